This is an optimization exercise on Yosys and OpenROAD, whose aim is small area and a short achievable clock period, not a production implementation.
The RTL was checked by simulation tests, not by an equivalence proof against the original design.
Order is by start time. A run may have started before the one above it ended, and the first run may already hold edits.
Some runs may be left out. An edit can pass the tests and still lose a function that they never use.
No activity file was given, so power comes from the tool's default toggle rates.

[flow/run.sh]
#!/bin/bash
# synth_recipe.tcl (not shown) runs the flow's synth.tcl, then flattens the netlist and writes it again
# the make line also repeats each setting of config.mk as NAME=value (left out here)
make -C /OpenROAD-flow-scripts/flow DESIGN_CONFIG=/design/flow/config.mk WORK_HOME=/design/flow/orfs CLKGATE_MAP_FILE= SYNTH_SCRIPT=/design/flow/synth_recipe.tcl finish
[flow/config.mk]
export PLATFORM = sky130hd
export DESIGN_NAME = dmd_top
export DESIGN_NICKNAME = dmd_top
export VERILOG_FILES = /design/flow/design.v
export SDC_FILE = /design/flow/constraint.sdc
export NUM_CORES = 4
export LEC_CHECK = 0
export CAP_MARGIN = 20
export CORE_MARGIN = 2
export CORE_UTILIZATION = 40
export SETUP_SLACK_MARGIN = 1.0
export SLEW_MARGIN = 20
export SYNTH_MEMORY_MAX_BITS = 65536
[flow/constraint.sdc]
create_clock -name core_clock -period 20.0 [get_ports {clk}]
set_input_delay 4.0000 -clock core_clock [delete_from_list [all_inputs] [get_ports {clk}]]
set_output_delay 4.0000 -clock core_clock [all_outputs]
set_load 0.01 [all_outputs]
[flow/design.v]
module dmd_qlut (
    input  wire [7:0]  r,
    output wire [17:0] c0,
    output wire [17:0] s0
);
  reg [35:0] cs;
  always @* begin
    case (r)
      8'd0: cs = {18'd131072, 18'd0};
      8'd1: cs = {18'd131070, 18'd804};
      8'd2: cs = {18'd131062, 18'd1608};
      8'd3: cs = {18'd131050, 18'd2413};
      8'd4: cs = {18'd131033, 18'd3217};
      8'd5: cs = {18'd131010, 18'd4021};
      8'd6: cs = {18'd130983, 18'd4824};
      8'd7: cs = {18'd130951, 18'd5628};
      8'd8: cs = {18'd130914, 18'd6431};
      8'd9: cs = {18'd130872, 18'd7235};
      8'd10: cs = {18'd130825, 18'd8037};
      8'd11: cs = {18'd130774, 18'd8840};
      8'd12: cs = {18'd130717, 18'd9642};
      8'd13: cs = {18'd130655, 18'd10444};
      8'd14: cs = {18'd130589, 18'd11246};
      8'd15: cs = {18'd130517, 18'd12047};
      8'd16: cs = {18'd130441, 18'd12847};
      8'd17: cs = {18'd130360, 18'd13647};
      8'd18: cs = {18'd130273, 18'd14447};
      8'd19: cs = {18'd130182, 18'd15246};
      8'd20: cs = {18'd130086, 18'd16045};
      8'd21: cs = {18'd129985, 18'd16843};
      8'd22: cs = {18'd129880, 18'd17640};
      8'd23: cs = {18'd129769, 18'd18436};
      8'd24: cs = {18'd129653, 18'd19232};
      8'd25: cs = {18'd129533, 18'd20027};
      8'd26: cs = {18'd129408, 18'd20822};
      8'd27: cs = {18'd129277, 18'd21615};
      8'd28: cs = {18'd129142, 18'd22408};
      8'd29: cs = {18'd129002, 18'd23200};
      8'd30: cs = {18'd128858, 18'd23991};
      8'd31: cs = {18'd128708, 18'd24782};
      8'd32: cs = {18'd128553, 18'd25571};
      8'd33: cs = {18'd128394, 18'd26359};
      8'd34: cs = {18'd128230, 18'd27147};
      8'd35: cs = {18'd128061, 18'd27933};
      8'd36: cs = {18'd127887, 18'd28718};
      8'd37: cs = {18'd127709, 18'd29502};
      8'd38: cs = {18'd127525, 18'd30285};
      8'd39: cs = {18'd127337, 18'd31067};
      8'd40: cs = {18'd127144, 18'd31848};
      8'd41: cs = {18'd126946, 18'd32627};
      8'd42: cs = {18'd126744, 18'd33406};
      8'd43: cs = {18'd126536, 18'd34183};
      8'd44: cs = {18'd126324, 18'd34959};
      8'd45: cs = {18'd126107, 18'd35733};
      8'd46: cs = {18'd125886, 18'd36506};
      8'd47: cs = {18'd125659, 18'd37278};
      8'd48: cs = {18'd125428, 18'd38048};
      8'd49: cs = {18'd125192, 18'd38817};
      8'd50: cs = {18'd124952, 18'd39585};
      8'd51: cs = {18'd124706, 18'd40350};
      8'd52: cs = {18'd124457, 18'd41115};
      8'd53: cs = {18'd124202, 18'd41878};
      8'd54: cs = {18'd123943, 18'd42639};
      8'd55: cs = {18'd123679, 18'd43399};
      8'd56: cs = {18'd123410, 18'd44157};
      8'd57: cs = {18'd123137, 18'd44913};
      8'd58: cs = {18'd122859, 18'd45668};
      8'd59: cs = {18'd122576, 18'd46421};
      8'd60: cs = {18'd122289, 18'd47172};
      8'd61: cs = {18'd121997, 18'd47922};
      8'd62: cs = {18'd121701, 18'd48669};
      8'd63: cs = {18'd121400, 18'd49415};
      8'd64: cs = {18'd121095, 18'd50159};
      8'd65: cs = {18'd120785, 18'd50901};
      8'd66: cs = {18'd120470, 18'd51641};
      8'd67: cs = {18'd120151, 18'd52380};
      8'd68: cs = {18'd119827, 18'd53116};
      8'd69: cs = {18'd119499, 18'd53850};
      8'd70: cs = {18'd119166, 18'd54582};
      8'd71: cs = {18'd118829, 18'd55312};
      8'd72: cs = {18'd118488, 18'd56041};
      8'd73: cs = {18'd118142, 18'd56766};
      8'd74: cs = {18'd117791, 18'd57490};
      8'd75: cs = {18'd117436, 18'd58212};
      8'd76: cs = {18'd117077, 18'd58931};
      8'd77: cs = {18'd116713, 18'd59649};
      8'd78: cs = {18'd116345, 18'd60364};
      8'd79: cs = {18'd115972, 18'd61076};
      8'd80: cs = {18'd115595, 18'd61787};
      8'd81: cs = {18'd115214, 18'd62495};
      8'd82: cs = {18'd114828, 18'd63201};
      8'd83: cs = {18'd114438, 18'd63904};
      8'd84: cs = {18'd114044, 18'd64605};
      8'd85: cs = {18'd113645, 18'd65304};
      8'd86: cs = {18'd113243, 18'd66000};
      8'd87: cs = {18'd112836, 18'd66693};
      8'd88: cs = {18'd112424, 18'd67384};
      8'd89: cs = {18'd112009, 18'd68073};
      8'd90: cs = {18'd111589, 18'd68759};
      8'd91: cs = {18'd111165, 18'd69442};
      8'd92: cs = {18'd110737, 18'd70123};
      8'd93: cs = {18'd110304, 18'd70801};
      8'd94: cs = {18'd109868, 18'd71477};
      8'd95: cs = {18'd109427, 18'd72150};
      8'd96: cs = {18'd108982, 18'd72820};
      8'd97: cs = {18'd108534, 18'd73487};
      8'd98: cs = {18'd108081, 18'd74152};
      8'd99: cs = {18'd107624, 18'd74813};
      8'd100: cs = {18'd107162, 18'd75472};
      8'd101: cs = {18'd106697, 18'd76128};
      8'd102: cs = {18'd106228, 18'd76782};
      8'd103: cs = {18'd105755, 18'd77432};
      8'd104: cs = {18'd105278, 18'd78079};
      8'd105: cs = {18'd104797, 18'd78724};
      8'd106: cs = {18'd104312, 18'd79366};
      8'd107: cs = {18'd103823, 18'd80004};
      8'd108: cs = {18'd103330, 18'd80640};
      8'd109: cs = {18'd102833, 18'd81272};
      8'd110: cs = {18'd102333, 18'd81902};
      8'd111: cs = {18'd101828, 18'd82528};
      8'd112: cs = {18'd101320, 18'd83151};
      8'd113: cs = {18'd100808, 18'd83771};
      8'd114: cs = {18'd100292, 18'd84388};
      8'd115: cs = {18'd99772, 18'd85002};
      8'd116: cs = {18'd99249, 18'd85613};
      8'd117: cs = {18'd98722, 18'd86220};
      8'd118: cs = {18'd98191, 18'd86824};
      8'd119: cs = {18'd97656, 18'd87425};
      8'd120: cs = {18'd97118, 18'd88023};
      8'd121: cs = {18'd96576, 18'd88617};
      8'd122: cs = {18'd96030, 18'd89208};
      8'd123: cs = {18'd95481, 18'd89795};
      8'd124: cs = {18'd94929, 18'd90379};
      8'd125: cs = {18'd94372, 18'd90960};
      8'd126: cs = {18'd93812, 18'd91538};
      8'd127: cs = {18'd93249, 18'd92111};
      8'd128: cs = {18'd92682, 18'd92682};
      8'd129: cs = {18'd92111, 18'd93249};
      8'd130: cs = {18'd91538, 18'd93812};
      8'd131: cs = {18'd90960, 18'd94372};
      8'd132: cs = {18'd90379, 18'd94929};
      8'd133: cs = {18'd89795, 18'd95481};
      8'd134: cs = {18'd89208, 18'd96030};
      8'd135: cs = {18'd88617, 18'd96576};
      8'd136: cs = {18'd88023, 18'd97118};
      8'd137: cs = {18'd87425, 18'd97656};
      8'd138: cs = {18'd86824, 18'd98191};
      8'd139: cs = {18'd86220, 18'd98722};
      8'd140: cs = {18'd85613, 18'd99249};
      8'd141: cs = {18'd85002, 18'd99772};
      8'd142: cs = {18'd84388, 18'd100292};
      8'd143: cs = {18'd83771, 18'd100808};
      8'd144: cs = {18'd83151, 18'd101320};
      8'd145: cs = {18'd82528, 18'd101828};
      8'd146: cs = {18'd81902, 18'd102333};
      8'd147: cs = {18'd81272, 18'd102833};
      8'd148: cs = {18'd80640, 18'd103330};
      8'd149: cs = {18'd80004, 18'd103823};
      8'd150: cs = {18'd79366, 18'd104312};
      8'd151: cs = {18'd78724, 18'd104797};
      8'd152: cs = {18'd78079, 18'd105278};
      8'd153: cs = {18'd77432, 18'd105755};
      8'd154: cs = {18'd76782, 18'd106228};
      8'd155: cs = {18'd76128, 18'd106697};
      8'd156: cs = {18'd75472, 18'd107162};
      8'd157: cs = {18'd74813, 18'd107624};
      8'd158: cs = {18'd74152, 18'd108081};
      8'd159: cs = {18'd73487, 18'd108534};
      8'd160: cs = {18'd72820, 18'd108982};
      8'd161: cs = {18'd72150, 18'd109427};
      8'd162: cs = {18'd71477, 18'd109868};
      8'd163: cs = {18'd70801, 18'd110304};
      8'd164: cs = {18'd70123, 18'd110737};
      8'd165: cs = {18'd69442, 18'd111165};
      8'd166: cs = {18'd68759, 18'd111589};
      8'd167: cs = {18'd68073, 18'd112009};
      8'd168: cs = {18'd67384, 18'd112424};
      8'd169: cs = {18'd66693, 18'd112836};
      8'd170: cs = {18'd66000, 18'd113243};
      8'd171: cs = {18'd65304, 18'd113645};
      8'd172: cs = {18'd64605, 18'd114044};
      8'd173: cs = {18'd63904, 18'd114438};
      8'd174: cs = {18'd63201, 18'd114828};
      8'd175: cs = {18'd62495, 18'd115214};
      8'd176: cs = {18'd61787, 18'd115595};
      8'd177: cs = {18'd61076, 18'd115972};
      8'd178: cs = {18'd60364, 18'd116345};
      8'd179: cs = {18'd59649, 18'd116713};
      8'd180: cs = {18'd58931, 18'd117077};
      8'd181: cs = {18'd58212, 18'd117436};
      8'd182: cs = {18'd57490, 18'd117791};
      8'd183: cs = {18'd56766, 18'd118142};
      8'd184: cs = {18'd56041, 18'd118488};
      8'd185: cs = {18'd55312, 18'd118829};
      8'd186: cs = {18'd54582, 18'd119166};
      8'd187: cs = {18'd53850, 18'd119499};
      8'd188: cs = {18'd53116, 18'd119827};
      8'd189: cs = {18'd52380, 18'd120151};
      8'd190: cs = {18'd51641, 18'd120470};
      8'd191: cs = {18'd50901, 18'd120785};
      8'd192: cs = {18'd50159, 18'd121095};
      8'd193: cs = {18'd49415, 18'd121400};
      8'd194: cs = {18'd48669, 18'd121701};
      8'd195: cs = {18'd47922, 18'd121997};
      8'd196: cs = {18'd47172, 18'd122289};
      8'd197: cs = {18'd46421, 18'd122576};
      8'd198: cs = {18'd45668, 18'd122859};
      8'd199: cs = {18'd44913, 18'd123137};
      8'd200: cs = {18'd44157, 18'd123410};
      8'd201: cs = {18'd43399, 18'd123679};
      8'd202: cs = {18'd42639, 18'd123943};
      8'd203: cs = {18'd41878, 18'd124202};
      8'd204: cs = {18'd41115, 18'd124457};
      8'd205: cs = {18'd40350, 18'd124706};
      8'd206: cs = {18'd39585, 18'd124952};
      8'd207: cs = {18'd38817, 18'd125192};
      8'd208: cs = {18'd38048, 18'd125428};
      8'd209: cs = {18'd37278, 18'd125659};
      8'd210: cs = {18'd36506, 18'd125886};
      8'd211: cs = {18'd35733, 18'd126107};
      8'd212: cs = {18'd34959, 18'd126324};
      8'd213: cs = {18'd34183, 18'd126536};
      8'd214: cs = {18'd33406, 18'd126744};
      8'd215: cs = {18'd32627, 18'd126946};
      8'd216: cs = {18'd31848, 18'd127144};
      8'd217: cs = {18'd31067, 18'd127337};
      8'd218: cs = {18'd30285, 18'd127525};
      8'd219: cs = {18'd29502, 18'd127709};
      8'd220: cs = {18'd28718, 18'd127887};
      8'd221: cs = {18'd27933, 18'd128061};
      8'd222: cs = {18'd27147, 18'd128230};
      8'd223: cs = {18'd26359, 18'd128394};
      8'd224: cs = {18'd25571, 18'd128553};
      8'd225: cs = {18'd24782, 18'd128708};
      8'd226: cs = {18'd23991, 18'd128858};
      8'd227: cs = {18'd23200, 18'd129002};
      8'd228: cs = {18'd22408, 18'd129142};
      8'd229: cs = {18'd21615, 18'd129277};
      8'd230: cs = {18'd20822, 18'd129408};
      8'd231: cs = {18'd20027, 18'd129533};
      8'd232: cs = {18'd19232, 18'd129653};
      8'd233: cs = {18'd18436, 18'd129769};
      8'd234: cs = {18'd17640, 18'd129880};
      8'd235: cs = {18'd16843, 18'd129985};
      8'd236: cs = {18'd16045, 18'd130086};
      8'd237: cs = {18'd15246, 18'd130182};
      8'd238: cs = {18'd14447, 18'd130273};
      8'd239: cs = {18'd13647, 18'd130360};
      8'd240: cs = {18'd12847, 18'd130441};
      8'd241: cs = {18'd12047, 18'd130517};
      8'd242: cs = {18'd11246, 18'd130589};
      8'd243: cs = {18'd10444, 18'd130655};
      8'd244: cs = {18'd9642, 18'd130717};
      8'd245: cs = {18'd8840, 18'd130774};
      8'd246: cs = {18'd8037, 18'd130825};
      8'd247: cs = {18'd7235, 18'd130872};
      8'd248: cs = {18'd6431, 18'd130914};
      8'd249: cs = {18'd5628, 18'd130951};
      8'd250: cs = {18'd4824, 18'd130983};
      8'd251: cs = {18'd4021, 18'd131010};
      8'd252: cs = {18'd3217, 18'd131033};
      8'd253: cs = {18'd2413, 18'd131050};
      8'd254: cs = {18'd1608, 18'd131062};
      8'd255: cs = {18'd804, 18'd131070};
      default: cs = 36'd0;
    endcase
  end
  assign c0 = cs[35:18];
  assign s0 = cs[17:0];
endmodule
module dmd_narrow #(
    parameter IW   = 39,
    parameter DROP = 19,
    parameter OW   = 18
) (
    input  wire [IW-1:0] x,
    output wire [OW-1:0] y,
    output wire          sat
);
  localparam QW = IW - DROP;
  wire [QW-1:0] q    = x[IW-1:DROP];             
  wire          half = x[DROP-1];
  wire          rest = |x[DROP-2:0];
  wire          up   = half & (rest | q[0]);
  wire [QW:0]   qr   = {q[QW-1], q} + {{QW{1'b0}}, up};
  wire          fits = (&qr[QW:OW-1]) | ~(|qr[QW:OW-1]);
  assign sat = ~fits;
  assign y   = fits ? qr[OW-1:0] : {qr[QW], {(OW-1){~qr[QW]}}};
endmodule
module dmd_osc (
    input  wire [9:0]  th,
    output reg  [18:0] c,
    output reg  [18:0] s
);
  wire [17:0] c0, s0;
  dmd_qlut u_lut (
      .r (th[7:0]),
      .c0(c0),
      .s0(s0)
  );
  wire [18:0] pc = {1'b0, c0};
  wire [18:0] ps = {1'b0, s0};
  always @* begin
    case (th[9:8])
      2'd0: begin c = pc;  s = ps;  end
      2'd1: begin c = -ps; s = pc;  end
      2'd2: begin c = -pc; s = -ps; end
      default: begin c = ps;  s = -pc; end
    endcase
  end
endmodule
module dmd_top (
    input  wire        clk,
    input  wire        rst,
    input  wire [47:0] cfg_freq,      
    input  wire [2:0]  cfg_mode,      
    input  wire [17:0] cfg_ax0_i,
    input  wire [17:0] cfg_ax0_q,
    input  wire [17:0] cfg_ax1_i,
    input  wire [17:0] cfg_ax1_q,
    input  wire [35:0] cfg_t0,
    input  wire [35:0] cfg_t1,
    input  wire [35:0] cfg_t2,
    input  wire        s_valid,
    input  wire        s_start,       
    input  wire [11:0] s_len,         
    input  wire [47:0] s_phase,       
    input  wire [15:0] s_y,           
    input  wire [35:0] s_w,           
    output reg         res_valid,
    output reg  [35:0] res_i,
    output reg  [35:0] res_q,
    output reg  [1:0]  res_state,
    output reg  [3:0]  res_flags      
);
  reg        active;
  reg [47:0] ph;
  reg [4:0]  k;           
  reg [11:0] g;           
  reg [11:0] last_g;      
  reg [38:0] acc_i;
  reg [38:0] acc_q;
  wire        take     = s_valid & (active | s_start);
  wire [47:0] phase    = s_start ? s_phase : ph;
  wire [4:0]  k_cur    = s_start ? 5'd0 : k;
  wire [11:0] g_cur    = s_start ? 12'd0 : g;
  wire [11:0] last_cur = s_start ? s_len - 12'd1 : last_g;
  wire [18:0] osc_c, osc_s;
  dmd_osc u_osc (
      .th(phase[47:38]),
      .c (osc_c),
      .s (osc_s)
  );
  wire signed [34:0] prod_i = $signed(s_y) * $signed(osc_c);
  wire signed [34:0] prod_q = $signed(s_y) * $signed(osc_s);
  wire [38:0] acc_i_base = (k_cur == 5'd0) ? 39'd0 : acc_i;
  wire [38:0] acc_q_base = (k_cur == 5'd0) ? 39'd0 : acc_q;
  wire [38:0] acc_i_new  = acc_i_base + {{4{prod_i[34]}}, prod_i};
  wire [38:0] acc_q_new  = acc_q_base - {{4{prod_q[34]}}, prod_q};
  wire group_end = take & (k_cur == 5'd31);
  wire win_end   = group_end & (g_cur == last_cur);
  wire [17:0] dec_i, dec_q;
  wire        sat_i, sat_q;
  dmd_narrow #(.IW(39), .DROP(19), .OW(18)) u_nd_i (.x(acc_i_new), .y(dec_i), .sat(sat_i));
  dmd_narrow #(.IW(39), .DROP(19), .OW(18)) u_nd_q (.x(acc_q_new), .y(dec_q), .sat(sat_q));
  always @(posedge clk) begin
    if (rst) begin
      active <= 1'b0;
    end else if (take) begin
      active <= ~win_end;
    end
  end
  always @(posedge clk) begin
    if (take) begin
      ph     <= phase + cfg_freq;
      k      <= k_cur + 5'd1;
      g      <= group_end ? g_cur + 12'd1 : g_cur;
      last_g <= last_cur;
      acc_i  <= acc_i_new;
      acc_q  <= acc_q_new;
    end
  end
  reg        d_valid;
  reg        d_first;
  reg        d_last;
  reg [17:0] d_i;
  reg [17:0] d_q;
  reg        d_sat;
  reg [35:0] d_w;
  always @(posedge clk) begin
    if (rst) begin
      d_valid <= 1'b0;
    end else begin
      d_valid <= group_end;
    end
  end
  always @(posedge clk) begin
    if (group_end) begin
      d_first <= (g_cur == 12'd0);
      d_last  <= win_end;
      d_i     <= dec_i;
      d_q     <= dec_q;
      d_sat   <= sat_i | sat_q;
      d_w     <= s_w;
    end
  end
  reg [48:0] ai;
  reg [48:0] aq;
  reg        sdec;
  wire signed [17:0] w_i = d_w[35:18];
  wire signed [17:0] w_q = d_w[17:0];
  wire signed [35:0] m_ii = $signed(d_i) * w_i;
  wire signed [35:0] m_qq = $signed(d_q) * w_q;
  wire signed [35:0] m_iq = $signed(d_i) * w_q;
  wire signed [35:0] m_qi = $signed(d_q) * w_i;
  wire [48:0] ai_base = d_first ? 49'd0 : ai;
  wire [48:0] aq_base = d_first ? 49'd0 : aq;
  wire [48:0] ai_new  = ai_base + {{13{m_ii[35]}}, m_ii} - {{13{m_qq[35]}}, m_qq};
  wire [48:0] aq_new  = aq_base + {{13{m_iq[35]}}, m_iq} + {{13{m_qi[35]}}, m_qi};
  wire        sdec_new = (d_first ? 1'b0 : sdec) | d_sat;
  wire [35:0] int_i, int_q;
  wire        sat_ii, sat_iq;
  dmd_narrow #(.IW(49), .DROP(12), .OW(36)) u_ni_i (.x(ai_new), .y(int_i), .sat(sat_ii));
  dmd_narrow #(.IW(49), .DROP(12), .OW(36)) u_ni_q (.x(aq_new), .y(int_q), .sat(sat_iq));
  reg        iq_valid;
  reg [35:0] iq_i;
  reg [35:0] iq_q;
  reg        iq_sdec;
  reg        iq_sint;
  always @(posedge clk) begin
    if (d_valid) begin
      ai   <= ai_new;
      aq   <= aq_new;
      sdec <= sdec_new;
    end
  end
  always @(posedge clk) begin
    if (rst) begin
      iq_valid <= 1'b0;
    end else begin
      iq_valid <= d_valid & d_last;
    end
  end
  always @(posedge clk) begin
    if (d_valid & d_last) begin
      iq_i    <= int_i;
      iq_q    <= int_q;
      iq_sdec <= sdec_new;
      iq_sint <= sat_ii | sat_iq;
    end
  end
  wire signed [53:0] x0_i = $signed(iq_i) * $signed(cfg_ax0_i);
  wire signed [53:0] x0_q = $signed(iq_q) * $signed(cfg_ax0_q);
  wire signed [53:0] x1_i = $signed(iq_i) * $signed(cfg_ax1_i);
  wire signed [53:0] x1_q = $signed(iq_q) * $signed(cfg_ax1_q);
  wire [54:0] sum0 = {x0_i[53], x0_i} + {x0_q[53], x0_q};
  wire [54:0] sum1 = {x1_i[53], x1_i} + {x1_q[53], x1_q};
  wire [35:0] p0, p1;
  wire        sat_p0, sat_p1;
  dmd_narrow #(.IW(55), .DROP(17), .OW(36)) u_np0 (.x(sum0), .y(p0), .sat(sat_p0));
  dmd_narrow #(.IW(55), .DROP(17), .OW(36)) u_np1 (.x(sum1), .y(p1), .sat(sat_p1));
  wire ge0  = $signed(p0) >= $signed(cfg_t0);
  wire ge1  = $signed(p0) >= $signed(cfg_t1);
  wire ge2  = $signed(p0) >= $signed(cfg_t2);
  wire ge1b = $signed(p1) >= $signed(cfg_t1);
  reg [1:0] state;
  always @* begin
    case (cfg_mode)
      3'd1:    state = {1'b0, ge0};
      3'd2:    state = {1'b0, ge0} + {1'b0, ge1} + {1'b0, ge2};
      3'd3:    state = {ge1b, ge0};
      3'd4:    state = ge1b ? 2'd2 : {1'b0, ge0};
      default: state = 2'd0;
    endcase
  end
  wire [36:0] diff  = {p0[35], p0} - {cfg_t0[35], cfg_t0};
  wire [36:0] adiff = diff[36] ? -diff : diff;
  wire        margin = ((cfg_mode == 3'd1) | (cfg_mode == 3'd4)) & ~cfg_t2[35] &
                       (adiff < {1'b0, cfg_t2});
  always @(posedge clk) begin
    if (rst) begin
      res_valid <= 1'b0;
    end else begin
      res_valid <= iq_valid;
    end
  end
  always @(posedge clk) begin
    if (iq_valid) begin
      res_i     <= iq_i;
      res_q     <= iq_q;
      res_state <= state;
      res_flags <= {margin, sat_p0 | sat_p1, iq_sint, iq_sdec};
    end
  end
endmodule
==> impl_results.md, run 1 <==
- Vert. Die Dim: ~720 microns
- Setup skew after layout: between 100 and 150 ps
- Setup TNS: 0 ps
- Initial antenna violation count: 63
- Tightest slew margin relative to the limit: 18.81%
- Capture point of the worst reg-to-reg path: res_flags[3]
- Launching point of the worst reg2reg path: iq_q[7]
- Max Buffers Root-to-Sink: 4
- Data arrival time of the critical path: between 15000 and 20000 ps
- Synth async-reset ratio: 0%
- Endpoint type of the worst setup path: flop
- Synthesized area: between 0.2 and 0.25 sq mm
- Crit Path Class: primary input to flop
- Vias per std cell: roughly 5.3
- CTS sink cnt: around 490
- Startpoint class of the critical path: primary input
- Worst min path class: flop to flop
- R2r setup slk: 3710 ps
- Overall via count from detail_route: 163073
- Worst Hold Endpoint: res_q[34]
- Share of final-layout standard cells stronger than drive strength 1: around 7.0%
- Fin util: roughly 44%
- Seq. cell area: roughly 0.015 sq mm
- Synthesis Warnings: 3
- Area of placed instances: around 0.23 sq mm
- Top-count cell post-synth: sky130_fd_sc_hd__inv_1
- Post-synth EDFFs: about 480
- Setup-violating endpoint count in the final report: 0
- Net count reported at finish: 30088
- Most instantiated flip-flop cell in the synthesis netlist: sky130_fd_sc_hd__edfxtp_1
- Measured slew at the worst slew-check pin: 1218 ps
- Proportion of synthesized chip area in sequential cells: around 7%
- Synthesized netlist net count: 29613
- GRT overflow: 0
- Average wire per standard cell: 22.85 microns
- Number of buffers added by the clock tree synthesis step: 76
- Number of distinct library cells after synthesis: 104
- Post-route DRC violation count: 0
- Cell taking the most area after synthesis: sky130_fd_sc_hd__fa_1
- Share of the synthesized area in the top cell type: a little under half
- Count of state elements after synthesis: 485
- Crit path max-delay cell type: sky130_fd_sc_hd__nor4b_1
- Unrepaired setup endpoints after global routing: true
- Vias in the first global route: around 170k
- Worst endpoint required time: ~21000 ps
- Maximum number of pins on one net before global-route repair: ~80
- Most used cell, CP: sky130_fd_sc_hd__fa_1
- Global-route wire length before repair: between 1000000 and 1500000 microns
- Maximum fanout along the worst path: 22
- Overall die area: roughly 0.52 sq mm
- Fmax: between 50 and 60 MHz
- Final GP Congestion: 1.029
- Post-detailed-routing wire length: roughly 700000 microns
- Post-placement cell count: 30484
- Pre-antenna DRT Iters: 8
- Most numerous cell types in the synthesized netlist: sky130_fd_sc_hd__inv_1 (4783), sky130_fd_sc_hd__fa_1 (4706), sky130_fd_sc_hd__nand2_1 (3337), sky130_fd_sc_hd__and2_1 (1659), sky130_fd_sc_hd__ha_1 (1371)
- Final Hold Viols: 0
- Clock Pin Slew Worst Setup and Hold Paths: 70 ps
- Number of I/O pins: roughly 430
- Peak per-stage delay on the critical path: between 700 and 800 ps
- Synthesis-to-finish area growth: 10.13%
- 1st-iter DRT viols: about 12000
- Outcome: timing/DRC/antenna clean
- Number of placement rows: 264
- CTS tree: done
- Clk Tree Root Cell: sky130_fd_sc_hd__clkbuf_16
- Detailed placement HPWL: around 580000 microns
- Final critical-path required period: approximately 19000 ps
- Worst-Skew Late Latency: approximately 860 ps
- Initial core utilization: between 40 and 50%
- Final number of max-transition violations: 0
- Largest cells by area after synthesis: sky130_fd_sc_hd__fa_1 (45%), sky130_fd_sc_hd__inv_1 (8.6%), sky130_fd_sc_hd__ha_1 (8.3%)
- Worst-case reg-to-reg path depth: between 60 and 70
- Post-synthesis average cell area: about 9.0 sq um
- Max capacitance violation total: 0
- Post-route antenna net violation count: 0
- Post-Synthesis Cells: 23189
- Final standard cell count with taps included and fillers excluded: ~30000
- Area of all placed cells without fillers: between 0.2 and 0.25 sq mm
- Filler instances: ~50000
- Final cycle utilization of the critical path: ~93%
- Number of buffer cells added on primary ports: ~430
- Floorplan core area: approximately 0.52 sq mm
- Area of the multi-input gates: 0.1708 sq mm
- Start point of the worst min-delay path: iq_q[34]
- Maximum level of the CTS H-tree: 3
- Die Span X: around 720 microns
- Number of cells on the worst hold path: 0
- All-Layer GR Usage: between 20 and 30%
-- registers in the layout, indices dropped and copies added (netlist names), 5 cells and up --
register,count
acc_q,39
res_q,36
last_g,12
ph,48
iq_q,36
acc_i,39
d_i,18
k,5
ai,49
d_q,18
res_i,36
g,12
aq,49
iq_i,36
d_w,36
-- cells in the final DEF, fill, tap and decap left out, drive strengths merged, types with 162 or more instances in the layout --
| cell | count |
|---|---|
| and2 | 1660 |
| nor3 | 243 |
| o21ai | 558 |
| nor2b | 162 |
| xnor2 | 520 |
| ha | 1371 |
| edfxtp | 481 |
| inv | 4789 |
| nor2 | 632 |
| fa | 4706 |
| buf | 1246 |
| nand2 | 3337 |
| nand2b | 280 |
| a21oi | 798 |
| a21o | 259 |
| clkdlybuf4s50 | 403 |
| xor2 | 283 |
| nand3 | 246 |
-- timing repair --
item	in CTS	in global routing
hold endpoints to repair	0	0
gates resized for setup	10	113
hold buffers	0	0
setup buffers	0	13
cloned	0	3
pin swaps	0	33
setup endpoints to repair	1	39
-- worst max-delay path: cells and delay by family --
family                     cells  cell delay [ps]
buffers and inverters          8             1310
AOI/OAI and AO/OA             21             3970
and+or+nand+nor               19             4660
xor gates and xnor gates       3              440
adders and majority gates     11             4860
-- area by class of cell --
cell class	instances	area share, %
Clock buffer	87	0.8498
Clock inverter	44	0.2107
Timing Repair inverter	1	0.002189
Inverter	4789	7.869
Timing Repair Buffer	1670	6.188
Antenna cell	18	0.01970
Multi-Input combinational cell	16641	74.72
Sequential cell	485	6.355
Tap cell	6916	3.785
-- layer usage --
metal | global-route usage, % | up-vias | wire length, microns
met2 | 44.59 | 5761 | 327300
met4 | 11.36 | 14 | 36700
met5 | 0 | - | 90
met1 | 35.33 | 84194 | 289000
li1 | - | 71796 | -
met3 | 3.745 | 1308 | 47080
-- per-stage QoR --
step                      hold slack [ps]  setup slack, ps
after floorplan                     400.3             1176
after global placement              436.8           -134.8
after detailed placement            435.1           -299.8
after CTS                           448.6             1007
after global routing                457.8            865.1
final                               445.9             1432
-- worst max path at each step --
stage | endpoint | startpoint
6_report | res_flags[3] | cfg_ax0_q[1]
5_1_grt | res_flags[3] | cfg_ax0_q[1]
4_1_cts | res_flags[3] | cfg_ax0_i[3]
3_5_place_dp | res_flags[3] | cfg_ax0_i[6]
3_3_place_gp | res_flags[3] | cfg_ax0_i[6]
2_1_floorplan | res_flags[3] | cfg_ax0_i[0]
-- cell families after synthesis --
family                     count (synthesis)  share of synthesized area (%)
and+or+nand+nor                         7051                          16.33
adders and majority gates               6077                          53.64
buffers and inverters                   6063                          11.00
AOI/OAI and AO/OA                       2612                          8.126
xor gates and xnor gates                 803                          3.391
DFF                                      485                          6.995
muxes                                     98                         0.5243
Power of run 1 is left out: the tool's default activity adds up to more than one toggle a clock period on the data nets, which glitch-free logic cannot reach.
==> inputs of run 2 (changes only) <==
==> flow/design.v (replaced) <==
module dmd_qlut (
    input  wire [7:0]  r,
    output wire [17:0] c0,
    output wire [17:0] s0
);
  reg [35:0] cs;
  always @* begin
    case (r)
      8'd0: cs = {18'd131072, 18'd0};
      8'd1: cs = {18'd131070, 18'd804};
      8'd2: cs = {18'd131062, 18'd1608};
      8'd3: cs = {18'd131050, 18'd2413};
      8'd4: cs = {18'd131033, 18'd3217};
      8'd5: cs = {18'd131010, 18'd4021};
      8'd6: cs = {18'd130983, 18'd4824};
      8'd7: cs = {18'd130951, 18'd5628};
      8'd8: cs = {18'd130914, 18'd6431};
      8'd9: cs = {18'd130872, 18'd7235};
      8'd10: cs = {18'd130825, 18'd8037};
      8'd11: cs = {18'd130774, 18'd8840};
      8'd12: cs = {18'd130717, 18'd9642};
      8'd13: cs = {18'd130655, 18'd10444};
      8'd14: cs = {18'd130589, 18'd11246};
      8'd15: cs = {18'd130517, 18'd12047};
      8'd16: cs = {18'd130441, 18'd12847};
      8'd17: cs = {18'd130360, 18'd13647};
      8'd18: cs = {18'd130273, 18'd14447};
      8'd19: cs = {18'd130182, 18'd15246};
      8'd20: cs = {18'd130086, 18'd16045};
      8'd21: cs = {18'd129985, 18'd16843};
      8'd22: cs = {18'd129880, 18'd17640};
      8'd23: cs = {18'd129769, 18'd18436};
      8'd24: cs = {18'd129653, 18'd19232};
      8'd25: cs = {18'd129533, 18'd20027};
      8'd26: cs = {18'd129408, 18'd20822};
      8'd27: cs = {18'd129277, 18'd21615};
      8'd28: cs = {18'd129142, 18'd22408};
      8'd29: cs = {18'd129002, 18'd23200};
      8'd30: cs = {18'd128858, 18'd23991};
      8'd31: cs = {18'd128708, 18'd24782};
      8'd32: cs = {18'd128553, 18'd25571};
      8'd33: cs = {18'd128394, 18'd26359};
      8'd34: cs = {18'd128230, 18'd27147};
      8'd35: cs = {18'd128061, 18'd27933};
      8'd36: cs = {18'd127887, 18'd28718};
      8'd37: cs = {18'd127709, 18'd29502};
      8'd38: cs = {18'd127525, 18'd30285};
      8'd39: cs = {18'd127337, 18'd31067};
      8'd40: cs = {18'd127144, 18'd31848};
      8'd41: cs = {18'd126946, 18'd32627};
      8'd42: cs = {18'd126744, 18'd33406};
      8'd43: cs = {18'd126536, 18'd34183};
      8'd44: cs = {18'd126324, 18'd34959};
      8'd45: cs = {18'd126107, 18'd35733};
      8'd46: cs = {18'd125886, 18'd36506};
      8'd47: cs = {18'd125659, 18'd37278};
      8'd48: cs = {18'd125428, 18'd38048};
      8'd49: cs = {18'd125192, 18'd38817};
      8'd50: cs = {18'd124952, 18'd39585};
      8'd51: cs = {18'd124706, 18'd40350};
      8'd52: cs = {18'd124457, 18'd41115};
      8'd53: cs = {18'd124202, 18'd41878};
      8'd54: cs = {18'd123943, 18'd42639};
      8'd55: cs = {18'd123679, 18'd43399};
      8'd56: cs = {18'd123410, 18'd44157};
      8'd57: cs = {18'd123137, 18'd44913};
      8'd58: cs = {18'd122859, 18'd45668};
      8'd59: cs = {18'd122576, 18'd46421};
      8'd60: cs = {18'd122289, 18'd47172};
      8'd61: cs = {18'd121997, 18'd47922};
      8'd62: cs = {18'd121701, 18'd48669};
      8'd63: cs = {18'd121400, 18'd49415};
      8'd64: cs = {18'd121095, 18'd50159};
      8'd65: cs = {18'd120785, 18'd50901};
      8'd66: cs = {18'd120470, 18'd51641};
      8'd67: cs = {18'd120151, 18'd52380};
      8'd68: cs = {18'd119827, 18'd53116};
      8'd69: cs = {18'd119499, 18'd53850};
      8'd70: cs = {18'd119166, 18'd54582};
      8'd71: cs = {18'd118829, 18'd55312};
      8'd72: cs = {18'd118488, 18'd56041};
      8'd73: cs = {18'd118142, 18'd56766};
      8'd74: cs = {18'd117791, 18'd57490};
      8'd75: cs = {18'd117436, 18'd58212};
      8'd76: cs = {18'd117077, 18'd58931};
      8'd77: cs = {18'd116713, 18'd59649};
      8'd78: cs = {18'd116345, 18'd60364};
      8'd79: cs = {18'd115972, 18'd61076};
      8'd80: cs = {18'd115595, 18'd61787};
      8'd81: cs = {18'd115214, 18'd62495};
      8'd82: cs = {18'd114828, 18'd63201};
      8'd83: cs = {18'd114438, 18'd63904};
      8'd84: cs = {18'd114044, 18'd64605};
      8'd85: cs = {18'd113645, 18'd65304};
      8'd86: cs = {18'd113243, 18'd66000};
      8'd87: cs = {18'd112836, 18'd66693};
      8'd88: cs = {18'd112424, 18'd67384};
      8'd89: cs = {18'd112009, 18'd68073};
      8'd90: cs = {18'd111589, 18'd68759};
      8'd91: cs = {18'd111165, 18'd69442};
      8'd92: cs = {18'd110737, 18'd70123};
      8'd93: cs = {18'd110304, 18'd70801};
      8'd94: cs = {18'd109868, 18'd71477};
      8'd95: cs = {18'd109427, 18'd72150};
      8'd96: cs = {18'd108982, 18'd72820};
      8'd97: cs = {18'd108534, 18'd73487};
      8'd98: cs = {18'd108081, 18'd74152};
      8'd99: cs = {18'd107624, 18'd74813};
      8'd100: cs = {18'd107162, 18'd75472};
      8'd101: cs = {18'd106697, 18'd76128};
      8'd102: cs = {18'd106228, 18'd76782};
      8'd103: cs = {18'd105755, 18'd77432};
      8'd104: cs = {18'd105278, 18'd78079};
      8'd105: cs = {18'd104797, 18'd78724};
      8'd106: cs = {18'd104312, 18'd79366};
      8'd107: cs = {18'd103823, 18'd80004};
      8'd108: cs = {18'd103330, 18'd80640};
      8'd109: cs = {18'd102833, 18'd81272};
      8'd110: cs = {18'd102333, 18'd81902};
      8'd111: cs = {18'd101828, 18'd82528};
      8'd112: cs = {18'd101320, 18'd83151};
      8'd113: cs = {18'd100808, 18'd83771};
      8'd114: cs = {18'd100292, 18'd84388};
      8'd115: cs = {18'd99772, 18'd85002};
      8'd116: cs = {18'd99249, 18'd85613};
      8'd117: cs = {18'd98722, 18'd86220};
      8'd118: cs = {18'd98191, 18'd86824};
      8'd119: cs = {18'd97656, 18'd87425};
      8'd120: cs = {18'd97118, 18'd88023};
      8'd121: cs = {18'd96576, 18'd88617};
      8'd122: cs = {18'd96030, 18'd89208};
      8'd123: cs = {18'd95481, 18'd89795};
      8'd124: cs = {18'd94929, 18'd90379};
      8'd125: cs = {18'd94372, 18'd90960};
      8'd126: cs = {18'd93812, 18'd91538};
      8'd127: cs = {18'd93249, 18'd92111};
      8'd128: cs = {18'd92682, 18'd92682};
      default: cs = 36'd0;
    endcase
  end
  assign c0 = cs[35:18];
  assign s0 = cs[17:0];
endmodule
module dmd_narrow #(
    parameter QW = 20,
    parameter OW = 18
) (
    input  wire [QW-1:0] q,
    input  wire          tie,
    output wire [OW-1:0] y,
    output wire          sat
);
  wire [QW-1:0] qr   = {q[QW-1:1], q[0] & ~tie};
  wire          fits = (&q[QW-1:OW-1]) | ~(|q[QW-1:OW-1]);
  assign sat = ~fits;
  assign y   = fits ? qr[OW-1:0] : {q[QW-1], {(OW-1){~q[QW-1]}}};
endmodule
module dmd_osc (
    input  wire [9:0]  th,
    output wire [17:0] mc,
    output wire [17:0] ms,
    output wire        nc,
    output wire        ns
);
  wire [7:0]  r    = th[7:0];
  wire        oct  = r[7];
  wire [7:0]  idx  = oct ? (8'd0 - r) : r;    
  wire [17:0] tc, ts;
  dmd_qlut u_lut (
      .r (idx),
      .c0(tc),
      .s0(ts)
  );
  wire swap = oct ^ th[8];
  assign mc = swap ? ts : tc;
  assign ms = swap ? tc : ts;
  assign nc = th[9] ^ th[8];
  assign ns = th[9];
endmodule
module dmd_top (
    input  wire        clk,
    input  wire        rst,
    input  wire [47:0] cfg_freq,      
    input  wire [2:0]  cfg_mode,      
    input  wire [17:0] cfg_ax0_i,
    input  wire [17:0] cfg_ax0_q,
    input  wire [17:0] cfg_ax1_i,
    input  wire [17:0] cfg_ax1_q,
    input  wire [35:0] cfg_t0,
    input  wire [35:0] cfg_t1,
    input  wire [35:0] cfg_t2,
    input  wire        s_valid,
    input  wire        s_start,       
    input  wire [11:0] s_len,         
    input  wire [47:0] s_phase,       
    input  wire [15:0] s_y,           
    input  wire [35:0] s_w,           
    output reg         res_valid,
    output reg  [35:0] res_i,
    output reg  [35:0] res_q,
    output reg  [1:0]  res_state,
    output reg  [3:0]  res_flags      
);
  reg [47:0] freq;
  reg        active;
  reg [4:0]  kcnt;        
  reg [11:0] rem;         
  reg [47:0] ph;          
  wire take = s_valid & (active | s_start);
  wire gend = take & ~s_start & (kcnt == 5'd31);
  wire wend = gend & (rem == 12'd1);
  always @(posedge clk) begin
    freq <= cfg_freq;
  end
  always @(posedge clk) begin
    if (rst) begin
      active <= 1'b0;
    end else if (take) begin
      active <= ~wend;
    end
  end
  always @(posedge clk) begin
    if (take) begin
      kcnt <= s_start ? 5'd1 : kcnt + 5'd1;
      ph   <= s_start ? s_phase : ph + freq;
    end
    if (take & s_start) begin
      rem <= s_len;
    end else if (gend) begin
      rem <= rem - 12'd1;
    end
  end
  reg [15:0] y1;
  reg        v1, f1, e1, l1;
  always @(posedge clk) begin
    y1 <= s_y;
    v1 <= ~rst & take;
    e1 <= ~rst & gend;
    f1 <= s_start | (kcnt == 5'd0);
    l1 <= wend;
  end
  wire [17:0] mc_w, ms_w;
  wire        nc_w, ns_w;
  dmd_osc u_osc (
      .th(ph[47:38]),
      .mc(mc_w),
      .ms(ms_w),
      .nc(nc_w),
      .ns(ns_w)
  );
  reg [17:0] mc2, ms2;
  reg        nc2, ns2;
  reg [15:0] y2;
  reg        v2, f2, e2, l2;
  always @(posedge clk) begin
    mc2 <= mc_w;
    ms2 <= ms_w;
    nc2 <= nc_w;
    ns2 <= ns_w;
    y2  <= y1;
    v2  <= ~rst & v1;
    e2  <= ~rst & e1;
    f2  <= f1;
    l2  <= l1;
  end
  reg  [38:0] acc_i, acc_q;
  wire [38:0] acc_i_base = f2 ? (39'd1 << 18) : acc_i;
  wire [38:0] acc_q_base = f2 ? (39'd1 << 18) : acc_q;
  wire [38:0] acc_i_new, acc_q_new;
  dmd_mac u_mac_i (.acc(acc_i_base), .y(y2), .m(mc2), .flip(nc2),  .sum(acc_i_new));
  dmd_mac u_mac_q (.acc(acc_q_base), .y(y2), .m(ms2), .flip(~ns2), .sum(acc_q_new));
  reg e3, l3;
  always @(posedge clk) begin
    if (v2) begin
      acc_i <= acc_i_new;
      acc_q <= acc_q_new;
    end
    e3 <= ~rst & e2;
    l3 <= l2;
  end
  wire [17:0] dn_i, dn_q;
  wire        dsat_i, dsat_q;
  dmd_narrow #(.QW(20), .OW(18)) u_nd_i (.q(acc_i[38:19]), .tie(~|acc_i[18:0]), .y(dn_i), .sat(dsat_i));
  dmd_narrow #(.QW(20), .OW(18)) u_nd_q (.q(acc_q[38:19]), .tie(~|acc_q[18:0]), .y(dn_q), .sat(dsat_q));
  localparam [2:0] S_IDLE = 3'd0, S_B = 3'd1, S_R = 3'd2, S_C = 3'd3,
                   S_P1 = 3'd4, S_P2 = 3'd5, S_P3 = 3'd6;
  reg [2:0]  st;
  reg [3:0]  j;
  reg        lastg;       
  reg        firstg;      
  reg        nf;          
  reg [17:0] d_i, d_q;    
  reg [2:0]  dga1, dgb1, dga2, dgb2;    
  reg [48:0] ai, aq;
  reg        sdec, sint, sproj;
  reg        ge0, ge1, ge2, ge1b, mg;
  function [2:0] benc;
    input [2:0] b;    
    begin
      benc[2] = b[2] & ~(b[1] & b[0]);
      benc[1] = b[1] ^ b[0];
      benc[0] = (b[2] & ~b[1] & ~b[0]) | (~b[2] & b[1] & b[0]);
    end
  endfunction
  function [2:0] bneg;
    input [2:0] e;
    begin
      bneg = {~e[2] & (e[1] | e[0]), e[1], e[0]};
    end
  endfunction
  function [2:0] axdig;
    input [17:0] a;
    input [3:0]  k;
    begin
      case (k)
        4'd0:    axdig = benc({a[1:0], 1'b0});
        4'd1:    axdig = benc(a[3:1]);
        4'd2:    axdig = benc(a[5:3]);
        4'd3:    axdig = benc(a[7:5]);
        4'd4:    axdig = benc(a[9:7]);
        4'd5:    axdig = benc(a[11:9]);
        4'd6:    axdig = benc(a[13:11]);
        4'd7:    axdig = benc(a[15:13]);
        4'd8:    axdig = benc(a[17:15]);
        default: axdig = 3'd0;
      endcase
    end
  endfunction
  wire in_b = (st == S_B);
  wire in_c = (st == S_C);
  wire run  = in_b | in_c;
  wire clr  = (j == 4'd0) & ((in_b & firstg) | in_c);
  wire [48:0] bias = in_c ? (49'd1 << 16) : (49'd1 << 11);
  wire [48:0] t1_in = clr ? bias : ai;
  wire [48:0] t2_in = clr ? bias : aq;
  wire [48:0] r1, r2;
  dmd_dp u_dp1 (.t(t1_in), .xa(res_i), .xb(res_q), .da(dga1), .db(dgb1), .r(r1));
  dmd_dp u_dp2 (.t(t2_in), .xa(res_i), .xb(res_q), .da(dga2), .db(dgb2), .r(r2));
  wire [48:0] ai_full = {ai[30:0], d_i};
  wire [48:0] aq_full = {aq[30:0], d_q};
  wire [35:0] ii, qq;
  wire        isat_i, isat_q;
  dmd_narrow #(.QW(37), .OW(36)) u_ni_i (.q(ai_full[48:12]), .tie(~|ai_full[11:0]), .y(ii), .sat(isat_i));
  dmd_narrow #(.QW(37), .OW(36)) u_ni_q (.q(aq_full[48:12]), .tie(~|aq_full[11:0]), .y(qq), .sat(isat_q));
  wire [35:0] p0, p1;
  wire        psat0, psat1;
  dmd_narrow #(.QW(38), .OW(36)) u_np0 (.q({ai[36:0], d_i[17]}), .tie(~|d_i[16:0]), .y(p0), .sat(psat0));
  dmd_narrow #(.QW(38), .OW(36)) u_np1 (.q({aq[36:0], d_q[17]}), .tie(~|d_q[16:0]), .y(p1), .sat(psat1));
  wire [35:0] pp0 = ai[35:0];
  wire [35:0] pp1 = aq[35:0];
  wire [35:0] t0r = {d_i, d_q};
  wire signed [36:0] u  = $signed({pp0[35], pp0}) - $signed({t0r[35], t0r});
  wire signed [36:0] au = u[36] ? -u : u;
  reg [1:0] state;
  always @* begin
    case (cfg_mode)
      3'd1:    state = {1'b0, ge0};
      3'd2:    state = {1'b0, ge0} + {1'b0, ge1} + {1'b0, ge2};
      3'd3:    state = {ge1b, ge0};
      3'd4:    state = ge1b ? 2'd2 : {1'b0, ge0};
      default: state = 2'd0;
    endcase
  end
  wire margin = ((cfg_mode == 3'd1) | (cfg_mode == 3'd4)) & mg;
  wire [3:0] jn = j + 4'd1;
  always @(posedge clk) begin
    if (rst) begin
      st <= S_IDLE;
      nf <= 1'b1;
    end else begin
      case (st)
        S_B:  if (j == 4'd8) st <= S_R;
        S_R:  begin
                st <= lastg ? S_C : S_IDLE;
                nf <= lastg;
              end
        S_C:  if (j == 4'd8) st <= S_P1;
        S_P1: st <= S_P2;
        S_P2: st <= S_P3;
        S_P3: st <= S_IDLE;
        default: if (e3) st <= S_B;
      endcase
    end
  end
  always @(posedge clk) begin
    res_valid <= ~rst & (st == S_P3);
  end
  always @(posedge clk) begin
    j <= (run && j != 4'd8) ? jn : 4'd0;
    if (e3) begin
      lastg  <= l3;
      firstg <= nf;
      sdec   <= (nf ? 1'b0 : sdec) | dsat_i | dsat_q;
    end
    if (e3) begin
      d_i <= dn_i;
      d_q <= dn_q;
    end else if (run) begin
      d_i <= {r1[1:0], d_i[17:2]};
      d_q <= {r2[1:0], d_q[17:2]};
    end else if (st == S_P1) begin
      d_i <= cfg_t0[35:18];
      d_q <= cfg_t0[17:0];
    end
    if (e3) begin
      dga1 <= benc({dn_i[1:0], 1'b0});
      dgb2 <= benc({dn_i[1:0], 1'b0});
      dga2 <= benc({dn_q[1:0], 1'b0});
      dgb1 <= bneg(benc({dn_q[1:0], 1'b0}));
    end else if (in_b) begin
      dga1 <= benc(d_i[3:1]);
      dgb2 <= benc(d_i[3:1]);
      dga2 <= benc(d_q[3:1]);
      dgb1 <= bneg(benc(d_q[3:1]));
    end else begin
      dga1 <= axdig(cfg_ax0_i, in_c ? jn : 4'd0);
      dgb1 <= axdig(cfg_ax0_q, in_c ? jn : 4'd0);
      dga2 <= axdig(cfg_ax1_i, in_c ? jn : 4'd0);
      dgb2 <= axdig(cfg_ax1_q, in_c ? jn : 4'd0);
    end
    if (run) begin
      ai <= {{2{r1[48]}}, r1[48:2]};
      aq <= {{2{r2[48]}}, r2[48:2]};
    end else if (st == S_R) begin
      ai <= ai_full;
      aq <= aq_full;
    end else if (st == S_P1) begin
      ai <= {{13{p0[35]}}, p0};
      aq <= {{13{p1[35]}}, p1};
    end
    if (gend) begin
      res_i <= {{18{s_w[35]}}, s_w[35:18]};
      res_q <= {{18{s_w[17]}}, s_w[17:0]};
    end else if (st == S_R && lastg) begin
      res_i <= ii;
      res_q <= qq;
    end
    if (st == S_R) sint <= isat_i | isat_q;
    if (st == S_P1) sproj <= psat0 | psat1;
    if (st == S_P2) begin
      ge0  <= ~u[36];
      ge1  <= $signed(pp0) >= $signed(cfg_t1);
      ge2  <= $signed(pp0) >= $signed(cfg_t2);
      ge1b <= $signed(pp1) >= $signed(cfg_t1);
      mg   <= $signed(au) < $signed({cfg_t2[35], cfg_t2});
    end
    if (st == S_P3) begin
      res_state <= state;
      res_flags <= {margin, sproj, sint, sdec};
    end
  end
endmodule
module dmd_mac (
    input  wire [38:0] acc,
    input  wire [15:0] y,
    input  wire [17:0] m,
    input  wire        flip,
    output wire [38:0] sum
);
  localparam [38:0] K = 39'd0 - (39'd21845 << 19);    
  wire [16:0] yb = {y, 1'b0};
  wire [38:0] row [0:7];
  wire [38:0] negs;
  genvar i;
  generate
    for (i = 0; i < 8; i = i + 1) begin : g_row
      wire        b1  = yb[2*i+2];
      wire        b0  = yb[2*i+1];
      wire        bm  = yb[2*i];
      wire        one = b0 ^ bm;
      wire        two = (b1 & ~b0 & ~bm) | (~b1 & b0 & bm);
      wire        neg = (b1 & ~(b0 & bm)) ^ flip;
      wire [18:0] p   = ({19{one}} & {1'b0, m}) | ({19{two}} & {m, 1'b0});
      wire [19:0] r   = {~neg, p ^ {19{neg}}};
      assign row[i]      = {19'd0, r} << (2 * i);
      assign negs[2*i]   = neg;
      assign negs[2*i+1] = 1'b0;
    end
  endgenerate
  assign negs[38:16] = 23'd0;
  assign sum = acc + row[0] + row[1] + row[2] + row[3] + row[4] + row[5] + row[6] + row[7]
             + negs + K;
endmodule
module dmd_dp (
    input  wire [48:0] t,
    input  wire [35:0] xa,
    input  wire [35:0] xb,
    input  wire [2:0]  da,
    input  wire [2:0]  db,
    output wire [48:0] r
);
  localparam [48:0] K = 49'd0 - (49'd1 << 37);    
  wire [36:0] pa = ({37{da[1]}} & {xa[35], xa}) | ({37{da[0]}} & {xa, 1'b0});
  wire [36:0] pb = ({37{db[1]}} & {xb[35], xb}) | ({37{db[0]}} & {xb, 1'b0});
  wire [36:0] ra = pa ^ {37{da[2]}};
  wire [36:0] rb = pb ^ {37{db[2]}};
  assign r = t + {12'd0, ~ra[36], ra[35:0]} + {12'd0, ~rb[36], rb[35:0]}
           + {48'd0, da[2]} + {48'd0, db[2]} + K;
endmodule
==> impl_results.md, run 2 <==
- Multiplexer share of the synthesized area: 0.6141% (was 0.5243%)
- Post-route DRC violation count: 0 (unchanged)
- Proportion of synthesized chip area in sequential cells: 21.90% (was 6.995%)
- Synthesis Warnings: 3 (unchanged)
- Number of buffer cells added on primary ports: 425 (unchanged)
- Setup skew after layout: 36.97 ps (was 132.1 ps)
- Vert. Die Dim: 403.3 microns (was 724.5 microns)
- Number of buffers added by the clock tree synthesis step: 70 (was 76)
- Final critical-path required period: 8150 ps (was 18570 ps)
- Most instantiated flip-flop cell in the synthesis netlist: sky130_fd_sc_hd__edfxtp_1 (unchanged)
- All-Layer GR Usage: 30.35% (was 26.90%)
- Filler instances: 15499 (was 50622)
- Max Buffers Root-to-Sink: 3 (was 4)
- Synthesis-to-finish area growth: 13.52% (was 10.13%)
- Startpoint class of the critical path: flop (was primary input)
- Overall die area: 0.1626 sq mm (was 0.5248 sq mm)
- Number of distinct library cells after synthesis: 86 (was 104)
- Overall via count from detail_route: 59684 (was 163073)
- Clk Tree Root Cell: sky130_fd_sc_hd__clkbuf_16 (unchanged)
- Most used cell, CP: sky130_fd_sc_hd__fa_1 (unchanged)
- Post-route antenna net violation count: 0 (unchanged)
- Data arrival time of the critical path: 8580 ps (was 19260 ps)
- Number of instances resized during post-cts repair: 0 (was 10)
- Most numerous cell types in the synthesized netlist: sky130_fd_sc_hd__nand2_1 (710), sky130_fd_sc_hd__ha_1 (656), sky130_fd_sc_hd__xnor2_1 (577), sky130_fd_sc_hd__a21oi_1 (563), sky130_fd_sc_hd__o21ai_0 (503) (was sky130_fd_sc_hd__inv_1 (4783), sky130_fd_sc_hd__fa_1 (4706), sky130_fd_sc_hd__nand2_1 (3337), sky130_fd_sc_hd__and2_1 (1659), sky130_fd_sc_hd__ha_1 (1371))
- Peak per-stage delay on the critical path: 940 ps (was 730 ps)
- R2r setup slk: 11850 ps (was 3710 ps)
- XOR/XNOR share of the synthesized area: 10.48% (was 3.391%)
- Top-count cell post-synth: sky130_fd_sc_hd__nand2_1 (was sky130_fd_sc_hd__inv_1)
- Unrepaired setup endpoints after global routing: false (was true)
- Most common cell after layout, fill and taps aside: sky130_fd_sc_hd__nand2_1 (was sky130_fd_sc_hd__inv_1)
- Detailed placement HPWL: 195300 microns (was 575300 microns)
- Setup-violating endpoint count in the final report: 0 (unchanged)
- Worst Hold Endpoint: y2[12] (was res_q[34])
- Pre-antenna DRT Iters: 7 (was 8)
- Critical path, cell by cell: xnor2_1 > clkinv_1 > fa_1 > inv_1 > fa_1 > inv_1 > fa_1 > inv_1 > fa_1 > fa_1 > ha_1 > and3_1 > nand2_1 > or3b_2 > a21o_1 > o21bai_1 > a21oi_1 > o31ai_1 > o21ai_0 > a31oi_1 > xnor2_1
- Maximum fanout along the worst path: 26 (was 22)
- Global-route wire length before repair: 375100 microns (was 1072000 microns)
- Floorplan core area: 0.1584 sq mm (was 0.5169 sq mm)
- Initial core utilization: 40.27% (was 40.16%)
- Most frequent cells in the layout: sky130_fd_sc_hd__nand2_1 (709), sky130_fd_sc_hd__ha_1 (656), sky130_fd_sc_hd__a21oi_1 (563) (was sky130_fd_sc_hd__inv_1 (4780), sky130_fd_sc_hd__fa_1 (4704), sky130_fd_sc_hd__nand2_1 (3335))
- Crit path max-delay cell type: sky130_fd_sc_hd__clkinv_1 (was sky130_fd_sc_hd__nor4b_1)
- Fmax: 122.7 MHz (was 53.86 MHz)
- Worst-case reg-to-reg path depth: 21 (was 61)
- Highest signal layer in the routed design: met5 (unchanged)
- Number of I/O pins: 426 (unchanged)
- Measured slew at the worst slew-check pin: 1142 ps (was 1218 ps)
- Area fraction in compound gates after synthesis: 22.68% (was 8.126%)
- Final cycle utilization of the critical path: 40.75% (was 92.84%)
- Cell taking the most area after synthesis: sky130_fd_sc_hd__edfxtp_1 (was sky130_fd_sc_hd__fa_1)
- Die Span X: 403.3 microns (was 724.5 microns)
- CTS sink cnt: 515 (was 485)
- Count of buffers added by post-CTS timing repair for setup: 0 (unchanged)
- Maximum number of pins on one net before global-route repair: 93 (was 79)
- Share of the synthesized area in the top cell type: 17.19% (was 45.38%)
- Clock Pin Slew Worst Setup and Hold Paths: 70 ps (about the same)
- Capture point of the worst reg-to-reg path: acc_q[37] (was res_flags[3])
- Post-synthesis average cell area: 8.462 sq um (was 8.953 sq um)
- Outcome: timing/DRC/antenna clean (unchanged)
- Share of final-layout standard cells stronger than drive strength 1: 4.276% (was 6.953%)
- Maximum level of the CTS H-tree: 3 (unchanged)
- Wire length on met1: 97410 microns (was 289000 microns)
- Combinational family with the most area after synthesis: adder cells (unchanged)
- Met3 routed WL: 19480 microns (was 47080 microns)
- Max capacitance violation total: 0 (unchanged)
- CP top delay family: adder cells (unchanged)
- Post-synth EDFFs: 365 (was 481)
- Final number of max-transition violations: 0 (unchanged)
- Seq. cell area: 0.01398 sq mm (was 0.01453 sq mm)
- Synthesized area: 0.06377 sq mm (was 0.2076 sq mm)
- Start point of the worst min-delay path: y1[12] (was iq_q[34])
- Count of state elements after synthesis: 515 (was 485)
- Post-Synthesis Cells: 7536 (was 23189)
- Met2 routed WL: 119100 microns (was 327300 microns)
- Final GP Congestion: 0.9855 (was 1.029)
- Area of the multi-input gates: 0.04637 sq mm (was 0.1708 sq mm)
- GRT overflow: 0 (unchanged)
- Endpoint type of the worst setup path: flop (unchanged)
- Setup TNS: 0 ps (unchanged)
- Number of placement rows: 146 (was 264)
- Final Hold Viols: 0 (unchanged)
- Synth async-reset ratio: 0% (unchanged)
- Launching point of the worst reg2reg path: ns2 (was iq_q[7])
- Crit Path Class: flop to flop (was primary input to flop)
- Fin util: 45.71% (was 44.23%)
- Synthesized netlist net count: 8884 (was 29613)
- Pre-CTS worst setup slack: 11920 ps (was -299.8 ps)
- Net count reported at finish: 9010 (was 30088)
- Initial antenna violation count: 16 (was 63)
- 1st-iter DRT viols: 5961 (was 12142)
- Simple-gate share of the synthesized area: 14.78% (was 16.33%)
- Largest cells by area after synthesis: sky130_fd_sc_hd__edfxtp_1 (17%), sky130_fd_sc_hd__ha_1 (13%), sky130_fd_sc_hd__fa_1 (11%) (was sky130_fd_sc_hd__fa_1 (45%), sky130_fd_sc_hd__inv_1 (8.6%), sky130_fd_sc_hd__ha_1 (8.3%))
- Hold buffer count at CTS: 0 (unchanged)
- Buf+Inv Stages, Crit Path: 4 (was 8)
- Worst endpoint required time: 20430 ps (was 20690 ps)
- Largest registers: ai: 49 flops, aq: 49 flops (was ai: 49 flops, aq: 49 flops, ph: 48 flops)
- Post-detailed-routing wire length: 252800 microns (was 700200 microns)
- Tightest slew margin relative to the limit: 23.85% (was 18.81%)
- Number of cells on the worst hold path: 0 (unchanged)
- Worst min path class: flop to flop (unchanged)
- Worst-case setup margin in the final layout: 11850 ps (was 1432 ps)
- Average wire per standard cell: 25.78 microns (was 22.85 microns)
- CTS tree: done (unchanged)
- Vias per std cell: 6.087 (was 5.320)
- Vias in the first global route: 58626 (was 174119)
- Worst-Skew Late Latency: 690 ps (was 860 ps)
- Adder-Cell Fraction of Synth Area: 23.70% (was 53.64%)
## run 2: area by class of cell
class | instances | share of cell area (%)
clock buffers | 88 | 2.686
diodes | 15 | 0.05185
multi-input cells | 6030 | 64.05
clock inverters | 40 | 0.6136
repair buffers | 544 | 7.104
flip-flops and latches | 515 | 19.31
inverters | 501 | 2.601
well taps | 2072 | 3.581
## run 2: worst register-to-register path: stages, from the launching register on
cell and delay [ps]:
sky130_fd_sc_hd__dfxtp_2 580, sky130_fd_sc_hd__xnor2_1 820, sky130_fd_sc_hd__clkinv_1 940, sky130_fd_sc_hd__fa_1 810, sky130_fd_sc_hd__inv_1 50, sky130_fd_sc_hd__fa_1 500, sky130_fd_sc_hd__inv_1 60, sky130_fd_sc_hd__fa_1 540
sky130_fd_sc_hd__inv_1 50, sky130_fd_sc_hd__fa_1 500, sky130_fd_sc_hd__fa_1 410, sky130_fd_sc_hd__ha_1 330, sky130_fd_sc_hd__and3_1 250, sky130_fd_sc_hd__nand2_1 100, sky130_fd_sc_hd__or3b_2 490, sky130_fd_sc_hd__a21o_1 210
sky130_fd_sc_hd__o21bai_1 190, sky130_fd_sc_hd__a21oi_1 150, sky130_fd_sc_hd__o31ai_1 320, sky130_fd_sc_hd__o21ai_0 250, sky130_fd_sc_hd__a31oi_1 260, sky130_fd_sc_hd__xnor2_1 80
## run 2: logic make-up after synthesis
family | Yosys count
mux | 37
fa+ha+maj | 1001
xor+xnor | 763
compound gates | 2250
buf+inv | 991
flops | 515
simple gates | 1979
## run 2: through the flow
stage          instances  hold WS [ps]  area [sq um]
2_1_floorplan       7536         309.6         63770
5_1_grt             9799         332.7         72380
4_1_cts             9790         325.1         72340
3_5_place_dp        9662         312.0         69950
3_3_place_gp        9662         312.5         69940
6_report            9805         323.8         72390
## run 2: routing by layer
layer / vias up / track usage [%]
li1: 27262 / -
met1: 28998 / 36.82
met2: 2777 / 50.47
met3: 639 / 4.949
met4: 8 / 18.37
met5: - / 0
## run 2: worst max-delay path by stage
stage / startpoint / end / slack [ps] / cells past startpoint
floorplan: y2[5] / acc_q[38] / 12570 / 25
global placement: ns2 / acc_q[37] / 12080 / 21
detailed placement: ns2 / acc_q[37] / 11920 / 21
CTS: ns2 / acc_q[37] / 11910 / 21
global route: y2[13] / acc_q[37] / 11390 / 23
finish: ns2 / acc_q[37] / 11850 / 21
Power of run 2 is left out for the same reason.
==> inputs of run 3 (changes only) <==
--- a/flow/design.v
+++ b/flow/design.v
@@ -157,2 +157,653 @@
 endmodule
+module dmd_add #(
+    parameter N = 8
+) (
+    input  wire [N-1:0] a,
+    input  wire [N-1:0] b,
+    input  wire         ci,
+    output wire [N-1:0] s
+);
+  function integer lg2;
+    input integer v;
+    integer k;
+    begin
+      lg2 = 0;
+      for (k = 1; k < v; k = k * 2) lg2 = lg2 + 1;
+    end
+  endfunction
+  localparam L = lg2(N + 1);
+  wire [N:0] g0 = {a & b, ci};
+  wire [N:0] p0 = {a ^ b, 1'b0};
+  wire [N:0] g [0:L];
+  wire [N:0] p [0:L];
+  assign g[0] = g0;
+  assign p[0] = p0;
+  genvar l, i;
+  generate
+    for (l = 0; l < L; l = l + 1) begin : g_lvl
+      for (i = 0; i <= N; i = i + 1) begin : g_bit
+        if ((i >> l) & 1) begin : g_comb
+          localparam integer J = ((i >> (l + 1)) << (l + 1)) + (1 << l) - 1;
+          assign g[l + 1][i] = g[l][i] | (p[l][i] & g[l][J]);
+          assign p[l + 1][i] = p[l][i] & p[l][J];
+        end else begin : g_pass
+          assign g[l + 1][i] = g[l][i];
+          assign p[l + 1][i] = p[l][i];
+        end
+      end
+    end
+  endgenerate
+  assign s = (a ^ b) ^ g[L][N-1:0];
+endmodule
+module dmd_carry #(
+    parameter N = 36
+) (
+    input  wire [N-1:0] a,
+    input  wire [N-1:0] b,
+    input  wire         ci,
+    output wire         co
+);
+  function integer lg2;
+    input integer v;
+    integer k;
+    begin
+      lg2 = 0;
+      for (k = 1; k < v; k = k * 2) lg2 = lg2 + 1;
+    end
+  endfunction
+  localparam M = 1 << lg2(N);
+  reg [M-1:0] g, p;
+  reg         c;
+  integer     i, s;
+  always @* begin
+    g = {M{1'b0}};
+    p = {M{1'b1}};
+    for (i = 0; i < N; i = i + 1) begin
+      g[i] = a[i] & b[i];
+      p[i] = a[i] | b[i];
+    end
+    for (s = 1; s < M; s = s * 2)
+      for (i = 0; i < M; i = i + 2 * s) begin
+        g[i] = g[i + s] | (p[i + s] & g[i]);
+        p[i] = p[i + s] & p[i];
+      end
+    c = g[0] | (p[0] & ci);
+  end
+  assign co = c;
+endmodule
+module dmd_gp #(
+    parameter N = 36,
+    parameter G = 9
+) (
+    input  wire [N-1:0]         a,
+    input  wire [N-1:0]         b,
+    output wire [(N+G-1)/G-1:0] g,
+    output wire [(N+G-1)/G-1:0] p
+);
+  localparam NG = (N + G - 1) / G;
+  genvar k;
+  generate
+    for (k = 0; k < NG; k = k + 1) begin : g_grp
+      localparam LO = k * G;
+      localparam W  = (N - LO < G) ? (N - LO) : G;
+      dmd_carry #(.N(W)) u_g (.a(a[LO +: W]), .b(b[LO +: W]), .ci(1'b0), .co(g[k]));
+      assign p[k] = &(a[LO +: W] | b[LO +: W]);
+    end
+  endgenerate
+endmodule
+module dmd_ge #(
+    parameter N = 36
+) (
+    input  wire [N-1:0] a,
+    input  wire [N-1:0] b,
+    output wire         ge
+);
+  dmd_carry #(.N(N)) u_c (.a({~a[N-1], a[N-2:0]}), .b({b[N-1], ~b[N-2:0]}), .ci(1'b1), .co(ge));
+endmodule
+module dmd_lt3 (
+    input  wire [35:0] x,
+    input  wire [35:0] y,
+    input  wire [35:0] z,
+    output wire        lt
+);
+  wire [37:0] xe = {{2{x[35]}}, x};
+  wire [37:0] ye = {{2{y[35]}}, y};
+  wire [37:0] ze = {{2{z[35]}}, z};
+  wire [37:0] s  = xe ^ ye ^ ze;
+  wire [37:0] c  = (xe & ye) | (xe & ze) | (ye & ze);
+  wire        k;
+  dmd_carry #(.N(37)) u_c (.a(s[36:0]), .b({c[35:0], 1'b1}), .ci(1'b1), .co(k));
+  assign lt = s[37] ^ c[36] ^ k;
+endmodule
+module dmd_mac (
+    input  wire [38:0] acc,
+    input  wire [6:0]  accc,
+    input  wire [7:0]  ng,
+    input  wire [7:0]  d1,
+    input  wire [7:0]  d2,
+    input  wire [17:0] m,
+    output wire [38:0] sum,
+    output wire [6:0]  sumc
+);
+  wire ng0 = ng[0];
+  wire pp0_0 = ((d1[0] & m[0])) ^ ng0;
+  wire pp0_1 = ((d1[0] & m[1]) | (d2[0] & m[0])) ^ ng0;
+  wire pp0_2 = ((d1[0] & m[2]) | (d2[0] & m[1])) ^ ng0;
+  wire pp0_3 = ((d1[0] & m[3]) | (d2[0] & m[2])) ^ ng0;
+  wire pp0_4 = ((d1[0] & m[4]) | (d2[0] & m[3])) ^ ng0;
+  wire pp0_5 = ((d1[0] & m[5]) | (d2[0] & m[4])) ^ ng0;
+  wire pp0_6 = ((d1[0] & m[6]) | (d2[0] & m[5])) ^ ng0;
+  wire pp0_7 = ((d1[0] & m[7]) | (d2[0] & m[6])) ^ ng0;
+  wire pp0_8 = ((d1[0] & m[8]) | (d2[0] & m[7])) ^ ng0;
+  wire pp0_9 = ((d1[0] & m[9]) | (d2[0] & m[8])) ^ ng0;
+  wire pp0_10 = ((d1[0] & m[10]) | (d2[0] & m[9])) ^ ng0;
+  wire pp0_11 = ((d1[0] & m[11]) | (d2[0] & m[10])) ^ ng0;
+  wire pp0_12 = ((d1[0] & m[12]) | (d2[0] & m[11])) ^ ng0;
+  wire pp0_13 = ((d1[0] & m[13]) | (d2[0] & m[12])) ^ ng0;
+  wire pp0_14 = ((d1[0] & m[14]) | (d2[0] & m[13])) ^ ng0;
+  wire pp0_15 = ((d1[0] & m[15]) | (d2[0] & m[14])) ^ ng0;
+  wire pp0_16 = ((d1[0] & m[16]) | (d2[0] & m[15])) ^ ng0;
+  wire pp0_17 = ((d1[0] & m[17]) | (d2[0] & m[16])) ^ ng0;
+  wire pp0_18 = ((d2[0] & m[17])) ^ ng0;
+  wire pps0 = ~ng0;
+  wire ng1 = ng[1];
+  wire pp1_0 = ((d1[1] & m[0])) ^ ng1;
+  wire pp1_1 = ((d1[1] & m[1]) | (d2[1] & m[0])) ^ ng1;
+  wire pp1_2 = ((d1[1] & m[2]) | (d2[1] & m[1])) ^ ng1;
+  wire pp1_3 = ((d1[1] & m[3]) | (d2[1] & m[2])) ^ ng1;
+  wire pp1_4 = ((d1[1] & m[4]) | (d2[1] & m[3])) ^ ng1;
+  wire pp1_5 = ((d1[1] & m[5]) | (d2[1] & m[4])) ^ ng1;
+  wire pp1_6 = ((d1[1] & m[6]) | (d2[1] & m[5])) ^ ng1;
+  wire pp1_7 = ((d1[1] & m[7]) | (d2[1] & m[6])) ^ ng1;
+  wire pp1_8 = ((d1[1] & m[8]) | (d2[1] & m[7])) ^ ng1;
+  wire pp1_9 = ((d1[1] & m[9]) | (d2[1] & m[8])) ^ ng1;
+  wire pp1_10 = ((d1[1] & m[10]) | (d2[1] & m[9])) ^ ng1;
+  wire pp1_11 = ((d1[1] & m[11]) | (d2[1] & m[10])) ^ ng1;
+  wire pp1_12 = ((d1[1] & m[12]) | (d2[1] & m[11])) ^ ng1;
+  wire pp1_13 = ((d1[1] & m[13]) | (d2[1] & m[12])) ^ ng1;
+  wire pp1_14 = ((d1[1] & m[14]) | (d2[1] & m[13])) ^ ng1;
+  wire pp1_15 = ((d1[1] & m[15]) | (d2[1] & m[14])) ^ ng1;
+  wire pp1_16 = ((d1[1] & m[16]) | (d2[1] & m[15])) ^ ng1;
+  wire pp1_17 = ((d1[1] & m[17]) | (d2[1] & m[16])) ^ ng1;
+  wire pp1_18 = ((d2[1] & m[17])) ^ ng1;
+  wire pps1 = ~ng1;
+  wire ng2 = ng[2];
+  wire pp2_0 = ((d1[2] & m[0])) ^ ng2;
+  wire pp2_1 = ((d1[2] & m[1]) | (d2[2] & m[0])) ^ ng2;
+  wire pp2_2 = ((d1[2] & m[2]) | (d2[2] & m[1])) ^ ng2;
+  wire pp2_3 = ((d1[2] & m[3]) | (d2[2] & m[2])) ^ ng2;
+  wire pp2_4 = ((d1[2] & m[4]) | (d2[2] & m[3])) ^ ng2;
+  wire pp2_5 = ((d1[2] & m[5]) | (d2[2] & m[4])) ^ ng2;
+  wire pp2_6 = ((d1[2] & m[6]) | (d2[2] & m[5])) ^ ng2;
+  wire pp2_7 = ((d1[2] & m[7]) | (d2[2] & m[6])) ^ ng2;
+  wire pp2_8 = ((d1[2] & m[8]) | (d2[2] & m[7])) ^ ng2;
+  wire pp2_9 = ((d1[2] & m[9]) | (d2[2] & m[8])) ^ ng2;
+  wire pp2_10 = ((d1[2] & m[10]) | (d2[2] & m[9])) ^ ng2;
+  wire pp2_11 = ((d1[2] & m[11]) | (d2[2] & m[10])) ^ ng2;
+  wire pp2_12 = ((d1[2] & m[12]) | (d2[2] & m[11])) ^ ng2;
+  wire pp2_13 = ((d1[2] & m[13]) | (d2[2] & m[12])) ^ ng2;
+  wire pp2_14 = ((d1[2] & m[14]) | (d2[2] & m[13])) ^ ng2;
+  wire pp2_15 = ((d1[2] & m[15]) | (d2[2] & m[14])) ^ ng2;
+  wire pp2_16 = ((d1[2] & m[16]) | (d2[2] & m[15])) ^ ng2;
+  wire pp2_17 = ((d1[2] & m[17]) | (d2[2] & m[16])) ^ ng2;
+  wire pp2_18 = ((d2[2] & m[17])) ^ ng2;
+  wire pps2 = ~ng2;
+  wire ng3 = ng[3];
+  wire pp3_0 = ((d1[3] & m[0])) ^ ng3;
+  wire pp3_1 = ((d1[3] & m[1]) | (d2[3] & m[0])) ^ ng3;
+  wire pp3_2 = ((d1[3] & m[2]) | (d2[3] & m[1])) ^ ng3;
+  wire pp3_3 = ((d1[3] & m[3]) | (d2[3] & m[2])) ^ ng3;
+  wire pp3_4 = ((d1[3] & m[4]) | (d2[3] & m[3])) ^ ng3;
+  wire pp3_5 = ((d1[3] & m[5]) | (d2[3] & m[4])) ^ ng3;
+  wire pp3_6 = ((d1[3] & m[6]) | (d2[3] & m[5])) ^ ng3;
+  wire pp3_7 = ((d1[3] & m[7]) | (d2[3] & m[6])) ^ ng3;
+  wire pp3_8 = ((d1[3] & m[8]) | (d2[3] & m[7])) ^ ng3;
+  wire pp3_9 = ((d1[3] & m[9]) | (d2[3] & m[8])) ^ ng3;
+  wire pp3_10 = ((d1[3] & m[10]) | (d2[3] & m[9])) ^ ng3;
+  wire pp3_11 = ((d1[3] & m[11]) | (d2[3] & m[10])) ^ ng3;
+  wire pp3_12 = ((d1[3] & m[12]) | (d2[3] & m[11])) ^ ng3;
+  wire pp3_13 = ((d1[3] & m[13]) | (d2[3] & m[12])) ^ ng3;
+  wire pp3_14 = ((d1[3] & m[14]) | (d2[3] & m[13])) ^ ng3;
+  wire pp3_15 = ((d1[3] & m[15]) | (d2[3] & m[14])) ^ ng3;
+  wire pp3_16 = ((d1[3] & m[16]) | (d2[3] & m[15])) ^ ng3;
+  wire pp3_17 = ((d1[3] & m[17]) | (d2[3] & m[16])) ^ ng3;
+  wire pp3_18 = ((d2[3] & m[17])) ^ ng3;
+  wire pps3 = ~ng3;
+  wire ng4 = ng[4];
+  wire pp4_0 = ((d1[4] & m[0])) ^ ng4;
+  wire pp4_1 = ((d1[4] & m[1]) | (d2[4] & m[0])) ^ ng4;
+  wire pp4_2 = ((d1[4] & m[2]) | (d2[4] & m[1])) ^ ng4;
+  wire pp4_3 = ((d1[4] & m[3]) | (d2[4] & m[2])) ^ ng4;
+  wire pp4_4 = ((d1[4] & m[4]) | (d2[4] & m[3])) ^ ng4;
+  wire pp4_5 = ((d1[4] & m[5]) | (d2[4] & m[4])) ^ ng4;
+  wire pp4_6 = ((d1[4] & m[6]) | (d2[4] & m[5])) ^ ng4;
+  wire pp4_7 = ((d1[4] & m[7]) | (d2[4] & m[6])) ^ ng4;
+  wire pp4_8 = ((d1[4] & m[8]) | (d2[4] & m[7])) ^ ng4;
+  wire pp4_9 = ((d1[4] & m[9]) | (d2[4] & m[8])) ^ ng4;
+  wire pp4_10 = ((d1[4] & m[10]) | (d2[4] & m[9])) ^ ng4;
+  wire pp4_11 = ((d1[4] & m[11]) | (d2[4] & m[10])) ^ ng4;
+  wire pp4_12 = ((d1[4] & m[12]) | (d2[4] & m[11])) ^ ng4;
+  wire pp4_13 = ((d1[4] & m[13]) | (d2[4] & m[12])) ^ ng4;
+  wire pp4_14 = ((d1[4] & m[14]) | (d2[4] & m[13])) ^ ng4;
+  wire pp4_15 = ((d1[4] & m[15]) | (d2[4] & m[14])) ^ ng4;
+  wire pp4_16 = ((d1[4] & m[16]) | (d2[4] & m[15])) ^ ng4;
+  wire pp4_17 = ((d1[4] & m[17]) | (d2[4] & m[16])) ^ ng4;
+  wire pp4_18 = ((d2[4] & m[17])) ^ ng4;
+  wire pps4 = ~ng4;
+  wire ng5 = ng[5];
+  wire pp5_0 = ((d1[5] & m[0])) ^ ng5;
+  wire pp5_1 = ((d1[5] & m[1]) | (d2[5] & m[0])) ^ ng5;
+  wire pp5_2 = ((d1[5] & m[2]) | (d2[5] & m[1])) ^ ng5;
+  wire pp5_3 = ((d1[5] & m[3]) | (d2[5] & m[2])) ^ ng5;
+  wire pp5_4 = ((d1[5] & m[4]) | (d2[5] & m[3])) ^ ng5;
+  wire pp5_5 = ((d1[5] & m[5]) | (d2[5] & m[4])) ^ ng5;
+  wire pp5_6 = ((d1[5] & m[6]) | (d2[5] & m[5])) ^ ng5;
+  wire pp5_7 = ((d1[5] & m[7]) | (d2[5] & m[6])) ^ ng5;
+  wire pp5_8 = ((d1[5] & m[8]) | (d2[5] & m[7])) ^ ng5;
+  wire pp5_9 = ((d1[5] & m[9]) | (d2[5] & m[8])) ^ ng5;
+  wire pp5_10 = ((d1[5] & m[10]) | (d2[5] & m[9])) ^ ng5;
+  wire pp5_11 = ((d1[5] & m[11]) | (d2[5] & m[10])) ^ ng5;
+  wire pp5_12 = ((d1[5] & m[12]) | (d2[5] & m[11])) ^ ng5;
+  wire pp5_13 = ((d1[5] & m[13]) | (d2[5] & m[12])) ^ ng5;
+  wire pp5_14 = ((d1[5] & m[14]) | (d2[5] & m[13])) ^ ng5;
+  wire pp5_15 = ((d1[5] & m[15]) | (d2[5] & m[14])) ^ ng5;
+  wire pp5_16 = ((d1[5] & m[16]) | (d2[5] & m[15])) ^ ng5;
+  wire pp5_17 = ((d1[5] & m[17]) | (d2[5] & m[16])) ^ ng5;
+  wire pp5_18 = ((d2[5] & m[17])) ^ ng5;
+  wire pps5 = ~ng5;
+  wire ng6 = ng[6];
+  wire pp6_0 = ((d1[6] & m[0])) ^ ng6;
+  wire pp6_1 = ((d1[6] & m[1]) | (d2[6] & m[0])) ^ ng6;
+  wire pp6_2 = ((d1[6] & m[2]) | (d2[6] & m[1])) ^ ng6;
+  wire pp6_3 = ((d1[6] & m[3]) | (d2[6] & m[2])) ^ ng6;
+  wire pp6_4 = ((d1[6] & m[4]) | (d2[6] & m[3])) ^ ng6;
+  wire pp6_5 = ((d1[6] & m[5]) | (d2[6] & m[4])) ^ ng6;
+  wire pp6_6 = ((d1[6] & m[6]) | (d2[6] & m[5])) ^ ng6;
+  wire pp6_7 = ((d1[6] & m[7]) | (d2[6] & m[6])) ^ ng6;
+  wire pp6_8 = ((d1[6] & m[8]) | (d2[6] & m[7])) ^ ng6;
+  wire pp6_9 = ((d1[6] & m[9]) | (d2[6] & m[8])) ^ ng6;
+  wire pp6_10 = ((d1[6] & m[10]) | (d2[6] & m[9])) ^ ng6;
+  wire pp6_11 = ((d1[6] & m[11]) | (d2[6] & m[10])) ^ ng6;
+  wire pp6_12 = ((d1[6] & m[12]) | (d2[6] & m[11])) ^ ng6;
+  wire pp6_13 = ((d1[6] & m[13]) | (d2[6] & m[12])) ^ ng6;
+  wire pp6_14 = ((d1[6] & m[14]) | (d2[6] & m[13])) ^ ng6;
+  wire pp6_15 = ((d1[6] & m[15]) | (d2[6] & m[14])) ^ ng6;
+  wire pp6_16 = ((d1[6] & m[16]) | (d2[6] & m[15])) ^ ng6;
+  wire pp6_17 = ((d1[6] & m[17]) | (d2[6] & m[16])) ^ ng6;
+  wire pp6_18 = ((d2[6] & m[17])) ^ ng6;
+  wire pps6 = ~ng6;
+  wire ng7 = ng[7];
+  wire pp7_0 = ((d1[7] & m[0])) ^ ng7;
+  wire pp7_1 = ((d1[7] & m[1]) | (d2[7] & m[0])) ^ ng7;
+  wire pp7_2 = ((d1[7] & m[2]) | (d2[7] & m[1])) ^ ng7;
+  wire pp7_3 = ((d1[7] & m[3]) | (d2[7] & m[2])) ^ ng7;
+  wire pp7_4 = ((d1[7] & m[4]) | (d2[7] & m[3])) ^ ng7;
+  wire pp7_5 = ((d1[7] & m[5]) | (d2[7] & m[4])) ^ ng7;
+  wire pp7_6 = ((d1[7] & m[6]) | (d2[7] & m[5])) ^ ng7;
+  wire pp7_7 = ((d1[7] & m[7]) | (d2[7] & m[6])) ^ ng7;
+  wire pp7_8 = ((d1[7] & m[8]) | (d2[7] & m[7])) ^ ng7;
+  wire pp7_9 = ((d1[7] & m[9]) | (d2[7] & m[8])) ^ ng7;
+  wire pp7_10 = ((d1[7] & m[10]) | (d2[7] & m[9])) ^ ng7;
+  wire pp7_11 = ((d1[7] & m[11]) | (d2[7] & m[10])) ^ ng7;
+  wire pp7_12 = ((d1[7] & m[12]) | (d2[7] & m[11])) ^ ng7;
+  wire pp7_13 = ((d1[7] & m[13]) | (d2[7] & m[12])) ^ ng7;
+  wire pp7_14 = ((d1[7] & m[14]) | (d2[7] & m[13])) ^ ng7;
+  wire pp7_15 = ((d1[7] & m[15]) | (d2[7] & m[14])) ^ ng7;
+  wire pp7_16 = ((d1[7] & m[16]) | (d2[7] & m[15])) ^ ng7;
+  wire pp7_17 = ((d1[7] & m[17]) | (d2[7] & m[16])) ^ ng7;
+  wire pp7_18 = ((d2[7] & m[17])) ^ ng7;
+  wire pps7 = ~ng7;
+  wire hs0 = acc[14] ^ pp0_14;
+  wire hc0 = acc[14] & pp0_14;
+  wire fs1 = acc[15] ^ accc[2] ^ pp0_15;
+  wire fc1 = (acc[15] & accc[2]) | (acc[15] & pp0_15) | (accc[2] & pp0_15);
+  wire hs2 = acc[16] ^ pp0_16;
+  wire hc2 = acc[16] & pp0_16;
+  wire hs3 = acc[17] ^ pp0_17;
+  wire hc3 = acc[17] & pp0_17;
+  wire hs4 = acc[18] ^ pp0_18;
+  wire hc4 = acc[18] & pp0_18;
+  wire hs5 = acc[19] ^ pps0;
+  wire hc5 = acc[19] & pps0;
+  wire hs6 = acc[20] ^ accc[3];
+  wire hc6 = acc[20] & accc[3];
+  wire hs7 = acc[8] ^ pp0_8;
+  wire hc7 = acc[8] & pp0_8;
+  wire hs8 = acc[9] ^ pp0_9;
+  wire hc8 = acc[9] & pp0_9;
+  wire fs9 = acc[10] ^ accc[1] ^ pp0_10;
+  wire fc9 = (acc[10] & accc[1]) | (acc[10] & pp0_10) | (accc[1] & pp0_10);
+  wire fs10 = pp1_8 ^ pp2_6 ^ pp3_4;
+  wire fc10 = (pp1_8 & pp2_6) | (pp1_8 & pp3_4) | (pp2_6 & pp3_4);
+  wire fs11 = acc[11] ^ pp0_11 ^ pp1_9;
+  wire fc11 = (acc[11] & pp0_11) | (acc[11] & pp1_9) | (pp0_11 & pp1_9);
+  wire hs12 = pp2_7 ^ pp3_5;
+  wire hc12 = pp2_7 & pp3_5;
+  wire fs13 = acc[12] ^ pp0_12 ^ pp1_10;
+  wire fc13 = (acc[12] & pp0_12) | (acc[12] & pp1_10) | (pp0_12 & pp1_10);
+  wire fs14 = pp2_8 ^ pp3_6 ^ pp4_4;
+  wire fc14 = (pp2_8 & pp3_6) | (pp2_8 & pp4_4) | (pp3_6 & pp4_4);
+  wire hs15 = pp5_2 ^ pp6_0;
+  wire hc15 = pp5_2 & pp6_0;
+  wire fs16 = acc[13] ^ pp0_13 ^ pp1_11;
+  wire fc16 = (acc[13] & pp0_13) | (acc[13] & pp1_11) | (pp0_13 & pp1_11);
+  wire fs17 = pp2_9 ^ pp3_7 ^ pp4_5;
+  wire fc17 = (pp2_9 & pp3_7) | (pp2_9 & pp4_5) | (pp3_7 & pp4_5);
+  wire hs18 = pp5_3 ^ pp6_1;
+  wire hc18 = pp5_3 & pp6_1;
+  wire fs19 = hs0 ^ pp1_12 ^ pp2_10;
+  wire fc19 = (hs0 & pp1_12) | (hs0 & pp2_10) | (pp1_12 & pp2_10);
+  wire fs20 = pp3_8 ^ pp4_6 ^ pp5_4;
+  wire fc20 = (pp3_8 & pp4_6) | (pp3_8 & pp5_4) | (pp4_6 & pp5_4);
+  wire fs21 = pp6_2 ^ pp7_0 ^ ng7;
+  wire fc21 = (pp6_2 & pp7_0) | (pp6_2 & ng7) | (pp7_0 & ng7);
+  wire fs22 = hc0 ^ fs1 ^ pp1_13;
+  wire fc22 = (hc0 & fs1) | (hc0 & pp1_13) | (fs1 & pp1_13);
+  wire fs23 = pp2_11 ^ pp3_9 ^ pp4_7;
+  wire fc23 = (pp2_11 & pp3_9) | (pp2_11 & pp4_7) | (pp3_9 & pp4_7);
+  wire fs24 = pp5_5 ^ pp6_3 ^ pp7_1;
+  wire fc24 = (pp5_5 & pp6_3) | (pp5_5 & pp7_1) | (pp6_3 & pp7_1);
+  wire fs25 = fc1 ^ hs2 ^ pp1_14;
+  wire fc25 = (fc1 & hs2) | (fc1 & pp1_14) | (hs2 & pp1_14);
+  wire fs26 = pp2_12 ^ pp3_10 ^ pp4_8;
+  wire fc26 = (pp2_12 & pp3_10) | (pp2_12 & pp4_8) | (pp3_10 & pp4_8);
+  wire fs27 = pp5_6 ^ pp6_4 ^ pp7_2;
+  wire fc27 = (pp5_6 & pp6_4) | (pp5_6 & pp7_2) | (pp6_4 & pp7_2);
+  wire fs28 = hc2 ^ hs3 ^ pp1_15;
+  wire fc28 = (hc2 & hs3) | (hc2 & pp1_15) | (hs3 & pp1_15);
+  wire fs29 = pp2_13 ^ pp3_11 ^ pp4_9;
+  wire fc29 = (pp2_13 & pp3_11) | (pp2_13 & pp4_9) | (pp3_11 & pp4_9);
+  wire fs30 = pp5_7 ^ pp6_5 ^ pp7_3;
+  wire fc30 = (pp5_7 & pp6_5) | (pp5_7 & pp7_3) | (pp6_5 & pp7_3);
+  wire fs31 = hc3 ^ hs4 ^ pp1_16;
+  wire fc31 = (hc3 & hs4) | (hc3 & pp1_16) | (hs4 & pp1_16);
+  wire fs32 = pp2_14 ^ pp3_12 ^ pp4_10;
+  wire fc32 = (pp2_14 & pp3_12) | (pp2_14 & pp4_10) | (pp3_12 & pp4_10);
+  wire fs33 = pp5_8 ^ pp6_6 ^ pp7_4;
+  wire fc33 = (pp5_8 & pp6_6) | (pp5_8 & pp7_4) | (pp6_6 & pp7_4);
+  wire fs34 = hc4 ^ hs5 ^ pp1_17;
+  wire fc34 = (hc4 & hs5) | (hc4 & pp1_17) | (hs5 & pp1_17);
+  wire fs35 = pp2_15 ^ pp3_13 ^ pp4_11;
+  wire fc35 = (pp2_15 & pp3_13) | (pp2_15 & pp4_11) | (pp3_13 & pp4_11);
+  wire fs36 = pp5_9 ^ pp6_7 ^ pp7_5;
+  wire fc36 = (pp5_9 & pp6_7) | (pp5_9 & pp7_5) | (pp6_7 & pp7_5);
+  wire fs37 = hc5 ^ hs6 ^ pp1_18;
+  wire fc37 = (hc5 & hs6) | (hc5 & pp1_18) | (hs6 & pp1_18);
+  wire fs38 = pp2_16 ^ pp3_14 ^ pp4_12;
+  wire fc38 = (pp2_16 & pp3_14) | (pp2_16 & pp4_12) | (pp3_14 & pp4_12);
+  wire fs39 = pp5_10 ^ pp6_8 ^ pp7_6;
+  wire fc39 = (pp5_10 & pp6_8) | (pp5_10 & pp7_6) | (pp6_8 & pp7_6);
+  wire fs40 = hc6 ^ acc[21] ^ pps1;
+  wire fc40 = (hc6 & acc[21]) | (hc6 & pps1) | (acc[21] & pps1);
+  wire fs41 = pp2_17 ^ pp3_15 ^ pp4_13;
+  wire fc41 = (pp2_17 & pp3_15) | (pp2_17 & pp4_13) | (pp3_15 & pp4_13);
+  wire fs42 = pp5_11 ^ pp6_9 ^ pp7_7;
+  wire fc42 = (pp5_11 & pp6_9) | (pp5_11 & pp7_7) | (pp6_9 & pp7_7);
+  wire fs43 = acc[22] ^ pp2_18 ^ pp3_16;
+  wire fc43 = (acc[22] & pp2_18) | (acc[22] & pp3_16) | (pp2_18 & pp3_16);
+  wire fs44 = pp4_14 ^ pp5_12 ^ pp6_10;
+  wire fc44 = (pp4_14 & pp5_12) | (pp4_14 & pp6_10) | (pp5_12 & pp6_10);
+  wire fs45 = acc[23] ^ pps2 ^ pp3_17;
+  wire fc45 = (acc[23] & pps2) | (acc[23] & pp3_17) | (pps2 & pp3_17);
+  wire hs46 = pp4_15 ^ pp5_13;
+  wire hc46 = pp4_15 & pp5_13;
+  wire fs47 = acc[24] ^ pp3_18 ^ pp4_16;
+  wire fc47 = (acc[24] & pp3_18) | (acc[24] & pp4_16) | (pp3_18 & pp4_16);
+  wire fs48 = acc[25] ^ accc[4] ^ pps3;
+  wire fc48 = (acc[25] & accc[4]) | (acc[25] & pps3) | (accc[4] & pps3);
+  wire hs49 = acc[4] ^ pp0_4;
+  wire hc49 = acc[4] & pp0_4;
+  wire fs50 = acc[5] ^ accc[0] ^ pp0_5;
+  wire fc50 = (acc[5] & accc[0]) | (acc[5] & pp0_5) | (accc[0] & pp0_5);
+  wire fs51 = acc[6] ^ pp0_6 ^ pp1_4;
+  wire fc51 = (acc[6] & pp0_6) | (acc[6] & pp1_4) | (pp0_6 & pp1_4);
+  wire hs52 = pp2_2 ^ pp3_0;
+  wire hc52 = pp2_2 & pp3_0;
+  wire fs53 = acc[7] ^ pp0_7 ^ pp1_5;
+  wire fc53 = (acc[7] & pp0_7) | (acc[7] & pp1_5) | (pp0_7 & pp1_5);
+  wire hs54 = pp2_3 ^ pp3_1;
+  wire hc54 = pp2_3 & pp3_1;
+  wire fs55 = hs7 ^ pp1_6 ^ pp2_4;
+  wire fc55 = (hs7 & pp1_6) | (hs7 & pp2_4) | (pp1_6 & pp2_4);
+  wire fs56 = pp3_2 ^ pp4_0 ^ ng4;
+  wire fc56 = (pp3_2 & pp4_0) | (pp3_2 & ng4) | (pp4_0 & ng4);
+  wire fs57 = hc7 ^ hs8 ^ pp1_7;
+  wire fc57 = (hc7 & hs8) | (hc7 & pp1_7) | (hs8 & pp1_7);
+  wire fs58 = pp2_5 ^ pp3_3 ^ pp4_1;
+  wire fc58 = (pp2_5 & pp3_3) | (pp2_5 & pp4_1) | (pp3_3 & pp4_1);
+  wire fs59 = hc8 ^ fs9 ^ fs10;
+  wire fc59 = (hc8 & fs9) | (hc8 & fs10) | (fs9 & fs10);
+  wire fs60 = pp4_2 ^ pp5_0 ^ ng5;
+  wire fc60 = (pp4_2 & pp5_0) | (pp4_2 & ng5) | (pp5_0 & ng5);
+  wire fs61 = fc9 ^ fc10 ^ fs11;
+  wire fc61 = (fc9 & fc10) | (fc9 & fs11) | (fc10 & fs11);
+  wire fs62 = hs12 ^ pp4_3 ^ pp5_1;
+  wire fc62 = (hs12 & pp4_3) | (hs12 & pp5_1) | (pp4_3 & pp5_1);
+  wire fs63 = fc11 ^ hc12 ^ fs13;
+  wire fc63 = (fc11 & hc12) | (fc11 & fs13) | (hc12 & fs13);
+  wire fs64 = fs14 ^ hs15 ^ ng6;
+  wire fc64 = (fs14 & hs15) | (fs14 & ng6) | (hs15 & ng6);
+  wire fs65 = fc13 ^ fc14 ^ hc15;
+  wire fc65 = (fc13 & fc14) | (fc13 & hc15) | (fc14 & hc15);
+  wire fs66 = fs16 ^ fs17 ^ hs18;
+  wire fc66 = (fs16 & fs17) | (fs16 & hs18) | (fs17 & hs18);
+  wire fs67 = fc16 ^ fc17 ^ hc18;
+  wire fc67 = (fc16 & fc17) | (fc16 & hc18) | (fc17 & hc18);
+  wire fs68 = fs19 ^ fs20 ^ fs21;
+  wire fc68 = (fs19 & fs20) | (fs19 & fs21) | (fs20 & fs21);
+  wire fs69 = fc19 ^ fc20 ^ fc21;
+  wire fc69 = (fc19 & fc20) | (fc19 & fc21) | (fc20 & fc21);
+  wire fs70 = fs22 ^ fs23 ^ fs24;
+  wire fc70 = (fs22 & fs23) | (fs22 & fs24) | (fs23 & fs24);
+  wire fs71 = fc22 ^ fc23 ^ fc24;
+  wire fc71 = (fc22 & fc23) | (fc22 & fc24) | (fc23 & fc24);
+  wire fs72 = fs25 ^ fs26 ^ fs27;
+  wire fc72 = (fs25 & fs26) | (fs25 & fs27) | (fs26 & fs27);
+  wire fs73 = fc25 ^ fc26 ^ fc27;
+  wire fc73 = (fc25 & fc26) | (fc25 & fc27) | (fc26 & fc27);
+  wire fs74 = fs28 ^ fs29 ^ fs30;
+  wire fc74 = (fs28 & fs29) | (fs28 & fs30) | (fs29 & fs30);
+  wire fs75 = fc28 ^ fc29 ^ fc30;
+  wire fc75 = (fc28 & fc29) | (fc28 & fc30) | (fc29 & fc30);
+  wire fs76 = fs31 ^ fs32 ^ fs33;
+  wire fc76 = (fs31 & fs32) | (fs31 & fs33) | (fs32 & fs33);
+  wire fs77 = fc31 ^ fc32 ^ fc33;
+  wire fc77 = (fc31 & fc32) | (fc31 & fc33) | (fc32 & fc33);
+  wire fs78 = fs34 ^ fs35 ^ fs36;
+  wire fc78 = (fs34 & fs35) | (fs34 & fs36) | (fs35 & fs36);
+  wire fs79 = fc34 ^ fc35 ^ fc36;
+  wire fc79 = (fc34 & fc35) | (fc34 & fc36) | (fc35 & fc36);
+  wire fs80 = fs37 ^ fs38 ^ fs39;
+  wire fc80 = (fs37 & fs38) | (fs37 & fs39) | (fs38 & fs39);
+  wire fs81 = fc37 ^ fc38 ^ fc39;
+  wire fc81 = (fc37 & fc38) | (fc37 & fc39) | (fc38 & fc39);
+  wire fs82 = fs40 ^ fs41 ^ fs42;
+  wire fc82 = (fs40 & fs41) | (fs40 & fs42) | (fs41 & fs42);
+  wire fs83 = fc40 ^ fc41 ^ fc42;
+  wire fc83 = (fc40 & fc41) | (fc40 & fc42) | (fc41 & fc42);
+  wire fs84 = fs43 ^ fs44 ^ pp7_8;
+  wire fc84 = (fs43 & fs44) | (fs43 & pp7_8) | (fs44 & pp7_8);
+  wire fs85 = fc43 ^ fc44 ^ fs45;
+  wire fc85 = (fc43 & fc44) | (fc43 & fs45) | (fc44 & fs45);
+  wire fs86 = hs46 ^ pp6_11 ^ pp7_9;
+  wire fc86 = (hs46 & pp6_11) | (hs46 & pp7_9) | (pp6_11 & pp7_9);
+  wire fs87 = fc45 ^ hc46 ^ fs47;
+  wire fc87 = (fc45 & hc46) | (fc45 & fs47) | (hc46 & fs47);
+  wire fs88 = pp5_14 ^ pp6_12 ^ pp7_10;
+  wire fc88 = (pp5_14 & pp6_12) | (pp5_14 & pp7_10) | (pp6_12 & pp7_10);
+  wire fs89 = fc47 ^ fs48 ^ pp4_17;
+  wire fc89 = (fc47 & fs48) | (fc47 & pp4_17) | (fs48 & pp4_17);
+  wire fs90 = pp5_15 ^ pp6_13 ^ pp7_11;
+  wire fc90 = (pp5_15 & pp6_13) | (pp5_15 & pp7_11) | (pp6_13 & pp7_11);
+  wire fs91 = fc48 ^ acc[26] ^ pp4_18;
+  wire fc91 = (fc48 & acc[26]) | (fc48 & pp4_18) | (acc[26] & pp4_18);
+  wire fs92 = pp5_16 ^ pp6_14 ^ pp7_12;
+  wire fc92 = (pp5_16 & pp6_14) | (pp5_16 & pp7_12) | (pp6_14 & pp7_12);
+  wire fs93 = acc[27] ^ pps4 ^ pp5_17;
+  wire fc93 = (acc[27] & pps4) | (acc[27] & pp5_17) | (pps4 & pp5_17);
+  wire hs94 = pp6_15 ^ pp7_13;
+  wire hc94 = pp6_15 & pp7_13;
+  wire fs95 = acc[28] ^ pp5_18 ^ pp6_16;
+  wire fc95 = (acc[28] & pp5_18) | (acc[28] & pp6_16) | (pp5_18 & pp6_16);
+  wire hs96 = acc[29] ^ pps5;
+  wire hc96 = acc[29] & pps5;
+  wire hs97 = acc[30] ^ accc[5];
+  wire hc97 = acc[30] & accc[5];
+  wire hs98 = acc[2] ^ pp0_2;
+  wire hc98 = acc[2] & pp0_2;
+  wire hs99 = acc[3] ^ pp0_3;
+  wire hc99 = acc[3] & pp0_3;
+  wire fs100 = hs49 ^ pp1_2 ^ pp2_0;
+  wire fc100 = (hs49 & pp1_2) | (hs49 & pp2_0) | (pp1_2 & pp2_0);
+  wire fs101 = hc49 ^ fs50 ^ pp1_3;
+  wire fc101 = (hc49 & fs50) | (hc49 & pp1_3) | (fs50 & pp1_3);
+  wire fs102 = fc50 ^ fs51 ^ hs52;
+  wire fc102 = (fc50 & fs51) | (fc50 & hs52) | (fs51 & hs52);
+  wire fs103 = fc51 ^ hc52 ^ fs53;
+  wire fc103 = (fc51 & hc52) | (fc51 & fs53) | (hc52 & fs53);
+  wire fs104 = fc53 ^ hc54 ^ fs55;
+  wire fc104 = (fc53 & hc54) | (fc53 & fs55) | (hc54 & fs55);
+  wire fs105 = fc55 ^ fc56 ^ fs57;
+  wire fc105 = (fc55 & fc56) | (fc55 & fs57) | (fc56 & fs57);
+  wire fs106 = fc57 ^ fc58 ^ fs59;
+  wire fc106 = (fc57 & fc58) | (fc57 & fs59) | (fc58 & fs59);
+  wire fs107 = fc59 ^ fc60 ^ fs61;
+  wire fc107 = (fc59 & fc60) | (fc59 & fs61) | (fc60 & fs61);
+  wire fs108 = fc61 ^ fc62 ^ fs63;
+  wire fc108 = (fc61 & fc62) | (fc61 & fs63) | (fc62 & fs63);
+  wire fs109 = fc63 ^ fc64 ^ fs65;
+  wire fc109 = (fc63 & fc64) | (fc63 & fs65) | (fc64 & fs65);
+  wire fs110 = fc65 ^ fc66 ^ fs67;
+  wire fc110 = (fc65 & fc66) | (fc65 & fs67) | (fc66 & fs67);
+  wire fs111 = fc67 ^ fc68 ^ fs69;
+  wire fc111 = (fc67 & fc68) | (fc67 & fs69) | (fc68 & fs69);
+  wire fs112 = fc69 ^ fc70 ^ fs71;
+  wire fc112 = (fc69 & fc70) | (fc69 & fs71) | (fc70 & fs71);
+  wire fs113 = fc71 ^ fc72 ^ fs73;
+  wire fc113 = (fc71 & fc72) | (fc71 & fs73) | (fc72 & fs73);
+  wire fs114 = fc73 ^ fc74 ^ fs75;
+  wire fc114 = (fc73 & fc74) | (fc73 & fs75) | (fc74 & fs75);
+  wire fs115 = fc75 ^ fc76 ^ fs77;
+  wire fc115 = (fc75 & fc76) | (fc75 & fs77) | (fc76 & fs77);
+  wire fs116 = fc77 ^ fc78 ^ fs79;
+  wire fc116 = (fc77 & fc78) | (fc77 & fs79) | (fc78 & fs79);
+  wire fs117 = fc79 ^ fc80 ^ fs81;
+  wire fc117 = (fc79 & fc80) | (fc79 & fs81) | (fc80 & fs81);
+  wire fs118 = fc81 ^ fc82 ^ fs83;
+  wire fc118 = (fc81 & fc82) | (fc81 & fs83) | (fc82 & fs83);
+  wire fs119 = fc83 ^ fc84 ^ fs85;
+  wire fc119 = (fc83 & fc84) | (fc83 & fs85) | (fc84 & fs85);
+  wire fs120 = fc85 ^ fc86 ^ fs87;
+  wire fc120 = (fc85 & fc86) | (fc85 & fs87) | (fc86 & fs87);
+  wire fs121 = fc87 ^ fc88 ^ fs89;
+  wire fc121 = (fc87 & fc88) | (fc87 & fs89) | (fc88 & fs89);
+  wire fs122 = fc89 ^ fc90 ^ fs91;
+  wire fc122 = (fc89 & fc90) | (fc89 & fs91) | (fc90 & fs91);
+  wire fs123 = fc91 ^ fc92 ^ fs93;
+  wire fc123 = (fc91 & fc92) | (fc91 & fs93) | (fc92 & fs93);
+  wire fs124 = fc93 ^ hc94 ^ fs95;
+  wire fc124 = (fc93 & hc94) | (fc93 & fs95) | (hc94 & fs95);
+  wire fs125 = fc95 ^ hs96 ^ pp6_17;
+  wire fc125 = (fc95 & hs96) | (fc95 & pp6_17) | (hs96 & pp6_17);
+  wire fs126 = hc96 ^ hs97 ^ pp6_18;
+  wire fc126 = (hc96 & hs97) | (hc96 & pp6_18) | (hs97 & pp6_18);
+  wire fs127 = hc97 ^ acc[31] ^ pps6;
+  wire fc127 = (hc97 & acc[31]) | (hc97 & pps6) | (acc[31] & pps6);
+  wire hs128 = acc[0] ^ pp0_0;
+  wire hc128 = acc[0] & pp0_0;
+  wire hs129 = acc[1] ^ pp0_1;
+  wire hc129 = acc[1] & pp0_1;
+  wire fs130 = hs98 ^ pp1_0 ^ ng1;
+  wire fc130 = (hs98 & pp1_0) | (hs98 & ng1) | (pp1_0 & ng1);
+  wire fs131 = hc98 ^ hs99 ^ pp1_1;
+  wire fc131 = (hc98 & hs99) | (hc98 & pp1_1) | (hs99 & pp1_1);
+  wire fs132 = hc99 ^ fs100 ^ ng2;
+  wire fc132 = (hc99 & fs100) | (hc99 & ng2) | (fs100 & ng2);
+  wire fs133 = fc100 ^ fs101 ^ pp2_1;
+  wire fc133 = (fc100 & fs101) | (fc100 & pp2_1) | (fs101 & pp2_1);
+  wire fs134 = fc101 ^ fs102 ^ ng3;
+  wire fc134 = (fc101 & fs102) | (fc101 & ng3) | (fs102 & ng3);
+  wire fs135 = fc102 ^ fs103 ^ hs54;
+  wire fc135 = (fc102 & fs103) | (fc102 & hs54) | (fs103 & hs54);
+  wire fs136 = fc103 ^ fs104 ^ fs56;
+  wire fc136 = (fc103 & fs104) | (fc103 & fs56) | (fs104 & fs56);
+  wire fs137 = fc104 ^ fs105 ^ fs58;
+  wire fc137 = (fc104 & fs105) | (fc104 & fs58) | (fs105 & fs58);
+  wire fs138 = fc105 ^ fs106 ^ fs60;
+  wire fc138 = (fc105 & fs106) | (fc105 & fs60) | (fs106 & fs60);
+  wire fs139 = fc106 ^ fs107 ^ fs62;
+  wire fc139 = (fc106 & fs107) | (fc106 & fs62) | (fs107 & fs62);
+  wire fs140 = fc107 ^ fs108 ^ fs64;
+  wire fc140 = (fc107 & fs108) | (fc107 & fs64) | (fs108 & fs64);
+  wire fs141 = fc108 ^ fs109 ^ fs66;
+  wire fc141 = (fc108 & fs109) | (fc108 & fs66) | (fs109 & fs66);
+  wire fs142 = fc109 ^ fs110 ^ fs68;
+  wire fc142 = (fc109 & fs110) | (fc109 & fs68) | (fs110 & fs68);
+  wire fs143 = fc110 ^ fs111 ^ fs70;
+  wire fc143 = (fc110 & fs111) | (fc110 & fs70) | (fs111 & fs70);
+  wire fs144 = fc111 ^ fs112 ^ fs72;
+  wire fc144 = (fc111 & fs112) | (fc111 & fs72) | (fs112 & fs72);
+  wire fs145 = fc112 ^ fs113 ^ fs74;
+  wire fc145 = (fc112 & fs113) | (fc112 & fs74) | (fs113 & fs74);
+  wire fs146 = fc113 ^ fs114 ^ fs76;
+  wire fc146 = (fc113 & fs114) | (fc113 & fs76) | (fs114 & fs76);
+  wire fs147 = fc114 ^ fs115 ^ fs78;
+  wire fc147 = (fc114 & fs115) | (fc114 & fs78) | (fs115 & fs78);
+  wire fs148 = fc115 ^ fs116 ^ fs80;
+  wire fc148 = (fc115 & fs116) | (fc115 & fs80) | (fs116 & fs80);
+  wire fs149 = fc116 ^ fs117 ^ fs82;
+  wire fc149 = (fc116 & fs117) | (fc116 & fs82) | (fs117 & fs82);
+  wire fs150 = fc117 ^ fs118 ^ fs84;
+  wire fc150 = (fc117 & fs118) | (fc117 & fs84) | (fs118 & fs84);
+  wire fs151 = fc118 ^ fs119 ^ fs86;
+  wire fc151 = (fc118 & fs119) | (fc118 & fs86) | (fs119 & fs86);
+  wire fs152 = fc119 ^ fs120 ^ fs88;
+  wire fc152 = (fc119 & fs120) | (fc119 & fs88) | (fs120 & fs88);
+  wire fs153 = fc120 ^ fs121 ^ fs90;
+  wire fc153 = (fc120 & fs121) | (fc120 & fs90) | (fs121 & fs90);
+  wire fs154 = fc121 ^ fs122 ^ fs92;
+  wire fc154 = (fc121 & fs122) | (fc121 & fs92) | (fs122 & fs92);
+  wire fs155 = fc122 ^ fs123 ^ hs94;
+  wire fc155 = (fc122 & fs123) | (fc122 & hs94) | (fs123 & hs94);
+  wire fs156 = fc123 ^ fs124 ^ pp7_14;
+  wire fc156 = (fc123 & fs124) | (fc123 & pp7_14) | (fs124 & pp7_14);
+  wire fs157 = fc124 ^ fs125 ^ pp7_15;
+  wire fc157 = (fc124 & fs125) | (fc124 & pp7_15) | (fs125 & pp7_15);
+  wire fs158 = fc125 ^ fs126 ^ pp7_16;
+  wire fc158 = (fc125 & fs126) | (fc125 & pp7_16) | (fs126 & pp7_16);
+  wire fs159 = fc126 ^ fs127 ^ pp7_17;
+  wire fc159 = (fc126 & fs127) | (fc126 & pp7_17) | (fs127 & pp7_17);
+  wire fs160 = fc127 ^ acc[32] ^ pp7_18;
+  wire fc160 = (fc127 & acc[32]) | (fc127 & pp7_18) | (acc[32] & pp7_18);
+  wire hs161 = acc[33] ^ pps7;
+  wire hc161 = acc[33] & pps7;
+  wire [38:0] ra = {acc[38], acc[37], acc[36], acc[35], hc161, fc160, fc159, fc158, fc157, fc156, fc155, fc154, fc153, fc152, fc151, fc150, fc149, fc148, fc147, fc146, fc145, fc144, fc143, fc142, fc141, fc140, fc139, fc138, fc137, fc136, fc135, fc134, fc133, fc132, fc131, fc130, hc129, hc128, hs128};
+  wire [38:0] rb = {1'b0, 1'b0, 1'b0, accc[6], acc[34], hs161, fs160, fs159, fs158, fs157, fs156, fs155, fs154, fs153, fs152, fs151, fs150, fs149, fs148, fs147, fs146, fs145, fs144, fs143, fs142, fs141, fs140, fs139, fs138, fs137, fs136, fs135, fs134, fs133, fs132, fs131, fs130, hs129, ng0};
+  assign {sumc[0], sum[4:0]} = {1'b0, ra[4:0]} + {1'b0, rb[4:0]};
+  assign {sumc[1], sum[9:5]} = {1'b0, ra[9:5]} + {1'b0, rb[9:5]};
+  assign {sumc[2], sum[14:10]} = {1'b0, ra[14:10]} + {1'b0, rb[14:10]};
+  assign {sumc[3], sum[19:15]} = {1'b0, ra[19:15]} + {1'b0, rb[19:15]};
+  assign {sumc[4], sum[24:20]} = {1'b0, ra[24:20]} + {1'b0, rb[24:20]};
+  assign {sumc[5], sum[29:25]} = {1'b0, ra[29:25]} + {1'b0, rb[29:25]};
+  assign {sumc[6], sum[34:30]} = {1'b0, ra[34:30]} + {1'b0, rb[34:30]};
+  assign sum[38:35] = ra[38:35] + rb[38:35];
+endmodule
+module dmd_dp (
+    input  wire [48:0] t,
+    input  wire [35:0] xa,
+    input  wire [35:0] xb,
+    input  wire [2:0]  da,
+    input  wire [2:0]  db,
+    output wire [48:0] r
+);
+  wire [36:0] pa = ({37{da[1]}} & {xa[35], xa}) | ({37{da[0]}} & {xa, 1'b0});
+  wire [36:0] pb = ({37{db[1]}} & {xb[35], xb}) | ({37{db[0]}} & {xb, 1'b0});
+  wire [36:0] qa = pa ^ {37{da[2]}};
+  wire [36:0] qb = pb ^ {37{db[2]}};
+  wire [48:0] ra = {12'hfff, ~qa[36], qa[35:0]};
+  wire [48:0] rb = {12'h000, ~qb[36], qb[35:0]};
+  wire [48:0] cs = t ^ ra ^ rb;
+  wire [48:0] cc = (t & ra) | (t & rb) | (ra & rb);
+  dmd_add #(.N(49)) u_add (.a(cs), .b({cc[47:0], da[2]}), .ci(db[2]), .s(r));
+endmodule
 module dmd_osc (
@@ -208,24 +859,37 @@
   reg [47:0] ph;          
+  reg        gnx;         
+  reg        wnx;         
   wire take = s_valid & (active | s_start);
-  wire gend = take & ~s_start & (kcnt == 5'd31);
-  wire wend = gend & (rem == 12'd1);
+  wire gend = s_valid & gnx;
+  wire wend = s_valid & wnx;
+  reg        k30, k31;    
+  wire       k29 = (kcnt == 5'd29);
+  reg        rem1;        
+  wire        active_n = ~rst & (take ? ~wend : active);
+  wire [4:0]  kcnt_n   = take ? (s_start ? 5'd1 : kcnt + 5'd1) : kcnt;
+  wire [11:0] rem_n    = (take & s_start) ? s_len : (gend ? rem - 12'd1 : rem);
+  wire        gnx_n    = active_n & ((k30 & take & ~s_start) | (k31 & ~take));
+  wire [47:0] ph_next;
+  dmd_add #(.N(48)) u_phadd (.a(ph), .b(freq), .ci(1'b0), .s(ph_next));
+  reg [17:0] ax0i, ax0q, ax1i, ax1q;
+  reg [35:0] t2r;
   always @(posedge clk) begin
     freq <= cfg_freq;
+    ax0i <= cfg_ax0_i;
+    ax0q <= cfg_ax0_q;
+    ax1i <= cfg_ax1_i;
+    ax1q <= cfg_ax1_q;
+    t2r  <= cfg_t2;
   end
   always @(posedge clk) begin
-    if (rst) begin
-      active <= 1'b0;
-    end else if (take) begin
-      active <= ~wend;
-    end
-  end
-  always @(posedge clk) begin
+    active <= active_n;
+    kcnt   <= kcnt_n;
+    rem    <= rem_n;
+    k30    <= take ? (~s_start & k29) : k30;
+    k31    <= take ? (~s_start & k30) : k31;
+    rem1   <= (rem == 12'd1);
+    gnx    <= gnx_n;
+    wnx    <= gnx_n & rem1;
     if (take) begin
-      kcnt <= s_start ? 5'd1 : kcnt + 5'd1;
-      ph   <= s_start ? s_phase : ph + freq;
-    end
-    if (take & s_start) begin
-      rem <= s_len;
-    end else if (gend) begin
-      rem <= rem - 12'd1;
+      ph <= s_start ? s_phase : ph_next;
     end
@@ -250,5 +914,14 @@
   );
+  wire [16:0] yb = {y1, 1'b0};
+  wire [7:0]  ydn, yd1, yd2;
+  genvar gi;
+  generate
+    for (gi = 0; gi < 8; gi = gi + 1) begin : g_yenc
+      assign ydn[gi] = yb[2*gi+2] & ~(yb[2*gi+1] & yb[2*gi]);
+      assign yd1[gi] = yb[2*gi+1] ^ yb[2*gi];
+      assign yd2[gi] = (yb[2*gi+2] & ~yb[2*gi+1] & ~yb[2*gi]) | (~yb[2*gi+2] & yb[2*gi+1] & yb[2*gi]);
+    end
+  endgenerate
   reg [17:0] mc2, ms2;
-  reg        nc2, ns2;
-  reg [15:0] y2;
+  reg [7:0]  ngi2, ngq2, d12, d22;
   reg        v2, f2, e2, l2;
@@ -257,5 +930,6 @@
     ms2 <= ms_w;
-    nc2 <= nc_w;
-    ns2 <= ns_w;
-    y2  <= y1;
+    ngi2 <= ydn ^ {8{nc_w}};
+    ngq2 <= ydn ^ {8{~ns_w}};
+    d12 <= yd1;
+    d22 <= yd2;
     v2  <= ~rst & v1;
@@ -265,8 +939,15 @@
   end
+  localparam [38:0] ACC0 = (39'd1 << 18) - (39'd21845 << 24);
   reg  [38:0] acc_i, acc_q;
-  wire [38:0] acc_i_base = f2 ? (39'd1 << 18) : acc_i;
-  wire [38:0] acc_q_base = f2 ? (39'd1 << 18) : acc_q;
+  reg  [6:0]  accc_i, accc_q;
+  wire [38:0] acc_i_base  = f2 ? ACC0 : acc_i;
+  wire [38:0] acc_q_base  = f2 ? ACC0 : acc_q;
+  wire [6:0]  accc_i_base = f2 ? 7'd0 : accc_i;
+  wire [6:0]  accc_q_base = f2 ? 7'd0 : accc_q;
   wire [38:0] acc_i_new, acc_q_new;
-  dmd_mac u_mac_i (.acc(acc_i_base), .y(y2), .m(mc2), .flip(nc2),  .sum(acc_i_new));
-  dmd_mac u_mac_q (.acc(acc_q_base), .y(y2), .m(ms2), .flip(~ns2), .sum(acc_q_new));
+  wire [6:0]  accc_i_new, accc_q_new;
+  dmd_mac u_mac_i (.acc(acc_i_base), .accc(accc_i_base), .ng(ngi2), .d1(d12), .d2(d22), .m(mc2),
+                   .sum(acc_i_new), .sumc(accc_i_new));
+  dmd_mac u_mac_q (.acc(acc_q_base), .accc(accc_q_base), .ng(ngq2), .d1(d12), .d2(d22), .m(ms2),
+                   .sum(acc_q_new), .sumc(accc_q_new));
   reg e3, l3;
@@ -274,4 +955,6 @@
     if (v2) begin
-      acc_i <= acc_i_new;
-      acc_q <= acc_q_new;
+      acc_i  <= acc_i_new;
+      acc_q  <= acc_q_new;
+      accc_i <= accc_i_new;
+      accc_q <= accc_q_new;
     end
@@ -280,9 +963,20 @@
   end
+  function [38:0] cexp;
+    input [6:0] c;
+    integer b;
+    begin
+      cexp = 39'd0;
+      for (b = 0; b < 7; b = b + 1) cexp[5 * (b + 1)] = c[b];
+    end
+  endfunction
+  wire [38:0] acc_i_full, acc_q_full;
+  dmd_add #(.N(39)) u_ra_i (.a(acc_i), .b(cexp(accc_i)), .ci(1'b0), .s(acc_i_full));
+  dmd_add #(.N(39)) u_ra_q (.a(acc_q), .b(cexp(accc_q)), .ci(1'b0), .s(acc_q_full));
   wire [17:0] dn_i, dn_q;
   wire        dsat_i, dsat_q;
-  dmd_narrow #(.QW(20), .OW(18)) u_nd_i (.q(acc_i[38:19]), .tie(~|acc_i[18:0]), .y(dn_i), .sat(dsat_i));
-  dmd_narrow #(.QW(20), .OW(18)) u_nd_q (.q(acc_q[38:19]), .tie(~|acc_q[18:0]), .y(dn_q), .sat(dsat_q));
-  localparam [2:0] S_IDLE = 3'd0, S_B = 3'd1, S_R = 3'd2, S_C = 3'd3,
-                   S_P1 = 3'd4, S_P2 = 3'd5, S_P3 = 3'd6;
-  reg [2:0]  st;
+  dmd_narrow #(.QW(20), .OW(18)) u_nd_i (.q(acc_i_full[38:19]), .tie(~|acc_i_full[18:0]), .y(dn_i), .sat(dsat_i));
+  dmd_narrow #(.QW(20), .OW(18)) u_nd_q (.q(acc_q_full[38:19]), .tie(~|acc_q_full[18:0]), .y(dn_q), .sat(dsat_q));
+  reg        sB, sR, sC, sP1, sP2, sP3;    
+  reg        run;         
+  reg        aen;         
   reg [3:0]  j;
@@ -295,3 +989,3 @@
   reg        sdec, sint, sproj;
-  reg        ge0, ge1, ge2, ge1b, mg;
+  reg        ge0;
   function [2:0] benc;
@@ -328,6 +1022,5 @@
   endfunction
-  wire in_b = (st == S_B);
-  wire in_c = (st == S_C);
-  wire run  = in_b | in_c;
-  wire clr  = (j == 4'd0) & ((in_b & firstg) | in_c);
+  wire in_b = sB;
+  wire in_c = sC;
+  reg  clr;    
   wire [48:0] bias = in_c ? (49'd1 << 16) : (49'd1 << 11);
@@ -350,5 +1043,10 @@
   wire [35:0] pp1 = aq[35:0];
-  wire [35:0] t0r = {d_i, d_q};
-  wire signed [36:0] u  = $signed({pp0[35], pp0}) - $signed({t0r[35], t0r});
-  wire signed [36:0] au = u[36] ? -u : u;
+  wire [35:0] tdr = {d_i, d_q};
+  wire        c_ge0, c_ge2, c_mg, c_ge1, c_ge1b;
+  reg         ge2, mg;
+  dmd_ge #(.N(36)) u_ge0  (.a(pp0), .b(tdr), .ge(c_ge0));
+  dmd_ge #(.N(36)) u_ge2  (.a(pp0), .b(t2r), .ge(c_ge2));
+  dmd_ge #(.N(36)) u_ge1  (.a(pp0), .b(tdr), .ge(c_ge1));
+  dmd_ge #(.N(36)) u_ge1b (.a(pp1), .b(tdr), .ge(c_ge1b));
+  dmd_lt3 u_mg (.x(pp0 ^ {36{~c_ge0}}), .y(tdr ^ {36{c_ge0}}), .z(~t2r), .lt(c_mg));
   reg [1:0] state;
@@ -357,5 +1055,5 @@
       3'd1:    state = {1'b0, ge0};
-      3'd2:    state = {1'b0, ge0} + {1'b0, ge1} + {1'b0, ge2};
-      3'd3:    state = {ge1b, ge0};
-      3'd4:    state = ge1b ? 2'd2 : {1'b0, ge0};
+      3'd2:    state = {1'b0, ge0} + {1'b0, c_ge1} + {1'b0, ge2};
+      3'd3:    state = {c_ge1b, ge0};
+      3'd4:    state = c_ge1b ? 2'd2 : {1'b0, ge0};
       default: state = 2'd0;
@@ -365,19 +1063,21 @@
   wire [3:0] jn = j + 4'd1;
+  wire jl    = (j == 4'd8);
+  wire sB_n  = ~rst & (e3 | (sB & ~jl));
+  wire sR_n  = ~rst & sB & jl;
+  wire sC_n  = ~rst & ((sR & lastg) | (sC & ~jl));
+  wire sP1_n = ~rst & sC & jl;
   always @(posedge clk) begin
+    sB  <= sB_n;
+    sR  <= sR_n;
+    sC  <= sC_n;
+    sP1 <= sP1_n;
+    sP2 <= ~rst & sP1;
+    sP3 <= ~rst & sP2;
+    run <= sB_n | sC_n;
+    clr <= (e3 & nf) | (sR & lastg);
+    aen <= sB_n | sC_n | sR_n | sP1_n;
     if (rst) begin
-      st <= S_IDLE;
       nf <= 1'b1;
-    end else begin
-      case (st)
-        S_B:  if (j == 4'd8) st <= S_R;
-        S_R:  begin
-                st <= lastg ? S_C : S_IDLE;
-                nf <= lastg;
-              end
-        S_C:  if (j == 4'd8) st <= S_P1;
-        S_P1: st <= S_P2;
-        S_P2: st <= S_P3;
-        S_P3: st <= S_IDLE;
-        default: if (e3) st <= S_B;
-      endcase
+    end else if (sR) begin
+      nf <= lastg;
     end
@@ -385,6 +1085,6 @@
   always @(posedge clk) begin
-    res_valid <= ~rst & (st == S_P3);
+    res_valid <= ~rst & sP3;
   end
   always @(posedge clk) begin
-    j <= (run && j != 4'd8) ? jn : 4'd0;
+    j <= (run & ~jl) ? jn : 4'd0;
     if (e3) begin
@@ -400,5 +1100,8 @@
       d_q <= {r2[1:0], d_q[17:2]};
-    end else if (st == S_P1) begin
+    end else if (sP1) begin
       d_i <= cfg_t0[35:18];
       d_q <= cfg_t0[17:0];
+    end else if (sP2) begin
+      d_i <= cfg_t1[35:18];
+      d_q <= cfg_t1[17:0];
     end
@@ -415,16 +1118,10 @@
     end else begin
-      dga1 <= axdig(cfg_ax0_i, in_c ? jn : 4'd0);
-      dgb1 <= axdig(cfg_ax0_q, in_c ? jn : 4'd0);
-      dga2 <= axdig(cfg_ax1_i, in_c ? jn : 4'd0);
-      dgb2 <= axdig(cfg_ax1_q, in_c ? jn : 4'd0);
-    end
-    if (run) begin
-      ai <= {{2{r1[48]}}, r1[48:2]};
-      aq <= {{2{r2[48]}}, r2[48:2]};
-    end else if (st == S_R) begin
-      ai <= ai_full;
-      aq <= aq_full;
-    end else if (st == S_P1) begin
-      ai <= {{13{p0[35]}}, p0};
-      aq <= {{13{p1[35]}}, p1};
+      dga1 <= axdig(ax0i, in_c ? jn : 4'd0);
+      dgb1 <= axdig(ax0q, in_c ? jn : 4'd0);
+      dga2 <= axdig(ax1i, in_c ? jn : 4'd0);
+      dgb2 <= axdig(ax1q, in_c ? jn : 4'd0);
+    end
+    if (aen) begin
+      ai <= run ? {{2{r1[48]}}, r1[48:2]} : sR ? ai_full : {{13{p0[35]}}, p0};
+      aq <= run ? {{2{r2[48]}}, r2[48:2]} : sR ? aq_full : {{13{p1[35]}}, p1};
     end
@@ -433,3 +1130,3 @@
       res_q <= {{18{s_w[17]}}, s_w[17:0]};
-    end else if (st == S_R && lastg) begin
+    end else if (sR & lastg) begin
       res_i <= ii;
@@ -437,12 +1134,10 @@
     end
-    if (st == S_R) sint <= isat_i | isat_q;
-    if (st == S_P1) sproj <= psat0 | psat1;
-    if (st == S_P2) begin
-      ge0  <= ~u[36];
-      ge1  <= $signed(pp0) >= $signed(cfg_t1);
-      ge2  <= $signed(pp0) >= $signed(cfg_t2);
-      ge1b <= $signed(pp1) >= $signed(cfg_t1);
-      mg   <= $signed(au) < $signed({cfg_t2[35], cfg_t2});
+    if (sR) sint <= isat_i | isat_q;
+    if (sP1) sproj <= psat0 | psat1;
+    if (sP2) begin
+      ge0 <= c_ge0;
+      ge2 <= c_ge2;
+      mg  <= c_mg;
     end
-    if (st == S_P3) begin
+    if (sP3) begin
       res_state <= state;
@@ -452,48 +1147 @@
 endmodule
-module dmd_mac (
-    input  wire [38:0] acc,
-    input  wire [15:0] y,
-    input  wire [17:0] m,
-    input  wire        flip,
-    output wire [38:0] sum
-);
-  localparam [38:0] K = 39'd0 - (39'd21845 << 19);    
-  wire [16:0] yb = {y, 1'b0};
-  wire [38:0] row [0:7];
-  wire [38:0] negs;
-  genvar i;
-  generate
-    for (i = 0; i < 8; i = i + 1) begin : g_row
-      wire        b1  = yb[2*i+2];
-      wire        b0  = yb[2*i+1];
-      wire        bm  = yb[2*i];
-      wire        one = b0 ^ bm;
-      wire        two = (b1 & ~b0 & ~bm) | (~b1 & b0 & bm);
-      wire        neg = (b1 & ~(b0 & bm)) ^ flip;
-      wire [18:0] p   = ({19{one}} & {1'b0, m}) | ({19{two}} & {m, 1'b0});
-      wire [19:0] r   = {~neg, p ^ {19{neg}}};
-      assign row[i]      = {19'd0, r} << (2 * i);
-      assign negs[2*i]   = neg;
-      assign negs[2*i+1] = 1'b0;
-    end
-  endgenerate
-  assign negs[38:16] = 23'd0;
-  assign sum = acc + row[0] + row[1] + row[2] + row[3] + row[4] + row[5] + row[6] + row[7]
-             + negs + K;
-endmodule
-module dmd_dp (
-    input  wire [48:0] t,
-    input  wire [35:0] xa,
-    input  wire [35:0] xb,
-    input  wire [2:0]  da,
-    input  wire [2:0]  db,
-    output wire [48:0] r
-);
-  localparam [48:0] K = 49'd0 - (49'd1 << 37);    
-  wire [36:0] pa = ({37{da[1]}} & {xa[35], xa}) | ({37{da[0]}} & {xa, 1'b0});
-  wire [36:0] pb = ({37{db[1]}} & {xb[35], xb}) | ({37{db[0]}} & {xb, 1'b0});
-  wire [36:0] ra = pa ^ {37{da[2]}};
-  wire [36:0] rb = pb ^ {37{db[2]}};
-  assign r = t + {12'd0, ~ra[36], ra[35:0]} + {12'd0, ~rb[36], rb[35:0]}
-           + {48'd0, da[2]} + {48'd0, db[2]} + K;
-endmodule
==> impl_results.md, run 3 <==
- Post-synth EDFFs: 378 (was 365)
- Final Hold Viols: 0 (unchanged)
- Maximum level of the CTS H-tree: 3 (unchanged)
- Post-route DRC violation count: 0 (unchanged)
- Number of buffers added by the clock tree synthesis step: 85 (was 70)
- Vias in the first global route: 53919 (was 58626)
- Setup TNS: 0 ps (unchanged)
- Final cycle utilization of the critical path: 31.84% (was 40.75%)
- Most instantiated flip-flop cell in the synthesis netlist: sky130_fd_sc_hd__edfxtp_1 (unchanged)
- Measured slew at the worst slew-check pin: 1166 ps (was 1142 ps)
- Count of state elements after synthesis: 659 (was 515)
- Most numerous cell types in the synthesized netlist: sky130_fd_sc_hd__xnor2_1 (572), sky130_fd_sc_hd__nand2_1 (494), sky130_fd_sc_hd__inv_1 (486), sky130_fd_sc_hd__a21oi_1 (464), sky130_fd_sc_hd__ha_1 (435) (was sky130_fd_sc_hd__nand2_1 (710), sky130_fd_sc_hd__ha_1 (656), sky130_fd_sc_hd__xnor2_1 (577), sky130_fd_sc_hd__a21oi_1 (563), sky130_fd_sc_hd__o21ai_0 (503))
- Outcome: timing/DRC/antenna clean (unchanged)
- Area of placed instances: 0.06786 sq mm (was 0.06995 sq mm)
- Maximum number of pins on one net before global-route repair: 189 (was 93)
- Number of placement rows: 144 (was 146)
- Post-detailed-routing wire length: 235900 microns (was 252800 microns)
- Post-route antenna net violation count: 0 (unchanged)
- Max Buffers Root-to-Sink: 3 (unchanged)
- Unrepaired setup endpoints after global routing: false (unchanged)
- Synthesis Warnings: 7 (was 3)
- Synthesis-to-finish area growth: 14.26% (was 13.52%)
- Die Span X: 397.7 microns (was 403.3 microns)
- Most common cell after layout, fill and taps aside: sky130_fd_sc_hd__xnor2_1 (was sky130_fd_sc_hd__nand2_1)
- Overall via count from detail_route: 54965 (was 59684)
- CTS tree: done (unchanged)
- Hold buffer count at CTS: 0 (unchanged)
- Number of distinct library cells after synthesis: 97 (was 86)
- Worst endpoint required time: 20490 ps (was 20430 ps)
- Average wire per standard cell: 25.86 microns (was 25.78 microns)
- Share of the synthesized area in the top cell type: 18.31% (was 17.19%)
- Top-count cell post-synth: sky130_fd_sc_hd__xnor2_1 (was sky130_fd_sc_hd__nand2_1)
- Tightest slew margin relative to the limit: 21.77% (was 23.85%)
- Setup-violating endpoint count in the final report: 0 (unchanged)
- Post-Synthesis Cells: 6899 (was 7536)
- Crit Path Class: flop to flop (unchanged)
- Largest cells by area after synthesis: sky130_fd_sc_hd__edfxtp_1 (18%), sky130_fd_sc_hd__fa_1 (12%), sky130_fd_sc_hd__dfxtp_1 (9.1%) (was sky130_fd_sc_hd__edfxtp_1 (17%), sky130_fd_sc_hd__ha_1 (13%), sky130_fd_sc_hd__fa_1 (11%))
- Max capacitance violation total: 0 (unchanged)
- Global-route wire length before repair: 349600 microns (was 375100 microns)
- Proportion of synthesized chip area in sequential cells: 27.38% (was 21.90%)
- Final number of max-transition violations: 0 (unchanged)
- Endpoint type of the worst setup path: flop (unchanged)
- Seq. cell area: 0.01701 sq mm (was 0.01398 sq mm)
- Detailed placement HPWL: 174900 microns (was 195300 microns)
- Final standard cell count with taps included and fillers excluded: 9122 (was 9805)
- Worst hold margin: 326.3 ps (was 323.8 ps)
- Count of buffers added by post-CTS timing repair for setup: 0 (unchanged)
- Clk Tree Root Cell: sky130_fd_sc_hd__clkbuf_16 (unchanged)
- Cell taking the most area after synthesis: sky130_fd_sc_hd__edfxtp_1 (unchanged)
- Initial core utilization: 40.25% (was 40.27%)
- 1st-iter DRT viols: 6406 (was 5961)
- Final critical-path required period: 6368 ps (was 8150 ps)
- Overall die area: 0.1582 sq mm (was 0.1626 sq mm)
- Number of buffer cells added on primary ports: 425 (unchanged)
- Vias per std cell: 6.026 (was 6.087)
- Area of all placed cells without fillers: 0.07085 sq mm (was 0.07239 sq mm)
- Filler instances: 14895 (was 15499)
- Synthesized area: 0.06201 sq mm (was 0.06377 sq mm)
- Post-synthesis average cell area: 8.988 sq um (was 8.462 sq um)
- Synth async-reset ratio: 0% (unchanged)
- Synthesized netlist net count: 8059 (was 8884)
- Maximum fanout along the worst path: 53 (was 26)
- Setup skew after layout: 81.99 ps (was 36.97 ps)
- Worst min path class: flop to flop (unchanged)
- Floorplan core area: 0.1540 sq mm (was 0.1584 sq mm)
- Data arrival time of the critical path: 6860 ps (was 8580 ps)
- Fmax: 157.0 MHz (was 122.7 MHz)
- Pre-antenna DRT Iters: 6 (was 7)
- Most frequent cells in the layout: sky130_fd_sc_hd__xnor2_1 (566), sky130_fd_sc_hd__nand2_1 (492), sky130_fd_sc_hd__inv_1 (485) (was sky130_fd_sc_hd__nand2_1 (709), sky130_fd_sc_hd__ha_1 (656), sky130_fd_sc_hd__a21oi_1 (563))
- Clock Pin Slew Worst Setup and Hold Paths: 60 ps (was 70 ps)
- Initial antenna violation count: 17 (was 16)
- Share of final-layout standard cells stronger than drive strength 1: 4.992% (was 4.276%)
- CTS sink cnt: 659 (was 515)
- Number of I/O pins: 426 (unchanged)
- Number of instances resized during post-cts repair: 0 (unchanged)
- All-Layer GR Usage: 29.15% (was 30.35%)
- Vert. Die Dim: 397.7 microns (was 403.3 microns)
- Post-placement cell count: 8956 (was 9662)
- Startpoint class of the critical path: flop (unchanged)
- Net count reported at finish: 8159 (was 9010)
- Area of the multi-input gates: 0.04138 sq mm (was 0.04637 sq mm)
- GRT overflow: 0 (unchanged)
- Final GP Congestion: 1.011 (was 0.9855)
- Worst-Skew Late Latency: 750 ps (was 690 ps)
- Largest registers: ai: 49 flops, aq: 49 flops (unchanged)
-- run 3: area by class of cell --
class / instances / area share, %
tap: 2044 / 3.610
timing repair buffer: 525 / 7.078
clock buffer: 118 / 3.486
sequential: 659 / 24.01
antenna: 7 / 0.02472
multi-input combinational: 5220 / 58.40
inverter: 508 / 2.691
clock inverter: 41 / 0.6958
-- run 3: kinds of logic (layout without fill, tap and decap cells) --
| group | after synthesis | count (layout) | share of synthesized area, % |
|---|---|---|---|
| multiplexers | 95 | 95 | 1.596 |
| XOR/XNOR | 720 | 720 | 10.17 |
| other | 0 | 7 | 0 |
| flip-flops | 659 | 659 | 27.38 |
| AO/OA/AOI/OAI | 1923 | 1923 | 20.60 |
| buffers and inverters | 1020 | 1192 | 6.197 |
| AND/OR/NAND/NOR | 1643 | 1643 | 12.67 |
| adder cells (fa/ha/maj) | 839 | 839 | 21.40 |
-- run 3: final timing paths --
kind,from,endpoint,slack [ps],cells past startpoint
max,clr,ai[48],13630,17
min,f1,f2,330,0
min reg2reg,f1,f2,330,0
max reg2reg,clr,ai[48],13630,17
-- run 3: metrics by stage --
stage | setup slack, ps | util [%]
detailed placement | 12950 | 44.05
CTS | 13670 | 45.98
finish | 13630 | 45.99
global placement | 12920 | 44.05
floorplan | 13400 | -
global route | 13340 | 45.99
-- run 3: worst max-delay path, cell delays in order (launching register included) --
cell,delay [ps]
sky130_fd_sc_hd__dfxtp_4,760
sky130_fd_sc_hd__buf_4,720
sky130_fd_sc_hd__nor2_1,140
sky130_fd_sc_hd__fa_1,530
sky130_fd_sc_hd__fa_1,450
sky130_fd_sc_hd__a21o_1,180
sky130_fd_sc_hd__a21o_1,220
sky130_fd_sc_hd__a2111oi_2,410
sky130_fd_sc_hd__nor3_1,130
sky130_fd_sc_hd__o211a_1,290
sky130_fd_sc_hd__a221o_1,460
sky130_fd_sc_hd__a21oi_1,410
sky130_fd_sc_hd__o21ai_1,260
sky130_fd_sc_hd__a31oi_1,320
sky130_fd_sc_hd__nor2b_1,110
sky130_fd_sc_hd__o21ai_1,180
sky130_fd_sc_hd__mux2i_1,330
sky130_fd_sc_hd__nor3_1,100
-- run 3: per-layer routing --
layer	GRT usage [%]	part of all wire [%]	vias up
met5	0	0.030	-
met3	6.124	10	470
met4	13.51	4.9	10
li1	-	-	24674
met1	38.21	40	26862
met2	45.95	45	2949
Power of run 3 is not shown: the default activity estimate is doubtful for this run.
==> inputs of run 4 (changes only) <==
==> flow/flow/run.sh (new file) <==
#!/bin/bash
# The standard layout (standard.sh), except that timing repair aims
# for more setup slack than the design's flow settings ask for. The clock
# period, constraints, synthesis, floorplan, power grid and routing are the
# standard ones.
set -euo pipefail
MARGIN=$(cat flow/margin.txt)
# standard synthesis, unchanged
bash standard.sh synth > synth.log 2>&1
# the rest of the standard flow with the larger setup margin
sed -e "s/SETUP_SLACK_MARGIN=[-0-9.]*/SETUP_SLACK_MARGIN=${MARGIN}/" standard.sh > standard_margin.sh
bash standard_margin.sh > layout.log 2>&1
==> flow/flow/margin.txt (new file) <==
14.4
==> flow/standard.sh (new file) <==
#!/bin/bash
# synth_recipe.tcl (not shown) runs the flow's synth.tcl, then flattens the netlist and writes it again
# the make line also repeats each setting of config.mk as NAME=value (left out here)
make -C /OpenROAD-flow-scripts/flow DESIGN_CONFIG=/design/flow/config.mk WORK_HOME=/design/flow/orfs CLKGATE_MAP_FILE= SYNTH_SCRIPT=/design/flow/synth_recipe.tcl "${@:-finish}"
removed: flow/run.sh
==> impl_results.md, run 4 <==
- Worst-Skew Late Latency: 730 ps (was 750 ps)
- Largest cells by area after synthesis: sky130_fd_sc_hd__edfxtp_1 (18%), sky130_fd_sc_hd__fa_1 (12%), sky130_fd_sc_hd__dfxtp_1 (9.1%) (unchanged)
- Startpoint class of the critical path: flop (unchanged)
- Final standard cell count with taps included and fillers excluded: 9216 (was 9122)
- Synth async-reset ratio: 0% (unchanged)
- Detailed placement HPWL: 171000 microns (was 174900 microns)
- Met2 layer usage reported by global route: 44.59% (was 45.95%)
- Count of state elements after synthesis: 659 (unchanged)
- Synthesized netlist net count: 8059 (unchanged)
- Maximum number of pins on one net before global-route repair: 92 (was 189)
- Final cycle utilization of the critical path: 27.83% (was 31.84%)
- Die Span X: 397.7 microns (unchanged)
- Fraction of power consumed by combinational cells: a little over two thirds
- Number of distinct library cells after synthesis: 97 (unchanged)
- Most numerous cell types in the synthesized netlist: sky130_fd_sc_hd__xnor2_1 (572), sky130_fd_sc_hd__nand2_1 (494), sky130_fd_sc_hd__inv_1 (486), sky130_fd_sc_hd__a21oi_1 (464), sky130_fd_sc_hd__ha_1 (435) (unchanged)
- Number of I/O pins: 426 (unchanged)
- Setup-violating endpoint count in the final report: 0 (unchanged)
- Number of buffers added by the clock tree synthesis step: 84 (was 85)
- GRT overflow: 0 (unchanged)
- Largest registers: ai: 49 flops, aq: 49 flops (unchanged)
- Seq pwr share: a little under a fifth
- Number of cells on the worst hold path: 0 (unchanged)
- Final number of max-transition violations: 0 (unchanged)
- Critical path, cell by cell: clkdlybuf4s15_1 (was buf_4 > nor2_1 > fa_1 > fa_1 > a21o_1 > a21o_1 > a2111oi_2 > nor3_1 > o211a_1 > a221o_1 > a21oi_1 > o21ai_1 > a31oi_1 > nor2b_1 > o21ai_1 > mux2i_1 > nor3_1)
- Most instantiated flip-flop cell in the synthesis netlist: sky130_fd_sc_hd__edfxtp_1 (unchanged)
- Cell taking the most area after synthesis: sky130_fd_sc_hd__edfxtp_1 (unchanged)
- Post-route antenna net violation count: 0 (unchanged)
- Worst-case setup margin in the final layout: 14430 ps (was 13630 ps)
- Share of the synthesized area in the top cell type: 18.31% (unchanged)
- Setup skew after layout: 48.46 ps (was 81.99 ps)
- Launching point of the worst reg2reg path: ai[30] (was clr)
- Proportion of synthesized chip area in sequential cells: 27.38% (unchanged)
- Crit path max-delay cell type: sky130_fd_sc_hd__edfxtp_1 (was sky130_fd_sc_hd__dfxtp_4)
- Setup TNS: 0 ps (unchanged)
- Total Power Consumption: approximately 15 mW
- CTS tree: done (unchanged)
- Area of the multi-input gates: 0.04146 sq mm (was 0.04138 sq mm)
- Post-synth EDFFs: 378 (unchanged)
- Synthesis Warnings: 7 (unchanged)
- GRT met3 Usage: 6.554% (was 6.124%)
- Start point of the worst min-delay path: l1 (was f1)
- Filler instances: 14859 (was 14895)
- Maximum fanout along the worst path: 2 (was 53)
- Pre-CTS worst setup slack: 13040 ps (was 12950 ps)
- Outcome: timing/DRC/antenna clean (unchanged)
- Share of final-layout standard cells stronger than drive strength 1: 6.309% (was 4.992%)
- Beginning of the critical path: res_i[16] (was clr)
- Most frequent cells in the layout: sky130_fd_sc_hd__xnor2_1 (566), sky130_fd_sc_hd__nand2_1 (490), sky130_fd_sc_hd__inv_1 (485) (was sky130_fd_sc_hd__xnor2_1 (566), sky130_fd_sc_hd__nand2_1 (492), sky130_fd_sc_hd__inv_1 (485))
- All-Layer GR Usage: 28.69% (was 29.15%)
- Average wire per standard cell: 25.23 microns (was 25.86 microns)
- Met1 routing resource usage after global routing: 37.41% (was 38.21%)
- Synthesized area: 0.06201 sq mm (unchanged)
- Vert. Die Dim: 397.7 microns (unchanged)
- Post-route DRC violation count: 0 (unchanged)
- Crit Path Class: flop to output pin (was flop to flop)
- Data arrival time of the critical path: 1570 ps (was 6860 ps)
- CP top delay family: flip-flops (was compound AO/OA/AOI/OAI gates)
- Top-count cell post-synth: sky130_fd_sc_hd__xnor2_1 (unchanged)
- Pre-antenna DRT Iters: 7 (was 6)
- Int Power: roughly 8.4 mW
- Vias per std cell: 5.998 (was 6.026)
- Clock Pin Slew Worst Setup and Hold Paths: 60 ps (about the same)
- Final GP Congestion: 0.9978 (was 1.011)
- Net count reported at finish: 8237 (was 8159)
- Maximum level of the CTS H-tree: 3 (unchanged)
- Number of buffer cells added on primary ports: 425 (unchanged)
- Most common cell after layout, fill and taps aside: sky130_fd_sc_hd__xnor2_1 (unchanged)
- Final critical-path required period: 5567 ps (was 6368 ps)
- Buf+Inv Stages, Crit Path: 1 (unchanged)
- Cell Pwr Density: approximately 210 mW/mm^2
- Clk Tree Root Cell: sky130_fd_sc_hd__clkbuf_16 (unchanged)
- Tightest slew margin relative to the limit: 22.19% (was 21.77%)
- 1st-iter DRT viols: 6546 (was 6406)
- Initial core utilization: 40.25% (unchanged)
- Final Hold Viols: 0 (unchanged)
- Post-placement cell count: 8946 (was 8956)
- Peak per-stage delay on the critical path: 560 ps (was 760 ps)
- Seq. cell area: 0.01702 sq mm (was 0.01701 sq mm)
- Max Buffers Root-to-Sink: 3 (unchanged)
- Post-detailed-routing wire length: 232600 microns (was 235900 microns)
- Measured slew at the worst slew-check pin: 1167 ps (was 1166 ps)
- IR drop worst, VDD: a little under 0.4 mV
- CTS sink cnt: 659 (unchanged)
- Fmax: 179.6 MHz (was 157.0 MHz)
- Hold buffer count at CTS: 0 (unchanged)
- Worst endpoint required time: 16000 ps (was 20490 ps)
- Post-Synthesis Cells: 6899 (unchanged)
- Switching Fraction: ~44%
- Leak Pwr: 28.15 nW
- Max capacitance violation total: 0 (unchanged)
- Net switching component of the power: between 6 and 7 mW
- Endpoint type of the worst setup path: output pin (was flop)
- Worst-case reg-to-reg path depth: 16 (was 17)
- Floorplan core area: 0.1540 sq mm (unchanged)
- Worst min path class: flop to flop (unchanged)
- Post-synthesis average cell area: 8.988 sq um (unchanged)
- Number of placement rows: 144 (unchanged)
- Vias in the first global route: 54044 (was 53919)
- Worst hold margin: 325.1 ps (was 326.3 ps)
- Total stage count of the critical path: 1 (was 17)
- Initial antenna violation count: 35 (was 17)
- Overall via count from detail_route: 55281 (was 54965)
- Overall die area: 0.1582 sq mm (unchanged)
- Layer carrying the most global-route usage: met2 (unchanged)
- Global-route wire length before repair: 343700 microns (was 349600 microns)
- Synthesis-to-finish area growth: 15.48% (was 14.26%)
- Relative contribution of the clock network to total power: between 10% and 20%
- Unrepaired setup endpoints after global routing: true (was false)
==> run 4: cell count changes in the layout (fill, tap and decap cells not counted), moves of 5 or more <==
cell                              before  now
sky130_fd_sc_hd__clkdlybuf4s50_1     424  345
sky130_fd_sc_hd__dlygate4sd2_1         0   75
sky130_fd_sc_hd__buf_4               100  167
sky130_fd_sc_hd__diode_2               7   23
sky130_fd_sc_hd__clkbuf_1             19    9
sky130_fd_sc_hd__buf_6                 0    7
sky130_fd_sc_hd__clkinv_4              2    7
==> run 4: cell families after synthesis <==
group           synth area share [%]
fa+ha+maj                      21.40
mux                            1.596
buf+inv                        6.197
simple gates                   12.67
flops                          27.38
compound gates                 20.60
xor+xnor                       10.17
==> run 4: through the flow <==
stage	util, %	area, sq um
after CTS	46.37	71430
after global routing	46.48	71600
final	46.49	71610
after global placement	43.99	67770
after floorplan	-	62020
after detailed placement	44.00	67780
==> run 4: path summary, 6_finish.rpt <==
| check | end | slack (ps) |
|---|---|---|
| min reg2reg | l2 | 330 |
| min | l2 | 330 |
| max | res_i[16] | 14430 |
| max reg2reg | mg | 14480 |
==> run 4: what timing repair did <==
action | CTS | global route
pin swaps | 1 | 2
setup buffers | 84 | 4
cloned | 1 | 0
setup endpoints to repair | 232 | 90
resized for setup | 93 | 20
==> run 4: layout make-up <==
class	count	area share (%)
Multi-Input combinational cell	5221	57.90
Sequential cell	659	23.77
Timing Repair Buffer	603	7.793
Tap cell	2044	3.571
Clock buffer	111	3.430
Inverter	508	2.668
Clock inverter	47	0.7915
Antenna cell	23	0.08037
==> run 4: routing by layer <==
layer,part of all wire [%],routed length (microns)
met5,0.021,50
met4,5.4,12470
met3,11,25200
met2,44,102800
met1,40,92010
==> run 4: power by group through the flow <==
stage                     sequential, mW  clock [mW]  combinational, mW
after detailed placement            2.73           0               10.6
after floorplan                     2.50           0               8.42
after global placement              2.73           0               10.3
after global routing                2.73        1.74               12.2
final                               2.72        1.66               10.6
after CTS                           2.70        1.69               10.7
==> inputs of run 5 (changes only) <==
==> flow/flow/margin.txt (replaced) <==
14.8
==> impl_results.md, run 5 <==
- Average wire per standard cell: 25.85 microns (was 25.23 microns)
- R2r setup slk: 14710 ps (was 14480 ps)
- Vert. Die Dim: 397.7 microns (unchanged)
- Post-Synthesis Cells: 6899 (unchanged)
- Critical path, cell by cell: buf_6 (was clkdlybuf4s15_1)
- Largest cells by area after synthesis: sky130_fd_sc_hd__edfxtp_1 (18%), sky130_fd_sc_hd__fa_1 (12%), sky130_fd_sc_hd__dfxtp_1 (9.1%) (unchanged)
- Synthesis-to-finish area growth: 16.25% (was 15.48%)
- Proportion of synthesized chip area in sequential cells: 27.38% (unchanged)
- Count of state elements after synthesis: 659 (unchanged)
- Largest registers: ai: 49 flops, aq: 49 flops (unchanged)
- Area fraction in compound gates after synthesis: 20.60% (unchanged)
- CTS sink cnt: 659 (unchanged)
- IR drop worst, VDD: 0.4027 mV (was 0.3960 mV)
- Die Span X: 397.7 microns (unchanged)
- Most common cell after layout, fill and taps aside: sky130_fd_sc_hd__xnor2_1 (unchanged)
- Number of placement rows: 144 (unchanged)
- Net count reported at finish: 8273 (was 8237)
- Top-count cell post-synth: sky130_fd_sc_hd__xnor2_1 (unchanged)
- Final number of max-transition violations: 0 (unchanged)
- CP top delay family: flip-flops (unchanged)
- Post-synth EDFFs: 378 (unchanged)
- Measured slew at the worst slew-check pin: 1135 ps (was 1167 ps)
- Number of buffers added by the clock tree synthesis step: 83 (was 84)
- Final critical-path required period: 5480 ps (was 5567 ps)
- Worst-Skew Late Latency: 750 ps (was 730 ps)
- Fin util: 46.80% (was 46.49%)
- Clock Pin Slew Worst Setup and Hold Paths: 60 ps (about the same)
- Endpoint type of the worst setup path: output pin (unchanged)
- Worst Hold Endpoint: l3 (was l2)
- Share of the synthesized area in the top cell type: 18.31% (unchanged)
- Synth async-reset ratio: 0% (unchanged)
- Peak per-stage delay on the critical path: 550 ps (was 560 ps)
- Worst endpoint required time: 16000 ps (about the same)
- Capture point of the worst reg-to-reg path: ai[28] (was mg)
- Initial antenna violation count: 22 (was 35)
- Final GP Congestion: 0.9737 (was 0.9978)
- Cell taking the most area after synthesis: sky130_fd_sc_hd__edfxtp_1 (unchanged)
- Start point of the worst min-delay path: l2 (was l1)
- Most numerous cell types in the synthesized netlist: sky130_fd_sc_hd__xnor2_1 (572), sky130_fd_sc_hd__nand2_1 (494), sky130_fd_sc_hd__inv_1 (486), sky130_fd_sc_hd__a21oi_1 (464), sky130_fd_sc_hd__ha_1 (435) (unchanged)
- Crit path max-delay cell type: sky130_fd_sc_hd__edfxtp_1 (unchanged)
- Outcome: timing/DRC/antenna clean (unchanged)
- Post-route antenna net violation count: 0 (unchanged)
- All-Layer GR Usage: 29.33% (was 28.69%)
- Startpoint class of the critical path: flop (unchanged)
- Maximum level of the CTS H-tree: 3 (unchanged)
- Vias per std cell: 6.018 (was 5.998)
- Post-synthesis average cell area: 8.988 sq um (unchanged)
- Number of cells on the worst hold path: 0 (unchanged)
- Crit Path Class: flop to output pin (unchanged)
- Simple-gate share of the synthesized area: 12.67% (unchanged)
- Hold buffer count at CTS: 0 (unchanged)
- XOR/XNOR share of the synthesized area: 10.17% (unchanged)
- Max capacitance violation total: 0 (unchanged)
- Most instantiated flip-flop cell in the synthesis netlist: sky130_fd_sc_hd__edfxtp_1 (unchanged)
- Floorplan core area: 0.1540 sq mm (unchanged)
- Setup-violating endpoint count in the final report: 0 (unchanged)
- Initial core utilization: 40.25% (unchanged)
- Fmax: 182.5 MHz (was 179.6 MHz)
- Cell Pwr Density: 208.1 mW/mm^2 (was 209.2 mW/mm^2)
- Maximum number of pins on one net before global-route repair: 103 (was 92)
- Maximum fanout along the worst path: 2 (unchanged)
- Synthesis Warnings: 7 (unchanged)
- Final cycle utilization of the critical path: 27.40% (was 27.83%)
- Post-route DRC violation count: 0 (unchanged)
- Worst-case reg-to-reg path depth: 20 (was 16)
- Clk Tree Root Cell: sky130_fd_sc_hd__clkbuf_16 (unchanged)
- Combinational family with the most area after synthesis: adder cells (unchanged)
- Vias in the first global route: 54336 (was 54044)
- Share of final-layout standard cells stronger than drive strength 1: 8.519% (was 6.309%)
- Setup TNS: 0 ps (unchanged)
- CTS tree: done (unchanged)
- Synthesized area: 0.06201 sq mm (unchanged)
- GRT overflow: 0 (unchanged)
- Number of I/O pins: 426 (unchanged)
- Number of buffer cells added on primary ports: 425 (unchanged)
- Setup skew after layout: 59.68 ps (was 48.46 ps)
- Max Buffers Root-to-Sink: 3 (unchanged)
- Data arrival time of the critical path: 1480 ps (was 1570 ps)
- Total Power Consumption: 15.00 mW (was 14.98 mW)
- Worst min path class: flop to flop (unchanged)
- Unrepaired setup endpoints after global routing: true (unchanged)
- Launching point of the worst reg2reg path: res_i[7] (was ai[30])
- Adder-Cell Fraction of Synth Area: 21.40% (unchanged)
- Most frequent cells in the layout: sky130_fd_sc_hd__xnor2_1 (564), sky130_fd_sc_hd__nand2_1 (490), sky130_fd_sc_hd__inv_1 (484) (was sky130_fd_sc_hd__xnor2_1 (566), sky130_fd_sc_hd__nand2_1 (490), sky130_fd_sc_hd__inv_1 (485))
- Post-detailed-routing wire length: 238800 microns (was 232600 microns)
- Overall die area: 0.1582 sq mm (unchanged)
- Tightest slew margin relative to the limit: 24.37% (was 22.19%)
- Multiplexer share of the synthesized area: 1.596% (unchanged)
- 1st-iter DRT viols: 6622 (was 6546)
- Pre-antenna DRT Iters: 9 (was 7)
- Final Hold Viols: 0 (unchanged)
- Synthesized netlist net count: 8059 (unchanged)
- Filler instances: 14742 (was 14859)
- Number of distinct library cells after synthesis: 97 (unchanged)
- Buf+Inv Stages, Crit Path: 1 (unchanged)
- Overall via count from detail_route: 55597 (was 55281)
- Leak Pwr: 28.39 nW (was 28.15 nW)
- Detailed placement HPWL: 172500 microns (was 171000 microns)
- Global-route wire length before repair: 352000 microns (was 343700 microns)
-- run 5: changes by cell type in the layout (fill, tap and decap cells not counted), moves of 4 or more --
cell                              previous run  this run
sky130_fd_sc_hd__diode_2                    23        10
sky130_fd_sc_hd__ha_2                        0         4
sky130_fd_sc_hd__inv_4                       6         2
sky130_fd_sc_hd__buf_2                       0        57
sky130_fd_sc_hd__clkinv_2                   10        22
sky130_fd_sc_hd__clkdlybuf4s15_1             4         0
sky130_fd_sc_hd__o21ai_1                   111       107
sky130_fd_sc_hd__dlygate4sd2_1              75         0
sky130_fd_sc_hd__clkbuf_8                   10        15
sky130_fd_sc_hd__a21oi_1                   462       457
sky130_fd_sc_hd__ha_1                      435       430
sky130_fd_sc_hd__buf_6                       7        42
sky130_fd_sc_hd__clkinv_1                   11         2
sky130_fd_sc_hd__buf_4                     167       181
-- run 5: kinds of logic (layout without fill, tap and decap cells) --
logic type | count (synthesis) | count (layout)
fa+ha+maj | 839 | 839
other cells | 0 | 10
xor+xnor | 720 | 720
buf+inv | 1020 | 1302
compound gates | 1923 | 1923
flops | 659 | 659
mux | 95 | 95
simple gates | 1643 | 1646
-- run 5: power breakdown --
part / switching (mW) / leakage, nW / internal [mW]
clock network: 0.700 / 1.48 / 0.955
logic: 5.56 / 21.1 / 5.06
registers: 0.328 / 5.82 / 2.40
-- run 5: cell type report --
| cell class | instances | area, sq um | area share, % |
|---|---|---|---|
| Antenna cell | 10 | 25.02 | 0.03471 |
| Clock buffer | 109 | 2401 | 3.331 |
| Clock inverter | 47 | 606.8 | 0.8418 |
| Inverter | 508 | 1922 | 2.666 |
| Multi-Input combinational cell | 5223 | 41740 | 57.90 |
| Sequential cell | 659 | 17020 | 23.61 |
| Tap cell | 2044 | 2557 | 3.548 |
| Timing Repair Buffer | 638 | 5817 | 8.069 |
-- run 5: per-layer routing --
| metal | up-vias | routed length, microns | track usage (%) |
|---|---|---|---|
| li1 | 24904 | - | - |
| met1 | 27067 | 94010 | 38.38 |
| met2 | 3099 | 106800 | 46.11 |
| met3 | 523 | 25890 | 6.685 |
| met4 | 4 | 12000 | 13.17 |
| met5 | - | 85 | 0 |
-- run 5: per-stage QoR --
step,worst slack (ps),hold WS (ps),instance area (sq um),instances
floorplan,14510,309.6,62080,6899
global placement,13010,310.7,67810,8947
detailed placement,13360,312.1,67820,8947
CTS,14480,317.3,71440,9196
global route,14520,327.9,72090,9237
finish,14520,304.0,72090,9238
-- run 5: how the worst max path moves through the flow --
stage	start	cells after the start	end	slack (ps)
2_1_floorplan	s_start	3	k30	14510
3_3_place_gp	s_valid	5	res_i[0]	13010
3_5_place_dp	s_valid	5	res_i[28]	13360
4_1_cts	res_i[16]	1	res_i[16]	14480
5_1_grt	res_i[16]	1	res_i[16]	14520
6_report	res_i[16]	1	res_i[16]	14520
-- run 5: timing repair --
| action | 4_1_cts | 5_1_grt |
|---|---|---|
| gates resized for setup | 373 | 79 |
| endpoints found under the setup margin | 345 | 254 |
| setup buffers | 91 | 30 |
| pin swaps | 15 | 30 |
| endpoints found under the hold margin | 0 | 0 |
| cloned | 2 | 2 |
==> inputs of run 6 (changes only) <==
--- a/flow/design.v
+++ b/flow/design.v
@@ -868,4 +868,4 @@
   wire        active_n = ~rst & (take ? ~wend : active);
-  wire [4:0]  kcnt_n   = take ? (s_start ? 5'd1 : kcnt + 5'd1) : kcnt;
-  wire [11:0] rem_n    = (take & s_start) ? s_len : (gend ? rem - 12'd1 : rem);
+  wire [4:0]  kcnt_n   = s_valid ? (s_start ? 5'd1 : kcnt + 5'd1) : kcnt;
+  wire [11:0] rem_n    = (s_valid & s_start) ? s_len : (gend ? rem - 12'd1 : rem);
   wire        gnx_n    = active_n & ((k30 & take & ~s_start) | (k31 & ~take));
@@ -887,4 +887,4 @@
     rem    <= rem_n;
-    k30    <= take ? (~s_start & k29) : k30;
-    k31    <= take ? (~s_start & k30) : k31;
+    k30    <= s_valid ? (~s_start & k29) : k30;
+    k31    <= s_valid ? (~s_start & k30) : k31;
     rem1   <= (rem == 12'd1);
@@ -892,3 +892,3 @@
     wnx    <= gnx_n & rem1;
-    if (take) begin
+    if (s_valid) begin
       ph <= s_start ? s_phase : ph_next;
@@ -978,3 +978,3 @@
   dmd_narrow #(.QW(20), .OW(18)) u_nd_q (.q(acc_q_full[38:19]), .tie(~|acc_q_full[18:0]), .y(dn_q), .sat(dsat_q));
-  reg        sB, sR, sC, sP1, sP2, sP3;    
+  reg        sB, sR, sC, sP1, sP2, sP3, sP4;    
   reg        run;         
@@ -1050,3 +1050,3 @@
   dmd_ge #(.N(36)) u_ge1b (.a(pp1), .b(tdr), .ge(c_ge1b));
-  dmd_lt3 u_mg (.x(pp0 ^ {36{~c_ge0}}), .y(tdr ^ {36{c_ge0}}), .z(~t2r), .lt(c_mg));
+  dmd_lt3 u_mg (.x(pp0 ^ {36{~ge0}}), .y(tdr ^ {36{ge0}}), .z(~t2r), .lt(c_mg));
   reg [1:0] state;
@@ -1075,2 +1075,3 @@
     sP3 <= ~rst & sP2;
+    sP4 <= ~rst & sP3;
     run <= sB_n | sC_n;
@@ -1085,3 +1086,3 @@
   always @(posedge clk) begin
-    res_valid <= ~rst & sP3;
+    res_valid <= ~rst & sP4;
   end
@@ -1103,5 +1104,11 @@
       d_q <= cfg_t0[17:0];
-    end else if (sP2) begin
+    end else if (sP3) begin
       d_i <= cfg_t1[35:18];
       d_q <= cfg_t1[17:0];
+    end else if (sP2) begin
+      d_i <= d_i;
+      d_q <= d_q;
+    end else begin
+      d_i <= {r1[1:0], d_i[17:2]};    
+      d_q <= {r2[1:0], d_q[17:2]};
     end
@@ -1127,3 +1134,3 @@
     end
-    if (gend) begin
+    if (gnx) begin
       res_i <= {{18{s_w[35]}}, s_w[35:18]};
@@ -1139,5 +1146,7 @@
       ge2 <= c_ge2;
-      mg  <= c_mg;
     end
     if (sP3) begin
+      mg <= c_mg;
+    end
+    if (sP4) begin
       res_state <= state;
==> flow/flow/margin.txt (replaced) <==
14.9
==> impl_results.md, run 6 <==
- Worst endpoint required time: 16000 ps (about the same)
- Data arrival time of the critical path: 1430 ps (was 1480 ps)
- Largest cells by area after synthesis: sky130_fd_sc_hd__edfxtp_1 (18%), sky130_fd_sc_hd__fa_1 (12%), sky130_fd_sc_hd__dfxtp_1 (9.1%) (unchanged)
- Maximum fanout along the worst path: 2 (unchanged)
- Adder-Cell Fraction of Synth Area: 21.56% (was 21.40%)
- Clock Pin Slew Worst Setup and Hold Paths: 50 ps (was 60 ps)
- Number of buffer cells added on primary ports: 425 (unchanged)
- Max capacitance violation total: 0 (unchanged)
- Measured slew at the worst slew-check pin: 1214 ps (was 1135 ps)
- Detailed placement HPWL: 177100 microns (was 172500 microns)
- Post-detailed-routing wire length: 237500 microns (was 238800 microns)
- Final Hold Viols: 0 (unchanged)
- Final critical-path required period: 5430 ps (was 5480 ps)
- Global-route wire length before repair: 350900 microns (was 352000 microns)
- Critical path, cell by cell: buf_6 (unchanged)
- Synthesized netlist net count: 8094 (was 8059)
- Worst min path class: flop to flop (unchanged)
- Final cycle utilization of the critical path: 27.15% (was 27.40%)
- Outcome: timing/DRC/antenna clean (unchanged)
- Initial antenna violation count: 25 (was 22)
- Area fraction in compound gates after synthesis: 20.46% (was 20.60%)
- Most instantiated flip-flop cell in the synthesis netlist: sky130_fd_sc_hd__edfxtp_1 (unchanged)
- Setup TNS: 0 ps (unchanged)
- Buf+Inv Stages, Crit Path: 1 (unchanged)
- Combinational family with the most area after synthesis: adder cells (unchanged)
- Startpoint class of the critical path: flop (unchanged)
- Count of state elements after synthesis: 660 (was 659)
- Area of placed instances: 0.06787 sq mm (was 0.06782 sq mm)
- Floorplan core area: 0.1539 sq mm (was 0.1540 sq mm)
- Setup skew after layout: 27.70 ps (was 59.68 ps)
- Peak per-stage delay on the critical path: 540 ps (was 550 ps)
- Worst-Skew Late Latency: 710 ps (was 750 ps)
- Final number of max-transition violations: 0 (unchanged)
- Post-placement cell count: 9021 (was 8947)
- Synthesis-to-finish area growth: 15.54% (was 16.25%)
- Most frequent cells in the layout: sky130_fd_sc_hd__inv_1 (547), sky130_fd_sc_hd__nand2_1 (538), sky130_fd_sc_hd__xnor2_1 (523) (was sky130_fd_sc_hd__xnor2_1 (564), sky130_fd_sc_hd__nand2_1 (490), sky130_fd_sc_hd__inv_1 (484))
- CTS tree: done (unchanged)
- Simple-gate share of the synthesized area: 12.91% (was 12.67%)
- Pre-antenna DRT Iters: 7 (was 9)
- Share of the synthesized area in the top cell type: 18.34% (was 18.31%)
- Fmax: 184.2 MHz (was 182.5 MHz)
- Vias per std cell: 5.925 (was 6.018)
- CP top delay family: flip-flops (unchanged)
- Initial core utilization: 40.23% (was 40.25%)
- Maximum number of pins on one net before global-route repair: 79 (was 103)
- Crit path max-delay cell type: sky130_fd_sc_hd__edfxtp_1 (unchanged)
- Cell taking the most area after synthesis: sky130_fd_sc_hd__edfxtp_1 (unchanged)
- Synth async-reset ratio: 0% (unchanged)
- Vert. Die Dim: 397.4 microns (was 397.7 microns)
- Top-count cell post-synth: sky130_fd_sc_hd__inv_1 (was sky130_fd_sc_hd__xnor2_1)
- Tightest slew margin relative to the limit: 18.77% (was 24.37%)
- Synthesis Warnings: 7 (unchanged)
- Post-route DRC violation count: 0 (unchanged)
- Post-Synthesis Cells: 6934 (was 6899)
- Crit Path Class: flop to output pin (unchanged)
- Endpoint type of the worst setup path: output pin (unchanged)
- Largest registers: ai: 49 flops, aq: 49 flops (unchanged)
- Post-route antenna net violation count: 0 (unchanged)
- Number of I/O pins: 426 (unchanged)
- XOR/XNOR share of the synthesized area: 10.16% (was 10.17%)
- Maximum level of the CTS H-tree: 3 (unchanged)
- All-Layer GR Usage: 29.37% (was 29.33%)
- Max Buffers Root-to-Sink: 3 (unchanged)
- Multiplexer share of the synthesized area: 1.004% (was 1.596%)
- 1st-iter DRT viols: 6222 (was 6622)
- Number of placement rows: 144 (unchanged)
- Final standard cell count with taps included and fillers excluded: 9299 (was 9238)
- Synthesized area: 0.06191 sq mm (was 0.06201 sq mm)
- Overall die area: 0.1579 sq mm (was 0.1582 sq mm)
- Overall via count from detail_route: 55092 (was 55597)
- Unrepaired setup endpoints after global routing: true (unchanged)
- Final GP Congestion: 0.9914 (was 0.9737)
- Proportion of synthesized chip area in sequential cells: 27.45% (was 27.38%)
- Post-synthesis average cell area: 8.928 sq um (was 8.988 sq um)
- Post-synth EDFFs: 378 (unchanged)
- Area of all placed cells without fillers: 0.07153 sq mm (was 0.07209 sq mm)
- Vias in the first global route: 54480 (was 54336)
- Setup-violating endpoint count in the final report: 0 (unchanged)
- Die Span X: 397.4 microns (was 397.7 microns)
- Number of buffers added by the clock tree synthesis step: 83 (unchanged)
- CTS sink cnt: 660 (was 659)
- Most common cell after layout, fill and taps aside: sky130_fd_sc_hd__inv_1 (was sky130_fd_sc_hd__xnor2_1)
- Average wire per standard cell: 25.54 microns (was 25.85 microns)
- Clk Tree Root Cell: sky130_fd_sc_hd__clkbuf_16 (unchanged)
- Net count reported at finish: 8334 (was 8273)
- Most numerous cell types in the synthesized netlist: sky130_fd_sc_hd__inv_1 (548), sky130_fd_sc_hd__nand2_1 (540), sky130_fd_sc_hd__xnor2_1 (531), sky130_fd_sc_hd__a21oi_1 (465), sky130_fd_sc_hd__a22oi_1 (436) (was sky130_fd_sc_hd__xnor2_1 (572), sky130_fd_sc_hd__nand2_1 (494), sky130_fd_sc_hd__inv_1 (486), sky130_fd_sc_hd__a21oi_1 (464), sky130_fd_sc_hd__ha_1 (435))
- Share of final-layout standard cells stronger than drive strength 1: 8.310% (was 8.519%)
- GRT overflow: 0 (unchanged)
- Number of distinct library cells after synthesis: 90 (was 97)
[run 6: cell count changes in the layout (fill, tap and decap cells not counted), moves of 30 or more]
cell	change
sky130_fd_sc_hd__o21ai_0	+103
sky130_fd_sc_hd__o21ai_1	-100
sky130_fd_sc_hd__inv_1	+63
sky130_fd_sc_hd__nand2_1	+48
sky130_fd_sc_hd__xnor2_1	-41
sky130_fd_sc_hd__xor2_1	+38
sky130_fd_sc_hd__a221oi_1	+35
sky130_fd_sc_hd__buf_4	+31
sky130_fd_sc_hd__mux2i_1	-31
sky130_fd_sc_hd__nor2_1	-30
[run 6: cells by family (layout without fill, tap and decap cells)]
logic type	after synthesis	count (layout)
other	0	11
adders and majority gates	847	847
AOI/OAI and AO/OA	1917	1917
buffers and inverters	1055	1365
and+or+nand+nor	1679	1679
muxes	58	58
DFF	660	660
xor gates and xnor gates	718	718
[run 6: path summary, 6_finish.rpt]
| kind | startpoint | end | slack, ps | cells after the start |
|---|---|---|---|---|
| worst max-delay path | res_i[1] | res_i[1] | 14570 | 1 |
| worst min-delay path | f1 | f2 | 330 | 0 |
| worst min register to register | f1 | f2 | 330 | 0 |
| worst max register to register | res_i[1] | ai[48] | 15050 | 19 |
[run 6: repair_timing]
item / in CTS / in global routing
resized for setup: 341 / 60
hold endpoints to repair: 0 / 0
setup buffers: 79 / 32
endpoints found under the setup margin: 112 / 139
pin swaps: 1 / 21
hold buffers: 0 / 0
[run 6: cell type report]
cell class	instances	area, sq um
Antenna cell	11	27.53
Clock buffer	117	2452
Clock inverter	38	374.1
Fill cell	14756	82340
Inverter	558	2103
Multi-Input combinational cell	5219	41250
Sequential cell	660	17040
Tap cell	2044	2557
Timing Repair Buffer	652	5724
[run 6: per-layer routing]
layer | up-vias | GRT usage (%) | routed length (microns)
met5 | - | 0 | 41
met4 | 6 | 16.26 | 14590
met3 | 586 | 6.283 | 22420
met2 | 2731 | 46.38 | 107100
met1 | 26898 | 37.34 | 93360
li1 | 24871 | - | -
[run 6: metrics by stage]
stage | hold slack, ps | utilization, % | setup WS [ps]
after global placement | 315.2 | 44.10 | 13820
final | 326.7 | 46.49 | 14570
after floorplan | 309.6 | - | 14930
after global routing | 330.8 | 46.48 | 14560
after CTS | 326.9 | 46.13 | 14550
after detailed placement | 314.2 | 44.11 | 14290
Power of run 6 is not shown: the default activity estimate is doubtful for this run.
==> inputs of run 7 (changes only) <==
--- a/flow/design.v
+++ b/flow/design.v
@@ -1150,6 +1150,4 @@
     end
-    if (sP4) begin
-      res_state <= state;
-      res_flags <= {margin, sproj, sint, sdec};
-    end
+    res_state <= state;
+    res_flags <= {margin, sproj, sint, sdec};
   end
==> flow/flow/run.sh (replaced) <==
#!/bin/bash
# The standard layout (standard.sh), except that timing repair aims
# for more setup slack than the design's flow settings ask for, and the port
# buffers are sky130_fd_sc_hd__buf_2. The clock period, constraints,
# synthesis, floorplan, power grid and routing are the standard ones.
set -euo pipefail
MARGIN=$(cat flow/margin.txt)
# standard synthesis, unchanged
bash standard.sh synth > synth.log 2>&1
# the rest of the standard flow with the larger setup margin
sed -e "s/SETUP_SLACK_MARGIN=[-0-9.]*/SETUP_SLACK_MARGIN=${MARGIN} BUFFER_PORTS_ARGS='-buffer_cell sky130_fd_sc_hd__buf_2'/" standard.sh > standard_margin.sh
bash standard_margin.sh > layout.log 2>&1
--- a/flow/config.mk
+++ b/flow/config.mk
@@ -10,2 +10,3 @@
 export CORE_UTILIZATION = 40
+export CTS_CLUSTER_SIZE = 30
 export SETUP_SLACK_MARGIN = 1.0
==> impl_results.md, run 7 <==
- Outcome: timing/DRC/antenna clean (unchanged)
- Most common cell after layout, fill and taps aside: sky130_fd_sc_hd__nand2_1 (was sky130_fd_sc_hd__inv_1)
- Count of state elements after synthesis: 660 (unchanged)
- Layer carrying the most global-route usage: met2 (unchanged)
- Proportion of synthesized chip area in sequential cells: 27.39% (was 27.45%)
- Net count reported at finish: 8285 (was 8334)
- Setup-violating endpoint count in the final report: 0 (unchanged)
- CP top delay family: flip-flops (unchanged)
- Number of placement rows: 144 (unchanged)
- Vias in the first global route: 53939 (was 54480)
- Floorplan core area: 0.1539 sq mm (unchanged)
- Vias per std cell: 5.965 (was 5.925)
- All-Layer GR Usage: 29.44% (was 29.37%)
- Vert. Die Dim: 397.2 microns (was 397.4 microns)
- Setup skew after layout: 69.49 ps (was 27.70 ps)
- Most instantiated flip-flop cell in the synthesis netlist: sky130_fd_sc_hd__edfxtp_1 (unchanged)
- 1st-iter DRT viols: 6077 (was 6222)
- Average wire per standard cell: 25.76 microns (was 25.54 microns)
- Number of distinct library cells after synthesis: 96 (was 90)
- Clock Pin Slew Worst Setup and Hold Paths: 60 ps (was 50 ps)
- Post-route DRC violation count: 0 (unchanged)
- Peak per-stage delay on the critical path: 530 ps (was 540 ps)
- Critical path, cell by cell: buf_2 (was buf_6)
- Cell taking the most area after synthesis: sky130_fd_sc_hd__edfxtp_1 (unchanged)
- Synthesis Warnings: 7 (unchanged)
- Post-detailed-routing wire length: 238200 microns (was 237500 microns)
- Overall via count from detail_route: 55148 (was 55092)
- Synthesized netlist net count: 8036 (was 8094)
- Post-route antenna net violation count: 0 (unchanged)
- Clk Tree Root Cell: sky130_fd_sc_hd__clkbuf_16 (unchanged)
- Maximum number of pins on one net before global-route repair: 88 (was 79)
- Met1 routing resource usage after global routing: 36.00% (was 37.34%)
- Post-synthesis average cell area: 8.994 sq um (was 8.928 sq um)
- Die Span X: 397.2 microns (was 397.4 microns)
- Post-Synthesis Cells: 6876 (was 6934)
- Maximum level of the CTS H-tree: 3 (unchanged)
- Initial core utilization: 40.19% (was 40.23%)
- Global-route wire length before repair: 349400 microns (was 350900 microns)
- CTS sink cnt: 660 (unchanged)
- Number of I/O pins: 426 (unchanged)
- CTS tree: done (unchanged)
- Crit Path Class: flop to output pin (unchanged)
- Worst min path class: flop to flop (unchanged)
- Met2 layer usage reported by global route: 48.40% (was 46.38%)
- Final GP Congestion: 1.031 (was 0.9914)
- Endpoint type of the worst setup path: output pin (unchanged)
- Largest registers: ai: 49 flops, aq: 49 flops (unchanged)
- Final critical-path required period: 5474 ps (was 5430 ps)
- Share of final-layout standard cells stronger than drive strength 1: 13.20% (was 8.310%)
- Most frequent cells in the layout: sky130_fd_sc_hd__nand2_1 (554), sky130_fd_sc_hd__inv_1 (545), sky130_fd_sc_hd__xnor2_1 (540) (was sky130_fd_sc_hd__inv_1 (547), sky130_fd_sc_hd__nand2_1 (538), sky130_fd_sc_hd__xnor2_1 (523))
- Detailed placement HPWL: 174900 microns (was 177100 microns)
- R2r setup slk: 15000 ps (was 15050 ps)
- Filler instances: 15102 (was 14756)
- Post-synth EDFFs: 372 (was 378)
- Startpoint class of the critical path: flop (unchanged)
- Fmax: 182.7 MHz (was 184.2 MHz)
- Synth async-reset ratio: 0% (unchanged)
- Overall die area: 0.1578 sq mm (was 0.1579 sq mm)
- Worst-Skew Late Latency: 750 ps (was 710 ps)
- Pre-antenna DRT Iters: 8 (was 7)
- Initial antenna violation count: 10 (was 25)
- Synthesized area: 0.06184 sq mm (was 0.06191 sq mm)
- Final cycle utilization of the critical path: 27.37% (was 27.15%)
- Buf+Inv Stages, Crit Path: 1 (unchanged)
- Seq. cell area: 0.01698 sq mm (was 0.01704 sq mm)
- Setup TNS: 0 ps (unchanged)
- Final number of max-transition violations: 0 (unchanged)
- Worst endpoint required time: 16000 ps (about the same)
- Maximum fanout along the worst path: 2 (unchanged)
- Crit path max-delay cell type: sky130_fd_sc_hd__edfxtp_1 (unchanged)
- Area of the multi-input gates: 0.04115 sq mm (was 0.04125 sq mm)
- Synthesis-to-finish area growth: 12.79% (was 15.54%)
- GRT overflow: 0 (unchanged)
- Max capacitance violation total: 0 (unchanged)
- Hold buffer count at CTS: 0 (unchanged)
- Final Hold Viols: 0 (unchanged)
- Max Buffers Root-to-Sink: 3 (unchanged)
- Tightest slew margin relative to the limit: 16.50% (was 18.77%)
- Number of buffers added by the clock tree synthesis step: 84 (was 83)
- Unrepaired setup endpoints after global routing: true (unchanged)
- Most numerous cell types in the synthesized netlist: sky130_fd_sc_hd__nand2_1 (555), sky130_fd_sc_hd__inv_1 (547), sky130_fd_sc_hd__xnor2_1 (545), sky130_fd_sc_hd__a21oi_1 (441), sky130_fd_sc_hd__ha_1 (435) (was sky130_fd_sc_hd__inv_1 (548), sky130_fd_sc_hd__nand2_1 (540), sky130_fd_sc_hd__xnor2_1 (531), sky130_fd_sc_hd__a21oi_1 (465), sky130_fd_sc_hd__a22oi_1 (436))
- Number of buffer cells added on primary ports: 425 (unchanged)
- Measured slew at the worst slew-check pin: 1252 ps (was 1214 ps)
- Data arrival time of the critical path: 1470 ps (was 1430 ps)
- Share of the synthesized area in the top cell type: 18.06% (was 18.34%)
- Largest cells by area after synthesis: sky130_fd_sc_hd__edfxtp_1 (18%), sky130_fd_sc_hd__fa_1 (12%), sky130_fd_sc_hd__dfxtp_1 (9.3%) (was sky130_fd_sc_hd__edfxtp_1 (18%), sky130_fd_sc_hd__fa_1 (12%), sky130_fd_sc_hd__dfxtp_1 (9.1%))
- GRT met3 Usage: 5.419% (was 6.283%)
- Top-count cell post-synth: sky130_fd_sc_hd__nand2_1 (was sky130_fd_sc_hd__inv_1)
[run 7: changes by cell type after synthesis, sizes merged, moves of 16 or more]
cell	delta
a211oi	+25
a21o	-30
a21oi	-20
a222oi	+17
buf	+21
clkbuf	-23
nand2	+16
nor2	-33
nor3	-35
nor3b	-18
xor2	-26
[run 7: final cells by class]
class | instances | area share [%]
clock buffers | 104 | 3.193
multi-input cells | 5170 | 59.00
diodes | 5 | 0.01794
inverters | 551 | 2.971
clock inverters | 54 | 0.8951
repair buffers | 658 | 5.914
well taps | 2044 | 3.667
flip-flops and latches | 660 | 24.34
[run 7: metrics by stage]
stage                     hold WS (ps)  setup slack [ps]  instance area (sq um)  util, %  instances
after CTS                        334.6             14500                  69330    45.06       9215
after floorplan                  309.6             14920                  61860        -       6876
after global routing             350.2             14490                  69740    45.33       9242
after detailed placement         321.9             13970                  65730    42.72       8976
final                            332.3             14530                  69750    45.33       9246
after global placement           311.0             13960                  65720    42.71       8976
[run 7: metal layers]
metal	routed length, microns	share of wire [%]
met3	20330	8.5
met5	55	0.023
met1	91130	38
met4	16710	7.0
met2	110000	46
[run 7: path summary, 6_finish.rpt]
kind / end / cells past startpoint / start
worst max-delay path: res_i[18] / 1 / res_i[18]
worst max register to register: mc2[9] / 16 / ph[38]
worst min register to register: l2 / 0 / l1
worst min-delay path: l2 / 0 / l1
[run 7: worst register-to-register path, stage by stage (launching register included)]
cell and delay, ps:
sky130_fd_sc_hd__edfxtp_1 320, sky130_fd_sc_hd__buf_4 350, sky130_fd_sc_hd__inv_1 320, sky130_fd_sc_hd__ha_1 290, sky130_fd_sc_hd__nand2b_1 170, sky130_fd_sc_hd__xnor2_2 150
sky130_fd_sc_hd__buf_4 410, sky130_fd_sc_hd__buf_4 450, sky130_fd_sc_hd__ha_1 480, sky130_fd_sc_hd__buf_4 300, sky130_fd_sc_hd__nor2_1 70, sky130_fd_sc_hd__o311ai_0 520
sky130_fd_sc_hd__o311ai_0 390, sky130_fd_sc_hd__o21ai_0 320, sky130_fd_sc_hd__nor2_1 80, sky130_fd_sc_hd__nor2_1 130, sky130_fd_sc_hd__o21ai_0 80
[run 7: repair_timing]
item | 4_1_cts | 5_1_grt
resized for setup | 32 | 29
setup endpoints to repair | 138 | 115
setup buffers | 81 | 18
gates cloned | 0 | 1
pin swaps | 1 | 3
[run 7: cell families after synthesis]
| group | Yosys count | share of synthesized area [%] |
|---|---|---|
| xor gates and xnor gates | 707 | 10.03 |
| and+or+nand+nor | 1622 | 12.45 |
| DFF | 660 | 27.39 |
| AOI/OAI and AO/OA | 1935 | 21.00 |
| buffers and inverters | 1046 | 6.482 |
| adders and majority gates | 850 | 21.64 |
| muxes | 56 | 1.016 |
Power of run 7 is not shown: the default activity estimate is doubtful for this run.
==> inputs of run 8 (changes only) <==
--- a/flow/config.mk
+++ b/flow/config.mk
@@ -9,4 +9,3 @@
 export CORE_MARGIN = 2
-export CORE_UTILIZATION = 40
-export CTS_CLUSTER_SIZE = 30
+export CORE_UTILIZATION = 52
 export SETUP_SLACK_MARGIN = 1.0
==> impl_results.md, run 8 <==
- Maximum number of pins on one net before global-route repair: 110 (was 88)
- Vert. Die Dim: 348.9 microns (was 397.2 microns)
- Synthesis-to-finish area growth: 11.06% (was 12.79%)
- Hold buffer count at CTS: 0 (unchanged)
- Net count reported at finish: 8245 (was 8285)
- Post-detailed-routing wire length: 225800 microns (was 238200 microns)
- Average wire per standard cell: 25.98 microns (was 25.76 microns)
- Pre-CTS worst setup slack: 13780 ps (was 13970 ps)
- Vias per std cell: 6.268 (was 5.965)
- Maximum level of the CTS H-tree: 3 (unchanged)
- Top-count cell post-synth: sky130_fd_sc_hd__nand2_1 (unchanged)
- Post-synthesis average cell area: 8.994 sq um (unchanged)
- Pre-antenna DRT Iters: 6 (was 8)
- Proportion of synthesized chip area in sequential cells: 27.39% (unchanged)
- Crit path max-delay cell type: sky130_fd_sc_hd__edfxtp_1 (unchanged)
- Overall via count from detail_route: 54471 (was 55148)
- Count of state elements after synthesis: 660 (unchanged)
- Initial antenna violation count: 15 (was 10)
- Setup-violating endpoint count in the final report: 0 (unchanged)
- Most instantiated flip-flop cell in the synthesis netlist: sky130_fd_sc_hd__edfxtp_1 (unchanged)
- Post-Synthesis Cells: 6876 (unchanged)
- Share of final-layout standard cells stronger than drive strength 1: 12.70% (was 13.20%)
- Final number of max-transition violations: 0 (unchanged)
- Area of placed instances: 0.06494 sq mm (was 0.06573 sq mm)
- GRT overflow: 0 (unchanged)
- Critical path, cell by cell: buf_2 (unchanged)
- Post-synth EDFFs: 372 (unchanged)
- Synth async-reset ratio: 0% (unchanged)
- Clk Tree Root Cell: sky130_fd_sc_hd__clkbuf_16 (unchanged)
- Final cycle utilization of the critical path: 27.03% (was 27.37%)
- Worst-case setup margin in the final layout: 14590 ps (was 14530 ps)
- Worst min path class: flop to flop (unchanged)
- Synthesized area: 0.06184 sq mm (unchanged)
- Post-route DRC violation count: 0 (unchanged)
- Buf+Inv Stages, Crit Path: 1 (unchanged)
- CTS tree: done (unchanged)
- CP top delay family: flip-flops (unchanged)
- Synthesized netlist net count: 8036 (unchanged)
- All-Layer GR Usage: 36.33% (was 29.44%)
- Global-route wire length before repair: 334200 microns (was 349400 microns)
- Setup skew after layout: 67.49 ps (was 69.49 ps)
- Number of placement rows: 126 (was 144)
- Largest cells by area after synthesis: sky130_fd_sc_hd__edfxtp_1 (18%), sky130_fd_sc_hd__fa_1 (12%), sky130_fd_sc_hd__dfxtp_1 (9.3%) (unchanged)
- Max Buffers Root-to-Sink: 3 (unchanged)
- Post-route antenna net violation count: 0 (unchanged)
- Worst hold margin: 328.1 ps (was 332.3 ps)
- 1st-iter DRT viols: 5821 (was 6077)
- Data arrival time of the critical path: 1410 ps (was 1470 ps)
- Tightest slew margin relative to the limit: 10.82% (was 16.50%)
- Fmax: 185.0 MHz (was 182.7 MHz)
- Most numerous cell types in the synthesized netlist: sky130_fd_sc_hd__nand2_1 (555), sky130_fd_sc_hd__inv_1 (547), sky130_fd_sc_hd__xnor2_1 (545), sky130_fd_sc_hd__a21oi_1 (441), sky130_fd_sc_hd__ha_1 (435) (unchanged)
- Final GP Congestion: 0.9908 (was 1.031)
- Largest registers: ai: 49 flops, aq: 49 flops (unchanged)
- Final Hold Viols: 0 (unchanged)
- Peak per-stage delay on the critical path: 520 ps (was 530 ps)
- Cell taking the most area after synthesis: sky130_fd_sc_hd__edfxtp_1 (unchanged)
- Area of all placed cells without fillers: 0.06868 sq mm (was 0.06975 sq mm)
- Number of distinct library cells after synthesis: 96 (unchanged)
- CTS sink cnt: 660 (unchanged)
- Worst-Skew Late Latency: 730 ps (was 750 ps)
- Number of buffer cells added on primary ports: 425 (unchanged)
- R2r setup slk: 14930 ps (was 15000 ps)
- Measured slew at the worst slew-check pin: 1338 ps (was 1252 ps)
- Number of buffers added by the clock tree synthesis step: 79 (was 84)
- Die Span X: 348.9 microns (was 397.2 microns)
- Detailed placement HPWL: 165900 microns (was 174900 microns)
- Final critical-path required period: 5406 ps (was 5474 ps)
- Vias in the first global route: 53205 (was 53939)
- Worst endpoint required time: 16000 ps (about the same)
- Maximum fanout along the worst path: 2 (unchanged)
- Most frequent cells in the layout: sky130_fd_sc_hd__nand2_1 (555), sky130_fd_sc_hd__inv_1 (543), sky130_fd_sc_hd__xnor2_1 (540) (was sky130_fd_sc_hd__nand2_1 (554), sky130_fd_sc_hd__inv_1 (545), sky130_fd_sc_hd__xnor2_1 (540))
- Number of I/O pins: 426 (unchanged)
- Max capacitance violation total: 0 (unchanged)
- Crit Path Class: flop to output pin (unchanged)
- Share of the synthesized area in the top cell type: 18.06% (unchanged)
- Endpoint type of the worst setup path: output pin (unchanged)
- Filler instances: 10735 (was 15102)
- Overall die area: 0.1217 sq mm (was 0.1578 sq mm)
- Floorplan core area: 0.1181 sq mm (was 0.1539 sq mm)
- Most common cell after layout, fill and taps aside: sky130_fd_sc_hd__nand2_1 (unchanged)
- Setup TNS: 0 ps (unchanged)
- Unrepaired setup endpoints after global routing: true (unchanged)
- Initial core utilization: 52.37% (was 40.19%)
- Clock Pin Slew Worst Setup and Hold Paths: 60 ps (about the same)
- Synthesis Warnings: 7 (unchanged)
- Startpoint class of the critical path: flop (unchanged)
- Outcome: timing/DRC/antenna clean (unchanged)
-- run 8: cell count changes in the layout (fill, tap and decap cells not counted), moves of 4 or more --
cell,before,now
sky130_fd_sc_hd__buf_2,412,419
sky130_fd_sc_hd__buf_4,210,183
sky130_fd_sc_hd__buf_6,21,13
sky130_fd_sc_hd__clkbuf_1,15,19
sky130_fd_sc_hd__clkbuf_4,5,1
sky130_fd_sc_hd__clkinv_2,15,9
sky130_fd_sc_hd__dfxtp_1,269,265
sky130_fd_sc_hd__dfxtp_2,12,18
-- run 8: metal layers --
| layer | up-vias | share of wire (%) | global-route usage (%) | wire (microns) |
|---|---|---|---|---|
| met5 | - | 0.019 | 0 | 44 |
| met4 | 8 | 7.5 | 22.93 | 17040 |
| met3 | 738 | 7.3 | 5.323 | 16510 |
| met2 | 2616 | 47 | 59.67 | 105200 |
| met1 | 26360 | 39 | 44.92 | 87060 |
| li1 | 24749 | - | - | - |
-- run 8: worst paths after layout --
kind	endpoint	from	cells past startpoint
worst max-delay path	res_i[20]	res_i[20]	1
worst min-delay path	f2	f1	0
worst max register to register	mc2[0]	ph[38]	14
worst min register to register	f2	f1	0
-- run 8: kinds of logic after synthesis --
kind of cell,Yosys count,share of synthesized area (%)
simple gates,1622,12.45
mux,56,1.016
fa+ha+maj,850,21.64
flops,660,27.39
compound gates,1935,21.00
buf+inv,1046,6.482
xor+xnor,707,10.03
-- run 8: timing repair --
action                     4_1_cts  5_1_grt
setup buffers                   74       17
gates resized for setup         21       35
setup endpoints to repair      133      117
cloned                           0        1
pin swaps                        0        1
-- run 8: final cells by class --
type                       count  area [sq um]  area share, %
clock buffer                 111          2283          3.325
clock inverter                36         483.0         0.7032
multi-input combinational   5170         41150          59.91
inverter                     551          2079          3.028
tap                         1536          1922          2.798
sequential                   660         16980          24.72
timing repair buffer         623          3780          5.504
antenna                        4         10.01        0.01457
-- run 8: per-stage QoR --
step                      utilization, %  cells
after global routing               58.16   8691
after floorplan                        -   6876
after global placement             54.99   8446
final                              58.16   8691
after detailed placement           55.00   8447
after CTS                          57.89   8668
Power of run 8 is not shown: the default activity estimate is doubtful for this run.
==> inputs of run 9 (changes only) <==
--- a/flow/design.v
+++ b/flow/design.v
@@ -988,2 +988,3 @@
   reg [48:0] ai, aq;
+  reg [35:0] x_i, x_q;    
   reg        sdec, sint, sproj;
@@ -1029,4 +1030,4 @@
   wire [48:0] r1, r2;
-  dmd_dp u_dp1 (.t(t1_in), .xa(res_i), .xb(res_q), .da(dga1), .db(dgb1), .r(r1));
-  dmd_dp u_dp2 (.t(t2_in), .xa(res_i), .xb(res_q), .da(dga2), .db(dgb2), .r(r2));
+  dmd_dp u_dp1 (.t(t1_in), .xa(x_i), .xb(x_q), .da(dga1), .db(dgb1), .r(r1));
+  dmd_dp u_dp2 (.t(t2_in), .xa(x_i), .xb(x_q), .da(dga2), .db(dgb2), .r(r2));
   wire [48:0] ai_full = {ai[30:0], d_i};
@@ -1135,8 +1136,10 @@
     if (gnx) begin
-      res_i <= {{18{s_w[35]}}, s_w[35:18]};
-      res_q <= {{18{s_w[17]}}, s_w[17:0]};
+      x_i <= {{18{s_w[35]}}, s_w[35:18]};
+      x_q <= {{18{s_w[17]}}, s_w[17:0]};
     end else if (sR & lastg) begin
-      res_i <= ii;
-      res_q <= qq;
+      x_i <= ii;
+      x_q <= qq;
     end
+    res_i <= x_i;
+    res_q <= x_q;
     if (sR) sint <= isat_i | isat_q;
--- a/flow/config.mk
+++ b/flow/config.mk
@@ -9,3 +9,4 @@
 export CORE_MARGIN = 2
-export CORE_UTILIZATION = 52
+export CORE_UTILIZATION = 40
+export CTS_CLUSTER_SIZE = 30
 export SETUP_SLACK_MARGIN = 1.0
==> impl_results.md, run 9 <==
- GRT overflow: 0 (unchanged)
- Synthesis-to-finish area growth: 11.88% (was 11.06%)
- Final critical-path required period: 5236 ps (was 5406 ps)
- Synthesized area: 0.06333 sq mm (was 0.06184 sq mm)
- Number of buffers added by the clock tree synthesis step: 88 (was 79)
- Synthesis Warnings: 7 (unchanged)
- Most frequent cells in the layout: sky130_fd_sc_hd__inv_1 (547), sky130_fd_sc_hd__xnor2_1 (540), sky130_fd_sc_hd__nand2_1 (509) (was sky130_fd_sc_hd__nand2_1 (555), sky130_fd_sc_hd__inv_1 (543), sky130_fd_sc_hd__xnor2_1 (540))
- Post-synth EDFFs: 372 (unchanged)
- Number of cells on the worst hold path: 0 (unchanged)
- Unrepaired setup endpoints after global routing: true (unchanged)
- Buf+Inv Stages, Crit Path: 1 (unchanged)
- Post-placement cell count: 9071 (was 8447)
- Outcome: timing/DRC/antenna clean (unchanged)
- Number of placement rows: 146 (was 126)
- Crit Path Class: flop to output pin (unchanged)
- Total stage count of the critical path: 1 (unchanged)
- Largest cells by area after synthesis: sky130_fd_sc_hd__edfxtp_1 (18%), sky130_fd_sc_hd__fa_1 (12%), sky130_fd_sc_hd__dfxtp_1 (11%) (was sky130_fd_sc_hd__edfxtp_1 (18%), sky130_fd_sc_hd__fa_1 (12%), sky130_fd_sc_hd__dfxtp_1 (9.3%))
- Final number of max-transition violations: 0 (unchanged)
- All-Layer GR Usage: 28.36% (was 36.33%)
- Measured slew at the worst slew-check pin: 1200 ps (was 1338 ps)
- Area of the multi-input gates: 0.04117 sq mm (was 0.04115 sq mm)
- Number of distinct library cells after synthesis: 94 (was 96)
- Vert. Die Dim: 401.9 microns (was 348.9 microns)
- 1st-iter DRT viols: 6447 (was 5821)
- Vias per std cell: 5.939 (was 6.268)
- Global-route wire length before repair: 347600 microns (was 334200 microns)
- Final cycle utilization of the critical path: 26.18% (was 27.03%)
- Largest registers: ai: 49 flops, aq: 49 flops (unchanged)
- Initial antenna violation count: 28 (was 15)
- Startpoint class of the critical path: flop (unchanged)
- Maximum number of pins on one net before global-route repair: 166 (was 110)
- Crit path max-delay cell type: sky130_fd_sc_hd__dfxtp_4 (was sky130_fd_sc_hd__edfxtp_1)
- Pre-antenna DRT Iters: 7 (was 6)
- Post-route antenna net violation count: 0 (unchanged)
- CP top delay family: flip-flops (unchanged)
- Worst-Skew Late Latency: 760 ps (was 730 ps)
- Peak per-stage delay on the critical path: 370 ps (was 520 ps)
- Tightest slew margin relative to the limit: 19.97% (was 10.82%)
- Detailed placement HPWL: 174300 microns (was 165900 microns)
- Proportion of synthesized chip area in sequential cells: 29.02% (was 27.39%)
- Maximum fanout along the worst path: 1 (was 2)
- Number of buffer cells added on primary ports: 425 (unchanged)
- CTS tree: done (unchanged)
- Average wire per standard cell: 25.26 microns (was 25.98 microns)
- Hold buffer count at CTS: 0 (unchanged)
- Worst min path class: flop to flop (unchanged)
- Net count reported at finish: 8260 (was 8245)
- Setup skew after layout: 48.95 ps (was 67.49 ps)
- Max capacitance violation total: 0 (unchanged)
- Most numerous cell types in the synthesized netlist: sky130_fd_sc_hd__inv_1 (549), sky130_fd_sc_hd__xnor2_1 (545), sky130_fd_sc_hd__nand2_1 (510), sky130_fd_sc_hd__a21oi_1 (472), sky130_fd_sc_hd__ha_1 (435) (was sky130_fd_sc_hd__nand2_1 (555), sky130_fd_sc_hd__inv_1 (547), sky130_fd_sc_hd__xnor2_1 (545), sky130_fd_sc_hd__a21oi_1 (441), sky130_fd_sc_hd__ha_1 (435))
- Final Hold Viols: 0 (unchanged)
- Worst hold margin: 326.0 ps (was 328.1 ps)
- Post-detailed-routing wire length: 233700 microns (was 225800 microns)
- Initial core utilization: 40.13% (was 52.37%)
- Most common cell after layout, fill and taps aside: sky130_fd_sc_hd__inv_1 (was sky130_fd_sc_hd__nand2_1)
- Maximum level of the CTS H-tree: 3 (unchanged)
- Max Buffers Root-to-Sink: 3 (unchanged)
- Clk Tree Root Cell: sky130_fd_sc_hd__clkbuf_16 (unchanged)
- Worst endpoint required time: 16000 ps (about the same)
- CTS sink cnt: 732 (was 660)
- Post-synthesis average cell area: 9.113 sq um (was 8.994 sq um)
- Data arrival time of the critical path: 1240 ps (was 1410 ps)
- Cell taking the most area after synthesis: sky130_fd_sc_hd__edfxtp_1 (unchanged)
- Fmax: 191.0 MHz (was 185.0 MHz)
- Count of state elements after synthesis: 732 (was 660)
- Share of the synthesized area in the top cell type: 17.64% (was 18.06%)
- Share of final-layout standard cells stronger than drive strength 1: 12.35% (was 12.70%)
- Top-count cell post-synth: sky130_fd_sc_hd__inv_1 (was sky130_fd_sc_hd__nand2_1)
- Setup TNS: 0 ps (unchanged)
- Number of I/O pins: 426 (unchanged)
- Critical path, cell by cell: buf_6 (was buf_2)
- Setup-violating endpoint count in the final report: 0 (unchanged)
- Post-Synthesis Cells: 6950 (was 6876)
- Post-route DRC violation count: 0 (unchanged)
- Worst-case reg-to-reg path depth: 16 (was 14)
- Most instantiated flip-flop cell in the synthesis netlist: sky130_fd_sc_hd__edfxtp_1 (unchanged)
- Seq. cell area: 0.01847 sq mm (was 0.01698 sq mm)
- Die Span X: 401.9 microns (was 348.9 microns)
- Final standard cell count with taps included and fillers excluded: 9253 (was 8691)
- Floorplan core area: 0.1578 sq mm (was 0.1181 sq mm)
- Synthesized netlist net count: 8110 (was 8036)
- Filler instances: 15359 (was 10735)
- Endpoint type of the worst setup path: output pin (unchanged)
- Synth async-reset ratio: 0% (unchanged)
- Overall die area: 0.1615 sq mm (was 0.1217 sq mm)
- Clock Pin Slew Worst Setup and Hold Paths: 60 ps (about the same)
- Overall via count from detail_route: 54957 (was 54471)
- Vias in the first global route: 54032 (was 53205)
- Final GP Congestion: 0.9746 (was 0.9908)
-- run 9: worst register-to-register path, delay by kind of cell (launching register included) --
family	cells	cell delay, ps
DFF	1	300
xor gates and xnor gates	1	190
and+or+nand+nor	3	780
buffers and inverters	2	480
adders and majority gates	2	880
AOI/OAI and AO/OA	8	1990
-- run 9: final cells by class --
type / instances / share of cell area (%)
diodes: 6 / 0.02119
clock buffers: 111 / 3.464
repair buffers: 557 / 4.851
well taps: 2072 / 3.659
flip-flops and latches: 732 / 26.06
inverters: 557 / 2.967
clock inverters: 54 / 0.8758
multi-input cells: 5164 / 58.10
-- run 9: kinds of logic (layout without fill, tap and decap cells) --
group	after synthesis	after routing	share of synthesized area, %
simple gates	1564	1564	11.88
flops	732	732	29.02
buf+inv	1054	1279	6.328
compound gates	1976	1976	20.72
fa+ha+maj	847	847	21.08
xor+xnor	715	715	9.900
other cells	0	6	0
mux	62	62	1.077
-- run 9: worst paths after layout --
| check | start | to | slack [ps] |
|---|---|---|---|
| setup / recovery | res_flags[0] | res_flags[0] | 14760 |
| hold reg to reg | f1 | f2 | 330 |
| setup reg to reg | dgb2[1] | aq[47] | 15120 |
| hold / removal | f1 | f2 | 330 |
-- run 9: routing by layer --
layer	track usage, %	up-vias	part of all wire [%]
li1	-	24837	-
met1	38.17	26674	41
met2	42.87	2937	43
met3	7.559	501	11
met4	11.98	8	4.8
met5	0	-	0.020
-- run 9: stage by stage --
step           utilization (%)  setup slack, ps  instance area (sq um)
5_1_grt                  44.89            14700                  70850
4_1_cts                  44.68            14690                  70520
6_report                 44.89            14760                  70860
2_1_floorplan                -            14900                  63340
3_3_place_gp             42.61            14330                  67250
3_5_place_dp             42.62            14360                  67270
-- run 9: repair_timing --
item / in CTS / in global routing
pin swaps: 1 / 0
resized for setup: 48 / 61
setup endpoints to repair: 92 / 121
setup buffers: 1 / 9
Power of run 9 is not shown: the default activity estimate is doubtful for this run.
==> inputs of run 10 (changes only) <==
--- a/flow/config.mk
+++ b/flow/config.mk
@@ -9,4 +9,3 @@
 export CORE_MARGIN = 2
-export CORE_UTILIZATION = 40
-export CTS_CLUSTER_SIZE = 30
+export CORE_UTILIZATION = 52
 export SETUP_SLACK_MARGIN = 1.0
==> impl_results.md, run 10 <==
- Outcome: timing/DRC/antenna clean (unchanged)
- Maximum fanout along the worst path: 1 (unchanged)
- Clock Pin Slew Worst Setup and Hold Paths: 60 ps (about the same)
- CTS tree: done (unchanged)
- Vert. Die Dim: 353.0 microns (was 401.9 microns)
- Overall via count from detail_route: 54521 (was 54957)
- Final critical-path required period: 5220 ps (was 5236 ps)
- Number of distinct library cells after synthesis: 94 (unchanged)
- Fmax: 191.6 MHz (was 191.0 MHz)
- Worst-case setup margin in the final layout: 14780 ps (was 14760 ps)
- All-Layer GR Usage: 35.58% (was 28.36%)
- Share of the synthesized area in the top cell type: 17.64% (unchanged)
- Synthesized area: 0.06333 sq mm (unchanged)
- Most instantiated flip-flop cell in the synthesis netlist: sky130_fd_sc_hd__edfxtp_1 (unchanged)
- Data arrival time of the critical path: 1220 ps (was 1240 ps)
- Initial core utilization: 52.17% (was 40.13%)
- Most numerous cell types in the synthesized netlist: sky130_fd_sc_hd__inv_1 (549), sky130_fd_sc_hd__xnor2_1 (545), sky130_fd_sc_hd__nand2_1 (510), sky130_fd_sc_hd__a21oi_1 (472), sky130_fd_sc_hd__ha_1 (435) (unchanged)
- Unrepaired setup endpoints after global routing: true (unchanged)
- Met2 routed WL: 103200 microns (was 100800 microns)
- Number of buffer cells added on primary ports: 425 (unchanged)
- Count of state elements after synthesis: 732 (unchanged)
- Die Span X: 353.0 microns (was 401.9 microns)
- Post-synth EDFFs: 372 (unchanged)
- Measured slew at the worst slew-check pin: 1178 ps (was 1200 ps)
- CP top delay family: flip-flops (unchanged)
- Crit Path Class: flop to output pin (unchanged)
- Crit path max-delay cell type: sky130_fd_sc_hd__dfxtp_4 (unchanged)
- Setup skew after layout: 37.20 ps (was 48.95 ps)
- Tightest slew margin relative to the limit: 20.65% (was 19.97%)
- Highest signal layer in the routed design: met5 (unchanged)
- Most frequent cells in the layout: sky130_fd_sc_hd__inv_1 (548), sky130_fd_sc_hd__xnor2_1 (540), sky130_fd_sc_hd__nand2_1 (509) (was sky130_fd_sc_hd__inv_1 (547), sky130_fd_sc_hd__xnor2_1 (540), sky130_fd_sc_hd__nand2_1 (509))
- Pre-antenna DRT Iters: 7 (unchanged)
- Launching point of the worst reg2reg path: ngi2[5] (was dgb2[1])
- Final number of max-transition violations: 0 (unchanged)
- Number of placement rows: 128 (was 146)
- Final cycle utilization of the critical path: 26.10% (was 26.18%)
- Start point of the worst min-delay path: f1 (unchanged)
- Worst-case reg-to-reg path depth: 16 (unchanged)
- GRT overflow: 0 (unchanged)
- Clk Tree Root Cell: sky130_fd_sc_hd__clkbuf_16 (unchanged)
- Initial antenna violation count: 12 (was 28)
- Worst endpoint required time: 16000 ps (about the same)
- Synthesized netlist net count: 8110 (unchanged)
- Worst Hold Endpoint: f2 (unchanged)
- Worst-Skew Late Latency: 740 ps (was 760 ps)
- Largest registers: ai: 49 flops, aq: 49 flops (unchanged)
- Post-detailed-routing wire length: 226700 microns (was 233700 microns)
- Capture point of the worst reg-to-reg path: acc_i[24] (was aq[47])
- Synthesis-to-finish area growth: 10.80% (was 11.88%)
- Final GP Congestion: 0.9647 (was 0.9746)
- Final Hold Viols: 0 (unchanged)
- Wire length on met1: 89160 microns (was 95240 microns)
- Post-route antenna net violation count: 0 (unchanged)
- Pre-CTS worst setup slack: 13900 ps (was 14360 ps)
- Number of cells on the worst hold path: 0 (unchanged)
- Post-route DRC violation count: 0 (unchanged)
- Synth async-reset ratio: 0% (unchanged)
- Share of final-layout standard cells stronger than drive strength 1: 12.34% (was 12.35%)
- Setup-violating endpoint count in the final report: 0 (unchanged)
- Critical path, cell by cell: buf_6 (unchanged)
- Synthesis Warnings: 7 (unchanged)
- Average wire per standard cell: 25.81 microns (was 25.26 microns)
- Top-count cell post-synth: sky130_fd_sc_hd__inv_1 (unchanged)
- Largest cells by area after synthesis: sky130_fd_sc_hd__edfxtp_1 (18%), sky130_fd_sc_hd__fa_1 (12%), sky130_fd_sc_hd__dfxtp_1 (11%) (unchanged)
- Area of the multi-input gates: 0.04122 sq mm (was 0.04117 sq mm)
- Maximum level of the CTS H-tree: 3 (unchanged)
- R2r setup slk: 15030 ps (was 15120 ps)
- Post-synthesis average cell area: 9.113 sq um (unchanged)
- Startpoint class of the critical path: flop (unchanged)
- Buf+Inv Stages, Crit Path: 1 (unchanged)
- Proportion of synthesized chip area in sequential cells: 29.02% (unchanged)
- Seq. cell area: 0.01847 sq mm (about the same)
- Max capacitance violation total: 0 (unchanged)
- Vias in the first global route: 53477 (was 54032)
- Floorplan core area: 0.1214 sq mm (was 0.1578 sq mm)
- Maximum number of pins on one net before global-route repair: 103 (was 166)
- Met3 routed WL: 20290 microns (was 26540 microns)
- Vias per std cell: 6.205 (was 5.939)
- Post-Synthesis Cells: 6950 (unchanged)
- 1st-iter DRT viols: 5662 (was 6447)
- Filler instances: 10968 (was 15359)
- Overall die area: 0.1246 sq mm (was 0.1615 sq mm)
- Number of buffers added by the clock tree synthesis step: 87 (was 88)
- Number of I/O pins: 426 (unchanged)
- Max Buffers Root-to-Sink: 3 (unchanged)
- Peak per-stage delay on the critical path: 390 ps (was 370 ps)
- Worst min path class: flop to flop (unchanged)
- Setup TNS: 0 ps (unchanged)
- Net count reported at finish: 8241 (was 8260)
- Global-route wire length before repair: 337500 microns (was 347600 microns)
- Detailed placement HPWL: 167400 microns (was 174300 microns)
- CTS sink cnt: 732 (unchanged)
- Most common cell after layout, fill and taps aside: sky130_fd_sc_hd__inv_1 (unchanged)
- Cell taking the most area after synthesis: sky130_fd_sc_hd__edfxtp_1 (unchanged)
- Endpoint type of the worst setup path: output pin (unchanged)
run 10: cell counts after synthesis:
Identical to the previous run, type by type.
run 10: area by class of cell:
type / count / share of cell area, %
Antenna cell: 7 / 0.02496
Clock buffer: 123 / 3.739
Clock inverter: 39 / 0.5492
Inverter: 557 / 2.985
Multi-Input combinational cell: 5164 / 58.74
Sequential cell: 732 / 26.32
Tap cell: 1625 / 2.897
Timing Repair Buffer: 539 / 4.736
run 10: how the worst max path moves through the flow:
stage | startpoint | cells after the start | slack [ps] | to
after global routing | res_flags[0] | 1 | 14740 | res_flags[0]
after global placement | s_start | 5 | 13940 | wnx
after detailed placement | s_start | 5 | 13900 | wnx
after floorplan | s_start | 4 | 14900 | ph[31]
after CTS | res_flags[0] | 1 | 14740 | res_flags[0]
final | res_flags[0] | 1 | 14780 | res_flags[0]
run 10: timing repair:
action	in CTS	in global routing
gates cloned	0	1
setup buffers	1	5
pin swaps	0	1
endpoints found under the setup margin	151	113
hold buffers	0	0
resized for setup	56	62
run 10: cell families after synthesis:
logic type	after synthesis	synth area share, %
XOR/XNOR	715	9.900
buffers and inverters	1054	6.328
AND/OR/NAND/NOR	1564	11.88
AO/OA/AOI/OAI	1976	20.72
multiplexers	62	1.077
flip-flops	732	29.02
adder cells (fa/ha/maj)	847	21.08
run 10: through the flow:
stage	util (%)	instances	hold slack, ps	area (sq um)
after floorplan	-	6950	309.6	63340
after global placement	54.86	8608	313.3	66600
after detailed placement	54.87	8608	314.8	66610
after CTS	57.52	8771	326.5	69830
after global routing	57.80	8784	330.6	70170
final	57.80	8786	324.5	70170
run 10: metal layers:
layer / global-route usage (%) / up-vias
li1: - / 24772
met1: 45.46 / 26701
met2: 56.70 / 2469
met3: 7.478 / 573
met4: 18.95 / 6
met5: 0 / -
Power of run 10 is not shown: the default activity estimate is doubtful for this run.
==> inputs of run 11 (changes only) <==
==> flow/flow/run.sh (replaced) <==
#!/bin/bash
# The standard layout (standard.sh), except that timing repair aims
# for more setup slack than the design's flow settings ask for, and the port
# buffers are sky130_fd_sc_hd__buf_1. The clock period, constraints,
# synthesis, floorplan, power grid and routing are the standard ones.
set -euo pipefail
MARGIN=$(cat flow/margin.txt)
# standard synthesis, unchanged
bash standard.sh synth > synth.log 2>&1
# the rest of the standard flow with the larger setup margin
sed -e "s/SETUP_SLACK_MARGIN=[-0-9.]*/SETUP_SLACK_MARGIN=${MARGIN} BUFFER_PORTS_ARGS='-buffer_cell sky130_fd_sc_hd__buf_1'/" standard.sh > standard_margin.sh
bash standard_margin.sh > layout.log 2>&1
==> impl_results.md, run 11 <==
- Outcome: timing/DRC/antenna clean (unchanged)
- Worst min path class: flop to flop (unchanged)
- Area fraction in compound gates after synthesis: 20.72% (unchanged)
- Vias in the first global route: 53525 (was 53477)
- Proportion of synthesized chip area in sequential cells: 29.02% (unchanged)
- Global-route wire length before repair: 333800 microns (was 337500 microns)
- Overall die area: 0.1246 sq mm (unchanged)
- XOR/XNOR share of the synthesized area: 9.900% (unchanged)
- Worst-Skew Late Latency: 730 ps (was 740 ps)
- Count of state elements after synthesis: 732 (unchanged)
- Number of distinct library cells after synthesis: 94 (unchanged)
- Area of placed instances: 0.06608 sq mm (was 0.06661 sq mm)
- Post-placement cell count: 8608 (unchanged)
- Max Buffers Root-to-Sink: 3 (unchanged)
- Synthesis Warnings: 7 (unchanged)
- Synthesis-to-finish area growth: 10.14% (was 10.80%)
- Fmax: 191.2 MHz (was 191.6 MHz)
- Synthesized netlist net count: 8110 (unchanged)
- Final standard cell count with taps included and fillers excluded: 8790 (was 8786)
- Met1 routing resource usage after global routing: 45.09% (was 45.46%)
- CP top delay family: flip-flops (unchanged)
- Layer carrying the most global-route usage: met2 (unchanged)
- Buf+Inv Stages, Crit Path: 1 (unchanged)
- Maximum number of pins on one net before global-route repair: 81 (was 103)
- Largest cells by area after synthesis: sky130_fd_sc_hd__edfxtp_1 (18%), sky130_fd_sc_hd__fa_1 (12%), sky130_fd_sc_hd__dfxtp_1 (11%) (unchanged)
- Average wire per standard cell: 25.23 microns (was 25.81 microns)
- Final critical-path required period: 5229 ps (was 5220 ps)
- Post-detailed-routing wire length: 221800 microns (was 226700 microns)
- Maximum fanout along the worst path: 1 (unchanged)
- Met2 layer usage reported by global route: 56.00% (was 56.70%)
- Maximum level of the CTS H-tree: 3 (unchanged)
- Tightest slew margin relative to the limit: 24.01% (was 20.65%)
- Post-Synthesis Cells: 6950 (unchanged)
- Post-route DRC violation count: 0 (unchanged)
- Share of final-layout standard cells stronger than drive strength 1: 7.636% (was 12.34%)
- Combinational family with the most area after synthesis: adder cells (unchanged)
- Crit path max-delay cell type: sky130_fd_sc_hd__dfxtp_4 (unchanged)
- Max capacitance violation total: 0 (unchanged)
- Endpoint type of the worst setup path: output pin (unchanged)
- Post-synth EDFFs: 372 (unchanged)
- Post-synthesis average cell area: 9.113 sq um (unchanged)
- Final cycle utilization of the critical path: 26.14% (was 26.10%)
- Most common cell after layout, fill and taps aside: sky130_fd_sc_hd__inv_1 (unchanged)
- Clk Tree Root Cell: sky130_fd_sc_hd__clkbuf_16 (unchanged)
- Largest registers: ai: 49 flops, aq: 49 flops (unchanged)
- Synth async-reset ratio: 0% (unchanged)
- Data arrival time of the critical path: 1230 ps (was 1220 ps)
- Unrepaired setup endpoints after global routing: true (unchanged)
- Initial core utilization: 52.17% (unchanged)
- 1st-iter DRT viols: 5589 (was 5662)
- Crit Path Class: flop to output pin (unchanged)
- Cell taking the most area after synthesis: sky130_fd_sc_hd__edfxtp_1 (unchanged)
- All-Layer GR Usage: 34.93% (was 35.58%)
- Detailed placement HPWL: 164800 microns (was 167400 microns)
- Pre-antenna DRT Iters: 6 (was 7)
- Simple-gate share of the synthesized area: 11.88% (unchanged)
- Overall via count from detail_route: 54391 (was 54521)
- Most numerous cell types in the synthesized netlist: sky130_fd_sc_hd__inv_1 (549), sky130_fd_sc_hd__xnor2_1 (545), sky130_fd_sc_hd__nand2_1 (510), sky130_fd_sc_hd__a21oi_1 (472), sky130_fd_sc_hd__ha_1 (435) (unchanged)
- Synthesized area: 0.06333 sq mm (unchanged)
- Floorplan core area: 0.1214 sq mm (unchanged)
- Final GP Congestion: 0.9828 (was 0.9647)
- Setup TNS: 0 ps (unchanged)
- Adder-Cell Fraction of Synth Area: 21.08% (unchanged)
- Most instantiated flip-flop cell in the synthesis netlist: sky130_fd_sc_hd__edfxtp_1 (unchanged)
- Hold buffer count at CTS: 0 (unchanged)
- Number of I/O pins: 426 (unchanged)
- CTS tree: done (unchanged)
- Final number of max-transition violations: 0 (unchanged)
- Vias per std cell: 6.188 (was 6.205)
- Most frequent cells in the layout: sky130_fd_sc_hd__inv_1 (547), sky130_fd_sc_hd__xnor2_1 (540), sky130_fd_sc_hd__nand2_1 (509) (was sky130_fd_sc_hd__inv_1 (548), sky130_fd_sc_hd__xnor2_1 (540), sky130_fd_sc_hd__nand2_1 (509))
- Multiplexer share of the synthesized area: 1.077% (unchanged)
- Net count reported at finish: 8247 (was 8241)
- Initial antenna violation count: 4 (was 12)
- Setup skew after layout: 45.39 ps (was 37.20 ps)
- Area of all placed cells without fillers: 0.06976 sq mm (was 0.07017 sq mm)
- Number of buffers added by the clock tree synthesis step: 89 (was 87)
- Vert. Die Dim: 353.0 microns (unchanged)
- Number of placement rows: 128 (unchanged)
- Setup-violating endpoint count in the final report: 0 (unchanged)
- Worst endpoint required time: 16000 ps (about the same)
- Peak per-stage delay on the critical path: 400 ps (was 390 ps)
- Share of the synthesized area in the top cell type: 17.64% (unchanged)
- Post-route antenna net violation count: 0 (unchanged)
- GRT overflow: 0 (unchanged)
- Top-count cell post-synth: sky130_fd_sc_hd__inv_1 (unchanged)
- Final Hold Viols: 0 (unchanged)
- Die Span X: 353.0 microns (unchanged)
- Startpoint class of the critical path: flop (unchanged)
- Critical path, cell by cell: buf_6 (unchanged)
- Clock Pin Slew Worst Setup and Hold Paths: 60 ps (about the same)
- Worst hold margin: 332.4 ps (was 324.5 ps)
- CTS sink cnt: 732 (unchanged)
- Measured slew at the worst slew-check pin: 1128 ps (was 1178 ps)
- Number of buffer cells added on primary ports: 425 (unchanged)
- GRT met3 Usage: 6.801% (was 7.478%)
-- run 11: cell counts after synthesis --
Identical to the previous run, type by type.
-- run 11: cell families after synthesis --
logic type	count (synthesis)
mux	62
simple gates	1564
xor+xnor	715
flops	732
fa+ha+maj	847
buf+inv	1054
compound gates	1976
-- run 11: final timing paths --
kind | from | endpoint | slack, ps | depth (start not counted)
max | res_flags[0] | res_flags[0] | 14770 | 1
min | l2 | l3 | 330 | 0
max reg2reg | ph[38] | ms2[0] | 14960 | 14
min reg2reg | l2 | l3 | 330 | 0
-- run 11: per-layer routing --
layer | vias up | wire, microns
met5 | - | 117
met4 | 4 | 13050
met3 | 526 | 20030
met2 | 2576 | 101500
met1 | 26477 | 87050
li1 | 24808 | -
-- run 11: cell type report --
| class | instances | area, sq um |
|---|---|---|
| Fill cell | 11024 | 51640 |
| Multi-Input combinational cell | 5164 | 41220 |
| Sequential cell | 732 | 18470 |
| Timing Repair Buffer | 543 | 2930 |
| Clock buffer | 119 | 2577 |
| Inverter | 557 | 2102 |
| Tap cell | 1625 | 2033 |
| Clock inverter | 48 | 416.7 |
| Antenna cell | 2 | 5.005 |
-- run 11: metrics by stage --
step           utilization (%)  worst slack [ps]
3_5_place_dp             54.44             14020
6_report                 57.46             14770
3_3_place_gp             54.43             14000
2_1_floorplan                -             14900
5_1_grt                  57.46             14730
4_1_cts                  57.12             14750
-- run 11: what timing repair did --
action                                  4_1_cts  5_1_grt
endpoints found under the setup margin       92      123
setup buffers                                 0       11
pin swaps                                     0        0
resized for setup                           130       77
Power of run 11 is not shown: the default activity estimate is doubtful for this run.
==> inputs of run 12 (changes only) <==
==> flow/flow/run.sh (replaced) <==
#!/bin/bash
# The standard layout (standard.sh), except that timing repair aims
# for more setup slack than the design's flow settings ask for, and the port
# buffers are sky130_fd_sc_hd__buf_2. The clock period, constraints,
# synthesis, floorplan, power grid and routing are the standard ones.
set -euo pipefail
MARGIN=$(cat flow/margin.txt)
# standard synthesis, unchanged
bash standard.sh synth > synth.log 2>&1
# the rest of the standard flow with the larger setup margin
sed -e "s/SETUP_SLACK_MARGIN=[-0-9.]*/SETUP_SLACK_MARGIN=${MARGIN} BUFFER_PORTS_ARGS='-buffer_cell sky130_fd_sc_hd__buf_2'/" standard.sh > standard_margin.sh
bash standard_margin.sh > layout.log 2>&1
--- a/flow/config.mk
+++ b/flow/config.mk
@@ -9,3 +9,3 @@
 export CORE_MARGIN = 2
-export CORE_UTILIZATION = 52
+export CORE_UTILIZATION = 58
 export SETUP_SLACK_MARGIN = 1.0
==> impl_results.md, run 12 <==
- Outcome: timing/DRC/antenna clean (unchanged)
- Critical path, cell by cell: buf_6 (unchanged)
- 1st-iter DRT viols: 6418 (was 5589)
- Multiplexer share of the synthesized area: 1.077% (unchanged)
- Number of I/O pins: 426 (unchanged)
- Start point of the worst min-delay path: l2 (unchanged)
- Worst-case reg-to-reg path depth: 16 (was 14)
- Final Hold Viols: 0 (unchanged)
- Launching point of the worst reg2reg path: ph[38] (unchanged)
- Area of all placed cells without fillers: 0.06980 sq mm (was 0.06976 sq mm)
- Number of distinct library cells after synthesis: 94 (unchanged)
- Proportion of synthesized chip area in sequential cells: 29.02% (unchanged)
- Share of final-layout standard cells stronger than drive strength 1: 12.26% (was 7.636%)
- Pre-antenna DRT Iters: 8 (was 6)
- CTS sink cnt: 732 (unchanged)
- Maximum number of pins on one net before global-route repair: 78 (was 81)
- Clk Tree Root Cell: sky130_fd_sc_hd__clkbuf_16 (unchanged)
- Area fraction in compound gates after synthesis: 20.72% (unchanged)
- Final cycle utilization of the critical path: 26.07% (was 26.14%)
- Max Buffers Root-to-Sink: 3 (unchanged)
- Synthesized area: 0.06333 sq mm (unchanged)
- Crit Path Class: flop to output pin (unchanged)
- Peak per-stage delay on the critical path: 400 ps (about the same)
- Fmax: 191.8 MHz (was 191.2 MHz)
- Post-synth EDFFs: 372 (unchanged)
- Vias per std cell: 6.460 (was 6.188)
- Vias in the first global route: 54157 (was 53525)
- Worst Hold Endpoint: l3 (unchanged)
- Overall die area: 0.1119 sq mm (was 0.1246 sq mm)
- Number of buffers added by the clock tree synthesis step: 85 (was 89)
- R2r setup slk: 14880 ps (was 14960 ps)
- Worst endpoint required time: 16000 ps (about the same)
- Initial core utilization: 58.34% (was 52.17%)
- Number of cells on the worst hold path: 0 (unchanged)
- Adder-Cell Fraction of Synth Area: 21.08% (unchanged)
- Global-route wire length before repair: 329000 microns (was 333800 microns)
- Initial antenna violation count: 12 (was 4)
- Largest registers: ai: 49 flops, aq: 49 flops (unchanged)
- Most frequent cells in the layout: sky130_fd_sc_hd__inv_1 (547), sky130_fd_sc_hd__xnor2_1 (541), sky130_fd_sc_hd__nand2_1 (509) (was sky130_fd_sc_hd__inv_1 (547), sky130_fd_sc_hd__xnor2_1 (540), sky130_fd_sc_hd__nand2_1 (509))
- Unrepaired setup endpoints after global routing: true (unchanged)
- Floorplan core area: 0.1086 sq mm (was 0.1214 sq mm)
- Post-detailed-routing wire length: 219800 microns (was 221800 microns)
- Measured slew at the worst slew-check pin: 1252 ps (was 1128 ps)
- Startpoint class of the critical path: flop (unchanged)
- Max capacitance violation total: 0 (unchanged)
- Cell taking the most area after synthesis: sky130_fd_sc_hd__edfxtp_1 (unchanged)
- Most instantiated flip-flop cell in the synthesis netlist: sky130_fd_sc_hd__edfxtp_1 (unchanged)
- Setup TNS: 0 ps (unchanged)
- Number of buffer cells added on primary ports: 425 (unchanged)
- Post-synthesis average cell area: 9.113 sq um (unchanged)
- Buf+Inv Stages, Crit Path: 1 (unchanged)
- Simple-gate share of the synthesized area: 11.88% (unchanged)
- Maximum fanout along the worst path: 1 (unchanged)
- Count of state elements after synthesis: 732 (unchanged)
- Post-Synthesis Cells: 6950 (unchanged)
- Worst-Skew Late Latency: 710 ps (was 730 ps)
- Final number of max-transition violations: 0 (unchanged)
- All-Layer GR Usage: 38.62% (was 34.93%)
- Synthesis-to-finish area growth: 10.22% (was 10.14%)
- Fin util: 64.30% (was 57.46%)
- Final GP Congestion: 0.9843 (was 0.9828)
- Detailed placement HPWL: 160800 microns (was 164800 microns)
- Area of placed instances: 0.06634 sq mm (was 0.06608 sq mm)
- Most numerous cell types in the synthesized netlist: sky130_fd_sc_hd__inv_1 (549), sky130_fd_sc_hd__xnor2_1 (545), sky130_fd_sc_hd__nand2_1 (510), sky130_fd_sc_hd__a21oi_1 (472), sky130_fd_sc_hd__ha_1 (435) (unchanged)
- Largest cells by area after synthesis: sky130_fd_sc_hd__edfxtp_1 (18%), sky130_fd_sc_hd__fa_1 (12%), sky130_fd_sc_hd__dfxtp_1 (11%) (unchanged)
- Synthesized netlist net count: 8110 (unchanged)
- Synthesis Warnings: 7 (unchanged)
- Post-route DRC violation count: 0 (unchanged)
- Final critical-path required period: 5214 ps (was 5229 ps)
- Tightest slew margin relative to the limit: 14.35% (was 24.01%)
- Vert. Die Dim: 334.4 microns (was 353.0 microns)
- CTS tree: done (unchanged)
- Number of placement rows: 121 (was 128)
- GRT overflow: 0 (unchanged)
- Setup-violating endpoint count in the final report: 0 (unchanged)
- Net count reported at finish: 8243 (was 8247)
- Post-route antenna net violation count: 0 (unchanged)
- XOR/XNOR share of the synthesized area: 9.900% (unchanged)
- CP top delay family: flip-flops (unchanged)
- Maximum level of the CTS H-tree: 3 (unchanged)
- Share of the synthesized area in the top cell type: 17.64% (unchanged)
- Worst min path class: flop to flop (unchanged)
- Endpoint type of the worst setup path: output pin (unchanged)
- Average wire per standard cell: 25.63 microns (was 25.23 microns)
- Most common cell after layout, fill and taps aside: sky130_fd_sc_hd__inv_1 (unchanged)
- Die Span X: 334.4 microns (was 353.0 microns)
- Clock Pin Slew Worst Setup and Hold Paths: 60 ps (about the same)
- Top-count cell post-synth: sky130_fd_sc_hd__inv_1 (unchanged)
- Combinational family with the most area after synthesis: adder cells (unchanged)
- Overall via count from detail_route: 55384 (was 54391)
- Setup skew after layout: 35.18 ps (was 45.39 ps)
- Capture point of the worst reg-to-reg path: ms2[2] (was ms2[0])
- Synth async-reset ratio: 0% (unchanged)
- Crit path max-delay cell type: sky130_fd_sc_hd__dfxtp_4 (unchanged)
- Data arrival time of the critical path: 1210 ps (was 1230 ps)
==> run 12: changes by cell type in the layout (fill, tap and decap cells not counted), sizes merged <==
cell,previous run,this run
bufinv,3,8
clkbuf,120,112
clkinv,26,21
clkinvlp,7,2
diode,2,4
inv,569,575
==> run 12: worst max-delay path by stage <==
stage               slack [ps]    startpoint  cells past startpoint      endpoint
finish                   14790  res_flags[0]                      1  res_flags[0]
global route             14780  res_flags[0]                      1  res_flags[0]
CTS                      14780  res_flags[0]                      1  res_flags[0]
detailed placement       14290       s_start                      5           wnx
global placement         14340       s_start                      5           wnx
floorplan                14900       s_start                      4        ph[31]
==> run 12: layout make-up <==
type | count | area (sq um)
fill | 9244 | 38750
multi-input combinational | 5164 | 41190
clock inverter | 49 | 561.8
timing repair buffer | 543 | 3292
tap | 1414 | 1769
antenna | 4 | 10.01
sequential | 732 | 18460
clock buffer | 111 | 2420
inverter | 557 | 2098
==> run 12: cell families after synthesis <==
| family | Yosys count |
|---|---|
| compound gates | 1976 |
| simple gates | 1564 |
| buf+inv | 1054 |
| fa+ha+maj | 847 |
| flops | 732 |
| xor+xnor | 715 |
| mux | 62 |
==> run 12: through the flow <==
step                cells  hold WS [ps]  worst slack [ps]
global placement     8400         313.4             14340
finish               8574         330.4             14790
CTS                  8563         336.1             14780
global route         8571         351.0             14780
floorplan            6950         309.6             14900
detailed placement   8400         322.8             14290
==> run 12: metal layers <==
layer | share of wire, % | GRT usage, %
met5 | 0.035 | 0
met4 | 6.4 | 21.22
met3 | 12 | 10.48
met2 | 44 | 59.95
met1 | 38 | 48.95
==> run 12: repair_timing <==
action                                  in CTS  in global routing
endpoints found under the setup margin     133                125
gates cloned                                 0                  1
setup buffers                                3                  4
gates resized for setup                     38                 62
hold buffers                                 0                  0
Power of run 12 is not shown: the default activity estimate is doubtful for this run.
==> inputs of run 13 (changes only) <==
==> flow/flow/run.sh (replaced) <==
#!/bin/bash
# The standard layout (standard.sh), except that timing repair aims
# for more setup slack than the design's flow settings ask for, and the port
# buffers are sky130_fd_sc_hd__buf_1. The clock period, constraints,
# synthesis, floorplan, power grid and routing are the standard ones.
set -euo pipefail
MARGIN=$(cat flow/margin.txt)
# standard synthesis, unchanged
bash standard.sh synth > synth.log 2>&1
# the rest of the standard flow with the larger setup margin
sed -e "s/SETUP_SLACK_MARGIN=[-0-9.]*/SETUP_SLACK_MARGIN=${MARGIN} BUFFER_PORTS_ARGS='-buffer_cell sky130_fd_sc_hd__buf_1'/" standard.sh > standard_margin.sh
bash standard_margin.sh > layout.log 2>&1
==> impl_results.md, run 13 <==
- Number of cells on the worst hold path: 0 (unchanged)
- Global-route wire length before repair: 327300 microns (was 329000 microns)
- Post-route DRC violation count: 0 (unchanged)
- Worst min path class: flop to flop (unchanged)
- Synth async-reset ratio: 0% (unchanged)
- Final cycle utilization of the critical path: 26.03% (was 26.07%)
- Worst-case setup margin in the final layout: 14790 ps (about the same)
- Pre-CTS worst setup slack: 14380 ps (was 14290 ps)
- Max Buffers Root-to-Sink: 3 (unchanged)
- Final GP Congestion: 1.006 (was 0.9843)
- Capture point of the worst reg-to-reg path: ms2[1] (was ms2[2])
- R2r setup slk: 14820 ps (was 14880 ps)
- Maximum level of the CTS H-tree: 3 (unchanged)
- Hold buffer count at CTS: 0 (unchanged)
- 1st-iter DRT viols: 6302 (was 6418)
- Unrepaired setup endpoints after global routing: true (unchanged)
- Detailed placement HPWL: 159700 microns (was 160800 microns)
- Vias in the first global route: 53742 (was 54157)
- Final number of max-transition violations: 0 (unchanged)
- Die Span X: 334.4 microns (unchanged)
- Proportion of synthesized chip area in sequential cells: 29.02% (unchanged)
- Net count reported at finish: 8237 (was 8243)
- Clock Pin Slew Worst Setup and Hold Paths: 70 ps (was 60 ps)
- Vias per std cell: 6.448 (was 6.460)
- Floorplan core area: 0.1086 sq mm (unchanged)
- Critical path, cell by cell: buf_6 (unchanged)
- Crit Path Class: flop to output pin (unchanged)
- Synthesized netlist net count: 8110 (unchanged)
- GRT overflow: 0 (unchanged)
- Number of I/O pins: 426 (unchanged)
- Overall via count from detail_route: 55251 (was 55384)
- Endpoint type of the worst setup path: output pin (unchanged)
- Initial antenna violation count: 12 (unchanged)
- Cell taking the most area after synthesis: sky130_fd_sc_hd__edfxtp_1 (unchanged)
- Clk Tree Root Cell: sky130_fd_sc_hd__clkbuf_16 (unchanged)
- Worst endpoint required time: 16000 ps (about the same)
- Share of final-layout standard cells stronger than drive strength 1: 7.329% (was 12.26%)
- Number of distinct library cells after synthesis: 94 (unchanged)
- Share of the synthesized area in the top cell type: 17.64% (unchanged)
- Startpoint class of the critical path: flop (unchanged)
- Worst-Skew Late Latency: 700 ps (was 710 ps)
- Total stage count of the critical path: 1 (unchanged)
- Post-synthesis average cell area: 9.113 sq um (unchanged)
- Most frequent cells in the layout: sky130_fd_sc_hd__inv_1 (548), sky130_fd_sc_hd__xnor2_1 (541), sky130_fd_sc_hd__nand2_1 (509) (was sky130_fd_sc_hd__inv_1 (547), sky130_fd_sc_hd__xnor2_1 (541), sky130_fd_sc_hd__nand2_1 (509))
- CTS sink cnt: 732 (unchanged)
- Final Hold Viols: 0 (unchanged)
- Final critical-path required period: 5206 ps (was 5214 ps)
- Number of buffer cells added on primary ports: 425 (unchanged)
- Most common cell after layout, fill and taps aside: sky130_fd_sc_hd__inv_1 (unchanged)
- All-Layer GR Usage: 38.40% (was 38.62%)
- Worst-case reg-to-reg path depth: 14 (was 16)
- Tightest slew margin relative to the limit: 24.90% (was 14.35%)
- Count of state elements after synthesis: 732 (unchanged)
- Worst Hold Endpoint: l3 (unchanged)
- Maximum number of pins on one net before global-route repair: 93 (was 78)
- Average wire per standard cell: 25.52 microns (was 25.63 microns)
- Maximum fanout along the worst path: 1 (unchanged)
- Post-Synthesis Cells: 6950 (unchanged)
- Max capacitance violation total: 0 (unchanged)
- Outcome: timing/DRC/antenna clean (unchanged)
- Setup skew after layout: 38.34 ps (was 35.18 ps)
- Overall die area: 0.1119 sq mm (unchanged)
- Synthesized area: 0.06333 sq mm (unchanged)
- Measured slew at the worst slew-check pin: 1127 ps (was 1252 ps)
- Number of placement rows: 121 (unchanged)
- Vert. Die Dim: 334.4 microns (unchanged)
- Top-count cell post-synth: sky130_fd_sc_hd__inv_1 (unchanged)
- Start point of the worst min-delay path: l2 (unchanged)
- Post-detailed-routing wire length: 218700 microns (was 219800 microns)
- CTS tree: done (unchanged)
- Setup-violating endpoint count in the final report: 0 (unchanged)
- Data arrival time of the critical path: 1210 ps (about the same)
- Peak per-stage delay on the critical path: 400 ps (about the same)
- Initial core utilization: 58.34% (unchanged)
- Most instantiated flip-flop cell in the synthesis netlist: sky130_fd_sc_hd__edfxtp_1 (unchanged)
- Worst hold margin: 331.3 ps (was 330.4 ps)
- Largest cells by area after synthesis: sky130_fd_sc_hd__edfxtp_1 (18%), sky130_fd_sc_hd__fa_1 (12%), sky130_fd_sc_hd__dfxtp_1 (11%) (unchanged)
- Post-route antenna net violation count: 0 (unchanged)
- Crit path max-delay cell type: sky130_fd_sc_hd__dfxtp_4 (unchanged)
- Post-synth EDFFs: 372 (unchanged)
- Fmax: 192.1 MHz (was 191.8 MHz)
- Filler instances: 9364 (was 9244)
- Pre-antenna DRT Iters: 9 (was 8)
- Synthesis-to-finish area growth: 9.580% (was 10.22%)
- Most numerous cell types in the synthesized netlist: sky130_fd_sc_hd__inv_1 (549), sky130_fd_sc_hd__xnor2_1 (545), sky130_fd_sc_hd__nand2_1 (510), sky130_fd_sc_hd__a21oi_1 (472), sky130_fd_sc_hd__ha_1 (435) (unchanged)
- Number of buffers added by the clock tree synthesis step: 86 (was 85)
- Largest registers: ai: 49 flops, aq: 49 flops (unchanged)
- Synthesis Warnings: 7 (unchanged)
- Buf+Inv Stages, Crit Path: 1 (unchanged)
- CP top delay family: flip-flops (unchanged)
- Launching point of the worst reg2reg path: ph[38] (unchanged)
- Setup TNS: 0 ps (unchanged)
run 13: worst max-delay path by stage:
stage,startpoint,endpoint,slack (ps)
floorplan,s_start,ph[31],14900
global placement,s_start,ph[3],14430
detailed placement,clr,aq[36],14380
CTS,res_flags[0],res_flags[0],14780
global route,res_flags[0],res_flags[0],14780
finish,res_flags[0],res_flags[0],14790
run 13: cell families after synthesis:
kind of cell | synth area share [%]
multiplexers | 1.077
buffers and inverters | 6.328
AO/OA/AOI/OAI | 20.72
adder cells (fa/ha/maj) | 21.08
AND/OR/NAND/NOR | 11.88
flip-flops | 29.02
XOR/XNOR | 9.900
run 13: cell type report:
| class | instances | area [sq um] | share of cell area, % |
|---|---|---|---|
| Tap cell | 1414 | 1769 | 2.549 |
| Sequential cell | 732 | 18460 | 26.60 |
| Clock buffer | 112 | 2510 | 3.617 |
| Inverter | 557 | 2095 | 3.018 |
| Clock inverter | 49 | 523.0 | 0.7536 |
| Antenna cell | 5 | 12.51 | 0.01803 |
| Multi-Input combinational cell | 5164 | 41210 | 59.38 |
| Timing Repair Buffer | 536 | 2826 | 4.073 |
run 13: timing repair:
action	CTS	global route
cloned	0	1
setup buffers	3	0
hold endpoints to repair	0	0
endpoints found under the setup margin	127	135
resized for setup	112	63
run 13: stage by stage:
step | cell area (sq um) | std cells | util (%)
6_report | 69400 | 8569 | 63.93
5_1_grt | 69390 | 8564 | 63.92
4_1_cts | 69070 | 8561 | 63.63
3_5_place_dp | 65790 | 8397 | 60.61
3_3_place_gp | 65790 | 8397 | 60.61
2_1_floorplan | 63340 | 6950 | -
run 13: metal layers:
layer / up-vias / track usage (%) / part of all wire, %
met2: 3295 / 59.50 / 44
met5: - / 0 / 0.045
li1: 24817 / - / -
met4: 14 / 19.81 / 6.1
met1: 26406 / 48.81 / 38
met3: 719 / 11.14 / 12
Power of run 13 is not shown: the default activity estimate is doubtful for this run.

## afterwards: timing with drivers on the ports
No port has a modelled driver above. Below, the same layouts with a new extraction and two added sets of constraints. Step 1 assumes that a clkbuf_16 drives the clock port and a buf_2 every other input. Step 2 also shifts input and output timing later by t, the mid clock arrival at the registers, as if the neighbouring blocks saw the same clock. Slacks: no drivers / after step 1 / after step 2; pairs: no drivers / after step 1.
| run | shift t [ns] | slack for setup (ns) | hold WS [ns] | worst setup path after step 2 | worst slew at a driven data input, ns |
|---|---|---|---|---|---|
| run 1 | 0.894 | 1.432 / 1.480 / 0.585 | 0.446 / 0.446 / 0.446 | input to register | 0.18 |
| run 2 | 0.756 | 11.850 / 11.850 / 11.850 | 0.324 / 0.324 / 0.324 | register to register | 0.23 |
| run 3 | 0.789 | 13.632 / 13.632 / 12.921 | 0.326 / 0.326 / 0.326 | input to register | 0.13 |
| run 4 | 0.786 | 14.433 / 14.357 / 13.717 | 0.325 / 0.325 / 0.325 | input to register | 0.21 |
| run 5 | 0.798 | 14.520 / 14.438 / 14.107 | 0.304 / 0.304 / 0.304 | input to register | 0.16 |
| run 6 | 0.782 | 14.570 / 14.488 / 14.316 | 0.327 / 0.327 / 0.327 | input to register | 0.18 |
| run 7 | 0.787 | 14.526 / 14.450 / 14.334 | 0.332 / 0.332 / 0.332 | input to register | 0.18 |
| run 8 | 0.778 | 14.594 / 14.516 / 14.361 | 0.328 / 0.328 / 0.328 | input to register | 0.17 |
| run 9 | 0.812 | 14.764 / 14.680 / 14.401 | 0.326 / 0.326 / 0.326 | input to register | 0.12 |
| run 10 | 0.799 | 14.780 / 14.700 / 14.263 | 0.325 / 0.325 / 0.325 | input to register | 0.11 |
| run 11 | 0.782 | 14.771 / 14.695 / 14.311 | 0.332 / 0.332 / 0.332 | input to register | 0.09 |
| run 12 | 0.770 | 14.786 / 14.709 / 14.365 | 0.330 / 0.330 / 0.330 | input to register | 0.09 |
| run 13 | 0.765 | 14.794 / 14.713 / 14.391 | 0.331 / 0.331 / 0.331 | input to register | 0.10 |
After both steps every run listed still meets setup and hold. The setup slack of run 1, which loses most, moves by +0.048 ns with the drivers and by -0.847 ns with both steps.
